Source: an optimization exercise on an open RTL-to-GDS flow (aim: small area, a short achievable clock period and few clock cycles per item). Production flows keep margins and buffers that such runs may drop.
RTL that was checked went through simulation tests only; none was proved equivalent to the original.
Order is by start time. A run may have started before the one above it ended, and the first run may already hold edits.
Not every run is shown, and edits may drop behaviour that the tests do not exercise.
The RTL of runs 1 to 6 was laid out without a check of its function.

`flow/run.sh`:
```
#!/bin/bash
# synth_recipe.tcl (not shown) runs the flow's synth.tcl, then flattens the netlist and writes it again
# the make line also repeats each setting of config.mk as NAME=value (left out here)
make -C /OpenROAD-flow-scripts/flow DESIGN_CONFIG=/design/flow/config.mk WORK_HOME=/design/flow/orfs CLKGATE_MAP_FILE= SYNTH_SCRIPT=/design/flow/synth_recipe.tcl finish
```
`flow/config.mk`:
```
export PLATFORM = sky130hd
export DESIGN_NAME = shake256_core
export DESIGN_NICKNAME = shake256_core
export VERILOG_FILES = /design/flow/design.v
export SDC_FILE = /design/flow/constraint.sdc
export NUM_CORES = 8
export LEC_CHECK = 0
export CAP_MARGIN = 30
export CORE_MARGIN = 2
export CORE_UTILIZATION = 30
export SLEW_MARGIN = 30
```
`flow/constraint.sdc`:
```
create_clock -name core_clock -period 6.5 [get_ports {clk}]
set_input_delay 1.3000 -clock core_clock [delete_from_list [all_inputs] [get_ports {clk}]]
set_output_delay 1.3000 -clock core_clock [all_outputs]
set_load 0.01 [all_outputs]
```
`flow/design.v`:
```
module shake256_core (
    input  wire         clk,
    input  wire         rst,         
    input  wire         in_valid,
    output wire         in_ready,
    input  wire [63:0]  in_data,     
    input  wire         in_last,
    input  wire [3:0]   in_nbytes,   
    output wire         done,
    output wire [255:0] digest       
);
    localparam [2:0] S_ABSORB  = 3'd0,   
                     S_PERMUTE = 3'd1,   
                     S_PAD     = 3'd2,   
                     S_DONE    = 3'd3;   
    localparam integer RATE_LANES = 17;   
    reg [2:0]    fsm;
    reg [4:0]    lane;         
    reg [4:0]    round;
    reg          pad_due;      
    reg          final_blk;    
    reg [63:0]   st [0:24];    
    assign in_ready = (fsm == S_ABSORB);
    assign done     = (fsm == S_DONE);
    assign digest   = {st[3], st[2], st[1], st[0]};
    function [63:0] rc;
        input [4:0] r;
        begin
            case (r)
                5'd0:  rc = 64'h0000000000000001;
                5'd1:  rc = 64'h0000000000008082;
                5'd2:  rc = 64'h800000000000808A;
                5'd3:  rc = 64'h8000000080008000;
                5'd4:  rc = 64'h000000000000808B;
                5'd5:  rc = 64'h0000000080000001;
                5'd6:  rc = 64'h8000000080008081;
                5'd7:  rc = 64'h8000000000008009;
                5'd8:  rc = 64'h000000000000008A;
                5'd9:  rc = 64'h0000000000000088;
                5'd10: rc = 64'h0000000080008009;
                5'd11: rc = 64'h000000008000000A;
                5'd12: rc = 64'h000000008000808B;
                5'd13: rc = 64'h800000000000008B;
                5'd14: rc = 64'h8000000000008089;
                5'd15: rc = 64'h8000000000008003;
                5'd16: rc = 64'h8000000000008002;
                5'd17: rc = 64'h8000000000000080;
                5'd18: rc = 64'h000000000000800A;
                5'd19: rc = 64'h800000008000000A;
                5'd20: rc = 64'h8000000080008081;
                5'd21: rc = 64'h8000000000008080;
                5'd22: rc = 64'h0000000080000001;
                default: rc = 64'h8000000080008008;
            endcase
        end
    endfunction
    function integer rho;
        input integer i;
        begin
            case (i)
                0: rho = 0;   1: rho = 1;   2: rho = 62;  3: rho = 28;  4: rho = 27;
                5: rho = 36;  6: rho = 44;  7: rho = 6;   8: rho = 55;  9: rho = 20;
                10: rho = 3;  11: rho = 10; 12: rho = 43; 13: rho = 25; 14: rho = 39;
                15: rho = 41; 16: rho = 45; 17: rho = 15; 18: rho = 21; 19: rho = 8;
                20: rho = 18; 21: rho = 2;  22: rho = 61; 23: rho = 56; default: rho = 14;
            endcase
        end
    endfunction
    reg [63:0] c [0:4];
    reg [63:0] d [0:4];
    reg [63:0] a [0:24];
    reg [63:0] b [0:24];
    reg [63:0] nxt [0:24];
    integer x, y, i;
    always @* begin
        for (x = 0; x < 5; x = x + 1)
            c[x] = st[x] ^ st[x+5] ^ st[x+10] ^ st[x+15] ^ st[x+20];
        for (x = 0; x < 5; x = x + 1)
            d[x] = c[(x+4)%5] ^ {c[(x+1)%5][62:0], c[(x+1)%5][63]};
        for (i = 0; i < 25; i = i + 1)
            a[i] = st[i] ^ d[i%5];
        for (x = 0; x < 5; x = x + 1)
            for (y = 0; y < 5; y = y + 1)
                b[y + 5*((2*x + 3*y) % 5)] = (a[x+5*y] << rho(x+5*y)) |
                                             (a[x+5*y] >> ((64 - rho(x+5*y)) % 64));
        for (x = 0; x < 5; x = x + 1)
            for (y = 0; y < 5; y = y + 1)
                nxt[x+5*y] = b[x+5*y] ^ (~b[(x+1)%5+5*y] & b[(x+2)%5+5*y]);
        nxt[0] = nxt[0] ^ rc(round);
    end
    wire [63:0] keep = (!in_last || in_nbytes >= 4'd8) ? 64'hFFFFFFFFFFFFFFFF
                     : ((64'd1 << {in_nbytes[2:0], 3'b000}) - 64'd1);
    wire [63:0] pad1 = (in_last && in_nbytes < 4'd8)
                     ? (64'h1F << {in_nbytes[2:0], 3'b000}) : 64'd0;
    wire        pad_here = in_last && in_nbytes < 4'd8;
    always @(posedge clk) begin
        if (rst) begin
            fsm       <= S_ABSORB;
            lane      <= 5'd0;
            round     <= 5'd0;
            pad_due   <= 1'b0;
            final_blk <= 1'b0;
            for (i = 0; i < 25; i = i + 1)
                st[i] <= 64'd0;
        end else begin
            case (fsm)
                S_ABSORB: begin
                    if (in_valid) begin
                        for (i = 0; i < RATE_LANES; i = i + 1)
                            if (lane == i)
                                st[i] <= st[i] ^ (in_data & keep) ^ pad1 ^
                                         ((pad_here && i == RATE_LANES-1) ? 64'h8000000000000000 : 64'd0);
                        if (pad_here) begin
                            if (lane != RATE_LANES-1)
                                st[RATE_LANES-1] <= st[RATE_LANES-1] ^ 64'h8000000000000000;
                            fsm       <= S_PERMUTE;
                            final_blk <= 1'b1;
                            lane      <= 5'd0;
                        end else if (in_last) begin
                            if (lane == RATE_LANES-1) begin
                                fsm     <= S_PERMUTE;
                                pad_due <= 1'b1;
                                lane    <= 5'd0;
                            end else begin
                                fsm  <= S_PAD;
                                lane <= lane + 5'd1;
                            end
                        end else if (lane == RATE_LANES-1) begin
                            fsm  <= S_PERMUTE;
                            lane <= 5'd0;
                        end else begin
                            lane <= lane + 5'd1;
                        end
                    end
                end
                S_PAD: begin
                    for (i = 0; i < RATE_LANES; i = i + 1)
                        if (lane == i)
                            st[i] <= st[i] ^ 64'h1F ^
                                     ((i == RATE_LANES-1) ? 64'h8000000000000000 : 64'd0);
                    if (lane != RATE_LANES-1)
                        st[RATE_LANES-1] <= st[RATE_LANES-1] ^ 64'h8000000000000000;
                    fsm       <= S_PERMUTE;
                    final_blk <= 1'b1;
                    lane      <= 5'd0;
                end
                S_PERMUTE: begin
                    for (i = 0; i < 25; i = i + 1)
                        st[i] <= nxt[i];
                    if (round == 5'd23) begin
                        round <= 5'd0;
                        if (final_blk) begin
                            fsm       <= S_DONE;
                            final_blk <= 1'b0;
                        end else if (pad_due) begin
                            fsm     <= S_PAD;
                            pad_due <= 1'b0;
                        end else begin
                            fsm <= S_ABSORB;
                        end
                    end else begin
                        round <= round + 5'd1;
                    end
                end
                default: begin   
                    for (i = 0; i < 25; i = i + 1)
                        st[i] <= 64'd0;
                    fsm <= S_ABSORB;
                end
            endcase
        end
    end
endmodule
```
==> impl_summary.txt, run 1 <==
----------------------------------------------------
[Detailed routing]
  Vias after detailed routing ... between 100k and 150k
  Detailed-route DRC error count ... 0
  Wire length after detailed routing ... between 1000 and 1500 mm
  Routed met1 length ... 490.3 mm
  Post-route antenna net violation count ... 0
  Vias per cell ... 6.629
  Drt first-iter violations ... between 20000 and 30000
  Average wire per standard cell ... 64.80 um
  Uppermost metal layer occupied by signal nets ... met5
  Total met3 wirelength after detailed routing ... 250.1 mm
  WL met2 ... 516.3 mm
  Length of the first detailed-routing pass in iterations ... 7

[Place]
  Placer's final routability congestion estimate ... 1.220
  Half-perimeter wire length of the detailed placement result ... 1172 mm
  Setup Slack @ Placement ... 0.8385 ns
  Number of buffers added on ports ... 329

[Worst setup path]
  CP arrival ... approximately 6 ns
  FF-to-FF path depth ... 8
  Total buffers and inverters traversed by the critical path ... 4
  Required time worst endpoint ... 7.51 ns
  Number of logic stages on the critical path including buffering ... 13
  CP endpoint kind ... register
  CP Class ... input port to register
  Worst path max stage delay ... between 0.9 and 1 ns
  CP max FO ... 14
  Critical path launch point type ... input port
  List of cells traversed by the critical path ... clkdlybuf4s50_1 > nor3b_2 > inv_1 > ha_1 > buf_4 > nor3b_1 > buf_4 > a2bb2oi_1 > nand2_1 > nand3b_1 > o21ai_0 > o21ai_0 > and3_1
  Cell at the slowest stage of the critical path ... a2bb2oi_1
  Kind of cell with the highest combined delay on the critical path ... simple AND/OR/NAND/NOR gates

[Timing]
  Final setup viols ... 0
  Slew @ Worst Pin ... 1.308 ns
  Maximum achievable frequency ... 195.7 MHz
  Final worst path period need ... 5.111 ns
  Period utilisation layout ... 0.7863
  Largest clock skew in the final design ... 0.08325 ns
  Slew Limit Headroom ... 0.1282
  Hold violation total from the final report ... 0
  Worst Slack Setup Final ... 1.389 ns
  Setup repair after global routing missed its margin ... false
  Sum of negative setup slack ... 0 ns
  Number of pins exceeding their max-slew limit in the final report ... 0

[Floorplanning]
  Top-level port count ... 330
  Area of the placeable core ... 466400 sq um
  Initial Utilization ... 0.3006
  Die height ... 687.6 um
  Die ar. ... 472800 sq um
  Core Rows ... 251
  DIE WIDTH ... 687.6 um

[Clock tree]
  CTS buffer count ... 236
  Clock edge transition at the registers on the reported setup and hold paths ... 0.06 ns
  CTS resizes ... 0
  Number of sinks on the clock net ... 1621
  Master cell of the clock root buffer ... clkbuf_16
  Max clock buf depth ... 4
  Number of buffers added to fix hold violations after cts ... 0
  Post CTS Setup Buffer Count ... 0
  Clock latency at the later pin of the worst-skew pair ... roughly 1.1 ns
  Clock H-tree levels ... 4
  TritonCTS clock tree ... built

[GRT]
  Maximum number of pins on one net before global-route repair ... ~130
  Number of antenna violations at the first check in global routing ... 293
  Grt total ovfl ... 0
  First-pass GRT wire length ... around 1700 mm
  All-Layer GR Usage ... 0.5894
  Vias in the first global route ... 121300

[Synth]
  Gate count after technology mapping ... 14950
  Top post-synthesis cells by count ... xnor2_1 (2069), dfxtp_1 (1621), a21oi_1 (1306), xnor3_1 (1214), nand2_1 (1191)
  Biggest area consumer among synthesized cells ... dfxtp_1
  Synthesis-stage register bit count ... roughly 1600
  Total nets after synthesis ... 15040
  YS warnings ... 7
  Avg Cell Area, Syn ... 9.378 sq um
  Share of the synthesized area in the top cell type ... 0.2315
  Top cells by area in the synthesized netlist ... dfxtp_1 (23%), xnor3_1 (20%), xnor2_1 (13%)
  Ys async rst share ... 0
  Seq/Total Area, Yosys ... 0.2315
  Predominant post-synthesis flop cell ... dfxtp_1
  Most numerous cell in the Yosys netlist ... xnor2_1
  Netlist Area Pre-Place ... roughly 140000 sq um
  Post-synth cell types ... 77
  Number of synthesized flops with an enable pin ... 0

[Finish]
  Share of cells above drive strength 1 ... 0.1384
  Total Nets Final ... 15670
  Number of filler cells placed in the layout ... 47330
  Area added between synthesis and finish ... 20.96%

[Status]
  Run status ... finished clean

[Min path]
  Number of cells traversed by the worst hold path ... 2
  Path category of the worst min-delay check ... register to register

[Flow run]
  Number of maximum-capacitance constraint violations ... 0

----------------------------------------------------
logic make-up after synthesis:
family,share of synthesized area
xor+xnor,0.4614
compound gates,0.1357
buf+inv,0.02368
flops,0.2315
fa+ha+maj,0.001250
mux,0.0008747
simple gates,0.1456
cell usage in the layout, fill, tap and decap left out, types with 135 or more instances in the layout:
master,netlist,final
buf_4,0,788
xnor3_1,1214,1095
diode_2,0,345
nor2_1,1173,1135
clkbuf_16,0,238
a31oi_1,172,172
or3_1,135,135
xor2_1,811,725
nand2_1,1191,1171
o21ai_0,1112,1100
xnor2_2,192,318
a21oi_1,1306,1296
xnor2_1,2069,1861
dfxtp_1,1621,1613
clkdlybuf4s50_1,0,327
xor3_1,232,203
xnor2_4,124,206
nor2b_1,393,387
nor3_1,656,649
a22oi_1,194,194
nand2b_1,353,351
nand3_1,376,371
worst paths after layout:
check | from | endpoint | slack, ns
hold / removal | st[1][48] | st[1][48] | 0.48
setup reg to reg | st[8][39] | st[11][46] | 1.77
setup / recovery | in_nbytes[0] | st[8][16] | 1.39
hold reg to reg | st[1][48] | st[1][48] | 0.48
layout make-up:
type,count,area [sq um],share of cell area
Antenna cell,345,863.3,0.005091
Clock buffer,362,7009,0.04133
Clock inverter,59,560.5,0.003306
Inverter,50,207.7,0.001225
Multi-Input combinational cell,12450,109100,0.6432
Sequential cell,1621,32470,0.1915
Tap cell,6198,7755,0.04573
Timing Repair Buffer,1233,11640,0.06862
flip-flops by register name, indices dropped and copies added, names as in the netlist, named ones only:
| register | flops |
|---|---|
| final_blk | 1 |
| fsm | 2 |
| lane | 5 |
| pad_due | 1 |
| round | 5 |
| st | 1600 |
stage by stage:
stage	hold slack, ns	cell area [sq um]	utilization	cells
after global routing	0.4935	168900	0.3621	22030
final	0.4787	169600	0.3636	22310
after floorplan	0.4460	140200	-	14950
after global placement	0.4619	158700	0.3403	21510
after CTS	0.4760	168200	0.3606	21960
after detailed placement	0.4652	160600	0.3443	21540
tightest hold or removal path, cell delays in order, from the launching register on:
cell and delay, ns:
dfxtp_1 0.33, nand2_1 0.05, o21ai_0 0.06
routing by layer:
layer,up-vias,GRT usage
li1,53410,-
met1,74950,0.6354
met2,15260,0.7320
met3,4190,0.3915
met4,122,0.6007
met5,-,0.06837
Power of run 1 is not shown: default switching activity piles up to over one toggle a cycle in this logic, so the estimate is an artifact.
==> run 2: changes to the inputs <==
==> flow/design.v (replaced) <==
module shake256_core (
    input  wire         clk,
    input  wire         rst,         
    input  wire         in_valid,
    output wire         in_ready,
    input  wire [63:0]  in_data,     
    input  wire         in_last,
    input  wire [3:0]   in_nbytes,   
    output wire         done,
    output wire [255:0] digest       
);
    localparam integer RATE_LANES = 17;   
    reg [63:0] bl [0:RATE_LANES-1];
    reg [4:0]  wptr;       
    reg        bfull;      
    reg        blast;      
    reg        bfirst;     
    reg        wfirst;     
    reg        padpend;    
    reg [4:0]  blen;       
    reg [63:0] st [0:24];   
    reg        run;         
    reg [4:0]  rnd;         
    reg        plast;       
    reg        done_r;
    assign in_ready = !bfull && !padpend;
    assign done     = done_r;
    assign digest   = {st[3], st[2], st[1], st[0]};
    wire       acc     = in_valid && in_ready;
    wire       padw    = padpend && !bfull;
    wire       short_l = in_last && (in_nbytes < 4'd8);    
    wire       take    = !run && bfull;                     
    wire       go      = run || bfull;
    wire [63:0] keep = short_l ? ((64'd1 << {in_nbytes[2:0], 3'b000}) - 64'd1)
                               : 64'hFFFFFFFFFFFFFFFF;
    wire [63:0] pad1 = short_l ? (64'h1F << {in_nbytes[2:0], 3'b000}) : 64'd0;
    wire [63:0] din  = padpend ? 64'h1F : ((in_data & keep) ^ pad1);
    wire        wr   = acc || padw;
    integer i;
    always @(posedge clk) begin
        for (i = 0; i < RATE_LANES; i = i + 1)
            if (wr && wptr == i)
                bl[i] <= din;
    end
    always @(posedge clk) begin
        if (rst) begin
            wptr    <= 5'd0;
            bfull   <= 1'b0;
            blast   <= 1'b0;
            bfirst  <= 1'b0;
            wfirst  <= 1'b1;
            padpend <= 1'b0;
            blen    <= 5'd0;
        end else begin
            if (take)
                bfull <= 1'b0;
            if (padw) begin
                blen    <= wptr;
                bfull   <= 1'b1;
                blast   <= 1'b1;
                bfirst  <= wfirst;
                wfirst  <= 1'b1;
                wptr    <= 5'd0;
                padpend <= 1'b0;
            end else if (acc) begin
                blen <= wptr;
                if (short_l) begin
                    bfull  <= 1'b1;
                    blast  <= 1'b1;
                    bfirst <= wfirst;
                    wfirst <= 1'b1;
                    wptr   <= 5'd0;
                end else begin
                    if (in_last)
                        padpend <= 1'b1;
                    if (wptr == RATE_LANES-1) begin
                        bfull  <= 1'b1;
                        blast  <= 1'b0;
                        bfirst <= wfirst;
                        wfirst <= 1'b0;
                        wptr   <= 5'd0;
                    end else begin
                        wptr <= wptr + 5'd1;
                    end
                end
            end
        end
    end
    function [63:0] rc;
        input [4:0] r;
        begin
            case (r)
                5'd0:  rc = 64'h0000000000000001;
                5'd1:  rc = 64'h0000000000008082;
                5'd2:  rc = 64'h800000000000808A;
                5'd3:  rc = 64'h8000000080008000;
                5'd4:  rc = 64'h000000000000808B;
                5'd5:  rc = 64'h0000000080000001;
                5'd6:  rc = 64'h8000000080008081;
                5'd7:  rc = 64'h8000000000008009;
                5'd8:  rc = 64'h000000000000008A;
                5'd9:  rc = 64'h0000000000000088;
                5'd10: rc = 64'h0000000080008009;
                5'd11: rc = 64'h000000008000000A;
                5'd12: rc = 64'h000000008000808B;
                5'd13: rc = 64'h800000000000008B;
                5'd14: rc = 64'h8000000000008089;
                5'd15: rc = 64'h8000000000008003;
                5'd16: rc = 64'h8000000000008002;
                5'd17: rc = 64'h8000000000000080;
                5'd18: rc = 64'h000000000000800A;
                5'd19: rc = 64'h800000008000000A;
                5'd20: rc = 64'h8000000080008081;
                5'd21: rc = 64'h8000000000008080;
                5'd22: rc = 64'h0000000080000001;
                default: rc = 64'h8000000080008008;
            endcase
        end
    endfunction
    function integer rho;
        input integer k;
        begin
            case (k)
                0: rho = 0;   1: rho = 1;   2: rho = 62;  3: rho = 28;  4: rho = 27;
                5: rho = 36;  6: rho = 44;  7: rho = 6;   8: rho = 55;  9: rho = 20;
                10: rho = 3;  11: rho = 10; 12: rho = 43; 13: rho = 25; 14: rho = 39;
                15: rho = 41; 16: rho = 45; 17: rho = 15; 18: rho = 21; 19: rho = 8;
                20: rho = 18; 21: rho = 2;  22: rho = 61; 23: rho = 56; default: rho = 14;
            endcase
        end
    endfunction
    wire keep_st = run || !bfirst;
    reg [63:0] xs [0:24];
    reg [63:0] c [0:4];
    reg [63:0] d [0:4];
    reg [63:0] a [0:24];
    reg [63:0] b [0:24];
    reg [63:0] nxt [0:24];
    integer x, y;
    always @* begin
        for (i = 0; i < 25; i = i + 1) begin
            xs[i] = keep_st ? st[i] : 64'd0;
            if (i < RATE_LANES)
                xs[i] = xs[i] ^ ((run || i > blen) ? 64'd0 : bl[i]);
        end
        xs[RATE_LANES-1][63] = xs[RATE_LANES-1][63] ^ (!run && blast);
        for (x = 0; x < 5; x = x + 1)
            c[x] = xs[x] ^ xs[x+5] ^ xs[x+10] ^ xs[x+15] ^ xs[x+20];
        for (x = 0; x < 5; x = x + 1)
            d[x] = c[(x+4)%5] ^ {c[(x+1)%5][62:0], c[(x+1)%5][63]};
        for (i = 0; i < 25; i = i + 1)
            a[i] = xs[i] ^ d[i%5];
        for (x = 0; x < 5; x = x + 1)
            for (y = 0; y < 5; y = y + 1)
                b[y + 5*((2*x + 3*y) % 5)] = (a[x+5*y] << rho(x+5*y)) |
                                             (a[x+5*y] >> ((64 - rho(x+5*y)) % 64));
        for (x = 0; x < 5; x = x + 1)
            for (y = 0; y < 5; y = y + 1)
                nxt[x+5*y] = b[x+5*y] ^ (~b[(x+1)%5+5*y] & b[(x+2)%5+5*y]);
        nxt[0] = nxt[0] ^ rc(rnd);
    end
    always @(posedge clk) begin
        if (go)
            for (i = 0; i < 25; i = i + 1)
                st[i] <= nxt[i];
    end
    always @(posedge clk) begin
        if (rst) begin
            run    <= 1'b0;
            rnd    <= 5'd0;
            plast  <= 1'b0;
            done_r <= 1'b0;
        end else begin
            done_r <= run && rnd == 5'd23 && plast;
            if (run) begin
                if (rnd == 5'd23) begin
                    run <= 1'b0;
                    rnd <= 5'd0;
                end else begin
                    rnd <= rnd + 5'd1;
                end
            end else if (bfull) begin
                run   <= 1'b1;
                rnd   <= 5'd1;
                plast <= blast;
            end
        end
    end
endmodule
==> flow/flow/run.sh (new file) <==
#!/bin/bash
# Standard ORFS layout, except that synthesis maps the logic with an
# area-oriented ABC script (flow/abc_map.script) in place of ORFS's speed
# script. Everything else in synthesis (synth_recipe.tcl: no fsm/share passes,
# flattening, renaming) is the standard flow's own, so registers and their cells are the
# standard synthesis's.
set -euo pipefail
W=$(pwd)
{
  cat <<'EOT'
proc abc {args} {
  set i [lsearch -exact $args -script]
  if { $i >= 0 } { set args [lreplace $args $i [expr {$i + 1}] -script $::env(MY_ABC_SCRIPT)] }
  set j [lsearch -exact $args -D]
  if { $j >= 0 } { set args [lreplace $args $j [expr {$j + 1}]] }
  yosys abc {*}$args
}
EOT
  cat synth_recipe.tcl
} > "$W/flow_synth.tcl"
export MY_ABC_SCRIPT="$W/flow/abc_map.script"
bash standard.sh SYNTH_SCRIPT="$W/flow_synth.tcl" synth > "$W/synth_make.log" 2>&1
bash standard.sh > "$W/layout_make.log" 2>&1
==> flow/flow/abc_map.script (new file) <==
strash
dch
map -a
topo
stime -c
==> flow/standard.sh (new file) <==
#!/bin/bash
# synth_recipe.tcl (not shown) runs the flow's synth.tcl, then flattens the netlist and writes it again
# the make line also repeats each setting of config.mk as NAME=value (left out here)
make -C /OpenROAD-flow-scripts/flow DESIGN_CONFIG=/design/flow/config.mk WORK_HOME=/design/flow/orfs CLKGATE_MAP_FILE= SYNTH_SCRIPT=/design/flow/synth_recipe.tcl "${@:-finish}"
--- a/flow/config.mk
+++ b/flow/config.mk
@@ -7,5 +7,5 @@
 export LEC_CHECK = 0
 export CAP_MARGIN = 30
 export CORE_MARGIN = 2
-export CORE_UTILIZATION = 30
+export CORE_UTILIZATION = 45
 export SLEW_MARGIN = 30
removed: flow/run.sh
==> impl_summary.txt, run 2 <==
----------------------------------------------------
[Finish]
  Area added between synthesis and finish ... 22.06%
  Post-route standard cell area excluding fillers ... 189600 sq um (+12%)
  Max FFs per register ... 1600 (unchanged)
  Largest register by flop count ... st
  Share of cells above drive strength 1 ... 0.1360 (-0.002463)
  Number of filler cells placed in the layout ... 30430 (-36%)
  Most frequent standard cell in the layout excluding fill and tap cells ... nand2_1
  Commonest non-fill, non-tap cells in the layout ... nand2_1 (3680), xor2_1 (3200), edfxtp_1 (2688)
  Core occupancy in the finished layout ... 0.5523 (+0.1887)
  Largest registers ... st (1600), bl (1088)
  Total Nets Final ... 16760 (+6.9%)

[Worst setup path]
  Start of the worst register-to-register path ... blen[4]
  Cell at the slowest stage of the critical path ... xnor2_1
  CP max FO ... 19 (+5)
  Endpoint of the most critical setup path ... st[6][20]
  CP Class ... register to register
  List of cells traversed by the critical path ... clkinv_1 > nand2_1 > o21ai_0 > nor2_4 > buf_12 > buf_4 > nand2_1 > xnor2_1 > xor2_1 > xnor2_1 > xnor2_1 > xor2_1 > buf_4 > nand2_1 > xor2_1
  CP arrival ... 6.94 ns (+0.82 ns)
  Critical path launch point type ... register
  Endpoint of the worst-slack reg-to-reg timing path ... st[6][20]
  Worst path max stage delay ... 0.82 ns (-0.10 ns)
  Required time worst endpoint ... 7.23 ns (-0.28 ns)
  FF-to-FF path depth ... 15 (+7)
  CP endpoint kind ... register
  Crit path from ... blen[4]
  Setup slack, reg-to-reg ... 0.29 ns (-1.48 ns)

[GRT]
  Vias in the first global route ... 112600 (-7.2%)
  Grt total ovfl ... 0 (unchanged)
  Number of antenna violations at the first check in global routing ... 106 (-64%)
  All-Layer GR Usage ... 0.5589 (-0.03047)
  Maximum number of pins on one net before global-route repair ... 123 (-8.2%)
  First-pass GRT wire length ... 1227 mm (-28%)

[Synth]
  Synthesis-stage register bit count ... 2718 (+68%)
  Netlist Area Pre-Place ... 155300 sq um (+11%)
  Top cells by area in the synthesized netlist ... edfxtp_1 (52%), xor2_1 (19%), xnor2_1 (14%)
  Dominant combinational cell family by area after synthesis ... XOR/XNOR gates
  Biggest area consumer among synthesized cells ... edfxtp_1
  Share of the synthesized area in the top cell type ... 0.5197 (+0.2882)
  Predominant post-synthesis flop cell ... edfxtp_1
  Avg Cell Area, Syn ... 10.69 sq um (+14%)
  Post-synth cell types ... 25 (-68%)
  Multiplexer area fraction after synthesis ... 0 (-0.0008747)
  YS warnings ... 9 (+2)
  Ys async rst share ... 0 (unchanged)
  Area share of fa/ha/maj cells after synthesis ... 0.001128 (-0.0001218)
  Share of the synthesized area in compound gates (AO/OA/AOI/OAI) ... 0.004938 (-0.1308)
  Gate count after technology mapping ... 14540 (-2.8%)
  Number of synthesized flops with an enable pin ... 2688 (+2688)
  Total nets after synthesis ... 14620 (-2.8%)
  Top post-synthesis cells by count ... nand2_1 (3682), xor2_1 (3288), edfxtp_1 (2688), xnor2_1 (2490), clkinv_1 (1082)
  Seq/Total Area, Yosys ... 0.5235 (+0.2920)
  Most numerous cell in the Yosys netlist ... nand2_1
  Simple-Gate Fraction of Synth Area ... 0.1184 (-0.02720)
  Area share of xor/xnor cells in the synthesized design ... 0.3258 (-0.1356)

[Place]
  Half-perimeter wire length of the detailed placement result ... 816.1 mm (-30%)
  Number of buffers added on ports ... 329 (unchanged)
  Dpl cell area ... 178600 sq um (+11%)
  Setup Slack @ Placement ... 0.5895 ns (-0.2490 ns)
  Placer's final routability congestion estimate ... 1.170 (-4.1%)

[Floorplanning]
  DIE WIDTH ... 591.5 um (-14%)
  Die height ... 591.5 um (-14%)
  Top-level port count ... 330 (unchanged)
  Area of the placeable core ... 343300 sq um (-26%)
  Die ar. ... 349900 sq um (-26%)
  Core Rows ... 215 (-14%)
  Initial Utilization ... 0.4525 (+0.1519)

[Clock tree]
  CTS buffer count ... 324 (+37%)
  Clock edge transition at the registers on the reported setup and hold paths ... 0.06 ns (about the same)
  Master cell of the clock root buffer ... clkbuf_16
  TritonCTS clock tree ... built
  Number of sinks on the clock net ... 2718 (+68%)
  Post CTS Setup Buffer Count ... 0 (unchanged)
  Max clock buf depth ... 4 (unchanged)
  Clock latency at the later pin of the worst-skew pair ... 1.01 ns (-0.10 ns)
  Number of buffers added to fix hold violations after cts ... 0 (unchanged)
  CTS resizes ... 0 (unchanged)
  Clock H-tree levels ... 5 (+1)

[Timing]
  Setup repair after global routing missed its margin ... false
  Final worst path period need ... 6.206 ns (+1.095 ns)
  Final setup viols ... 0 (unchanged)
  Slew Limit Headroom ... 0.1568 (+0.02864)
  Hold violation total from the final report ... 0 (unchanged)
  Final hold slack ... 0.4372 ns (-0.04151 ns)
  Period utilisation layout ... 0.9548 (+0.1685)
  Maximum achievable frequency ... 161.1 MHz (-18%)
  Largest clock skew in the final design ... 0.05418 ns (-0.02907 ns)
  Slew @ Worst Pin ... 1.265 ns (-0.04297 ns)
  Number of pins exceeding their max-slew limit in the final report ... 0 (unchanged)
  Worst Slack Setup Final ... 0.2941 ns (-1.095 ns)

[Detailed routing]
  Detailed-route DRC error count ... 0 (unchanged)
  Vias after detailed routing ... 128000 (-13%)
  Drt first-iter violations ... 27510 (-5.6%)
  Wire length after detailed routing ... 997.0 mm (-31%)
  Length of the first detailed-routing pass in iterations ... 6 (-1)
  Post-route antenna net violation count ... 0 (unchanged)
  Vias per cell ... 5.943 (-10%)
  Average wire per standard cell ... 46.30 um (-29%)

[Status]
  Run status ... finished clean

[Flow run]
  Number of maximum-capacitance constraint violations ... 0 (unchanged)

[Min path]
  Path category of the worst min-delay check ... register to register

----------------------------------------------------
## run 2: logic make-up (layout without fill, tap and decap cells)
| logic type | after synthesis | after routing |
|---|---|---|
| XOR/XNOR | 5778 | 5778 |
| adder cells (fa/ha/maj) | 14 | 14 |
| AND/OR/NAND/NOR | 4807 | 4807 |
| buffers and inverters | 1084 | 3481 |
| other | 0 | 46 |
| flip-flops | 2718 | 2718 |
| AO/OA/AOI/OAI | 134 | 134 |
## run 2: worst min path at each step
stage / startpoint / to / slack (ns) / cells past startpoint
6_report: plast / done_r / 0.44 / 2
3_5_place_dp: plast / done_r / 0.43 / 2
2_1_floorplan: plast / done_r / 0.41 / 2
3_3_place_gp: plast / done_r / 0.43 / 2
5_1_grt: plast / done_r / 0.46 / 2
4_1_cts: plast / done_r / 0.44 / 2
## run 2: layout make-up
| class | instances | area (sq um) | share of cell area |
|---|---|---|---|
| Clock buffer | 385 | 8422 | 0.04442 |
| Sequential cell | 2718 | 81330 | 0.4290 |
| Multi-Input combinational cell | 10730 | 71990 | 0.3797 |
| Antenna cell | 46 | 115.1 | 0.0006071 |
| Timing Repair Buffer | 1810 | 15610 | 0.08235 |
| Tap cell | 4557 | 5702 | 0.03007 |
| Clock inverter | 204 | 2302 | 0.01214 |
| Inverter | 1082 | 4120 | 0.02173 |
## run 2: layer usage
layer,wire length (um),share of wire,global-route usage
met1,339800,0.34,0.6762
met2,377900,0.38,0.7353
met3,162600,0.16,0.2482
met4,116300,0.12,0.5197
met5,466,0.00047,0
## run 2: metrics by stage
stage / instances / setup TNS, ns
6_report: 21540 / 0
5_1_grt: 21490 / 0
4_1_cts: 21490 / 0
3_5_place_dp: 20900 / 0
3_3_place_gp: 20890 / 0
2_1_floorplan: 14540 / -3327.30
## run 2: worst max-delay path: cells and delay by family (launching register included)
kind,cells,cell delay [ns]
xor+xnor,6,3.01
compound gates,1,0.28
flops,1,0.36
buf+inv,4,1.12
simple gates,4,1.07
Power of run 2 is left out for the same reason.
==> run 3: changes to the inputs <==
==> flow/design.v (replaced) <==
module shake256_core (
    input  wire         clk,
    input  wire         rst,         
    input  wire         in_valid,
    output wire         in_ready,
    input  wire [63:0]  in_data,     
    input  wire         in_last,
    input  wire [3:0]   in_nbytes,   
    output wire         done,
    output wire [255:0] digest       
);
    localparam integer RATE_LANES = 17;   
    reg [4:0]  wptr;       
    reg        wfirst;     
    reg        padpend;    
    reg        bfull;      
    reg        blast;      
    reg        bfirst;     
    reg [4:0]  blen;       
    reg        run;        
    reg [4:0]  rnd;        
    reg        plast;      
    reg        done_r;
    reg        rdy_r;      
    reg        go_r;       
    reg        keep_r;     
    reg        nkeep_r;    
    reg [RATE_LANES-1:0] use_r;   
    reg        padb_r;     
    reg [63:0] bl [0:RATE_LANES-1];
    reg [63:0] st [0:24];   
    assign in_ready = rdy_r;
    assign done     = done_r;
    assign digest   = {st[3], st[2], st[1], st[0]};
    wire       acc     = in_valid && rdy_r;
    wire       padw    = padpend && !bfull;
    wire       short_l = in_last && (in_nbytes < 4'd8);    
    wire       wr      = acc || padw;
    wire       take    = !run && bfull;                     
    reg [63:0] din;
    integer j;
    always @* begin
        for (j = 0; j < 8; j = j + 1) begin
            if (padpend)
                din[8*j +: 8] = (j == 0) ? 8'h1F : 8'h00;
            else if (!short_l || j < in_nbytes[2:0])
                din[8*j +: 8] = in_data[8*j +: 8];
            else if (j == in_nbytes[2:0])
                din[8*j +: 8] = 8'h1F;
            else
                din[8*j +: 8] = 8'h00;
        end
    end
    integer i;
    always @(posedge clk) begin
        for (i = 0; i < RATE_LANES; i = i + 1)
            if (wr && wptr == i)
                bl[i] <= din;
    end
    reg [4:0] wptr_n, blen_n, rnd_n;
    reg       wfirst_n, padpend_n, bfull_n, blast_n, bfirst_n, run_n, plast_n;
    reg       cpl, cpl_last;
    always @* begin
        wptr_n = wptr; wfirst_n = wfirst; padpend_n = padpend;
        bfull_n = bfull && !take; blast_n = blast; bfirst_n = bfirst; blen_n = blen;
        cpl = 1'b0; cpl_last = 1'b0;
        if (padw) begin
            cpl = 1'b1; cpl_last = 1'b1; padpend_n = 1'b0;
        end else if (acc) begin
            if (short_l) begin
                cpl = 1'b1; cpl_last = 1'b1;
            end else begin
                if (in_last)
                    padpend_n = 1'b1;
                if (wptr == RATE_LANES-1)
                    cpl = 1'b1;
            end
        end
        if (cpl) begin
            bfull_n  = 1'b1;
            blast_n  = cpl_last;
            bfirst_n = wfirst;
            blen_n   = wptr;
            wfirst_n = cpl_last;
            wptr_n   = 5'd0;
        end else if (acc) begin
            wptr_n = wptr + 5'd1;
        end
        run_n = run; rnd_n = rnd; plast_n = plast;
        if (run) begin
            if (rnd == 5'd23) begin
                run_n = 1'b0; rnd_n = 5'd0;
            end else begin
                rnd_n = rnd + 5'd1;
            end
        end else if (bfull) begin
            run_n = 1'b1; rnd_n = 5'd1; plast_n = blast;
        end
        if (rst) begin
            wptr_n = 5'd0; wfirst_n = 1'b1; padpend_n = 1'b0; bfull_n = 1'b0;
            run_n = 1'b0; rnd_n = 5'd0;
        end
    end
    wire take_n = !run_n && bfull_n;
    always @(posedge clk) begin
        wptr    <= wptr_n;
        wfirst  <= wfirst_n;
        padpend <= padpend_n;
        bfull   <= bfull_n;
        blast   <= blast_n;
        bfirst  <= bfirst_n;
        blen    <= blen_n;
        run     <= run_n;
        rnd     <= rnd_n;
        plast   <= plast_n;
        done_r  <= !rst && run && rnd == 5'd23 && plast;
        rdy_r   <= !bfull_n && !padpend_n;
        go_r    <= run_n || bfull_n;
        keep_r  <= !(take_n && bfirst_n);
        nkeep_r <= take_n && bfirst_n;
        padb_r  <= take_n && blast_n;
        for (i = 0; i < RATE_LANES; i = i + 1)
            use_r[i] <= take_n && (i <= blen_n);
    end
    function [63:0] rc;
        input [4:0] r;
        begin
            case (r)
                5'd0:  rc = 64'h0000000000000001;
                5'd1:  rc = 64'h0000000000008082;
                5'd2:  rc = 64'h800000000000808A;
                5'd3:  rc = 64'h8000000080008000;
                5'd4:  rc = 64'h000000000000808B;
                5'd5:  rc = 64'h0000000080000001;
                5'd6:  rc = 64'h8000000080008081;
                5'd7:  rc = 64'h8000000000008009;
                5'd8:  rc = 64'h000000000000008A;
                5'd9:  rc = 64'h0000000000000088;
                5'd10: rc = 64'h0000000080008009;
                5'd11: rc = 64'h000000008000000A;
                5'd12: rc = 64'h000000008000808B;
                5'd13: rc = 64'h800000000000008B;
                5'd14: rc = 64'h8000000000008089;
                5'd15: rc = 64'h8000000000008003;
                5'd16: rc = 64'h8000000000008002;
                5'd17: rc = 64'h8000000000000080;
                5'd18: rc = 64'h000000000000800A;
                5'd19: rc = 64'h800000008000000A;
                5'd20: rc = 64'h8000000080008081;
                5'd21: rc = 64'h8000000000008080;
                5'd22: rc = 64'h0000000080000001;
                default: rc = 64'h8000000080008008;
            endcase
        end
    endfunction
    function integer rho;
        input integer k;
        begin
            case (k)
                0: rho = 0;   1: rho = 1;   2: rho = 62;  3: rho = 28;  4: rho = 27;
                5: rho = 36;  6: rho = 44;  7: rho = 6;   8: rho = 55;  9: rho = 20;
                10: rho = 3;  11: rho = 10; 12: rho = 43; 13: rho = 25; 14: rho = 39;
                15: rho = 41; 16: rho = 45; 17: rho = 15; 18: rho = 21; 19: rho = 8;
                20: rho = 18; 21: rho = 2;  22: rho = 61; 23: rho = 56; default: rho = 14;
            endcase
        end
    endfunction
    reg [63:0] xs [0:24];
    reg [63:0] c [0:4];
    reg [63:0] d [0:4];
    reg [63:0] a [0:24];
    reg [63:0] b [0:24];
    reg [63:0] nxt [0:24];
    integer x, y;
    always @* begin
        for (i = 0; i < 25; i = i + 1) begin
            xs[i] = ((i % 2 == 0) ? keep_r : !nkeep_r) ? st[i] : 64'd0;
            if (i < RATE_LANES)
                xs[i] = xs[i] ^ (use_r[i] ? bl[i] : 64'd0);
        end
        xs[RATE_LANES-1][63] = xs[RATE_LANES-1][63] ^ padb_r;
        for (x = 0; x < 5; x = x + 1)
            c[x] = xs[x] ^ xs[x+5] ^ xs[x+10] ^ xs[x+15] ^ xs[x+20];
        for (x = 0; x < 5; x = x + 1)
            d[x] = c[(x+4)%5] ^ {c[(x+1)%5][62:0], c[(x+1)%5][63]};
        for (i = 0; i < 25; i = i + 1)
            a[i] = xs[i] ^ d[i%5];
        for (x = 0; x < 5; x = x + 1)
            for (y = 0; y < 5; y = y + 1)
                b[y + 5*((2*x + 3*y) % 5)] = (a[x+5*y] << rho(x+5*y)) |
                                             (a[x+5*y] >> ((64 - rho(x+5*y)) % 64));
        for (x = 0; x < 5; x = x + 1)
            for (y = 0; y < 5; y = y + 1)
                nxt[x+5*y] = b[x+5*y] ^ (~b[(x+1)%5+5*y] & b[(x+2)%5+5*y]);
        nxt[0] = nxt[0] ^ rc(rnd);
    end
    always @(posedge clk) begin
        if (go_r)
            for (i = 0; i < 25; i = i + 1)
                st[i] <= nxt[i];
    end
endmodule
--- a/flow/config.mk
+++ b/flow/config.mk
@@ -8,4 +8,5 @@
 export CAP_MARGIN = 30
 export CORE_MARGIN = 2
 export CORE_UTILIZATION = 45
+export SETUP_SLACK_MARGIN = 2.5
 export SLEW_MARGIN = 30
==> impl_summary.txt, run 3 <==
----------------------------------------------------
[Status]
  Run status ... finished clean

[Timing]
  Largest clock skew in the final design ... 0.05857 ns (+0.004390 ns)
  Slew @ Worst Pin ... 1.170 ns (-0.09481 ns)
  Period utilisation layout ... 0.6473 (-0.3075)
  Slew Limit Headroom ... 0.2200 (+0.06321)
  Hold violation total from the final report ... 0 (unchanged)
  Number of pins exceeding their max-slew limit in the final report ... 0 (unchanged)
  Final worst path period need ... 4.207 ns (-1.999 ns)
  Maximum achievable frequency ... 237.7 MHz (+48%)
  Setup repair after global routing missed its margin ... true
  Sum of negative setup slack ... 0 ns (unchanged)
  Final setup viols ... 0 (unchanged)

[Detailed routing]
  Vias per cell ... 5.976 (+0.54%)
  Post-route antenna net violation count ... 0 (unchanged)
  Wire length after detailed routing ... 1022 mm (+2.5%)
  Detailed-route DRC error count ... 0 (unchanged)
  Length of the first detailed-routing pass in iterations ... 8 (+2)
  Average wire per standard cell ... 46.27 um (about the same)
  Drt first-iter violations ... 25040 (-9.0%)
  Vias after detailed routing ... 132000 (+3.2%)

[Floorplanning]
  Die ar. ... 349800 sq um (about the same)
  Initial Utilization ... 0.4523 (about the same)
  DIE WIDTH ... 591.4 um (about the same)
  Top-level port count ... 330 (unchanged)
  Core Rows ... 215 (unchanged)
  Die height ... 591.4 um (about the same)
  Area of the placeable core ... 343300 sq um (unchanged)

[GRT]
  Vias in the first global route ... 116000 (+3.0%)
  Number of antenna violations at the first check in global routing ... 116 (+9.4%)
  Grt total ovfl ... 0 (unchanged)
  All-Layer GR Usage ... 0.5689 (+0.009931)
  Maximum number of pins on one net before global-route repair ... 102 (-17%)
  First-pass GRT wire length ... 1245 mm (+1.5%)

[Finish]
  Largest registers ... st (1600), bl (1088), use_r (17)
  Total Nets Final ... 17230 (+2.8%)
  Max FFs per register ... 1600 (unchanged)
  Largest register by flop count ... st
  Share of cells above drive strength 1 ... 0.2730 (+0.1370)
  Most frequent standard cell in the layout excluding fill and tap cells ... nand2_1
  Commonest non-fill, non-tap cells in the layout ... nand2_1 (3551), edfxtp_1 (2689), xor2_1 (2197)
  Count of placed standard cells in the final layout, fillers left out ... 22100 (+2.6%)
  Area added between synthesis and finish ... 40.82%
  Number of filler cells placed in the layout ... 26850 (-12%)

[Place]
  Placed cell count ... 20520 (-1.8%)
  Placer's final routability congestion estimate ... 1.161 (-0.77%)
  Half-perimeter wire length of the detailed placement result ... 808.5 mm (-0.93%)
  Number of buffers added on ports ... 329 (unchanged)

[Synth]
  Predominant post-synthesis flop cell ... edfxtp_1
  Ys async rst share ... 0 (unchanged)
  Top cells by area in the synthesized netlist ... edfxtp_1 (52%), xor2_1 (18%), xnor2_1 (14%)
  YS warnings ... 9 (unchanged)
  Post-synth cell types ... 31 (+24%)
  Avg Cell Area, Syn ... 10.74 sq um (+0.52%)
  Synthesis-stage register bit count ... 2740 (+0.81%)
  Total nets after synthesis ... 14540 (-0.56%)
  Top post-synthesis cells by count ... nand2_1 (3658), xor2_1 (3235), edfxtp_1 (2689), xnor2_1 (2541), clkinv_1 (1006)
  Share of the synthesized area in the top cell type ... 0.5200 (about the same)
  Netlist Area Pre-Place ... 155300 sq um (about the same)
  Biggest area consumer among synthesized cells ... edfxtp_1
  Gate count after technology mapping ... 14460 (-0.55%)
  Seq/Total Area, Yosys ... 0.5266 (+0.003099)
  Number of synthesized flops with an enable pin ... 2689 (+0.037%)
  Most numerous cell in the Yosys netlist ... nand2_1

[Clock tree]
  Clock latency at the later pin of the worst-skew pair ... 1.02 ns (about the same)
  Number of sinks on the clock net ... 2740 (+0.81%)
  TritonCTS clock tree ... built
  Max clock buf depth ... 4 (unchanged)
  Clock edge transition at the registers on the reported setup and hold paths ... 0.06 ns (about the same)
  Master cell of the clock root buffer ... clkbuf_16
  Number of buffers added to fix hold violations after cts ... 0 (unchanged)
  Clock H-tree levels ... 5 (unchanged)
  CTS buffer count ... 328 (+1.2%)

[Worst setup path]
  CP arrival ... 4.92 ns (-2.02 ns)
  CP Class ... register to register
  Required time worst endpoint ... 7.21 ns (-0.02 ns)
  Critical path launch point type ... register
  CP max FO ... 28 (+9)
  CP endpoint kind ... register

[Min path]
  Path category of the worst min-delay check ... register to register

[Flow run]
  Number of maximum-capacitance constraint violations ... 0 (unchanged)

----------------------------------------------------
## run 3: worst max-delay path: stages (launching register included)
cell and delay, ns:
dfxtp_4 0.38, buf_12 0.17, clkbuf_16 0.24, buf_12 0.14, clkbuf_16 0.26, nand2_1 0.15
xor2_1 0.46, xnor2_1 0.21, xnor2_2 0.23, xnor2_2 0.38, buf_4 0.23, xor2_2 0.33
nand2_1 0.12, xnor2_1 0.56
## run 3: cells by family after synthesis
logic type | Yosys count | synth area share
buf+inv | 1008 | 0.02437
compound gates | 108 | 0.004013
fa+ha+maj | 12 | 0.0009670
flops | 2740 | 0.5266
simple gates | 4811 | 0.1182
xor+xnor | 5776 | 0.3258
## run 3: final cells by class
type | count | area [sq um] | area share
diodes | 132 | 330.3 | 0.001511
clock buffers | 419 | 8881 | 0.04062
clock inverters | 174 | 1797 | 0.008217
inverters | 1006 | 3847 | 0.01760
multi-input cells | 10710 | 92340 | 0.4223
flip-flops and latches | 2740 | 81850 | 0.3743
well taps | 4557 | 5702 | 0.02608
repair buffers | 2357 | 23850 | 0.1091
repair inverters | 3 | 62.56 | 0.0002861
## run 3: metal layers
metal / track usage / vias to the layer above / share of wire
met5: 0.007170 / - / 0.00082
met4: 0.5488 / 36 / 0.12
met3: 0.2826 / 2988 / 0.17
met2: 0.7415 / 12400 / 0.38
met1: 0.6672 / 65910 / 0.33
li1: - / 50700 / -
## run 3: final timing paths
kind	from	end	slack (ns)	depth (start not counted)
hold / removal	bfirst	bfirst	0.46	2
setup reg to reg	keep_r	st[18][56]	2.29	13
setup / recovery	keep_r	st[18][56]	2.29	13
hold reg to reg	bfirst	bfirst	0.46	2
## run 3: metrics by stage
stage	setup slack (ns)	hold slack [ns]	cell area (sq um)	util
2_1_floorplan	-5.212	0.4086	155300	-
4_1_cts	2.281	0.4658	208100	0.6063
6_report	2.293	0.4632	218700	0.6370
5_1_grt	2.279	0.4731	218300	0.6361
3_5_place_dp	1.252	0.4518	177600	0.5175
3_3_place_gp	1.008	0.4443	176900	0.5154
## run 3: timing repair
item                       4_1_cts  5_1_grt
gates resized for setup       1853      821
pin swaps                      205      264
gates cloned                    12       17
setup buffers                  418      398
setup endpoints to repair     1739     1382
Power of run 3 is left out for the same reason.
==> run 4: changes to the inputs <==
--- a/flow/design.v
+++ b/flow/design.v
@@ -166,6 +166,9 @@
         end
     endfunction
     reg [63:0] xs [0:24];
+    reg [63:0] ab [0:24];
+    reg [63:0] ps [0:4];
+    reg [63:0] pb [0:4];
     reg [63:0] c [0:4];
     reg [63:0] d [0:4];
     reg [63:0] a [0:24];
@@ -174,13 +177,18 @@
     integer x, y;
     always @* begin
         for (i = 0; i < 25; i = i + 1) begin
-            xs[i] = ((i % 2 == 0) ? keep_r : !nkeep_r) ? st[i] : 64'd0;
+            ab[i] = 64'd0;
             if (i < RATE_LANES)
-                xs[i] = xs[i] ^ (use_r[i] ? bl[i] : 64'd0);
-        end
-        xs[RATE_LANES-1][63] = xs[RATE_LANES-1][63] ^ padb_r;
-        for (x = 0; x < 5; x = x + 1)
-            c[x] = xs[x] ^ xs[x+5] ^ xs[x+10] ^ xs[x+15] ^ xs[x+20];
+                ab[i] = use_r[i] ? bl[i] : 64'd0;
+        end
+        ab[RATE_LANES-1][63] = ab[RATE_LANES-1][63] ^ padb_r;
+        for (i = 0; i < 25; i = i + 1)
+            xs[i] = (nkeep_r ? 64'd0 : st[i]) ^ ab[i];
+        for (x = 0; x < 5; x = x + 1) begin
+            ps[x] = st[x] ^ st[x+5] ^ st[x+10] ^ st[x+15] ^ st[x+20];
+            pb[x] = ab[x] ^ ab[x+5] ^ ab[x+10] ^ ab[x+15] ^ ab[x+20];
+            c[x]  = (keep_r ? ps[x] : 64'd0) ^ pb[x];
+        end
         for (x = 0; x < 5; x = x + 1)
             d[x] = c[(x+4)%5] ^ {c[(x+1)%5][62:0], c[(x+1)%5][63]};
         for (i = 0; i < 25; i = i + 1)
==> impl_summary.txt, run 4 <==
----------------------------------------------------
[Synth]
  Netlist Area Pre-Place ... 167800 sq um (+8.1%)
  Biggest area consumer among synthesized cells ... edfxtp_1
  Simple-Gate Fraction of Synth Area ... 0.1206 (+0.002336)
  Top post-synthesis cells by count ... xnor2_1 (3558), nand2_1 (3547), xor2_1 (3081), edfxtp_1 (2689), nor2_1 (1636)
  Area share of fa/ha/maj cells after synthesis ... 0.0008946 (-0.00007242)
  Post-synth cell types ... 26 (-16%)
  Number of synthesized flops with an enable pin ... 2689 (unchanged)
  Seq/Total Area, Yosys ... 0.4872 (-0.03944)
  YS warnings ... 12 (+3)
  Share of the synthesized area in compound gates (AO/OA/AOI/OAI) ... 0.01115 (+0.007139)
  Avg Cell Area, Syn ... 10.13 sq um (-5.7%)
  Predominant post-synthesis flop cell ... edfxtp_1
  Dominant combinational cell family by area after synthesis ... XOR/XNOR gates
  Total nets after synthesis ... 16650 (+15%)
  Synthesis-stage register bit count ... 2740 (unchanged)
  Top cells by area in the synthesized netlist ... edfxtp_1 (48%), xnor2_1 (19%), xor2_1 (16%)
  Multiplexer area fraction after synthesis ... 0 (unchanged)
  Ys async rst share ... 0 (unchanged)
  Gate count after technology mapping ... 16570 (+15%)
  Area share of xor/xnor cells in the synthesized design ... 0.3464 (+0.02063)
  Share of the synthesized area in the top cell type ... 0.4811 (-0.03895)
  Most numerous cell in the Yosys netlist ... xnor2_1

[Floorplanning]
  Top-level port count ... 330 (unchanged)
  Area of the placeable core ... 371600 sq um (+8.3%)
  Core Rows ... 224 (+4.2%)
  Die height ... 614.7 um (+3.9%)
  Initial Utilization ... 0.4516 (-0.0007237)
  DIE WIDTH ... 614.7 um (+3.9%)
  Die ar. ... 377900 sq um (+8.0%)

[Detailed routing]
  Vias per cell ... 5.880 (-1.6%)
  Wire length after detailed routing ... 1075 mm (+5.1%)
  Uppermost metal layer occupied by signal nets ... met5
  Vias after detailed routing ... 138800 (+5.1%)
  Routed met1 length ... 363.2 mm (+8.9%)
  Detailed-route DRC error count ... 0 (unchanged)
  Total met3 wirelength after detailed routing ... 177.8 mm (+1.9%)
  WL met2 ... 401.4 mm (+3.3%)
  Average wire per standard cell ... 45.54 um (-1.6%)
  Length of the first detailed-routing pass in iterations ... 8 (unchanged)
  Drt first-iter violations ... 27070 (+8.1%)
  Post-route antenna net violation count ... 0 (unchanged)

[Min path]
  Path category of the worst min-delay check ... register to register

[GRT]
  Grt total ovfl ... 0 (unchanged)
  All-Layer GR Usage ... 0.5555 (-0.01331)
  Maximum number of pins on one net before global-route repair ... 140 (+37%)
  First-pass GRT wire length ... 1323 mm (+6.2%)
  Vias in the first global route ... 121600 (+4.8%)
  Number of antenna violations at the first check in global routing ... 120 (+3.4%)

[Clock tree]
  Number of sinks on the clock net ... 2740 (unchanged)
  Master cell of the clock root buffer ... clkbuf_16
  TritonCTS clock tree ... built
  Clock edge transition at the registers on the reported setup and hold paths ... 0.06 ns (about the same)
  Clock H-tree levels ... 5 (unchanged)
  CTS buffer count ... 330 (+0.61%)
  Max clock buf depth ... 4 (unchanged)
  Number of buffers added to fix hold violations after cts ... 0 (unchanged)
  Clock latency at the later pin of the worst-skew pair ... 1.01 ns (about the same)

[Status]
  Run status ... finished clean

[Place]
  Number of buffers added on ports ... 329 (unchanged)
  Setup Slack @ Placement ... 1.369 ns (+0.1169 ns)
  Half-perimeter wire length of the detailed placement result ... 857.9 mm (+6.1%)
  Placed cell count ... 22800 (+11%)
  Placer's final routability congestion estimate ... 1.148 (-1.1%)

[Worst setup path]
  CP endpoint kind ... register
  Critical path launch point type ... register
  Required time worst endpoint ... 7.24 ns (+0.03 ns)
  CP Class ... register to register
  Most common cell type on the critical path ... xor2_1
  Worst path max stage delay ... 0.49 ns (-0.07 ns)
  Setup slack, reg-to-reg ... 2.15 ns (-0.15 ns)
  CP arrival ... 5.09 ns (+0.17 ns)
  Cell at the slowest stage of the critical path ... xor2_2
  CP max FO ... 34 (+21%)
  List of cells traversed by the critical path ... buf_12 > nand2_1 > xnor2_1 > xor2_1 > xor2_1 > clkinv_1 > xor2_4 > buf_4 > xor2_2 > clkinv_1 > nor2_1 > xor2_1

[Finish]
  Max FFs per register ... 1600 (unchanged)
  Number of filler cells placed in the layout ... 32870 (+22%)
  Core occupancy in the finished layout ... 0.5584 (-0.07858)
  Largest register by flop count ... st
  Largest registers ... st (1600), bl (1088), use_r (17)
  Total Nets Final ... 18360 (+6.6%)
  Count of placed standard cells in the final layout, fillers left out ... 23600 (+6.8%)
  Commonest non-fill, non-tap cells in the layout ... nand2_1 (3537), xnor2_1 (3258), edfxtp_1 (2689)
  Share of cells above drive strength 1 ... 0.1406 (-0.1323)
  Most frequent standard cell in the layout excluding fill and tap cells ... nand2_1
  Area added between synthesis and finish ... 23.65%

[Timing]
  Number of pins exceeding their max-slew limit in the final report ... 0 (unchanged)
  Slew Limit Headroom ... 0.2260 (+0.005980)
  Hold violation total from the final report ... 0 (unchanged)
  Sum of negative setup slack ... 0 ns (unchanged)
  Worst Slack Setup Final ... 2.145 ns (-0.1477 ns)
  Slew @ Worst Pin ... 1.157 ns (-0.01289 ns)
  Setup repair after global routing missed its margin ... true
  Final worst path period need ... 4.355 ns (+0.1477 ns)
  Maximum achievable frequency ... 229.6 MHz (-3.4%)
  Period utilisation layout ... 0.6700 (+0.02272)
  Largest clock skew in the final design ... 0.04620 ns (-0.01236 ns)
  Final setup viols ... 0 (unchanged)

[Flow run]
  Number of maximum-capacitance constraint violations ... 0 (unchanged)

----------------------------------------------------
## run 4: final timing paths
kind / from / to / depth (start not counted)
setup / recovery: use_r[8] / st[16][31] / 12
hold / removal: blast / plast / 0
setup reg to reg: use_r[8] / st[16][31] / 12
hold reg to reg: blast / plast / 0
## run 4: cells by family (layout without fill, tap and decap cells)
group                    count (synthesis)  count (layout)
AO/OA/AOI/OAI                          351             351
XOR/XNOR                              6639            6639
adder cells (fa/ha/maj)                 12              12
buffers and inverters                 1510            3481
flip-flops                            2740            2740
other                                    0              91
AND/OR/NAND/NOR                       5314            5314
## run 4: stage by stage
step                      instance area, sq um  hold WS, ns
after floorplan                         167800       0.4086
after global routing                    207300       0.4928
final                                   207500       0.4823
after detailed placement                190000       0.4703
after CTS                               205400       0.4823
after global placement                  188600       0.4634
## run 4: worst max-delay path: cells and delay by family (launching register included)
kind,cells,cell delay [ns]
xor gates and xnor gates,6,1.93
buffers and inverters,4,1.04
and+or+nand+nor,2,0.40
DFF,1,0.39
## run 4: cell type report
| class | instances | area (sq um) | area share |
|---|---|---|---|
| flip-flops and latches | 2740 | 81850 | 0.3944 |
| diodes | 91 | 227.7 | 0.001097 |
| clock inverters | 194 | 1750 | 0.008435 |
| inverters | 1508 | 5712 | 0.02752 |
| clock buffers | 403 | 8681 | 0.04183 |
| repair buffers | 1376 | 13090 | 0.06308 |
| well taps | 4972 | 6221 | 0.02998 |
| multi-input cells | 12320 | 90000 | 0.4337 |
## run 4: routing by layer
metal | vias up | global-route usage
li1 | 55020 | -
met4 | 44 | 0.5425
met5 | - | 0.001894
met3 | 2900 | 0.2616
met2 | 12230 | 0.7189
met1 | 68570 | 0.6615
## run 4: timing repair
| item | 4_1_cts | 5_1_grt |
|---|---|---|
| gates resized for setup | 461 | 174 |
| setup endpoints to repair | 1600 | 381 |
| pin swaps | 16 | 12 |
| gates cloned | 2 | 0 |
| endpoints found under the hold margin | 0 | 0 |
| setup buffers | 85 | 21 |
Power of run 4 is left out for the same reason.
==> run 5: changes to the inputs <==
--- a/flow/design.v
+++ b/flow/design.v
@@ -16,7 +16,6 @@
     reg        bfull;      
     reg        blast;      
     reg        bfirst;     
-    reg [4:0]  blen;       
     reg        run;        
     reg [4:0]  rnd;        
     reg        plast;      
@@ -25,8 +24,11 @@
     reg        go_r;       
     reg        keep_r;     
     reg        nkeep_r;    
-    reg [RATE_LANES-1:0] use_r;   
+    reg        abs_r;      
     reg        padb_r;     
+    reg [RATE_LANES-1:0] arm_r;    
+    reg [RATE_LANES-1:0] parm_r;   
+    reg        clr_r;      
     reg [63:0] bl [0:RATE_LANES-1];
     reg [63:0] st [0:24];   
     assign in_ready = rdy_r;
@@ -35,13 +37,14 @@
     wire       acc     = in_valid && rdy_r;
     wire       padw    = padpend && !bfull;
     wire       short_l = in_last && (in_nbytes < 4'd8);    
-    wire       wr      = acc || padw;
     wire       take    = !run && bfull;                     
     reg [63:0] din;
     integer j;
     always @* begin
         for (j = 0; j < 8; j = j + 1) begin
-            if (padpend)
+            if (clr_r)
+                din[8*j +: 8] = 8'h00;
+            else if (padpend)
                 din[8*j +: 8] = (j == 0) ? 8'h1F : 8'h00;
             else if (!short_l || j < in_nbytes[2:0])
                 din[8*j +: 8] = in_data[8*j +: 8];
@@ -54,15 +57,15 @@
     integer i;
     always @(posedge clk) begin
         for (i = 0; i < RATE_LANES; i = i + 1)
-            if (wr && wptr == i)
+            if ((arm_r[i] && in_valid) || parm_r[i] || clr_r)
                 bl[i] <= din;
     end
-    reg [4:0] wptr_n, blen_n, rnd_n;
+    reg [4:0] wptr_n, rnd_n;
     reg       wfirst_n, padpend_n, bfull_n, blast_n, bfirst_n, run_n, plast_n;
     reg       cpl, cpl_last;
     always @* begin
         wptr_n = wptr; wfirst_n = wfirst; padpend_n = padpend;
-        bfull_n = bfull && !take; blast_n = blast; bfirst_n = bfirst; blen_n = blen;
+        bfull_n = bfull && !take; blast_n = blast; bfirst_n = bfirst;
         cpl = 1'b0; cpl_last = 1'b0;
         if (padw) begin
             cpl = 1'b1; cpl_last = 1'b1; padpend_n = 1'b0;
@@ -80,7 +83,6 @@
             bfull_n  = 1'b1;
             blast_n  = cpl_last;
             bfirst_n = wfirst;
-            blen_n   = wptr;
             wfirst_n = cpl_last;
             wptr_n   = 5'd0;
         end else if (acc) begin
@@ -109,18 +111,21 @@
         bfull   <= bfull_n;
         blast   <= blast_n;
         bfirst  <= bfirst_n;
-        blen    <= blen_n;
         run     <= run_n;
         rnd     <= rnd_n;
         plast   <= plast_n;
         done_r  <= !rst && run && rnd == 5'd23 && plast;
-        rdy_r   <= !bfull_n && !padpend_n;
+        rdy_r   <= !bfull_n && !padpend_n && !rst;
         go_r    <= run_n || bfull_n;
         keep_r  <= !(take_n && bfirst_n);
         nkeep_r <= take_n && bfirst_n;
+        abs_r   <= take_n;
         padb_r  <= take_n && blast_n;
-        for (i = 0; i < RATE_LANES; i = i + 1)
-            use_r[i] <= take_n && (i <= blen_n);
+        clr_r   <= take_n || rst;
+        for (i = 0; i < RATE_LANES; i = i + 1) begin
+            arm_r[i]  <= !bfull_n && !padpend_n && !rst && (wptr_n == i);
+            parm_r[i] <= !bfull_n && padpend_n && (wptr_n == i);
+        end
     end
     function [63:0] rc;
         input [4:0] r;
@@ -165,8 +170,8 @@
             endcase
         end
     endfunction
+    reg [63:0] bx [0:24];
     reg [63:0] xs [0:24];
-    reg [63:0] ab [0:24];
     reg [63:0] ps [0:4];
     reg [63:0] pb [0:4];
     reg [63:0] c [0:4];
@@ -176,19 +181,17 @@
     reg [63:0] nxt [0:24];
     integer x, y;
     always @* begin
-        for (i = 0; i < 25; i = i + 1) begin
-            ab[i] = 64'd0;
-            if (i < RATE_LANES)
-                ab[i] = use_r[i] ? bl[i] : 64'd0;
-        end
-        ab[RATE_LANES-1][63] = ab[RATE_LANES-1][63] ^ padb_r;
         for (i = 0; i < 25; i = i + 1)
-            xs[i] = (nkeep_r ? 64'd0 : st[i]) ^ ab[i];
+            bx[i] = (i < RATE_LANES) ? bl[i] : 64'd0;
+        for (i = 0; i < 25; i = i + 1)
+            xs[i] = (nkeep_r ? 64'd0 : st[i]) ^ (abs_r ? bx[i] : 64'd0);
+        xs[RATE_LANES-1][63] = xs[RATE_LANES-1][63] ^ padb_r;
         for (x = 0; x < 5; x = x + 1) begin
             ps[x] = st[x] ^ st[x+5] ^ st[x+10] ^ st[x+15] ^ st[x+20];
-            pb[x] = ab[x] ^ ab[x+5] ^ ab[x+10] ^ ab[x+15] ^ ab[x+20];
-            c[x]  = (keep_r ? ps[x] : 64'd0) ^ pb[x];
-        end
+            pb[x] = bx[x] ^ bx[x+5] ^ bx[x+10] ^ bx[x+15] ^ bx[x+20];
+            c[x]  = (keep_r ? ps[x] : 64'd0) ^ (abs_r ? pb[x] : 64'd0);
+        end
+        c[RATE_LANES % 5 - 1][63] = c[RATE_LANES % 5 - 1][63] ^ padb_r;
         for (x = 0; x < 5; x = x + 1)
             d[x] = c[(x+4)%5] ^ {c[(x+1)%5][62:0], c[(x+1)%5][63]};
         for (i = 0; i < 25; i = i + 1)
==> flow/flow/run.sh (replaced) <==
#!/bin/bash
# Standard ORFS layout with two changes:
# - synthesis maps the logic with an area-oriented ABC script
#   (flow/abc_map.script) in place of ORFS's speed script. Everything else in
#   synthesis (synth_recipe.tcl: no fsm/share passes, flattening, renaming) is
#   the standard flow's own, so registers and their cells are the standard synthesis's.
# - the port buffers that global placement inserts are buf_2 cells.
# Each make run's output goes to its own log here; ORFS's per-step logs are
# under orfs/logs.
set -euo pipefail
W=$(pwd)
{
  cat <<'EOT'
proc abc {args} {
  set i [lsearch -exact $args -script]
  if { $i >= 0 } { set args [lreplace $args $i [expr {$i + 1}] -script $::env(MY_ABC_SCRIPT)] }
  set j [lsearch -exact $args -D]
  if { $j >= 0 } { set args [lreplace $args $j [expr {$j + 1}]] }
  yosys abc {*}$args
}
EOT
  cat synth_recipe.tcl
} > "$W/flow_synth.tcl"
export MY_ABC_SCRIPT="$W/flow/abc_map.script"
bash standard.sh SYNTH_SCRIPT="$W/flow_synth.tcl" synth > "$W/synth_make.log" 2>&1
bash standard.sh "BUFFER_PORTS_ARGS=-buffer_cell sky130_fd_sc_hd__buf_2" finish > "$W/layout_make.log" 2>&1
--- a/flow/config.mk
+++ b/flow/config.mk
@@ -8,5 +8,5 @@
 export CAP_MARGIN = 30
 export CORE_MARGIN = 2
 export CORE_UTILIZATION = 45
-export SETUP_SLACK_MARGIN = 2.5
+export SETUP_SLACK_MARGIN = 2.7
 export SLEW_MARGIN = 30
==> impl_summary.txt, run 5 <==
----------------------------------------------------
[Min path]
  Hold path start ... blast
  Path category of the worst min-delay check ... register to register

[Floorplanning]
  Die ar. ... 376200 sq um (-0.43%)
  Area of the placeable core ... 369400 sq um (-0.60%)
  DIE WIDTH ... 613.4 um (-0.22%)
  Initial Utilization ... 0.4524 (+0.0007393)
  Die height ... 613.4 um (-0.22%)
  Top-level port count ... 330 (unchanged)
  Core Rows ... 223 (-0.45%)

[Synth]
  Predominant post-synthesis flop cell ... edfxtp_1
  Biggest area consumer among synthesized cells ... edfxtp_1
  Total nets after synthesis ... 16350 (-1.8%)
  Synthesis-stage register bit count ... 2754 (+0.51%)
  Ys async rst share ... 0 (unchanged)
  Gate count after technology mapping ... 16270 (-1.8%)
  Avg Cell Area, Syn ... 10.27 sq um (+1.4%)
  Post-synth cell types ... 24 (-7.7%)
  Number of synthesized flops with an enable pin ... 2689 (unchanged)
  Most numerous cell in the Yosys netlist ... nand2_1
  Seq/Total Area, Yosys ... 0.4910 (+0.003800)
  Top cells by area in the synthesized netlist ... edfxtp_1 (48%), xnor2_1 (18%), xor2_1 (17%)
  YS warnings ... 12 (unchanged)
  Top post-synthesis cells by count ... nand2_1 (3471), xnor2_1 (3467), xor2_1 (3154), edfxtp_1 (2689), nor2_1 (1318)
  Netlist Area Pre-Place ... 167100 sq um (-0.43%)
  Share of the synthesized area in the top cell type ... 0.4832 (+0.002096)

[Detailed routing]
  Length of the first detailed-routing pass in iterations ... 8 (unchanged)
  Vias per cell ... 5.889 (+0.16%)
  Average wire per standard cell ... 44.40 um (-2.5%)
  Vias after detailed routing ... 136200 (-1.9%)
  Drt first-iter violations ... 25560 (-5.6%)
  Post-route antenna net violation count ... 0 (unchanged)
  Detailed-route DRC error count ... 0 (unchanged)
  Wire length after detailed routing ... 1027 mm (-4.5%)

[Place]
  Number of buffers added on ports ... 329 (unchanged)
  Placed cell count ... 22370 (-1.9%)
  Placer's final routability congestion estimate ... 1.138 (-0.88%)
  Half-perimeter wire length of the detailed placement result ... 836.8 mm (-2.5%)

[Worst setup path]
  Setup slack, reg-to-reg ... 2.38 ns (+0.23 ns)
  Number of logic stages on the critical path including buffering ... 8 (-4)
  Required time worst endpoint ... 7.22 ns (-0.02 ns)
  Kind of cell with the highest combined delay on the critical path ... XOR/XNOR gates
  CP Class ... register to register
  CP arrival ... 4.84 ns (-0.25 ns)
  Start of the worst register-to-register path ... abs_r
  Cell at the slowest stage of the critical path ... xor2_4
  Critical path launch point type ... register
  Endpoint of the worst-slack reg-to-reg timing path ... st[16][3]
  Total buffers and inverters traversed by the critical path ... 2 (-2)
  FF-to-FF path depth ... 8 (-4)
  Crit path from ... abs_r
  CP endpoint kind ... register
  Worst path max stage delay ... 0.62 ns (+0.13 ns)
  Endpoint of the most critical setup path ... st[16][3]
  CP max FO ... 48 (+41%)
  List of cells traversed by the critical path ... buf_12 > buf_4 > nand2_1 > xor2_1 > or2_2 > nand2_1 > xor2_4 > xor2_1

[GRT]
  All-Layer GR Usage ... 0.5352 (-0.02033)
  First-pass GRT wire length ... 1268 mm (-4.2%)
  Maximum number of pins on one net before global-route repair ... 149 (+6.4%)
  Grt total ovfl ... 0 (unchanged)
  Number of antenna violations at the first check in global routing ... 103 (-14%)
  Vias in the first global route ... 118800 (-2.3%)

[Timing]
  Setup repair after global routing missed its margin ... true
  Sum of negative setup slack ... 0 ns (unchanged)
  Slew Limit Headroom ... 0.1626 (-0.06344)
  Number of pins exceeding their max-slew limit in the final report ... 0 (unchanged)
  Final hold slack ... 0.4312 ns (-0.05112 ns)
  Slew @ Worst Pin ... 1.252 ns (+0.09484 ns)
  Final setup viols ... 0 (unchanged)
  Largest clock skew in the final design ... 0.04727 ns (+0.001064 ns)
  Period utilisation layout ... 0.6344 (-0.03560)
  Hold violation total from the final report ... 0 (unchanged)
  Final worst path period need ... 4.124 ns (-0.2314 ns)
  Maximum achievable frequency ... 242.5 MHz (+5.6%)

[Finish]
  Most frequent standard cell in the layout excluding fill and tap cells ... nand2_1
  Number of filler cells placed in the layout ... 32850 (-0.070%)
  Sequential cell area ... 82070 sq um (+0.27%)
  Max FFs per register ... 1600 (unchanged)
  Footprint of the multi-input gates ... 91530 sq um (+1.7%)
  Total Nets Final ... 17900 (-2.5%)
  Largest registers ... st (1600), bl (1088)
  Share of cells above drive strength 1 ... 0.1546 (+0.01396)
  Largest register by flop count ... st
  Count of placed standard cells in the final layout, fillers left out ... 23120 (-2.0%)
  Commonest non-fill, non-tap cells in the layout ... nand2_1 (3450), xnor2_1 (3116), edfxtp_1 (2689)
  Area added between synthesis and finish ... 22.53%

[Clock tree]
  CTS buffer count ... 334 (+1.2%)
  TritonCTS clock tree ... built
  Number of sinks on the clock net ... 2754 (+0.51%)
  Number of buffers added to fix hold violations after cts ... 0 (unchanged)
  Clock latency at the later pin of the worst-skew pair ... 1.02 ns (about the same)
  Master cell of the clock root buffer ... clkbuf_16
  Clock H-tree levels ... 5 (unchanged)
  Max clock buf depth ... 4 (unchanged)
  Clock edge transition at the registers on the reported setup and hold paths ... 0.06 ns (about the same)

[Flow run]
  Number of maximum-capacitance constraint violations ... 0 (unchanged)

[Status]
  Run status ... finished clean

----------------------------------------------------
-- run 5: changes by cell type after synthesis, moves of 4 or more --
cell and delta:
nor2_1 -318, a21oi_1 +299, clkinv_1 -260, o21ai_0 +160, xnor2_1 -91, or2_2 -78
nand2_1 -76, xor2_1 +73, nor3_1 +32, o21a_1 -31, dfxtp_1 +14, nand3_1 -11
a31oi_1 -6, nand4_1 -4
-- run 5: cell families after synthesis --
group                      count (synthesis)  synth area share
AOI/OAI and AO/OA                        773           0.02333
xor gates and xnor gates                6621            0.3470
and+or+nand+nor                         4860            0.1098
adders and majority gates                 10         0.0007487
buffers and inverters                   1250           0.02808
DFF                                     2754            0.4910
-- run 5: layout make-up --
| class | count | area share |
|---|---|---|
| inverters | 1248 | 0.02308 |
| flip-flops and latches | 2754 | 0.4008 |
| repair inverters | 1 | 0.00007943 |
| well taps | 4950 | 0.03025 |
| diodes | 91 | 0.001112 |
| clock buffers | 413 | 0.04290 |
| multi-input cells | 12260 | 0.4470 |
| repair buffers | 1217 | 0.04695 |
| clock inverters | 182 | 0.007870 |
-- run 5: through the flow --
stage,utilization,worst slack (ns),cell area (sq um)
after floorplan,-,-16.48,167100
after global placement,0.4980,-0.2844,184000
after detailed placement,0.5021,1.564,185500
after CTS,0.5464,2.567,201800
after global routing,0.5537,2.425,204500
final,0.5543,2.376,204800
-- run 5: worst min-delay path by stage --
stage | end | depth (start not counted) | slack [ns]
after floorplan | plast | 0 | 0.41
after global placement | plast | 0 | 0.41
after detailed placement | plast | 0 | 0.42
after CTS | plast | 0 | 0.43
after global routing | plast | 0 | 0.44
final | plast | 0 | 0.43
-- run 5: worst reg2reg max path: cells and delay by family (launching register included) --
| family | cells | cell delay, ns |
|---|---|---|
| xor gates and xnor gates | 3 | 1.76 |
| DFF | 1 | 0.36 |
| and+or+nand+nor | 3 | 0.79 |
| buffers and inverters | 2 | 0.95 |
-- run 5: repair_timing --
action | in CTS | in global routing
endpoints found under the hold margin | 0 | 0
pin swaps | 23 | 20
setup endpoints to repair | 1736 | 754
cloned | 1 | 0
gates resized for setup | 645 | 254
setup buffers | 38 | 29
-- run 5: metal layers --
| metal | vias up | wire (um) | GRT usage |
|---|---|---|---|
| met5 | - | 260 | 0 |
| met4 | 36 | 119900 | 0.5020 |
| met3 | 2468 | 155700 | 0.2134 |
| met2 | 11400 | 390300 | 0.7007 |
| met1 | 67890 | 360500 | 0.6634 |
| li1 | 54370 | - | - |
Power of run 5 is left out for the same reason.
==> run 6: changes to the inputs <==
--- a/flow/config.mk
+++ b/flow/config.mk
@@ -8,5 +8,5 @@
 export CAP_MARGIN = 30
 export CORE_MARGIN = 2
 export CORE_UTILIZATION = 45
-export SETUP_SLACK_MARGIN = 2.7
+export SETUP_SLACK_MARGIN = 2.2
 export SLEW_MARGIN = 30
==> impl_summary.txt, run 6 <==
----------------------------------------------------
[Clock tree]
  Clock latency at the later pin of the worst-skew pair ... 1.01 ns (about the same)
  TritonCTS clock tree ... built
  Number of buffers added to fix hold violations after cts ... 0 (unchanged)
  Clock H-tree levels ... 5 (unchanged)
  Clock edge transition at the registers on the reported setup and hold paths ... 0.06 ns (about the same)
  Max clock buf depth ... 4 (unchanged)
  Number of sinks on the clock net ... 2754 (unchanged)
  CTS buffer count ... 334 (unchanged)
  Master cell of the clock root buffer ... clkbuf_16

[Worst setup path]
  List of cells traversed by the critical path ... buf_12 > buf_12 > buf_4 > nand2_1 > xor2_1 > xnor2_1 > xor2_1 > clkinv_1 > nand2_1 > xor2_1
  Cell at the slowest stage of the critical path ... xor2_1
  CP max FO ... 104 (+120%)
  CP Class ... register to register
  CP endpoint kind ... register
  Most common cell type on the critical path ... xor2_1
  Required time worst endpoint ... 7.30 ns (+0.08 ns)
  CP arrival ... 5.55 ns (+0.71 ns)
  Critical path launch point type ... register
  Worst path max stage delay ... 0.93 ns (+0.31 ns)

[GRT]
  All-Layer GR Usage ... 0.5323 (-0.002906)
  Number of antenna violations at the first check in global routing ... 109 (+5.8%)
  Vias in the first global route ... 118000 (-0.62%)
  Grt total ovfl ... 0 (unchanged)
  Maximum number of pins on one net before global-route repair ... 149 (unchanged)
  First-pass GRT wire length ... 1262 mm (-0.47%)

[Finish]
  Area added between synthesis and finish ... 18.52%
  Share of cells above drive strength 1 ... 0.1249 (-0.02970)
  Largest register by flop count ... st
  Footprint of the multi-input gates ... 86000 sq um (-6.0%)
  Sequential cell area ... 82070 sq um (unchanged)
  Most frequent standard cell in the layout excluding fill and tap cells ... nand2_1
  Max FFs per register ... 1600 (unchanged)
  Commonest non-fill, non-tap cells in the layout ... nand2_1 (3454), xnor2_1 (3271), xor2_1 (2781)
  Number of filler cells placed in the layout ... 33600 (+2.3%)
  Total Nets Final ... 17840 (-0.36%)
  Largest registers ... st (1600), bl (1088)
  Core occupancy in the finished layout ... 0.5362 (-0.01814)

[Detailed routing]
  Wire length after detailed routing ... 1022 mm (-0.45%)
  Vias after detailed routing ... 135100 (-0.78%)
  Vias per cell ... 5.865 (-0.40%)
  Detailed-route DRC error count ... 0 (unchanged)
  Length of the first detailed-routing pass in iterations ... 6 (-2)
  Drt first-iter violations ... 25600 (+0.18%)
  Post-route antenna net violation count ... 0 (unchanged)
  Average wire per standard cell ... 44.37 um (about the same)

[Timing]
  Setup repair after global routing missed its margin ... true
  Final setup viols ... 0 (unchanged)
  Final worst path period need ... 4.744 ns (+0.6202 ns)
  Maximum achievable frequency ... 210.8 MHz (-13%)
  Period utilisation layout ... 0.7298 (+0.09542)
  Largest clock skew in the final design ... 0.06064 ns (+0.01337 ns)
  Number of pins exceeding their max-slew limit in the final report ... 0 (unchanged)
  Hold violation total from the final report ... 0 (unchanged)
  Slew Limit Headroom ... 0.1257 (-0.03683)
  Worst Slack Setup Final ... 1.756 ns (-0.6202 ns)
  Slew @ Worst Pin ... 1.311 ns (+0.05949 ns)

[Synth]
  Synthesis-stage register bit count ... 2754 (unchanged)
  Share of the synthesized area in compound gates (AO/OA/AOI/OAI) ... 0.02333 (unchanged)
  Predominant post-synthesis flop cell ... edfxtp_1
  Biggest area consumer among synthesized cells ... edfxtp_1
  Total nets after synthesis ... 16350 (unchanged)
  Avg Cell Area, Syn ... 10.27 sq um (unchanged)
  Area share of fa/ha/maj cells after synthesis ... 0.0007487 (unchanged)
  Seq/Total Area, Yosys ... 0.4910 (unchanged)
  Share of the synthesized area in the top cell type ... 0.4832 (unchanged)
  Area share of xor/xnor cells in the synthesized design ... 0.3470 (unchanged)
  Number of synthesized flops with an enable pin ... 2689 (unchanged)
  Ys async rst share ... 0 (unchanged)
  Gate count after technology mapping ... 16270 (unchanged)
  Post-synth cell types ... 24 (unchanged)
  Most numerous cell in the Yosys netlist ... nand2_1
  Dominant combinational cell family by area after synthesis ... XOR/XNOR gates
  Simple-Gate Fraction of Synth Area ... 0.1098 (unchanged)
  Netlist Area Pre-Place ... 167100 sq um (unchanged)
  Top post-synthesis cells by count ... nand2_1 (3471), xnor2_1 (3467), xor2_1 (3154), edfxtp_1 (2689), nor2_1 (1318)
  Multiplexer area fraction after synthesis ... 0 (unchanged)
  Top cells by area in the synthesized netlist ... edfxtp_1 (48%), xnor2_1 (18%), xor2_1 (17%)
  YS warnings ... 12 (unchanged)

[Flow run]
  Number of maximum-capacitance constraint violations ... 0 (unchanged)

[Floorplanning]
  Die ar. ... 376200 sq um (unchanged)
  DIE WIDTH ... 613.4 um (unchanged)
  Die height ... 613.4 um (unchanged)
  Initial Utilization ... 0.4524 (unchanged)
  Top-level port count ... 330 (unchanged)
  Area of the placeable core ... 369400 sq um (unchanged)
  Core Rows ... 223 (unchanged)

[Place]
  Setup Slack @ Placement ... 1.564 ns (unchanged)
  Number of buffers added on ports ... 329 (unchanged)
  Half-perimeter wire length of the detailed placement result ... 836.8 mm (unchanged)
  Placer's final routability congestion estimate ... 1.138 (unchanged)

[Status]
  Run status ... finished clean

[Min path]
  Path category of the worst min-delay check ... register to register

----------------------------------------------------
run 6: cell counts after synthesis:
No cell type changed its count.
run 6: routing by layer:
metal  vias to the layer above  GRT usage  routed length [um]  share of wire
met5                         -          0                 646        0.00063
met4                        56     0.4960              118600           0.12
met3                      2447     0.2130              156500           0.15
met2                     11100     0.6996              388500           0.38
met1                     67010     0.6578              357800           0.35
li1                      54470          -                   -              -
run 6: final timing paths:
check | slack (ns) | endpoint | cells after the start | startpoint
worst min register to register | 0.43 | plast | 0 | blast
worst max-delay path | 1.76 | st[5][24] | 10 | abs_r
worst min-delay path | 0.43 | plast | 0 | blast
worst max register to register | 1.76 | st[5][24] | 10 | abs_r
run 6: cell families (layout without fill, tap and decap cells):
kind of cell             count (synthesis)  count (layout)
XOR/XNOR                              6621            6621
AND/OR/NAND/NOR                       4860            4860
flip-flops                            2754            2754
buffers and inverters                 1250            2996
AO/OA/AOI/OAI                          773             773
adder cells (fa/ha/maj)                 10              10
other                                    0              68
run 6: what timing repair did:
action / CTS / global route
setup buffers: 0 / 2
pin swaps: 0 / 1
gates resized for setup: 71 / 102
setup endpoints to repair: 979 / 177
run 6: worst max-delay path: cells and delay by family (launching register included):
kind | cells | cell delay [ns]
xor+xnor | 4 | 2.36
buf+inv | 4 | 1.24
flops | 1 | 0.36
simple gates | 2 | 0.21
run 6: cell type report:
| cell class | instances | share of cell area |
|---|---|---|
| well taps | 4950 | 0.03127 |
| diodes | 68 | 0.0008591 |
| multi-input cells | 12260 | 0.4342 |
| repair buffers | 1153 | 0.04302 |
| clock buffers | 413 | 0.04435 |
| inverters | 1248 | 0.02385 |
| clock inverters | 182 | 0.008136 |
| flip-flops and latches | 2754 | 0.4143 |
run 6: stage by stage:
stage               hold slack [ns]  cells  cell area [sq um]  TNS, ns
finish                       0.4312  23030             198100        0
global route                 0.4391  22970             197900        0
CTS                          0.4344  22960             196500        0
detailed placement           0.4215  22370             185500        0
global placement             0.4123  22350             184000  -0.8737
floorplan                    0.4086  16270             167100        -
Power of run 6 is left out for the same reason.
==> run 7: changes to the inputs <==
--- a/flow/design.v
+++ b/flow/design.v
@@ -11,11 +11,9 @@
 );
     localparam integer RATE_LANES = 17;   
     reg [4:0]  wptr;       
-    reg        wfirst;     
     reg        padpend;    
     reg        bfull;      
     reg        blast;      
-    reg        bfirst;     
     reg        run;        
     reg [4:0]  rnd;        
     reg        plast;      
@@ -23,9 +21,9 @@
     reg        rdy_r;      
     reg        go_r;       
     reg        keep_r;     
-    reg        nkeep_r;    
     reg        abs_r;      
     reg        padb_r;     
+    reg [63:0] rc_r;       
     reg [RATE_LANES-1:0] arm_r;    
     reg [RATE_LANES-1:0] parm_r;   
     reg        clr_r;      
@@ -37,7 +35,6 @@
     wire       acc     = in_valid && rdy_r;
     wire       padw    = padpend && !bfull;
     wire       short_l = in_last && (in_nbytes < 4'd8);    
-    wire       take    = !run && bfull;                     
     reg [63:0] din;
     integer j;
     always @* begin
@@ -60,12 +57,17 @@
             if ((arm_r[i] && in_valid) || parm_r[i] || clr_r)
                 bl[i] <= din;
     end
+    wire load  = !run && bfull;                              
+    wire r23   = run && rnd == 5'd23;
+    wire cont  = r23 && !plast && bfull;                     
+    wire go    = load || (run && (!r23 || plast || bfull));
+    wire take  = load || cont;
     reg [4:0] wptr_n, rnd_n;
-    reg       wfirst_n, padpend_n, bfull_n, blast_n, bfirst_n, run_n, plast_n;
+    reg       padpend_n, bfull_n, blast_n, run_n, plast_n;
     reg       cpl, cpl_last;
     always @* begin
-        wptr_n = wptr; wfirst_n = wfirst; padpend_n = padpend;
-        bfull_n = bfull && !take; blast_n = blast; bfirst_n = bfirst;
+        wptr_n = wptr; padpend_n = padpend;
+        bfull_n = bfull && !take; blast_n = blast;
         cpl = 1'b0; cpl_last = 1'b0;
         if (padw) begin
             cpl = 1'b1; cpl_last = 1'b1; padpend_n = 1'b0;
@@ -80,48 +82,46 @@
             end
         end
         if (cpl) begin
-            bfull_n  = 1'b1;
-            blast_n  = cpl_last;
-            bfirst_n = wfirst;
-            wfirst_n = cpl_last;
-            wptr_n   = 5'd0;
+            bfull_n = 1'b1;
+            blast_n = cpl_last;
+            wptr_n  = 5'd0;
         end else if (acc) begin
             wptr_n = wptr + 5'd1;
         end
         run_n = run; rnd_n = rnd; plast_n = plast;
-        if (run) begin
-            if (rnd == 5'd23) begin
-                run_n = 1'b0; rnd_n = 5'd0;
-            end else begin
+        if (take) begin
+            run_n = 1'b1; rnd_n = 5'd0; plast_n = blast;
+        end else if (go) begin
+            if (r23)
+                run_n = 1'b0;
+            else
                 rnd_n = rnd + 5'd1;
-            end
-        end else if (bfull) begin
-            run_n = 1'b1; rnd_n = 5'd1; plast_n = blast;
         end
         if (rst) begin
-            wptr_n = 5'd0; wfirst_n = 1'b1; padpend_n = 1'b0; bfull_n = 1'b0;
+            wptr_n = 5'd0; padpend_n = 1'b0; bfull_n = 1'b0;
             run_n = 1'b0; rnd_n = 5'd0;
         end
     end
-    wire take_n = !run_n && bfull_n;
+    wire load_n = !run_n && bfull_n;
+    wire r23_n  = run_n && rnd_n == 5'd23;
+    wire cont_n = r23_n && !plast_n && bfull_n;
+    wire go_n   = load_n || (run_n && (!r23_n || plast_n || bfull_n));
     always @(posedge clk) begin
         wptr    <= wptr_n;
-        wfirst  <= wfirst_n;
         padpend <= padpend_n;
         bfull   <= bfull_n;
         blast   <= blast_n;
-        bfirst  <= bfirst_n;
         run     <= run_n;
         rnd     <= rnd_n;
         plast   <= plast_n;
-        done_r  <= !rst && run && rnd == 5'd23 && plast;
+        done_r  <= !rst && r23 && plast;
         rdy_r   <= !bfull_n && !padpend_n && !rst;
-        go_r    <= run_n || bfull_n;
-        keep_r  <= !(take_n && bfirst_n);
-        nkeep_r <= take_n && bfirst_n;
-        abs_r   <= take_n;
-        padb_r  <= take_n && blast_n;
-        clr_r   <= take_n || rst;
+        go_r    <= go_n;
+        keep_r  <= !load_n;
+        abs_r   <= load_n || cont_n;
+        padb_r  <= (load_n || cont_n) && blast_n;
+        rc_r    <= load_n ? 64'd0 : rc(rnd_n);
+        clr_r   <= load_n || cont_n || rst;
         for (i = 0; i < RATE_LANES; i = i + 1) begin
             arm_r[i]  <= !bfull_n && !padpend_n && !rst && (wptr_n == i);
             parm_r[i] <= !bfull_n && padpend_n && (wptr_n == i);
@@ -170,40 +170,32 @@
             endcase
         end
     endfunction
-    reg [63:0] bx [0:24];
-    reg [63:0] xs [0:24];
-    reg [63:0] ps [0:4];
-    reg [63:0] pb [0:4];
     reg [63:0] c [0:4];
     reg [63:0] d [0:4];
     reg [63:0] a [0:24];
     reg [63:0] b [0:24];
+    reg [63:0] ab [0:24];
     reg [63:0] nxt [0:24];
     integer x, y;
     always @* begin
-        for (i = 0; i < 25; i = i + 1)
-            bx[i] = (i < RATE_LANES) ? bl[i] : 64'd0;
-        for (i = 0; i < 25; i = i + 1)
-            xs[i] = (nkeep_r ? 64'd0 : st[i]) ^ (abs_r ? bx[i] : 64'd0);
-        xs[RATE_LANES-1][63] = xs[RATE_LANES-1][63] ^ padb_r;
-        for (x = 0; x < 5; x = x + 1) begin
-            ps[x] = st[x] ^ st[x+5] ^ st[x+10] ^ st[x+15] ^ st[x+20];
-            pb[x] = bx[x] ^ bx[x+5] ^ bx[x+10] ^ bx[x+15] ^ bx[x+20];
-            c[x]  = (keep_r ? ps[x] : 64'd0) ^ (abs_r ? pb[x] : 64'd0);
-        end
-        c[RATE_LANES % 5 - 1][63] = c[RATE_LANES % 5 - 1][63] ^ padb_r;
+        for (x = 0; x < 5; x = x + 1)
+            c[x] = st[x] ^ st[x+5] ^ st[x+10] ^ st[x+15] ^ st[x+20];
         for (x = 0; x < 5; x = x + 1)
             d[x] = c[(x+4)%5] ^ {c[(x+1)%5][62:0], c[(x+1)%5][63]};
         for (i = 0; i < 25; i = i + 1)
-            a[i] = xs[i] ^ d[i%5];
+            a[i] = st[i] ^ d[i%5];
         for (x = 0; x < 5; x = x + 1)
             for (y = 0; y < 5; y = y + 1)
                 b[y + 5*((2*x + 3*y) % 5)] = (a[x+5*y] << rho(x+5*y)) |
                                              (a[x+5*y] >> ((64 - rho(x+5*y)) % 64));
+        for (i = 0; i < 25; i = i + 1)
+            ab[i] = (i < RATE_LANES && abs_r) ? bl[i] : 64'd0;
+        ab[RATE_LANES-1][63] = ab[RATE_LANES-1][63] ^ padb_r;
+        ab[0] = ab[0] ^ rc_r;
         for (x = 0; x < 5; x = x + 1)
             for (y = 0; y < 5; y = y + 1)
-                nxt[x+5*y] = b[x+5*y] ^ (~b[(x+1)%5+5*y] & b[(x+2)%5+5*y]);
-        nxt[0] = nxt[0] ^ rc(rnd);
+                nxt[x+5*y] = ((keep_r ? b[x+5*y] : 64'd0) ^ ab[x+5*y]) ^
+                             (keep_r ? (~b[(x+1)%5+5*y] & b[(x+2)%5+5*y]) : 64'd0);
     end
     always @(posedge clk) begin
         if (go_r)
--- a/flow/flow/run.sh
+++ b/flow/flow/run.sh
@@ -1,6 +1,6 @@
 #!/bin/bash
 # Standard ORFS layout with two changes:
-# - synthesis maps the logic with an area-oriented ABC script
+# - synthesis maps the logic with an area-oriented, delay-aware ABC script
 #   (flow/abc_map.script) in place of ORFS's speed script. Everything else in
 #   synthesis (synth_recipe.tcl: no fsm/share passes, flattening, renaming) is
 #   the standard flow's own, so registers and their cells are the standard synthesis's.
==> flow/flow/abc_map.script (replaced) <==
strash
dch
map -D 2400 -A 1.5
topo
--- a/flow/config.mk
+++ b/flow/config.mk
@@ -8,5 +8,5 @@
 export CAP_MARGIN = 30
 export CORE_MARGIN = 2
 export CORE_UTILIZATION = 45
-export SETUP_SLACK_MARGIN = 2.2
+export SETUP_SLACK_MARGIN = 2.7
 export SLEW_MARGIN = 30
==> impl_summary.txt, run 7 <==
----------------------------------------------------
[Floorplanning]
  Top-level port count ... 330 (unchanged)
  Area of the placeable core ... 346200 sq um (-6.3%)
  Die height ... 593.6 um (-3.2%)
  Core Rows ... 216 (-3.1%)
  Die ar. ... 352300 sq um (-6.4%)
  Initial Utilization ... 0.4518 (-0.0005169)
  DIE WIDTH ... 593.6 um (-3.2%)

[Worst setup path]
  Total buffers and inverters traversed by the critical path ... 0 (-4)
  Required time worst endpoint ... 7.23 ns (-0.07 ns)
  Start of the worst register-to-register path ... st[0][57]
  List of cells traversed by the critical path ... xnor2_1 > xor2_1 > xnor2_2 > xnor2_2 > nand2_1 > xnor2_1 > xor2_1
  CP arrival ... 4.84 ns (-0.71 ns)
  FF-to-FF path depth ... 7 (-3)
  Kind of cell with the highest combined delay on the critical path ... XOR/XNOR gates
  Cell at the slowest stage of the critical path ... xnor2_2
  Critical path launch point type ... register
  Endpoint of the worst-slack reg-to-reg timing path ... st[15][21]
  Worst path max stage delay ... 1.03 ns (+0.10 ns)
  CP max FO ... 5 (-95%)
  CP endpoint kind ... register
  CP Class ... register to register
  Setup slack, reg-to-reg ... 2.39 ns (+0.64 ns)

[Synth]
  Netlist Area Pre-Place ... 156400 sq um (-6.4%)
  Post-synth cell types ... 13 (-46%)
  Most numerous cell in the Yosys netlist ... xor2_1
  YS warnings ... 9 (-3)
  Biggest area consumer among synthesized cells ... edfxtp_1
  Top post-synthesis cells by count ... xor2_1 (3413), nand2_1 (3137), edfxtp_1 (2688), xnor2_1 (2394), nor2_1 (1788)
  Share of the synthesized area in the top cell type ... 0.5160 (+0.03280)
  Ys async rst share ... 0 (unchanged)
  Top cells by area in the synthesized netlist ... edfxtp_1 (52%), xor2_1 (19%), xnor2_1 (13%)
  Gate count after technology mapping ... 14800 (-9.0%)
  Total nets after synthesis ... 14890 (-9.0%)
  Synthesis-stage register bit count ... 2751 (-0.11%)
  Predominant post-synthesis flop cell ... edfxtp_1
  Number of synthesized flops with an enable pin ... 2688 (-0.037%)
  Avg Cell Area, Syn ... 10.57 sq um (+2.9%)
  Seq/Total Area, Yosys ... 0.5241 (+0.03308)

[Min path]
  Path category of the worst min-delay check ... register to register
  End of the worst hold path ... blast
  Number of cells traversed by the worst hold path ... 2 (+2)
  Hold path start ... blast

[Flow run]
  Number of maximum-capacitance constraint violations ... 0 (unchanged)

[Detailed routing]
  Wire length after detailed routing ... 925.0 mm (-9.5%)
  Vias after detailed routing ... 120700 (-11%)
  Detailed-route DRC error count ... 0 (unchanged)
  Vias per cell ... 5.790 (-1.3%)
  Post-route antenna net violation count ... 0 (unchanged)
  Length of the first detailed-routing pass in iterations ... 8 (+2)
  Average wire per standard cell ... 44.35 um (about the same)
  Drt first-iter violations ... 22440 (-12%)

[Status]
  Run status ... finished clean

[Finish]
  Largest register by flop count ... st
  Commonest non-fill, non-tap cells in the layout ... xor2_1 (3247), nand2_1 (3119), edfxtp_1 (2688)
  Max FFs per register ... 1600 (unchanged)
  Total Nets Final ... 16010 (-10%)
  Most frequent standard cell in the layout excluding fill and tap cells ... xor2_1
  Largest registers ... st (1600), bl (1088)
  Share of cells above drive strength 1 ... 0.1234 (-0.001540)
  Core occupancy in the finished layout ... 0.5368 (+0.0006030)
  Area added between synthesis and finish ... 18.79%
  Number of filler cells placed in the layout ... 30900 (-8.0%)

[GRT]
  First-pass GRT wire length ... 1142 mm (-9.5%)
  Maximum number of pins on one net before global-route repair ... 159 (+6.7%)
  Number of antenna violations at the first check in global routing ... 160 (+47%)
  Vias in the first global route ... 106300 (-10%)
  Grt total ovfl ... 0 (unchanged)
  All-Layer GR Usage ... 0.5133 (-0.01900)

[Place]
  Number of buffers added on ports ... 329 (unchanged)
  Half-perimeter wire length of the detailed placement result ... 770.4 mm (-7.9%)
  Placer's final routability congestion estimate ... 1.133 (-0.44%)

[Timing]
  Maximum achievable frequency ... 243.5 MHz (+16%)
  Slew @ Worst Pin ... 1.280 ns (-0.03181 ns)
  Final setup viols ... 0 (unchanged)
  Sum of negative setup slack ... 0 ns (unchanged)
  Setup repair after global routing missed its margin ... true
  Slew Limit Headroom ... 0.1441 (+0.01831)
  Number of pins exceeding their max-slew limit in the final report ... 0 (unchanged)
  Final worst path period need ... 4.107 ns (-0.6366 ns)
  Largest clock skew in the final design ... 0.04854 ns (-0.01210 ns)
  Hold violation total from the final report ... 0 (unchanged)
  Period utilisation layout ... 0.6319 (-0.09794)

[Clock tree]
  TritonCTS clock tree ... built
  Max clock buf depth ... 4 (unchanged)
  Clock latency at the later pin of the worst-skew pair ... 0.99 ns (-0.02 ns)
  Master cell of the clock root buffer ... clkbuf_16
  Number of sinks on the clock net ... 2751 (-0.11%)
  Clock edge transition at the registers on the reported setup and hold paths ... 0.06 ns (about the same)
  Number of buffers added to fix hold violations after cts ... 0 (unchanged)
  CTS buffer count ... 330 (-1.2%)
  Clock H-tree levels ... 5 (unchanged)

----------------------------------------------------
==> run 7: how the worst max path moves through the flow <==
stage                    start          to  slack, ns  cells past startpoint
global route        st[14][46]   st[14][0]       2.48                      9
floorplan               keep_r  st[17][17]     -17.74                      4
global placement       in_last  bl[12][28]       1.60                     15
CTS                  st[14][7]  st[16][43]       2.58                     10
finish               st[0][57]  st[15][21]       2.39                      7
detailed placement     in_last   bl[12][2]       2.02                     11
==> run 7: area by class of cell <==
class                   instances  area, sq um  share of cell area
repair buffers                791         5818             0.03131
clock buffers                 390         8524             0.04587
well taps                    4578         5728             0.03082
multi-input cells           10780        76710              0.4128
diodes                         89        222.7            0.001198
flip-flops and latches       2751        81990              0.4412
clock inverters               204         1994             0.01073
inverters                    1276         4843             0.02606
==> run 7: tightest hold or removal path, cell delays in order, from the launching register on <==
cell	delay [ns]
dfxtp_1	0.31
nand2_1	0.06
nand2_1	0.06
==> run 7: what timing repair did <==
| item | CTS | global route |
|---|---|---|
| pin swaps | 8 | 18 |
| resized for setup | 126 | 105 |
| setup endpoints to repair | 217 | 174 |
| setup buffers | 2 | 8 |
==> run 7: cells by family after synthesis <==
family,Yosys count,synth area share
buffers and inverters,1276,0.03062
xor gates and xnor gates,5807,0.3251
and+or+nand+nor,4941,0.1188
adders and majority gates,10,0.0007999
DFF,2751,0.5241
AOI/OAI and AO/OA,18,0.0005759
==> run 7: metal layers <==
layer / track usage / routed length (um)
met5: 0 / 471
met4: 0.4516 / 99720
met2: 0.6962 / 362900
met3: 0.1815 / 129700
met1: 0.6433 / 332100
==> run 7: per-stage QoR <==
step | std cells | area, sq um | hold slack, ns | setup slack [ns]
after floorplan | 14800 | 156400 | 0.4387 | -17.74
after global placement | 20150 | 170100 | 0.4726 | 1.598
after detailed placement | 20160 | 172400 | 0.4736 | 2.021
after CTS | 20750 | 184000 | 0.4871 | 2.582
after global routing | 20770 | 185600 | 0.5389 | 2.475
final | 20860 | 185800 | 0.4886 | 2.393
Testbench counts for the RTL of run 7, summed over its fixed seeds: cycles 4,830, items 54.
Power of run 7 is left out for the same reason.
==> run 8: changes to the inputs <==
--- a/flow/config.mk
+++ b/flow/config.mk
@@ -8,5 +8,5 @@
 export CAP_MARGIN = 30
 export CORE_MARGIN = 2
 export CORE_UTILIZATION = 45
-export SETUP_SLACK_MARGIN = 2.7
+export SETUP_SLACK_MARGIN = 3.1
 export SLEW_MARGIN = 30
==> impl_summary.txt, run 8 <==
----------------------------------------------------
[Status]
  Run status ... finished clean

[Floorplanning]
  Initial Utilization ... 0.4518 (unchanged)
  DIE WIDTH ... 593.6 um (unchanged)
  Die ar. ... 352300 sq um (unchanged)
  Die height ... 593.6 um (unchanged)
  Area of the placeable core ... 346200 sq um (unchanged)
  Top-level port count ... 330 (unchanged)
  Core Rows ... 216 (unchanged)

[Clock tree]
  Master cell of the clock root buffer ... clkbuf_16
  Clock H-tree levels ... 5 (unchanged)
  Clock latency at the later pin of the worst-skew pair ... 1.00 ns (about the same)
  CTS buffer count ... 330 (unchanged)
  Clock edge transition at the registers on the reported setup and hold paths ... 0.06 ns (about the same)
  Max clock buf depth ... 4 (unchanged)
  Number of sinks on the clock net ... 2751 (unchanged)
  TritonCTS clock tree ... built

[Timing]
  Final setup viols ... 0 (unchanged)
  Setup repair after global routing missed its margin ... true
  Period utilisation layout ... 0.5657 (-0.06618)
  Number of pins exceeding their max-slew limit in the final report ... 0 (unchanged)
  Final worst path period need ... 3.677 ns (-0.4301 ns)
  Largest clock skew in the final design ... 0.04735 ns (-0.001188 ns)
  Sum of negative setup slack ... 0 ns (unchanged)
  Slew Limit Headroom ... 0.1088 (-0.03529)
  Slew @ Worst Pin ... 1.327 ns (+0.04774 ns)
  Maximum achievable frequency ... 272.0 MHz (+12%)
  Hold violation total from the final report ... 0 (unchanged)

[Finish]
  Max FFs per register ... 1600 (unchanged)
  Largest register by flop count ... st
  Commonest non-fill, non-tap cells in the layout ... nand2_1 (3076), xor2_1 (2938), edfxtp_1 (2688)
  Most frequent standard cell in the layout excluding fill and tap cells ... nand2_1
  Total Nets Final ... 16180 (+1.1%)
  Area added between synthesis and finish ... 24.69%
  Share of cells above drive strength 1 ... 0.1731 (+0.04969)
  Number of filler cells placed in the layout ... 29930 (-3.2%)
  Largest registers ... st (1600), bl (1088)

[Synth]
  Top post-synthesis cells by count ... xor2_1 (3413), nand2_1 (3137), edfxtp_1 (2688), xnor2_1 (2394), nor2_1 (1788)
  Biggest area consumer among synthesized cells ... edfxtp_1
  Seq/Total Area, Yosys ... 0.5241 (unchanged)
  Top cells by area in the synthesized netlist ... edfxtp_1 (52%), xor2_1 (19%), xnor2_1 (13%)
  Gate count after technology mapping ... 14800 (unchanged)
  Predominant post-synthesis flop cell ... edfxtp_1
  Number of synthesized flops with an enable pin ... 2688 (unchanged)
  Netlist Area Pre-Place ... 156400 sq um (unchanged)
  Synthesis-stage register bit count ... 2751 (unchanged)
  Share of the synthesized area in the top cell type ... 0.5160 (unchanged)
  Post-synth cell types ... 13 (unchanged)
  Ys async rst share ... 0 (unchanged)
  Avg Cell Area, Syn ... 10.57 sq um (unchanged)
  Most numerous cell in the Yosys netlist ... xor2_1
  Total nets after synthesis ... 14890 (unchanged)
  YS warnings ... 9 (unchanged)

[Worst setup path]
  List of cells traversed by the critical path ... xnor2_1 > xor2_1 > xor2_1 > xnor2_1 > buf_4 > xnor2_2 > clkinv_1 > nor2_1 > xor2_1 > xor2_1
  Critical path launch point type ... register
  CP Class ... register to register
  Most common cell type on the critical path ... xor2_1
  CP endpoint kind ... register
  Cell at the slowest stage of the critical path ... edfxtp_1
  Required time worst endpoint ... 7.25 ns (+0.02 ns)
  Worst path max stage delay ... 0.51 ns (-0.52 ns)
  CP arrival ... 4.43 ns (-0.41 ns)
  Kind of cell with the highest combined delay on the critical path ... XOR/XNOR gates
  Total buffers and inverters traversed by the critical path ... 2 (+2)
  CP max FO ... 5 (unchanged)

[GRT]
  Number of antenna violations at the first check in global routing ... 175 (+9.4%)
  Vias in the first global route ... 106900 (+0.63%)
  Maximum number of pins on one net before global-route repair ... 159 (unchanged)
  Grt total ovfl ... 0 (unchanged)
  All-Layer GR Usage ... 0.5158 (+0.002455)
  First-pass GRT wire length ... 1147 mm (+0.49%)

[Detailed routing]
  Wire length after detailed routing ... 929.0 mm (+0.44%)
  Detailed-route DRC error count ... 0 (unchanged)
  Vias per cell ... 5.748 (-0.73%)
  Drt first-iter violations ... 21230 (-5.4%)
  Vias after detailed routing ... 121000 (+0.19%)
  Length of the first detailed-routing pass in iterations ... 12 (+4)
  Post-route antenna net violation count ... 0 (unchanged)
  Average wire per standard cell ... 44.14 um (-0.48%)

[Place]
  Placer's final routability congestion estimate ... 1.133 (unchanged)
  Number of buffers added on ports ... 329 (unchanged)
  Half-perimeter wire length of the detailed placement result ... 770.4 mm (unchanged)

[Flow run]
  Number of maximum-capacitance constraint violations ... 0 (unchanged)

[Min path]
  Path category of the worst min-delay check ... register to register

----------------------------------------------------
## run 8: changes by cell type in the layout (fill, tap and decap cells not counted), moves of 41 or more
cell      previous run  this run
nand2_1           3119      3076
buf_4              401       520
nand2_2              1        42
clkinv_1          1329      1267
xor2_2             114       340
xnor2_4            121       293
xnor2_2            356       427
xor2_4              52       135
xor2_1            3247      2938
xnor2_1           1917      1674
buf_12              51       103
clkinv_2            75       117
## run 8: layout make-up
type	count	area (sq um)	area share
antenna	111	277.8	0.001424
timing repair buffer	962	7752	0.03975
clock buffer	390	8524	0.04370
inverter	1276	4920	0.02522
tap	4578	5728	0.02937
sequential	2751	81990	0.4204
clock inverter	204	1994	0.01023
multi-input combinational	10780	83860	0.4300
## run 8: per-stage QoR
step / hold slack (ns) / cells / cell area [sq um] / util / worst slack (ns)
global route: 0.5389 / 20940 / 194800 / 0.5626 / 2.934
floorplan: 0.4387 / 14800 / 156400 / - / -17.74
CTS: 0.4871 / 20810 / 190100 / 0.5492 / 2.746
finish: 0.4892 / 21050 / 195100 / 0.5634 / 2.823
global placement: 0.4726 / 20150 / 170100 / 0.4912 / 1.598
detailed placement: 0.4736 / 20160 / 172400 / 0.4980 / 2.021
## run 8: layer usage
layer	vias up	global-route usage	routed length [um]
li1	49000	-	-
met1	60580	0.6364	327000
met2	9240	0.6944	364500
met3	2071	0.1999	134800
met4	88	0.4620	102200
met5	-	0	621
## run 8: path summary, 6_finish.rpt
check,start,slack [ns],depth (start not counted),to
setup / recovery,st[19][5],2.82,10,st[16][41]
hold / removal,blast,0.49,2,blast
setup reg to reg,st[19][5],2.82,10,st[16][41]
hold reg to reg,blast,0.49,2,blast
## run 8: what timing repair did
action | 4_1_cts | 5_1_grt
pin swaps | 108 | 102
setup endpoints to repair | 1110 | 952
gates resized for setup | 820 | 390
hold endpoints to repair | 0 | 0
gates cloned | 0 | 0
hold buffers | 0 | 0
setup buffers | 57 | 125
## run 8: worst register-to-register path, stage by stage, from the launching register on
cell and delay [ns]:
edfxtp_1 0.51, xnor2_1 0.23, xor2_1 0.22, xor2_1 0.48
xnor2_1 0.15, buf_4 0.20, xnor2_2 0.50, clkinv_1 0.51
nor2_1 0.35, xor2_1 0.20, xor2_1 0.08
## run 8: kinds of logic after synthesis
logic type | synth area share
AOI/OAI and AO/OA | 0.0005759
xor gates and xnor gates | 0.3251
adders and majority gates | 0.0007999
buffers and inverters | 0.03062
DFF | 0.5241
and+or+nand+nor | 0.1188
Power of run 8 is left out for the same reason.
==> run 9: changes to the inputs <==
--- a/flow/config.mk
+++ b/flow/config.mk
@@ -8,5 +8,7 @@
 export CAP_MARGIN = 30
 export CORE_MARGIN = 2
 export CORE_UTILIZATION = 45
-export SETUP_SLACK_MARGIN = 3.1
+export CTS_CLUSTER_DIAMETER = 120
+export CTS_CLUSTER_SIZE = 16
+export SETUP_SLACK_MARGIN = 3.5
 export SLEW_MARGIN = 30
==> impl_summary.txt, run 9 <==
----------------------------------------------------
[Clock tree]
  TritonCTS clock tree ... built
  CTS buffer count ... 195 (-41%)
  Master cell of the clock root buffer ... clkbuf_16
  Clock H-tree levels ... 4 (-1)
  Clock latency at the later pin of the worst-skew pair ... 1.00 ns (about the same)
  Number of buffers added to fix hold violations after cts ... 0 (unchanged)
  Max clock buf depth ... 4 (unchanged)
  Number of sinks on the clock net ... 2751 (unchanged)
  Clock edge transition at the registers on the reported setup and hold paths ... 0.09 ns (+0.03 ns)

[Synth]
  Avg Cell Area, Syn ... 10.57 sq um (unchanged)
  Gate count after technology mapping ... 14800 (unchanged)
  Ys async rst share ... 0 (unchanged)
  Seq/Total Area, Yosys ... 0.5241 (unchanged)
  Share of the synthesized area in the top cell type ... 0.5160 (unchanged)
  Synthesis-stage register bit count ... 2751 (unchanged)
  Most numerous cell in the Yosys netlist ... xor2_1
  YS warnings ... 9 (unchanged)
  Post-synth cell types ... 13 (unchanged)
  Top cells by area in the synthesized netlist ... edfxtp_1 (52%), xor2_1 (19%), xnor2_1 (13%)
  Biggest area consumer among synthesized cells ... edfxtp_1
  Top post-synthesis cells by count ... xor2_1 (3413), nand2_1 (3137), edfxtp_1 (2688), xnor2_1 (2394), nor2_1 (1788)
  Number of synthesized flops with an enable pin ... 2688 (unchanged)
  Predominant post-synthesis flop cell ... edfxtp_1
  Netlist Area Pre-Place ... 156400 sq um (unchanged)
  Total nets after synthesis ... 14890 (unchanged)

[Timing]
  Final worst path period need ... 3.182 ns (-0.4947 ns)
  Final setup viols ... 0 (unchanged)
  Period utilisation layout ... 0.4896 (-0.07610)
  Slew Limit Headroom ... 0.2044 (+0.09558)
  Maximum achievable frequency ... 314.2 MHz (+16%)
  Sum of negative setup slack ... 0 ns (unchanged)
  Hold violation total from the final report ... 0 (unchanged)
  Final hold slack ... 0.4911 ns (+0.001941 ns)
  Slew @ Worst Pin ... 1.193 ns (-0.1338 ns)
  Number of pins exceeding their max-slew limit in the final report ... 0 (unchanged)
  Setup repair after global routing missed its margin ... true
  Largest clock skew in the final design ... 0.04747 ns (+0.0001217 ns)

[Finish]
  Number of filler cells placed in the layout ... 27860 (-6.9%)
  Largest registers ... st (1600), bl (1088)
  Most frequent standard cell in the layout excluding fill and tap cells ... nand2_1
  Commonest non-fill, non-tap cells in the layout ... nand2_1 (3002), edfxtp_1 (2688), xor2_1 (2677)
  Max FFs per register ... 1600 (unchanged)
  Largest register by flop count ... st
  Total Nets Final ... 17430 (+7.8%)
  Area added between synthesis and finish ... 36.77%
  Share of cells above drive strength 1 ... 0.2934 (+0.1203)
  Core occupancy in the finished layout ... 0.6180 (+0.05457)

[Detailed routing]
  Vias per cell ... 5.703 (-0.78%)
  Drt first-iter violations ... 20390 (-4.0%)
  Detailed-route DRC error count ... 0 (unchanged)
  Wire length after detailed routing ... 942.8 mm (+1.5%)
  Average wire per standard cell ... 42.75 um (-3.2%)
  Post-route antenna net violation count ... 0 (unchanged)
  Vias after detailed routing ... 125800 (+4.0%)
  Length of the first detailed-routing pass in iterations ... 9 (-3)

[Status]
  Run status ... finished clean

[GRT]
  All-Layer GR Usage ... 0.5225 (+0.006685)
  Maximum number of pins on one net before global-route repair ... 159 (unchanged)
  First-pass GRT wire length ... 1164 mm (+1.5%)
  Grt total ovfl ... 0 (unchanged)
  Number of antenna violations at the first check in global routing ... 148 (-15%)
  Vias in the first global route ... 111100 (+3.9%)

[Worst setup path]
  CP endpoint kind ... register
  Worst path max stage delay ... 0.67 ns (+0.16 ns)
  Most common cell type on the critical path ... xor2_1
  Critical path launch point type ... register
  Cell at the slowest stage of the critical path ... xnor2_4
  CP arrival ... 3.98 ns (-0.45 ns)
  List of cells traversed by the critical path ... xnor2_1 > xor2_1 > xor2_2 > buf_6 > xnor2_4 > xnor2_4 > clkinv_2 > nor2_4 > xor2_1 > xor2_1
  Required time worst endpoint ... 7.30 ns (+0.05 ns)
  FF-to-FF path depth ... 10 (unchanged)
  CP Class ... register to register
  CP max FO ... 5 (unchanged)

[Floorplanning]
  Initial Utilization ... 0.4518 (unchanged)
  Core Rows ... 216 (unchanged)
  Top-level port count ... 330 (unchanged)
  Die height ... 593.6 um (unchanged)
  Area of the placeable core ... 346200 sq um (unchanged)
  DIE WIDTH ... 593.6 um (unchanged)
  Die ar. ... 352300 sq um (unchanged)

[Min path]
  Path category of the worst min-delay check ... register to register
  Number of cells traversed by the worst hold path ... 2 (unchanged)

[Place]
  Placer's final routability congestion estimate ... 1.133 (unchanged)
  Number of buffers added on ports ... 329 (unchanged)
  Half-perimeter wire length of the detailed placement result ... 770.4 mm (unchanged)

[Flow run]
  Number of maximum-capacitance constraint violations ... 0 (unchanged)

----------------------------------------------------
run 9: cell counts after synthesis:
Identical to the previous run, type by type.
run 9: timing repair:
action / 4_1_cts / 5_1_grt
gates cloned: 0 / 0
setup buffers: 1035 / 539
resized for setup: 2187 / 980
endpoints found under the setup margin: 2355 / 1812
pin swaps: 445 / 514
run 9: logic make-up after synthesis:
group                      after synthesis  synth area share
AOI/OAI and AO/OA                       18         0.0005759
adders and majority gates               10         0.0007999
DFF                                   2751            0.5241
xor gates and xnor gates              5807            0.3251
and+or+nand+nor                       4941            0.1188
buffers and inverters                 1276           0.03062
run 9: area by class of cell:
| class | instances | area (sq um) | share of cell area |
|---|---|---|---|
| Sequential cell | 2751 | 81990 | 0.3832 |
| Inverter | 1276 | 5451 | 0.02548 |
| Antenna cell | 85 | 212.7 | 0.0009942 |
| Timing Repair Buffer | 2351 | 21140 | 0.09882 |
| Clock inverter | 20 | 292.8 | 0.001369 |
| Clock buffer | 219 | 4970 | 0.02323 |
| Tap cell | 4578 | 5728 | 0.02677 |
| Multi-Input combinational cell | 10780 | 94160 | 0.4401 |
run 9: metal layers:
metal,global-route usage,up-vias,wire length (um)
met5,0.003110,-,606
met4,0.4781,72,110200
met3,0.2099,2250,140300
met2,0.7017,9349,367300
met1,0.6377,63110,324400
li1,-,51010,-
run 9: final timing paths:
| check | startpoint | slack (ns) | end |
|---|---|---|---|
| max | st[15][29] | 3.32 | st[4][44] |
| min | blast | 0.49 | blast |
| max reg2reg | st[15][29] | 3.32 | st[4][44] |
| min reg2reg | blast | 0.49 | blast |
run 9: stage by stage:
step | std cells | area, sq um | setup slack, ns
5_1_grt | 21980 | 213700 | 3.284
2_1_floorplan | 14800 | 156400 | -17.74
6_report | 22060 | 213900 | 3.318
3_5_place_dp | 20160 | 172400 | 2.021
4_1_cts | 21430 | 203500 | 3.305
3_3_place_gp | 20150 | 170100 | 1.598
run 9: critical path: cells and delay by family (launching register included):
family | cells | cell delay [ns]
and+or+nand+nor | 1 | 0.19
xor gates and xnor gates | 7 | 1.92
buffers and inverters | 2 | 0.36
DFF | 1 | 0.52
Power of run 9 is left out for the same reason.
==> run 10: changes to the inputs <==
--- a/flow/design.v
+++ b/flow/design.v
@@ -22,6 +22,7 @@
     reg        go_r;       
     reg        keep_r;     
     reg        abs_r;      
+    reg        abs2_r;     
     reg        padb_r;     
     reg [63:0] rc_r;       
     reg [RATE_LANES-1:0] arm_r;    
@@ -119,6 +120,7 @@
         go_r    <= go_n;
         keep_r  <= !load_n;
         abs_r   <= load_n || cont_n;
+        abs2_r  <= bfull_n && (!run_n || cont_n);   
         padb_r  <= (load_n || cont_n) && blast_n;
         rc_r    <= load_n ? 64'd0 : rc(rnd_n);
         clr_r   <= load_n || cont_n || rst;
@@ -176,6 +178,7 @@
     reg [63:0] b [0:24];
     reg [63:0] ab [0:24];
     reg [63:0] nxt [0:24];
+    reg        kp [0:24];   
     integer x, y;
     always @* begin
         for (x = 0; x < 5; x = x + 1)
@@ -188,14 +191,16 @@
             for (y = 0; y < 5; y = y + 1)
                 b[y + 5*((2*x + 3*y) % 5)] = (a[x+5*y] << rho(x+5*y)) |
                                              (a[x+5*y] >> ((64 - rho(x+5*y)) % 64));
-        for (i = 0; i < 25; i = i + 1)
-            ab[i] = (i < RATE_LANES && abs_r) ? bl[i] : 64'd0;
+        for (i = 0; i < 25; i = i + 1) begin
+            kp[i] = keep_r;
+            ab[i] = (i < RATE_LANES && ((i < 9) ? abs_r : abs2_r)) ? bl[i] : 64'd0;
+        end
         ab[RATE_LANES-1][63] = ab[RATE_LANES-1][63] ^ padb_r;
         ab[0] = ab[0] ^ rc_r;
         for (x = 0; x < 5; x = x + 1)
             for (y = 0; y < 5; y = y + 1)
-                nxt[x+5*y] = ((keep_r ? b[x+5*y] : 64'd0) ^ ab[x+5*y]) ^
-                             (keep_r ? (~b[(x+1)%5+5*y] & b[(x+2)%5+5*y]) : 64'd0);
+                nxt[x+5*y] = ((kp[x+5*y] ? b[x+5*y] : 64'd0) ^ ab[x+5*y]) ^
+                             (kp[x+5*y] ? (~b[(x+1)%5+5*y] & b[(x+2)%5+5*y]) : 64'd0);
     end
     always @(posedge clk) begin
         if (go_r)
--- a/flow/flow/run.sh
+++ b/flow/flow/run.sh
@@ -1,7 +1,7 @@
 #!/bin/bash
 # Standard ORFS layout with two changes:
-# - synthesis maps the logic with an area-oriented, delay-aware ABC script
-#   (flow/abc_map.script) in place of ORFS's speed script. Everything else in
+# - synthesis maps the logic with flow/abc_map.script (dc2, &dch -f, &nf)
+#   in place of ORFS's speed script, for a smaller netlist. Everything else in
 #   synthesis (synth_recipe.tcl: no fsm/share passes, flattening, renaming) is
 #   the standard flow's own, so registers and their cells are the standard synthesis's.
 # - the port buffers that global placement inserts are buf_2 cells.
==> flow/flow/abc_map.script (replaced) <==
strash
dc2
&get -n
&dch -f
&nf -R 1000
&put
topo
--- a/flow/config.mk
+++ b/flow/config.mk
@@ -7,7 +7,7 @@
 export LEC_CHECK = 0
 export CAP_MARGIN = 30
 export CORE_MARGIN = 2
-export CORE_UTILIZATION = 45
+export CORE_UTILIZATION = 55
 export CTS_CLUSTER_DIAMETER = 120
 export CTS_CLUSTER_SIZE = 16
 export SETUP_SLACK_MARGIN = 3.5
==> impl_summary.txt, run 10 <==
----------------------------------------------------
[Detailed routing]
  Detailed-route DRC error count ... 0 (unchanged)
  Total met3 wirelength after detailed routing ... 172.7 mm (+23%)
  Wire length after detailed routing ... 879.7 mm (-6.7%)
  Average wire per standard cell ... 46.65 um (+9.1%)
  WL met2 ... 325.5 mm (-11%)
  Uppermost metal layer occupied by signal nets ... met5
  Vias per cell ... 6.703 (+18%)
  Vias after detailed routing ... 126400 (+0.48%)
  Post-route antenna net violation count ... 0 (unchanged)
  Routed met1 length ... 258.7 mm (-20%)
  Drt first-iter violations ... 25100 (+23%)
  Length of the first detailed-routing pass in iterations ... 10 (+1)

[Synth]
  Top post-synthesis cells by count ... xnor2_1 (4738), nand2_1 (2713), edfxtp_1 (2688), nor2_1 (1686), xor2_1 (651)
  Biggest area consumer among synthesized cells ... edfxtp_1
  YS warnings ... 10 (+1)
  Netlist Area Pre-Place ... 152100 sq um (-2.8%)
  Number of synthesized flops with an enable pin ... 2688 (unchanged)
  Top cells by area in the synthesized netlist ... edfxtp_1 (53%), xnor2_1 (27%), nand2_1 (6.7%)
  Seq/Total Area, Yosys ... 0.5391 (+0.01503)
  Share of the synthesized area in the top cell type ... 0.5307 (+0.01467)
  Total nets after synthesis ... 13330 (-10%)
  Post-synth cell types ... 36 (+23)
  Synthesis-stage register bit count ... 2752 (+0.036%)
  Ys async rst share ... 0 (unchanged)
  Gate count after technology mapping ... 13250 (-11%)
  Most numerous cell in the Yosys netlist ... xnor2_1
  Predominant post-synthesis flop cell ... edfxtp_1
  Avg Cell Area, Syn ... 11.48 sq um (+8.7%)

[Status]
  Run status ... finished clean

[Worst setup path]
  Total buffers and inverters traversed by the critical path ... 0 (-2)
  List of cells traversed by the critical path ... xor2_1 > xnor2_1 > xnor2_2 > xnor2_2 > xnor2_4 > nand2_1 > nor2_1 > xnor2_1
  Required time worst endpoint ... 7.23 ns (-0.07 ns)
  CP endpoint kind ... register
  Critical path launch point type ... register
  Worst path max stage delay ... 0.71 ns (+0.04 ns)
  Cell at the slowest stage of the critical path ... xnor2_4
  Endpoint of the worst-slack reg-to-reg timing path ... st[15][44]
  CP Class ... register to register
  Setup slack, reg-to-reg ... 3.19 ns (-0.13 ns)
  CP arrival ... 4.04 ns (+0.06 ns)
  FF-to-FF path depth ... 8 (-2)
  Kind of cell with the highest combined delay on the critical path ... XOR/XNOR gates
  Start of the worst register-to-register path ... st[10][34]
  CP max FO ... 5 (unchanged)

[Min path]
  Number of cells traversed by the worst hold path ... 2 (unchanged)
  End of the worst hold path ... blast
  Path category of the worst min-delay check ... register to register
  Hold path start ... blast

[GRT]
  Grt total ovfl ... 0 (unchanged)
  Number of antenna violations at the first check in global routing ... 123 (-17%)
  First-pass GRT wire length ... 1085 mm (-6.8%)
  Maximum number of pins on one net before global-route repair ... 206 (+30%)
  Vias in the first global route ... 108900 (-2.0%)
  All-Layer GR Usage ... 0.6086 (+0.08618)

[Timing]
  Period utilisation layout ... 0.5093 (+0.01969)
  Slew Limit Headroom ... 0.1717 (-0.03262)
  Hold violation total from the final report ... 0 (unchanged)
  Number of pins exceeding their max-slew limit in the final report ... 0 (unchanged)
  Setup repair after global routing missed its margin ... true
  Largest clock skew in the final design ... 0.05598 ns (+0.008514 ns)
  Final worst path period need ... 3.310 ns (+0.1280 ns)
  Slew @ Worst Pin ... 1.242 ns (+0.04893 ns)
  Sum of negative setup slack ... 0 ns (unchanged)
  Final setup viols ... 0 (unchanged)
  Maximum achievable frequency ... 302.1 MHz (-3.9%)

[Place]
  Half-perimeter wire length of the detailed placement result ... 690.1 mm (-10%)
  Placer's final routability congestion estimate ... 1.219 (+7.6%)
  Number of buffers added on ports ... 329 (unchanged)

[Finish]
  Max FFs per register ... 1600 (unchanged)
  Area added between synthesis and finish ... 29.47%
  Core occupancy in the finished layout ... 0.7141 (+0.09615)
  Number of filler cells placed in the layout ... 18410 (-34%)
  Total Nets Final ... 15020 (-14%)
  Most frequent standard cell in the layout excluding fill and tap cells ... xnor2_1
  Share of cells above drive strength 1 ... 0.2262 (-0.06719)
  Largest register by flop count ... st
  Largest registers ... st (1600), bl (1088)
  Commonest non-fill, non-tap cells in the layout ... xnor2_1 (3148), nand2_1 (2713), edfxtp_1 (2688)

[Floorplanning]
  Die ar. ... 280800 sq um (-20%)
  DIE WIDTH ... 529.9 um (-11%)
  Top-level port count ... 330 (unchanged)
  Initial Utilization ... 0.5516 (+0.09972)
  Area of the placeable core ... 275800 sq um (-20%)
  Die height ... 529.9 um (-11%)
  Core Rows ... 193 (-11%)

[Clock tree]
  TritonCTS clock tree ... built
  Clock edge transition at the registers on the reported setup and hold paths ... 0.08 ns (about the same)
  CTS buffer count ... 193 (-1.0%)
  Number of buffers added to fix hold violations after cts ... 0 (unchanged)
  Clock H-tree levels ... 4 (unchanged)
  Master cell of the clock root buffer ... clkbuf_16
  Clock latency at the later pin of the worst-skew pair ... 0.99 ns (about the same)
  Number of sinks on the clock net ... 2752 (+0.036%)
  Max clock buf depth ... 4 (unchanged)

[Flow run]
  Number of maximum-capacitance constraint violations ... 0 (unchanged)

----------------------------------------------------
[run 10: cell count changes in the layout (fill, tap and decap cells not counted), moves of 129 or more]
cell / change
mux2i_1: +501
xor2_2: -516
xnor2_1: +1833
xnor2_2: +418
nand2_1: -289
xor2_4: -210
nor2_1: +129
clkinv_1: -951
nor2_2: -161
xor2_1: -2036
buf_4: -750
[run 10: layout make-up]
class / count / area [sq um] / area share
Multi-Input combinational cell: 10480 / 90200 / 0.4580
Sequential cell: 2752 / 82010 / 0.4165
Timing Repair Buffer: 1499 / 14520 / 0.07375
Clock buffer: 218 / 4987 / 0.02532
Tap cell: 3705 / 4636 / 0.02354
Antenna cell: 182 / 455.4 / 0.002313
Clock inverter: 7 / 80.08 / 0.0004066
Inverter: 11 / 42.54 / 0.0002160
[run 10: worst max-delay path by stage]
stage / from / endpoint / slack, ns / cells after the start
6_report: st[10][34] / st[15][44] / 3.19 / 8
5_1_grt: st[14][28] / st[14][46] / 3.28 / 9
4_1_cts: st[11][20] / st[11][26] / 3.16 / 9
3_5_place_dp: in_nbytes[3] / bl[10][21] / 2.09 / 8
3_3_place_gp: st[11][53] / st[19][26] / 2.02 / 8
2_1_floorplan: go_r / st[0][0] / -5.21 / 0
[run 10: metal layers]
metal	track usage	vias to the layer above
li1	-	47350
met1	0.6515	61490
met2	0.7754	13570
met3	0.3872	3907
met4	0.6284	64
met5	0.06137	-
[run 10: stage by stage]
| step | cell area (sq um) | instances | hold slack (ns) | worst slack (ns) |
|---|---|---|---|---|
| 6_report | 196900 | 18860 | 0.5091 | 3.190 |
| 3_3_place_gp | 165100 | 17750 | 0.4718 | 2.022 |
| 5_1_grt | 196500 | 18700 | 0.5202 | 3.281 |
| 2_1_floorplan | 152100 | 13250 | 0.4457 | -5.212 |
| 3_5_place_dp | 167600 | 17760 | 0.4874 | 2.094 |
| 4_1_cts | 187900 | 18360 | 0.5058 | 3.162 |
[run 10: repair_timing]
item,4_1_cts,5_1_grt
setup endpoints to repair,1975,1321
pin swaps,233,249
setup buffers,379,307
gates resized for setup,1261,493
[run 10: logic make-up after synthesis]
kind of cell               synth area share
buffers and inverters             0.0002715
AOI/OAI and AO/OA                  0.003652
and+or+nand+nor                      0.1119
xor gates and xnor gates             0.3103
adders and majority gates         0.0008226
DFF                                  0.5391
muxes                               0.03396
[run 10: worst reg2reg max path, cell delays in order (launching register included)]
cell,delay [ns]
edfxtp_1,0.49
xor2_1,0.21
xnor2_1,0.16
xnor2_2,0.55
xnor2_2,0.39
xnor2_4,0.71
nand2_1,0.18
nor2_1,0.17
xnor2_1,0.24
Testbench counts for the RTL of run 10, summed over its fixed seeds: cycles 4,830, items 54.
Power of run 10 is left out for the same reason.
==> run 11: changes to the inputs <==
--- a/flow/config.mk
+++ b/flow/config.mk
@@ -7,7 +7,7 @@
 export LEC_CHECK = 0
 export CAP_MARGIN = 30
 export CORE_MARGIN = 2
-export CORE_UTILIZATION = 55
+export CORE_UTILIZATION = 45
 export CTS_CLUSTER_DIAMETER = 120
 export CTS_CLUSTER_SIZE = 16
 export SETUP_SLACK_MARGIN = 3.5
==> impl_summary.txt, run 11 <==
----------------------------------------------------
[Status]
  Run status ... finished clean

[Finish]
  Most frequent standard cell in the layout excluding fill and tap cells ... xnor2_1
  Largest registers ... st (1600), bl (1088)
  Largest register by flop count ... st
  Post-route standard cell area excluding fillers ... 201200 sq um (+2.1%)
  Share of cells above drive strength 1 ... 0.2426 (+0.01641)
  Total Nets Final ... 15270 (+1.6%)
  Commonest non-fill, non-tap cells in the layout ... xnor2_1 (3083), nand2_1 (2713), edfxtp_1 (2688)
  Max FFs per register ... 1600 (unchanged)
  Area added between synthesis and finish ... 32.26%
  Count of placed standard cells in the final layout, fillers left out ... 19870 (+5.4%)

[Timing]
  Worst Slack Setup Final ... 3.246 ns (+0.05602 ns)
  Hold violation total from the final report ... 0 (unchanged)
  Period utilisation layout ... 0.5007 (-0.008618)
  Slew Limit Headroom ... 0.2163 (+0.04458)
  Final worst path period need ... 3.254 ns (-0.05602 ns)
  Final setup viols ... 0 (unchanged)
  Setup repair after global routing missed its margin ... true
  Maximum achievable frequency ... 307.3 MHz (+1.7%)
  Largest clock skew in the final design ... 0.06945 ns (+0.01347 ns)
  Slew @ Worst Pin ... 1.176 ns (-0.06687 ns)
  Sum of negative setup slack ... 0 ns (unchanged)
  Number of pins exceeding their max-slew limit in the final report ... 0 (unchanged)

[GRT]
  Number of antenna violations at the first check in global routing ... 147 (+20%)
  Maximum number of pins on one net before global-route repair ... 150 (-27%)
  First-pass GRT wire length ... 1132 mm (+4.3%)
  All-Layer GR Usage ... 0.5302 (-0.07846)
  Vias in the first global route ... 102700 (-5.7%)
  Grt total ovfl ... 0 (unchanged)

[Floorplanning]
  Die ar. ... 342700 sq um (+22%)
  Die height ... 585.4 um (+10%)
  Top-level port count ... 330 (unchanged)
  Initial Utilization ... 0.4519 (-0.09967)
  Area of the placeable core ... 336600 sq um (+22%)
  DIE WIDTH ... 585.4 um (+10%)
  Core Rows ... 213 (+10%)

[Synth]
  Netlist Area Pre-Place ... 152100 sq um (unchanged)
  Top post-synthesis cells by count ... xnor2_1 (4738), nand2_1 (2713), edfxtp_1 (2688), nor2_1 (1686), xor2_1 (651)
  Ys async rst share ... 0 (unchanged)
  Synthesis-stage register bit count ... 2752 (unchanged)
  Avg Cell Area, Syn ... 11.48 sq um (unchanged)
  Post-synth cell types ... 36 (unchanged)
  Number of synthesized flops with an enable pin ... 2688 (unchanged)
  Gate count after technology mapping ... 13250 (unchanged)
  Seq/Total Area, Yosys ... 0.5391 (unchanged)
  Top cells by area in the synthesized netlist ... edfxtp_1 (53%), xnor2_1 (27%), nand2_1 (6.7%)
  Most numerous cell in the Yosys netlist ... xnor2_1
  Share of the synthesized area in the top cell type ... 0.5307 (unchanged)
  Predominant post-synthesis flop cell ... edfxtp_1
  Biggest area consumer among synthesized cells ... edfxtp_1
  Total nets after synthesis ... 13330 (unchanged)
  YS warnings ... 10 (unchanged)

[Detailed routing]
  Vias after detailed routing ... 119600 (-5.4%)
  Post-route antenna net violation count ... 0 (unchanged)
  Detailed-route DRC error count ... 0 (unchanged)
  Vias per cell ... 6.017 (-10%)
  Drt first-iter violations ... 20540 (-18%)
  Average wire per standard cell ... 46.60 um (-0.12%)
  Wire length after detailed routing ... 925.9 mm (+5.3%)
  Length of the first detailed-routing pass in iterations ... 8 (-2)

[Clock tree]
  TritonCTS clock tree ... built
  Max clock buf depth ... 4 (unchanged)
  Clock latency at the later pin of the worst-skew pair ... 1.01 ns (+0.02 ns)
  Clock H-tree levels ... 4 (unchanged)
  Master cell of the clock root buffer ... clkbuf_16
  CTS buffer count ... 195 (+1.0%)
  Number of sinks on the clock net ... 2752 (unchanged)
  Clock edge transition at the registers on the reported setup and hold paths ... 0.09 ns (about the same)

[Worst setup path]
  Critical path launch point type ... register
  CP max FO ... 5 (unchanged)
  CP arrival ... 3.97 ns (-0.07 ns)
  Required time worst endpoint ... 7.22 ns (about the same)
  CP Class ... register to register
  CP endpoint kind ... register
  Setup slack, reg-to-reg ... 3.25 ns (+0.06 ns)

[Min path]
  Path category of the worst min-delay check ... register to register

[Place]
  Placed cell count ... 18670 (+5.1%)
  Placer's final routability congestion estimate ... 1.134 (-6.9%)
  Dpl cell area ... 170700 sq um (+1.8%)
  Setup Slack @ Placement ... 2.016 ns (-0.07783 ns)
  Number of buffers added on ports ... 329 (unchanged)
  Half-perimeter wire length of the detailed placement result ... 761.2 mm (+10%)

[Flow run]
  Number of maximum-capacitance constraint violations ... 0 (unchanged)

----------------------------------------------------
-- run 11: metrics by stage --
stage / hold WS [ns] / util
2_1_floorplan: 0.4457 / -
5_1_grt: 0.5085 / 0.5967
3_5_place_dp: 0.4899 / 0.5070
3_3_place_gp: 0.4745 / 0.4985
4_1_cts: 0.4911 / 0.5756
6_report: 0.4945 / 0.5977
-- run 11: kinds of logic after synthesis --
family,count (synthesis),synth area share
adders and majority gates,10,0.0008226
xor gates and xnor gates,5389,0.3103
buffers and inverters,11,0.0002715
DFF,2752,0.5391
and+or+nand+nor,4485,0.1119
muxes,516,0.03396
AOI/OAI and AO/OA,82,0.003652
-- run 11: path summary, 6_finish.rpt --
kind,depth (start not counted),start,to
worst max-delay path,9,st[12][35],st[15][46]
worst min-delay path,2,plast,done_r
worst max register to register,9,st[12][35],st[15][46]
worst min register to register,2,plast,done_r
-- run 11: worst max-delay path: stages, from the launching register on --
cell and delay [ns]:
edfxtp_1 0.54, xor2_1 0.24, xnor2_2 0.33, xnor2_4 0.24, xnor2_4 0.39, xnor2_1 0.18
buf_4 0.25, nand2_1 0.10, nor2_1 0.45, xnor2_1 0.24
-- run 11: routing by layer --
layer	track usage	vias up	part of all wire
met5	0	-	0.00099
met4	0.4954	48	0.11
met3	0.2310	2109	0.15
met2	0.7006	9506	0.39
met1	0.6408	60070	0.34
li1	-	47840	-
-- run 11: what timing repair did --
action,4_1_cts,5_1_grt
setup endpoints to repair,2352,1118
endpoints found under the hold margin,0,0
cloned,1,0
setup buffers,498,333
hold buffers,0,0
gates resized for setup,1373,396
pin swaps,262,255
-- run 11: area by class of cell --
| cell class | count | area [sq um] |
|---|---|---|
| Antenna cell | 138 | 345.3 |
| Clock buffer | 213 | 4969 |
| Clock inverter | 17 | 336.6 |
| Fill cell | 27030 | 135400 |
| Inverter | 11 | 45.04 |
| Multi-Input combinational cell | 10480 | 91330 |
| Sequential cell | 2752 | 82020 |
| Tap cell | 4515 | 5649 |
| Timing Repair Buffer | 1742 | 16480 |
Power of run 11 is left out for the same reason.
==> run 12: changes to the inputs <==
==> flow/config.mk (replaced) <==
export PLATFORM = sky130hd
export DESIGN_NAME = shake256_core
export DESIGN_NICKNAME = shake256_core
export VERILOG_FILES = /design/flow/design.v
export SDC_FILE = /design/flow/constraint.sdc
export NUM_CORES = 8
export LEC_CHECK = 0
export CAP_MARGIN = 20
export CORE_MARGIN = 2
export CORE_UTILIZATION = 45
export CTS_CLUSTER_DIAMETER = 120
export CTS_CLUSTER_SIZE = 16
export SETUP_SLACK_MARGIN = 3.3
export SLEW_MARGIN = 20
==> impl_summary.txt, run 12 <==
----------------------------------------------------
[Finish]
  Commonest non-fill, non-tap cells in the layout ... xnor2_1 (3379), nand2_1 (2713), edfxtp_1 (2688)
  Largest register by flop count ... st
  Max FFs per register ... 1600 (unchanged)
  Most frequent standard cell in the layout excluding fill and tap cells ... xnor2_1
  Number of filler cells placed in the layout ... 28470 (+5.3%)
  Total Nets Final ... 14630 (-4.2%)
  Share of cells above drive strength 1 ... 0.1879 (-0.05472)
  Area added between synthesis and finish ... 23.75%
  Largest registers ... st (1600), bl (1088)
  Core occupancy in the finished layout ... 0.5592 (-0.03843)

[Floorplanning]
  Die height ... 585.4 um (unchanged)
  Die ar. ... 342700 sq um (unchanged)
  Core Rows ... 213 (unchanged)
  Top-level port count ... 330 (unchanged)
  Initial Utilization ... 0.4519 (unchanged)
  Area of the placeable core ... 336600 sq um (unchanged)
  DIE WIDTH ... 585.4 um (unchanged)

[Status]
  Run status ... finished clean

[GRT]
  Grt total ovfl ... 0 (unchanged)
  Vias in the first global route ... 100000 (-2.6%)
  Number of antenna violations at the first check in global routing ... 154 (+4.8%)
  First-pass GRT wire length ... 1120 mm (-1.1%)
  All-Layer GR Usage ... 0.5253 (-0.004865)
  Maximum number of pins on one net before global-route repair ... 150 (unchanged)

[Detailed routing]
  Detailed-route DRC error count ... 0 (unchanged)
  Vias after detailed routing ... 116400 (-2.6%)
  Vias per cell ... 6.045 (+0.46%)
  Post-route antenna net violation count ... 0 (unchanged)
  Wire length after detailed routing ... 916.6 mm (-1.0%)
  Drt first-iter violations ... 20610 (+0.34%)
  Average wire per standard cell ... 47.59 um (+2.1%)
  Length of the first detailed-routing pass in iterations ... 8 (unchanged)

[Timing]
  Largest clock skew in the final design ... 0.05643 ns (-0.01302 ns)
  Final setup viols ... 0 (unchanged)
  Period utilisation layout ... 0.5374 (+0.03676)
  Sum of negative setup slack ... 0 ns (unchanged)
  Maximum achievable frequency ... 286.3 MHz (-6.8%)
  Number of pins exceeding their max-slew limit in the final report ... 0 (unchanged)
  Final worst path period need ... 3.493 ns (+0.2389 ns)
  Hold violation total from the final report ... 0 (unchanged)
  Setup repair after global routing missed its margin ... true
  Slew @ Worst Pin ... 1.157 ns (-0.01814 ns)
  Slew Limit Headroom ... 0.2284 (+0.01209)

[Synth]
  Total nets after synthesis ... 13330 (unchanged)
  Predominant post-synthesis flop cell ... edfxtp_1
  Most numerous cell in the Yosys netlist ... xnor2_1
  Share of the synthesized area in the top cell type ... 0.5307 (unchanged)
  Seq/Total Area, Yosys ... 0.5391 (unchanged)
  Ys async rst share ... 0 (unchanged)
  Gate count after technology mapping ... 13250 (unchanged)
  YS warnings ... 10 (unchanged)
  Number of synthesized flops with an enable pin ... 2688 (unchanged)
  Top post-synthesis cells by count ... xnor2_1 (4738), nand2_1 (2713), edfxtp_1 (2688), nor2_1 (1686), xor2_1 (651)
  Biggest area consumer among synthesized cells ... edfxtp_1
  Avg Cell Area, Syn ... 11.48 sq um (unchanged)
  Top cells by area in the synthesized netlist ... edfxtp_1 (53%), xnor2_1 (27%), nand2_1 (6.7%)
  Post-synth cell types ... 36 (unchanged)
  Netlist Area Pre-Place ... 152100 sq um (unchanged)
  Synthesis-stage register bit count ... 2752 (unchanged)

[Min path]
  Path category of the worst min-delay check ... register to register

[Worst setup path]
  Kind of cell with the highest combined delay on the critical path ... XOR/XNOR gates
  List of cells traversed by the critical path ... xor2_1 > xnor2_1 > xnor2_2 > xnor2_1 > buf_4 > xnor2_2 > nand2_1 > nor2_1 > xnor2_2
  Worst path max stage delay ... 0.68 ns (+0.14 ns)
  CP endpoint kind ... register
  CP arrival ... 4.21 ns (+0.24 ns)
  CP max FO ... 5 (unchanged)
  Critical path launch point type ... register
  Cell at the slowest stage of the critical path ... xnor2_2
  Total buffers and inverters traversed by the critical path ... 1 (unchanged)
  Required time worst endpoint ... 7.21 ns (about the same)
  CP Class ... register to register
  Most common cell type on the critical path ... xnor2_2

[Place]
  Half-perimeter wire length of the detailed placement result ... 761.1 mm (about the same)
  Number of buffers added on ports ... 329 (unchanged)
  Placer's final routability congestion estimate ... 1.134 (unchanged)

[Clock tree]
  CTS buffer count ... 195 (unchanged)
  Number of buffers added to fix hold violations after cts ... 0 (unchanged)
  Max clock buf depth ... 4 (unchanged)
  Clock H-tree levels ... 4 (unchanged)
  TritonCTS clock tree ... built
  Clock latency at the later pin of the worst-skew pair ... 1.00 ns (about the same)
  Number of sinks on the clock net ... 2752 (unchanged)
  Clock edge transition at the registers on the reported setup and hold paths ... 0.09 ns (about the same)
  Master cell of the clock root buffer ... clkbuf_16

[Flow run]
  Number of maximum-capacitance constraint violations ... 0 (unchanged)

----------------------------------------------------
run 12: layout make-up:
class	count	area (sq um)	share of cell area
clock buffers	210	4936	0.02622
multi-input cells	10480	85340	0.4534
well taps	4515	5649	0.03001
clock inverters	20	275.3	0.001462
diodes	161	402.9	0.002140
repair buffers	1108	9568	0.05083
inverters	11	41.29	0.0002194
flip-flops and latches	2752	82020	0.4357
run 12: per-layer routing:
metal / vias up / GRT usage / wire, um
met5: - / 0.006584 / 789
li1: 46630 / - / -
met1: 58530 / 0.6352 / 319000
met3: 1974 / 0.2294 / 138700
met2: 9239 / 0.6960 / 356500
met4: 48 / 0.4831 / 101600
run 12: kinds of logic after synthesis:
family / synth area share
adder cells (fa/ha/maj): 0.0008226
AO/OA/AOI/OAI: 0.003652
multiplexers: 0.03396
flip-flops: 0.5391
AND/OR/NAND/NOR: 0.1119
buffers and inverters: 0.0002715
XOR/XNOR: 0.3103
run 12: final timing paths:
path / from / endpoint / slack [ns] / cells after the start
max: st[10][16] / st[15][26] / 3.01 / 9
min: plast / done_r / 0.49 / 2
max reg2reg: st[10][16] / st[15][26] / 3.01 / 9
min reg2reg: plast / done_r / 0.49 / 2
run 12: timing repair:
| item | in CTS | in global routing |
|---|---|---|
| pin swaps | 114 | 71 |
| setup buffers | 127 | 69 |
| endpoints found under the setup margin | 1590 | 783 |
| gates resized for setup | 944 | 371 |
run 12: stage by stage:
stage / setup slack (ns) / hold slack (ns) / std cells / instance area, sq um
2_1_floorplan: -5.212 / 0.4457 / 13250 / 152100
3_3_place_gp: 2.004 / 0.4745 / 18660 / 167800
3_5_place_dp: 2.002 / 0.4766 / 18670 / 168300
4_1_cts: 2.934 / 0.4817 / 19030 / 183500
5_1_grt: 3.112 / 0.5144 / 19110 / 187900
6_report: 3.007 / 0.4900 / 19260 / 188200
run 12: worst min-delay path: cells and delay by family (launching register included):
family	cells	cell delay, ns
DFF	1	0.34
and+or+nand+nor	2	0.12
Power of run 12 is left out for the same reason.
==> run 13: changes to the inputs <==
--- a/flow/flow/run.sh
+++ b/flow/flow/run.sh
@@ -5,6 +5,7 @@
 #   synthesis (synth_recipe.tcl: no fsm/share passes, flattening, renaming) is
 #   the standard flow's own, so registers and their cells are the standard synthesis's.
 # - the port buffers that global placement inserts are buf_2 cells.
+# - timing is repaired once, after global routing, not also after CTS.
 # Each make run's output goes to its own log here; ORFS's per-step logs are
 # under orfs/logs.
 set -euo pipefail
@@ -23,4 +24,4 @@
 } > "$W/flow_synth.tcl"
 export MY_ABC_SCRIPT="$W/flow/abc_map.script"
 bash standard.sh SYNTH_SCRIPT="$W/flow_synth.tcl" synth > "$W/synth_make.log" 2>&1
-bash standard.sh "BUFFER_PORTS_ARGS=-buffer_cell sky130_fd_sc_hd__buf_2" finish > "$W/layout_make.log" 2>&1
+bash standard.sh "BUFFER_PORTS_ARGS=-buffer_cell sky130_fd_sc_hd__buf_2" SKIP_CTS_REPAIR_TIMING=1 finish > "$W/layout_make.log" 2>&1
--- a/flow/config.mk
+++ b/flow/config.mk
@@ -10,5 +10,5 @@
 export CORE_UTILIZATION = 45
 export CTS_CLUSTER_DIAMETER = 120
 export CTS_CLUSTER_SIZE = 16
-export SETUP_SLACK_MARGIN = 3.3
+export SETUP_SLACK_MARGIN = 3.5
 export SLEW_MARGIN = 20
==> impl_summary.txt, run 13 <==
----------------------------------------------------
[Synth]
  Total nets after synthesis ... 13330 (unchanged)
  YS warnings ... 10 (unchanged)
  Top cells by area in the synthesized netlist ... edfxtp_1 (53%), xnor2_1 (27%), nand2_1 (6.7%)
  Biggest area consumer among synthesized cells ... edfxtp_1
  Post-synth cell types ... 36 (unchanged)
  Top post-synthesis cells by count ... xnor2_1 (4738), nand2_1 (2713), edfxtp_1 (2688), nor2_1 (1686), xor2_1 (651)
  Ys async rst share ... 0 (unchanged)
  Number of synthesized flops with an enable pin ... 2688 (unchanged)
  Most numerous cell in the Yosys netlist ... xnor2_1
  Netlist Area Pre-Place ... 152100 sq um (unchanged)
  Seq/Total Area, Yosys ... 0.5391 (unchanged)
  Predominant post-synthesis flop cell ... edfxtp_1
  Gate count after technology mapping ... 13250 (unchanged)
  Synthesis-stage register bit count ... 2752 (unchanged)
  Share of the synthesized area in the top cell type ... 0.5307 (unchanged)
  Avg Cell Area, Syn ... 11.48 sq um (unchanged)

[Detailed routing]
  Drt first-iter violations ... 19820 (-3.8%)
  Wire length after detailed routing ... 925.3 mm (+0.95%)
  Vias per cell ... 5.996 (-0.81%)
  Vias after detailed routing ... 118700 (+2.0%)
  Length of the first detailed-routing pass in iterations ... 7 (-1)
  Post-route antenna net violation count ... 0 (unchanged)
  Detailed-route DRC error count ... 0 (unchanged)
  Average wire per standard cell ... 46.74 um (-1.8%)

[Worst setup path]
  Critical path launch point type ... register
  Endpoint of the worst-slack reg-to-reg timing path ... st[16][2]
  CP Class ... register to register
  FF-to-FF path depth ... 8 (-1)
  Start of the worst register-to-register path ... st[13][50]
  CP endpoint kind ... register
  Required time worst endpoint ... 7.23 ns (+0.02 ns)
  Setup slack, reg-to-reg ... 3.10 ns (+0.09 ns)
  CP arrival ... 4.13 ns (-0.08 ns)
  CP max FO ... 5 (unchanged)

[Floorplanning]
  DIE WIDTH ... 585.4 um (unchanged)
  Initial Utilization ... 0.4519 (unchanged)
  Area of the placeable core ... 336600 sq um (unchanged)
  Die ar. ... 342700 sq um (unchanged)
  Die height ... 585.4 um (unchanged)
  Top-level port count ... 330 (unchanged)
  Core Rows ... 213 (unchanged)

[Timing]
  Number of pins exceeding their max-slew limit in the final report ... 0 (unchanged)
  Setup repair after global routing missed its margin ... true
  Largest clock skew in the final design ... 0.06026 ns (+0.003828 ns)
  Period utilisation layout ... 0.5233 (-0.01412)
  Hold violation total from the final report ... 0 (unchanged)
  Slew Limit Headroom ... 0.1587 (-0.06966)
  Final setup viols ... 0 (unchanged)
  Maximum achievable frequency ... 294.0 MHz (+2.7%)
  Sum of negative setup slack ... 0 ns (unchanged)
  Final worst path period need ... 3.402 ns (-0.09179 ns)
  Final hold slack ... 0.4858 ns (-0.004180 ns)
  Slew @ Worst Pin ... 1.256 ns (+0.09831 ns)

[GRT]
  Maximum number of pins on one net before global-route repair ... 150 (unchanged)
  Vias in the first global route ... 98780 (-1.3%)
  Number of antenna violations at the first check in global routing ... 155 (+0.65%)
  All-Layer GR Usage ... 0.5217 (-0.003623)
  Grt total ovfl ... 0 (unchanged)
  First-pass GRT wire length ... 1111 mm (-0.77%)

[Finish]
  Count of placed standard cells in the final layout, fillers left out ... 19800 (+2.8%)
  Area added between synthesis and finish ... 31.21%
  Post-route standard cell area excluding fillers ... 199600 sq um (+6.0%)
  Most frequent standard cell in the layout excluding fill and tap cells ... xnor2_1
  Total Nets Final ... 15160 (+3.6%)
  Largest register by flop count ... st
  Share of cells above drive strength 1 ... 0.2352 (+0.04732)
  Largest registers ... st (1600), bl (1088)
  Commonest non-fill, non-tap cells in the layout ... xnor2_1 (3112), nand2_1 (2713), edfxtp_1 (2688)
  Max FFs per register ... 1600 (unchanged)

[Status]
  Run status ... finished clean

[Clock tree]
  Clock edge transition at the registers on the reported setup and hold paths ... 0.08 ns (about the same)
  Clock H-tree levels ... 4 (unchanged)
  Max clock buf depth ... 4 (unchanged)
  CTS buffer count ... 195 (unchanged)
  Master cell of the clock root buffer ... clkbuf_16
  Number of sinks on the clock net ... 2752 (unchanged)
  Clock latency at the later pin of the worst-skew pair ... 1.01 ns (about the same)
  TritonCTS clock tree ... built

[Min path]
  Number of cells traversed by the worst hold path ... 2 (unchanged)
  End of the worst hold path ... done_r
  Path category of the worst min-delay check ... register to register
  Hold path start ... plast

[Flow run]
  Number of maximum-capacitance constraint violations ... 0 (unchanged)

[Place]
  Dpl cell area ... 168300 sq um (unchanged)
  Placed cell count ... 18670 (unchanged)
  Placer's final routability congestion estimate ... 1.134 (unchanged)
  Half-perimeter wire length of the detailed placement result ... 761.1 mm (unchanged)
  Number of buffers added on ports ... 329 (unchanged)

----------------------------------------------------
## run 13: cell counts after synthesis
Identical to the previous run, type by type.
## run 13: cell type report
type | instances | area, sq um
tap | 4515 | 5649
inverter | 11 | 45.04
clock inverter | 20 | 275.3
timing repair buffer | 1638 | 15420
antenna | 169 | 422.9
sequential | 2752 | 82020
clock buffer | 210 | 4936
fill | 27220 | 137000
multi-input combinational | 10480 | 90810
## run 13: critical path: stages, from the launching register on
cell,delay (ns)
edfxtp_1,0.55
xor2_1,0.23
xnor2_1,0.17
xnor2_2,0.50
xnor2_4,0.29
xnor2_4,0.77
nand2_1,0.22
nor2_1,0.26
xnor2_1,0.12
## run 13: how the worst max path moves through the flow
stage	startpoint	to	slack, ns	depth (start not counted)
2_1_floorplan	go_r	st[0][0]	-5.21	0
3_3_place_gp	st[11][21]	st[9][18]	2.00	8
3_5_place_dp	in_nbytes[3]	bl[2][23]	2.00	9
4_1_cts	st[15][50]	st[13][59]	2.30	8
5_1_grt	st[13][50]	st[16][2]	3.16	8
6_report	st[13][50]	st[16][2]	3.10	8
## run 13: cells by family after synthesis
kind of cell | count (synthesis) | share of synthesized area
multiplexers | 516 | 0.03396
XOR/XNOR | 5389 | 0.3103
AO/OA/AOI/OAI | 82 | 0.003652
AND/OR/NAND/NOR | 4485 | 0.1119
adder cells (fa/ha/maj) | 10 | 0.0008226
buffers and inverters | 11 | 0.0002715
flip-flops | 2752 | 0.5391
## run 13: routing by layer
| metal | share of wire | track usage |
|---|---|---|
| met5 | 0.0018 | 0 |
| met4 | 0.11 | 0.4770 |
| met3 | 0.16 | 0.2277 |
| met2 | 0.39 | 0.6923 |
| met1 | 0.34 | 0.6312 |
## run 13: stage by stage
| step | utilization | setup slack, ns |
|---|---|---|
| after CTS | 0.5156 | 2.301 |
| after floorplan | - | -5.212 |
| after global placement | 0.4985 | 2.004 |
| after global routing | 0.5918 | 3.157 |
| after detailed placement | 0.5001 | 2.002 |
| final | 0.5929 | 3.098 |
Power of run 13 is left out for the same reason.
==> run 14: changes to the inputs <==
--- a/flow/flow/run.sh
+++ b/flow/flow/run.sh
@@ -5,7 +5,6 @@
 #   synthesis (synth_recipe.tcl: no fsm/share passes, flattening, renaming) is
 #   the standard flow's own, so registers and their cells are the standard synthesis's.
 # - the port buffers that global placement inserts are buf_2 cells.
-# - timing is repaired once, after global routing, not also after CTS.
 # Each make run's output goes to its own log here; ORFS's per-step logs are
 # under orfs/logs.
 set -euo pipefail
@@ -24,4 +23,4 @@
 } > "$W/flow_synth.tcl"
 export MY_ABC_SCRIPT="$W/flow/abc_map.script"
 bash standard.sh SYNTH_SCRIPT="$W/flow_synth.tcl" synth > "$W/synth_make.log" 2>&1
-bash standard.sh "BUFFER_PORTS_ARGS=-buffer_cell sky130_fd_sc_hd__buf_2" SKIP_CTS_REPAIR_TIMING=1 finish > "$W/layout_make.log" 2>&1
+bash standard.sh "BUFFER_PORTS_ARGS=-buffer_cell sky130_fd_sc_hd__buf_2" finish > "$W/layout_make.log" 2>&1
==> flow/config.mk (replaced) <==
export PLATFORM = sky130hd
export DESIGN_NAME = shake256_core
export DESIGN_NICKNAME = shake256_core
export VERILOG_FILES = /design/flow/design.v
export SDC_FILE = /design/flow/constraint.sdc
export NUM_CORES = 8
export LEC_CHECK = 0
export CAP_MARGIN = 30
export CORE_MARGIN = 2
export CORE_UTILIZATION = 50
export CTS_CLUSTER_DIAMETER = 120
export CTS_CLUSTER_SIZE = 16
export SETUP_SLACK_MARGIN = 3.4
export SLEW_MARGIN = 30
==> impl_summary.txt, run 14 <==
----------------------------------------------------
[Clock tree]
  Master cell of the clock root buffer ... clkbuf_16
  Number of sinks on the clock net ... 2752 (unchanged)
  Clock edge transition at the registers on the reported setup and hold paths ... 0.07 ns (about the same)
  Clock latency at the later pin of the worst-skew pair ... 0.97 ns (-0.04 ns)
  Max clock buf depth ... 4 (unchanged)
  CTS buffer count ... 193 (-1.0%)
  Clock H-tree levels ... 4 (unchanged)
  TritonCTS clock tree ... built

[Place]
  Number of buffers added on ports ... 329 (unchanged)
  Placer's final routability congestion estimate ... 1.179 (+3.9%)
  Half-perimeter wire length of the detailed placement result ... 720.3 mm (-5.4%)

[Worst setup path]
  List of cells traversed by the critical path ... xor2_1 > xnor2_1 > xnor2_1 > xnor2_2 > xnor2_1 > nand2_1 > nor2_1 > xnor2_1
  CP max FO ... 5 (unchanged)
  FF-to-FF path depth ... 8 (unchanged)
  CP endpoint kind ... register
  Number of logic stages on the critical path including buffering ... 8 (unchanged)
  Crit path from ... st[11][12]
  Kind of cell with the highest combined delay on the critical path ... XOR/XNOR gates
  Worst path max stage delay ... 0.80 ns (+0.03 ns)
  Start of the worst register-to-register path ... st[11][12]
  Cell at the slowest stage of the critical path ... xnor2_1
  Setup slack, reg-to-reg ... 3.12 ns (+0.03 ns)
  Required time worst endpoint ... 7.21 ns (-0.02 ns)
  Most common cell type on the critical path ... xnor2_1
  Critical path launch point type ... register
  Total buffers and inverters traversed by the critical path ... 0 (unchanged)
  CP arrival ... 4.08 ns (-0.05 ns)
  Endpoint of the worst-slack reg-to-reg timing path ... st[0][55]
  Endpoint of the most critical setup path ... st[0][55]
  CP Class ... register to register

[Floorplanning]
  Top-level port count ... 330 (unchanged)
  DIE WIDTH ... 555.6 um (-5.1%)
  Area of the placeable core ... 302800 sq um (-10%)
  Initial Utilization ... 0.5024 (+0.05046)
  Die ar. ... 308600 sq um (-9.9%)
  Core Rows ... 202 (-5.2%)
  Die height ... 555.6 um (-5.1%)

[Synth]
  Top post-synthesis cells by count ... xnor2_1 (4738), nand2_1 (2713), edfxtp_1 (2688), nor2_1 (1686), xor2_1 (651)
  Ys async rst share ... 0 (unchanged)
  Post-synth cell types ... 36 (unchanged)
  Synthesis-stage register bit count ... 2752 (unchanged)
  Biggest area consumer among synthesized cells ... edfxtp_1
  Share of the synthesized area in the top cell type ... 0.5307 (unchanged)
  Top cells by area in the synthesized netlist ... edfxtp_1 (53%), xnor2_1 (27%), nand2_1 (6.7%)
  Gate count after technology mapping ... 13250 (unchanged)
  Number of synthesized flops with an enable pin ... 2688 (unchanged)
  Seq/Total Area, Yosys ... 0.5391 (unchanged)
  Avg Cell Area, Syn ... 11.48 sq um (unchanged)
  YS warnings ... 10 (unchanged)
  Predominant post-synthesis flop cell ... edfxtp_1
  Most numerous cell in the Yosys netlist ... xnor2_1
  Netlist Area Pre-Place ... 152100 sq um (unchanged)
  Total nets after synthesis ... 13330 (unchanged)

[Detailed routing]
  Length of the first detailed-routing pass in iterations ... 8 (+1)
  Vias per cell ... 6.494 (+8.3%)
  Vias after detailed routing ... 122400 (+3.1%)
  Average wire per standard cell ... 47.39 um (+1.4%)
  Wire length after detailed routing ... 893.3 mm (-3.5%)
  Detailed-route DRC error count ... 0 (unchanged)
  Drt first-iter violations ... 23710 (+20%)
  Post-route antenna net violation count ... 0 (unchanged)

[GRT]
  Maximum number of pins on one net before global-route repair ... 167 (+11%)
  All-Layer GR Usage ... 0.5672 (+0.04548)
  First-pass GRT wire length ... 1105 mm (-0.54%)
  Number of antenna violations at the first check in global routing ... 148 (-4.5%)
  Grt total ovfl ... 0 (unchanged)
  Vias in the first global route ... 106200 (+7.5%)

[Timing]
  Number of pins exceeding their max-slew limit in the final report ... 0 (unchanged)
  Maximum achievable frequency ... 296.3 MHz (+0.78%)
  Slew Limit Headroom ... 0.2470 (+0.08822)
  Period utilisation layout ... 0.5192 (-0.004074)
  Largest clock skew in the final design ... 0.05333 ns (-0.006929 ns)
  Sum of negative setup slack ... 0 ns (unchanged)
  Setup repair after global routing missed its margin ... true
  Final setup viols ... 0 (unchanged)
  Hold violation total from the final report ... 0 (unchanged)
  Final worst path period need ... 3.375 ns (-0.02648 ns)
  Slew @ Worst Pin ... 1.130 ns (-0.1262 ns)

[Finish]
  Area added between synthesis and finish ... 26.44%
  Commonest non-fill, non-tap cells in the layout ... xnor2_1 (3240), nand2_1 (2712), edfxtp_1 (2688)
  Max FFs per register ... 1600 (unchanged)
  Largest registers ... st (1600), bl (1088)
  Most frequent standard cell in the layout excluding fill and tap cells ... xnor2_1
  Largest register by flop count ... st
  Total Nets Final ... 14750 (-2.7%)
  Share of cells above drive strength 1 ... 0.2047 (-0.03048)

[Min path]
  Number of cells traversed by the worst hold path ... 2 (unchanged)
  Path category of the worst min-delay check ... register to register

[Status]
  Run status ... finished clean

[Flow run]
  Number of maximum-capacitance constraint violations ... 0 (unchanged)

----------------------------------------------------
## run 14: worst min path at each step
stage                     endpoint  slack (ns)  start
after floorplan             done_r        0.45  plast
after global placement      done_r        0.49  plast
after detailed placement    done_r        0.49  plast
after CTS                   done_r        0.50  plast
after global routing        done_r        0.53  plast
final                       done_r        0.51  plast
## run 14: stage by stage
stage / std cells / utilization / setup slack [ns] / hold WS [ns] / instance area (sq um)
6_report: 18850 / 0.6352 / 3.125 / 0.5057 / 192300
5_1_grt: 18680 / 0.6337 / 3.195 / 0.5325 / 191900
4_1_cts: 18500 / 0.6124 / 3.097 / 0.5030 / 185400
3_5_place_dp: 18060 / 0.5579 / 1.772 / 0.4869 / 168900
3_3_place_gp: 18040 / 0.5482 / 1.890 / 0.4862 / 166000
2_1_floorplan: 13250 / - / -5.212 / 0.4457 / 152100
## run 14: cell families (layout without fill, tap and decap cells)
family | after synthesis | count (layout) | share of synthesized area
other | 0 | 181 | 0
muxes | 516 | 516 | 0.03396
AOI/OAI and AO/OA | 82 | 83 | 0.003652
xor gates and xnor gates | 5389 | 5389 | 0.3103
adders and majority gates | 10 | 10 | 0.0008226
and+or+nand+nor | 4485 | 4485 | 0.1119
DFF | 2752 | 2752 | 0.5391
buffers and inverters | 11 | 1457 | 0.0002715
## run 14: layer usage
layer / vias up / track usage / wire [um]
met4: 62 / 0.5811 / 114600
met1: 60500 / 0.6323 / 281300
met5: - / 0.01406 / 1967
met2: 11900 / 0.7286 / 336300
li1: 46840 / - / -
met3: 3109 / 0.3229 / 159100
## run 14: repair_timing
action                                  4_1_cts  5_1_grt
setup buffers                               221      173
endpoints found under the setup margin     1873      923
pin swaps                                   146      159
resized for setup                           993      413
cloned                                        1        0
hold buffers                                  0        0
## run 14: layout make-up
cell class / instances / area (sq um)
Multi-Input combinational cell: 10480 / 88000
Antenna cell: 181 / 452.9
Fill cell: 22750 / 110500
Inverter: 11 / 45.04
Clock inverter: 8 / 122.6
Timing Repair Buffer: 1231 / 11750
Tap cell: 3978 / 4977
Sequential cell: 2752 / 82010
Clock buffer: 207 / 4967
## run 14: tightest hold or removal path: cells and delay by family, from the launching register on
kind             cells  cell delay, ns
DFF                  1            0.33
and+or+nand+nor      2            0.13
Power of run 14 is left out for the same reason.
==> run 15: changes to the inputs <==
==> flow/config.mk (replaced) <==
export PLATFORM = sky130hd
export DESIGN_NAME = shake256_core
export DESIGN_NICKNAME = shake256_core
export VERILOG_FILES = /design/flow/design.v
export SDC_FILE = /design/flow/constraint.sdc
export NUM_CORES = 8
export LEC_CHECK = 0
export CAP_MARGIN = 25
export CORE_MARGIN = 2
export CORE_UTILIZATION = 45
export CTS_CLUSTER_DIAMETER = 150
export CTS_CLUSTER_SIZE = 20
export PLACE_DENSITY = 0.7
export SETUP_SLACK_MARGIN = 3.5
export SLEW_MARGIN = 25
==> impl_summary.txt, run 15 <==
----------------------------------------------------
[Clock tree]
  Number of sinks on the clock net ... 2752 (unchanged)
  Max clock buf depth ... 4 (unchanged)
  Clock edge transition at the registers on the reported setup and hold paths ... 0.10 ns (+0.03 ns)
  TritonCTS clock tree ... built
  CTS buffer count ... 159 (-18%)
  Clock latency at the later pin of the worst-skew pair ... 0.99 ns (+0.02 ns)
  Master cell of the clock root buffer ... clkbuf_16
  Clock H-tree levels ... 4 (unchanged)

[Floorplanning]
  Die height ... 585.4 um (+5.4%)
  Core Rows ... 213 (+5.4%)
  Area of the placeable core ... 336600 sq um (+11%)
  Initial Utilization ... 0.4519 (-0.05046)
  DIE WIDTH ... 585.4 um (+5.4%)
  Top-level port count ... 330 (unchanged)
  Die ar. ... 342700 sq um (+11%)

[Synth]
  Avg Cell Area, Syn ... 11.48 sq um (unchanged)
  Synthesis-stage register bit count ... 2752 (unchanged)
  Most numerous cell in the Yosys netlist ... xnor2_1
  YS warnings ... 10 (unchanged)
  Number of synthesized flops with an enable pin ... 2688 (unchanged)
  Share of the synthesized area in the top cell type ... 0.5307 (unchanged)
  Gate count after technology mapping ... 13250 (unchanged)
  Top cells by area in the synthesized netlist ... edfxtp_1 (53%), xnor2_1 (27%), nand2_1 (6.7%)
  Top post-synthesis cells by count ... xnor2_1 (4738), nand2_1 (2713), edfxtp_1 (2688), nor2_1 (1686), xor2_1 (651)
  Predominant post-synthesis flop cell ... edfxtp_1
  Post-synth cell types ... 36 (unchanged)
  Seq/Total Area, Yosys ... 0.5391 (unchanged)
  Biggest area consumer among synthesized cells ... edfxtp_1
  Total nets after synthesis ... 13330 (unchanged)
  Netlist Area Pre-Place ... 152100 sq um (unchanged)
  Ys async rst share ... 0 (unchanged)

[Timing]
  Slew Limit Headroom ... 0.1527 (-0.09422)
  Largest clock skew in the final design ... 0.05995 ns (+0.006623 ns)
  Number of pins exceeding their max-slew limit in the final report ... 0 (unchanged)
  Period utilisation layout ... 0.5164 (-0.002795)
  Maximum achievable frequency ... 297.9 MHz (+0.54%)
  Final worst path period need ... 3.357 ns (-0.01817 ns)
  Sum of negative setup slack ... 0 ns (unchanged)
  Slew @ Worst Pin ... 1.271 ns (+0.1413 ns)
  Hold violation total from the final report ... 0 (unchanged)
  Setup repair after global routing missed its margin ... true
  Final setup viols ... 0 (unchanged)

[Place]
  Number of buffers added on ports ... 329 (unchanged)
  Dpl cell area ... 169100 sq um (+0.10%)
  Placer's final routability congestion estimate ... 1.142 (-3.1%)
  Placed cell count ... 18640 (+3.2%)
  Half-perimeter wire length of the detailed placement result ... 767.7 mm (+6.6%)

[GRT]
  Grt total ovfl ... 0 (unchanged)
  Maximum number of pins on one net before global-route repair ... 166 (-0.60%)
  First-pass GRT wire length ... 1151 mm (+4.1%)
  Vias in the first global route ... 102800 (-3.1%)
  Number of antenna violations at the first check in global routing ... 157 (+6.1%)
  All-Layer GR Usage ... 0.5400 (-0.02721)

[Status]
  Run status ... finished clean

[Detailed routing]
  Detailed-route DRC error count ... 0 (unchanged)
  Wire length after detailed routing ... 942.7 mm (+5.5%)
  Average wire per standard cell ... 47.28 um (-0.24%)
  Vias after detailed routing ... 121400 (-0.83%)
  Vias per cell ... 6.088 (-6.2%)
  Post-route antenna net violation count ... 0 (unchanged)
  Length of the first detailed-routing pass in iterations ... 9 (+1)
  Drt first-iter violations ... 20970 (-12%)

[Worst setup path]
  Worst path max stage delay ... 0.57 ns (-0.23 ns)
  Cell at the slowest stage of the critical path ... edfxtp_1
  CP arrival ... 4.04 ns (-0.04 ns)
  List of cells traversed by the critical path ... xor2_1 > xnor2_1 > xnor2_2 > xnor2_2 > buf_4 > xnor2_4 > buf_12 > nand2_1 > xnor2_1 > xnor2_2
  Most common cell type on the critical path ... xnor2_2
  Required time worst endpoint ... 7.18 ns (-0.03 ns)
  CP Class ... register to register
  FF-to-FF path depth ... 10 (+2)
  CP endpoint kind ... register
  CP max FO ... 4 (-1)
  Critical path launch point type ... register

[Finish]
  Footprint of the multi-input gates ... 91710 sq um (+4.2%)
  Sequential cell area ... 82020 sq um (about the same)
  Max FFs per register ... 1600 (unchanged)
  Largest registers ... st (1600), bl (1088)
  Number of filler cells placed in the layout ... 26800 (+18%)
  Area added between synthesis and finish ... 32.91%
  Commonest non-fill, non-tap cells in the layout ... xnor2_1 (3067), nand2_1 (2713), edfxtp_1 (2688)
  Total Nets Final ... 15310 (+3.8%)
  Share of cells above drive strength 1 ... 0.2455 (+0.04076)
  Most frequent standard cell in the layout excluding fill and tap cells ... xnor2_1
  Count of placed standard cells in the final layout, fillers left out ... 19940 (+5.8%)
  Post-route standard cell area excluding fillers ... 202200 sq um (+5.1%)
  Largest register by flop count ... st

[Flow run]
  Number of maximum-capacitance constraint violations ... 0 (unchanged)

[Min path]
  Number of cells traversed by the worst hold path ... 2 (unchanged)
  Path category of the worst min-delay check ... register to register

----------------------------------------------------
-- run 15: cell types whose count changed in the layout (fill, tap and decap cells not counted), moves of 15 or more --
| cell | before | now |
|---|---|---|
| clkbuf_1 | 10 | 25 |
| xnor2_2 | 941 | 905 |
| xnor2_1 | 3240 | 3067 |
| buf_12 | 251 | 386 |
| buf_2 | 329 | 309 |
| xnor2_4 | 557 | 766 |
| clkbuf_16 | 197 | 160 |
| diode_2 | 181 | 163 |
| buf_4 | 631 | 1063 |
| buf_6 | 7 | 48 |
-- run 15: final cells by class --
class	count	area share
Antenna cell	163	0.002018
Clock buffer	185	0.02027
Clock inverter	11	0.0008479
Inverter	11	0.0002104
Multi-Input combinational cell	10480	0.4536
Sequential cell	2752	0.4057
Tap cell	4515	0.02794
Timing Repair Buffer	1822	0.08938
-- run 15: path summary, 6_finish.rpt --
check / from / endpoint / slack, ns
worst max-delay path: st[18][47] / st[4][61] / 3.14
worst min-delay path: plast / done_r / 0.51
worst max register to register: st[18][47] / st[4][61] / 3.14
worst min register to register: plast / done_r / 0.51
-- run 15: timing repair --
action,4_1_cts,5_1_grt
hold buffers,0,0
gates resized for setup,1607,363
gates cloned,1,0
pin swaps,309,279
setup buffers,533,412
setup endpoints to repair,2462,1146
-- run 15: cells by family (layout without fill, tap and decap cells) --
group	after synthesis	count (layout)	share of synthesized area
and+or+nand+nor	4485	4485	0.1119
adders and majority gates	10	10	0.0008226
other	0	163	0
muxes	516	516	0.03396
DFF	2752	2752	0.5391
xor gates and xnor gates	5389	5389	0.3103
AOI/OAI and AO/OA	82	82	0.003652
buffers and inverters	11	2029	0.0002715
-- run 15: worst max-delay path: cells and delay by family, from the launching register on --
family / cells / cell delay (ns)
xor+xnor: 7 / 1.86
flops: 1 / 0.57
buf+inv: 2 / 0.50
simple gates: 1 / 0.10
-- run 15: per-layer routing --
layer  GRT usage  vias to the layer above  part of all wire
li1            -                    47950                 -
met1      0.6543                    61020              0.34
met2      0.7027                    10150              0.38
met3      0.2536                     2227              0.16
met4      0.4916                       56              0.11
met5    0.009807                        -            0.0018
-- run 15: metrics by stage --
stage	setup slack [ns]	util	hold WS [ns]
after global placement	2.024	0.4985	0.4746
after floorplan	-5.212	-	0.4457
final	3.143	0.6006	0.5150
after detailed placement	2.009	0.5024	0.4834
after global routing	3.207	0.5995	0.5287
after CTS	3.224	0.5763	0.5026
Power of run 15 is left out for the same reason.
==> run 16: changes to the inputs <==
==> flow/config.mk (replaced) <==
export PLATFORM = sky130hd
export DESIGN_NAME = shake256_core
export DESIGN_NICKNAME = shake256_core
export VERILOG_FILES = /design/flow/design.v
export SDC_FILE = /design/flow/constraint.sdc
export NUM_CORES = 8
export LEC_CHECK = 0
export CAP_MARGIN = 30
export CORE_MARGIN = 2
export CORE_UTILIZATION = 45
export CTS_CLUSTER_DIAMETER = 120
export CTS_CLUSTER_SIZE = 16
export PLACE_DENSITY = 0.7
export SETUP_SLACK_MARGIN = 3.5
export SLEW_MARGIN = 30
==> impl_summary.txt, run 16 <==
----------------------------------------------------
[Synth]
  Area share of xor/xnor cells in the synthesized design ... 0.3103 (unchanged)
  Synthesis-stage register bit count ... 2752 (unchanged)
  Dominant combinational cell family by area after synthesis ... XOR/XNOR gates
  Area share of fa/ha/maj cells after synthesis ... 0.0008226 (unchanged)
  Avg Cell Area, Syn ... 11.48 sq um (unchanged)
  Predominant post-synthesis flop cell ... edfxtp_1
  Share of the synthesized area in compound gates (AO/OA/AOI/OAI) ... 0.003652 (unchanged)
  Seq/Total Area, Yosys ... 0.5391 (unchanged)
  Netlist Area Pre-Place ... 152100 sq um (unchanged)
  YS warnings ... 10 (unchanged)
  Most numerous cell in the Yosys netlist ... xnor2_1
  Gate count after technology mapping ... 13250 (unchanged)
  Top post-synthesis cells by count ... xnor2_1 (4738), nand2_1 (2713), edfxtp_1 (2688), nor2_1 (1686), xor2_1 (651)
  Top cells by area in the synthesized netlist ... edfxtp_1 (53%), xnor2_1 (27%), nand2_1 (6.7%)
  Multiplexer area fraction after synthesis ... 0.03396 (unchanged)
  Ys async rst share ... 0 (unchanged)
  Post-synth cell types ... 36 (unchanged)
  Share of the synthesized area in the top cell type ... 0.5307 (unchanged)
  Biggest area consumer among synthesized cells ... edfxtp_1
  Total nets after synthesis ... 13330 (unchanged)
  Number of synthesized flops with an enable pin ... 2688 (unchanged)
  Simple-Gate Fraction of Synth Area ... 0.1119 (unchanged)

[Worst setup path]
  Critical path launch point type ... register
  CP max FO ... 5 (+1)
  CP Class ... register to register
  Worst path max stage delay ... 0.58 ns (about the same)
  CP endpoint kind ... register
  Cell at the slowest stage of the critical path ... xnor2_1
  CP arrival ... 3.91 ns (-0.13 ns)
  Required time worst endpoint ... 7.23 ns (+0.05 ns)
  List of cells traversed by the critical path ... xor2_1 > xnor2_2 > xnor2_2 > xnor2_1 > buf_4 > xnor2_1 > nand2_1 > nor2_1 > mux2i_1

[GRT]
  Number of antenna violations at the first check in global routing ... 144 (-8.3%)
  All-Layer GR Usage ... 0.5414 (+0.001476)
  First-pass GRT wire length ... 1155 mm (+0.36%)
  Maximum number of pins on one net before global-route repair ... 166 (unchanged)
  Vias in the first global route ... 103800 (+0.89%)
  Grt total ovfl ... 0 (unchanged)

[Detailed routing]
  Detailed-route DRC error count ... 0 (unchanged)
  Average wire per standard cell ... 47.30 um (about the same)
  Post-route antenna net violation count ... 0 (unchanged)
  Length of the first detailed-routing pass in iterations ... 7 (-2)
  Vias after detailed routing ... 121300 (-0.044%)
  Vias per cell ... 6.065 (-0.37%)
  Wire length after detailed routing ... 946.3 mm (+0.37%)
  Drt first-iter violations ... 22510 (+7.3%)

[Clock tree]
  Clock latency at the later pin of the worst-skew pair ... 1.01 ns (+0.02 ns)
  CTS buffer count ... 195 (+23%)
  TritonCTS clock tree ... built
  Max clock buf depth ... 4 (unchanged)
  Number of sinks on the clock net ... 2752 (unchanged)
  Master cell of the clock root buffer ... clkbuf_16
  Clock edge transition at the registers on the reported setup and hold paths ... 0.09 ns (about the same)
  Clock H-tree levels ... 4 (unchanged)

[Timing]
  Period utilisation layout ... 0.4887 (-0.02775)
  Maximum achievable frequency ... 314.8 MHz (+5.7%)
  Number of pins exceeding their max-slew limit in the final report ... 0 (unchanged)
  Largest clock skew in the final design ... 0.05196 ns (-0.007992 ns)
  Slew Limit Headroom ... 0.2285 (+0.07573)
  Sum of negative setup slack ... 0 ns (unchanged)
  Final setup viols ... 0 (unchanged)
  Hold violation total from the final report ... 0 (unchanged)
  Setup repair after global routing missed its margin ... true
  Final worst path period need ... 3.177 ns (-0.1804 ns)
  Slew @ Worst Pin ... 1.157 ns (-0.1136 ns)

[Flow run]
  Number of maximum-capacitance constraint violations ... 0 (unchanged)

[Min path]
  Path category of the worst min-delay check ... register to register

[Finish]
  Commonest non-fill, non-tap cells in the layout ... xnor2_1 (3063), nand2_1 (2712), edfxtp_1 (2688)
  Share of cells above drive strength 1 ... 0.2493 (+0.003836)
  Most frequent standard cell in the layout excluding fill and tap cells ... xnor2_1
  Total Nets Final ... 15380 (+0.44%)
  Area added between synthesis and finish ... 33.79%
  Max FFs per register ... 1600 (unchanged)
  Largest register by flop count ... st
  Largest registers ... st (1600), bl (1088)

[Floorplanning]
  Area of the placeable core ... 336600 sq um (unchanged)
  Core Rows ... 213 (unchanged)
  Top-level port count ... 330 (unchanged)
  DIE WIDTH ... 585.4 um (unchanged)
  Die ar. ... 342700 sq um (unchanged)
  Initial Utilization ... 0.4519 (unchanged)
  Die height ... 585.4 um (unchanged)

[Place]
  Half-perimeter wire length of the detailed placement result ... 768.9 mm (+0.16%)
  Number of buffers added on ports ... 329 (unchanged)
  Placer's final routability congestion estimate ... 1.142 (unchanged)

[Status]
  Run status ... finished clean

----------------------------------------------------
run 16: cell counts after synthesis:
Identical to the previous run, type by type.
run 16: repair_timing:
item	in CTS	in global routing
hold buffers	0	0
pin swaps	287	289
cloned	1	0
endpoints found under the setup margin	2452	1207
setup buffers	589	385
gates resized for setup	1432	401
run 16: cell type report:
cell class,count,area [sq um]
Fill cell,26770,133100
Multi-Input combinational cell,10480,91580
Sequential cell,2752,82020
Timing Repair Buffer,1853,18550
Tap cell,4515,5649
Clock buffer,231,5057
Antenna cell,146,365.4
Clock inverter,16,237.7
Inverter,11,42.54
run 16: routing by layer:
layer | part of all wire | track usage | routed length (um)
met5 | 0.0010 | 0.001401 | 954
met4 | 0.11 | 0.4986 | 106400
met3 | 0.16 | 0.2639 | 155200
met2 | 0.38 | 0.7020 | 361000
met1 | 0.34 | 0.6505 | 322700
run 16: kinds of logic (layout without fill, tap and decap cells):
family,after synthesis,count (layout)
adders and majority gates,10,10
other,0,146
AOI/OAI and AO/OA,82,82
buffers and inverters,11,2111
xor gates and xnor gates,5389,5389
and+or+nand+nor,4485,4485
DFF,2752,2752
muxes,516,516
run 16: metrics by stage:
step	setup WS, ns	util	instance area [sq um]	hold slack, ns	instances
CTS	3.140	0.5799	195200	0.4937	19480
global placement	2.024	0.4985	167800	0.4746	18620
finish	3.323	0.6046	203500	0.4968	20010
floorplan	-5.212	-	152100	0.4457	13250
detailed placement	1.952	0.5073	170800	0.4838	18640
global route	3.321	0.6036	203200	0.5339	19870
run 16: final timing paths:
kind               from         to  slack (ns)  cells past startpoint
min reg2reg       plast     done_r        0.50                      2
max          st[15][31]  st[20][7]        3.32                      9
max reg2reg  st[15][31]  st[20][7]        3.32                      9
min               plast     done_r        0.50                      2
run 16: critical path, delay by kind of cell, from the launching register on:
family,cells,cell delay (ns)
buffers and inverters,1,0.24
muxes,1,0.09
DFF,1,0.56
xor gates and xnor gates,5,1.64
and+or+nand+nor,2,0.35
Power of run 16 is left out for the same reason.
==> run 17: changes to the inputs <==
--- a/flow/config.mk
+++ b/flow/config.mk
@@ -10,6 +10,6 @@
 export CORE_UTILIZATION = 45
 export CTS_CLUSTER_DIAMETER = 120
 export CTS_CLUSTER_SIZE = 16
-export PLACE_DENSITY = 0.7
+export PLACE_DENSITY = 0.8
 export SETUP_SLACK_MARGIN = 3.5
 export SLEW_MARGIN = 30
==> impl_summary.txt, run 17 <==
----------------------------------------------------
[Floorplanning]
  DIE WIDTH ... 585.4 um (unchanged)
  Top-level port count ... 330 (unchanged)
  Initial Utilization ... 0.4519 (unchanged)
  Die ar. ... 342700 sq um (unchanged)
  Area of the placeable core ... 336600 sq um (unchanged)
  Core Rows ... 213 (unchanged)
  Die height ... 585.4 um (unchanged)

[Worst setup path]
  CP arrival ... 4.04 ns (+0.13 ns)
  Cell at the slowest stage of the critical path ... xnor2_2
  Worst path max stage delay ... 0.58 ns (about the same)
  Most common cell type on the critical path ... xnor2_2
  Required time worst endpoint ... 7.30 ns (+0.07 ns)
  Total buffers and inverters traversed by the critical path ... 1 (unchanged)
  FF-to-FF path depth ... 8 (-1)
  Endpoint of the worst-slack reg-to-reg timing path ... st[18][19]
  CP endpoint kind ... register
  CP Class ... register to register
  Critical path launch point type ... register
  Start of the worst register-to-register path ... st[0][55]
  Kind of cell with the highest combined delay on the critical path ... XOR/XNOR gates
  Setup slack, reg-to-reg ... 3.26 ns (-0.06 ns)
  List of cells traversed by the critical path ... buf_4 > xor2_1 > xnor2_2 > xnor2_4 > xnor2_2 > nand2_1 > nor2_1 > mux2i_1
  CP max FO ... 5 (unchanged)

[Detailed routing]
  Drt first-iter violations ... 21520 (-4.4%)
  Average wire per standard cell ... 47.35 um (+0.11%)
  Detailed-route DRC error count ... 0 (unchanged)
  Vias per cell ... 6.090 (+0.40%)
  Wire length after detailed routing ... 948.6 mm (+0.25%)
  Post-route antenna net violation count ... 1 (+1)
  Vias after detailed routing ... 122000 (+0.54%)
  Length of the first detailed-routing pass in iterations ... 9 (+2)

[Synth]
  Seq/Total Area, Yosys ... 0.5391 (unchanged)
  Top post-synthesis cells by count ... xnor2_1 (4738), nand2_1 (2713), edfxtp_1 (2688), nor2_1 (1686), xor2_1 (651)
  YS warnings ... 10 (unchanged)
  Synthesis-stage register bit count ... 2752 (unchanged)
  Area share of xor/xnor cells in the synthesized design ... 0.3103 (unchanged)
  Top cells by area in the synthesized netlist ... edfxtp_1 (53%), xnor2_1 (27%), nand2_1 (6.7%)
  Share of the synthesized area in compound gates (AO/OA/AOI/OAI) ... 0.003652 (unchanged)
  Predominant post-synthesis flop cell ... edfxtp_1
  Biggest area consumer among synthesized cells ... edfxtp_1
  Number of synthesized flops with an enable pin ... 2688 (unchanged)
  Multiplexer area fraction after synthesis ... 0.03396 (unchanged)
  Post-synth cell types ... 36 (unchanged)
  Netlist Area Pre-Place ... 152100 sq um (unchanged)
  Simple-Gate Fraction of Synth Area ... 0.1119 (unchanged)
  Share of the synthesized area in the top cell type ... 0.5307 (unchanged)
  Gate count after technology mapping ... 13250 (unchanged)
  Area share of fa/ha/maj cells after synthesis ... 0.0008226 (unchanged)
  Ys async rst share ... 0 (unchanged)
  Total nets after synthesis ... 13330 (unchanged)
  Avg Cell Area, Syn ... 11.48 sq um (unchanged)
  Most numerous cell in the Yosys netlist ... xnor2_1
  Dominant combinational cell family by area after synthesis ... XOR/XNOR gates

[Timing]
  Final hold slack ... 0.6078 ns (+0.1111 ns)
  Number of pins exceeding their max-slew limit in the final report ... 0 (unchanged)
  Largest clock skew in the final design ... 0.06646 ns (+0.01450 ns)
  Slew Limit Headroom ... 0.2331 (+0.004659)
  Final setup viols ... 0 (unchanged)
  Slew @ Worst Pin ... 1.150 ns (-0.006989 ns)
  Maximum achievable frequency ... 308.8 MHz (-1.9%)
  Setup repair after global routing missed its margin ... true
  Final worst path period need ... 3.239 ns (+0.06217 ns)
  Sum of negative setup slack ... 0 ns (unchanged)
  Period utilisation layout ... 0.4983 (+0.009565)
  Hold violation total from the final report ... 0 (unchanged)

[Finish]
  Commonest non-fill, non-tap cells in the layout ... xnor2_1 (3081), nand2_1 (2712), edfxtp_1 (2688)
  Most frequent standard cell in the layout excluding fill and tap cells ... xnor2_1
  Max FFs per register ... 1600 (unchanged)
  Total Nets Final ... 15400 (+0.16%)
  Count of placed standard cells in the final layout, fillers left out ... 20030 (+0.14%)
  Core occupancy in the finished layout ... 0.6045 (about the same)
  Largest register by flop count ... st
  Share of cells above drive strength 1 ... 0.2510 (+0.001677)
  Area added between synthesis and finish ... 33.76% (about the same)
  Largest registers ... st (1600), bl (1088)

[Clock tree]
  Clock latency at the later pin of the worst-skew pair ... 1.03 ns (+0.02 ns)
  Clock edge transition at the registers on the reported setup and hold paths ... 0.08 ns (about the same)
  Number of sinks on the clock net ... 2752 (unchanged)
  CTS buffer count ... 194 (-0.51%)
  Clock H-tree levels ... 4 (unchanged)
  TritonCTS clock tree ... built
  Master cell of the clock root buffer ... clkbuf_16
  Max clock buf depth ... 4 (unchanged)

[GRT]
  Grt total ovfl ... 0 (unchanged)
  Vias in the first global route ... 105100 (+1.3%)
  First-pass GRT wire length ... 1160 mm (+0.41%)
  Number of antenna violations at the first check in global routing ... 163 (+13%)
  All-Layer GR Usage ... 0.5432 (+0.001765)
  Maximum number of pins on one net before global-route repair ... 166 (unchanged)

[Place]
  Placer's final routability congestion estimate ... 1.149 (+0.63%)
  Half-perimeter wire length of the detailed placement result ... 769.4 mm (about the same)
  Number of buffers added on ports ... 329 (unchanged)
  Placed cell count ... 18660 (+0.13%)

[Min path]
  Number of cells traversed by the worst hold path ... 1 (-1)
  Path category of the worst min-delay check ... register to register
  End of the worst hold path ... plast
  Hold path start ... plast

[Flow run]
  Number of maximum-capacitance constraint violations ... 0 (unchanged)

[Status]
  Layout Check Failures ... antenna rules
  Run status ... finished with violations

----------------------------------------------------
run 17: area by class of cell:
type	count	area, sq um
Sequential cell	2752	82020
Fill cell	26700	133100
Inverter	11	41.29
Tap cell	4515	5649
Antenna cell	157	392.9
Clock inverter	12	196.4
Multi-Input combinational cell	10480	91770
Timing Repair Buffer	1878	18400
Clock buffer	227	5000
run 17: timing repair:
action / in CTS / in global routing
gates resized for setup: 1495 / 352
setup endpoints to repair: 2167 / 1114
setup buffers: 595 / 381
pin swaps: 316 / 264
hold endpoints to repair: 0 / 0
hold buffers: 0 / 0
run 17: cell families after synthesis:
logic type,after synthesis
AO/OA/AOI/OAI,82
flip-flops,2752
multiplexers,516
adder cells (fa/ha/maj),10
XOR/XNOR,5389
AND/OR/NAND/NOR,4485
buffers and inverters,11
run 17: how the worst max path moves through the flow:
stage | startpoint | cells past startpoint | endpoint
after floorplan | go_r | 0 | st[0][0]
after global placement | st[10][49] | 8 | st[18][13]
after detailed placement | in_valid | 8 | rc_r[31]
after CTS | st[14][58] | 9 | st[16][30]
after global routing | st[11][45] | 8 | st[14][0]
final | st[0][55] | 8 | st[18][19]
run 17: stage by stage:
step                      worst slack (ns)  cell area [sq um]
final                                3.261             203500
after global routing                 3.347             203100
after CTS                            3.271             195700
after detailed placement             2.274             170700
after global placement               1.787             167800
after floorplan                     -5.212             152100
run 17: routing by layer:
metal | global-route usage | wire length (um)
met1 | 0.6389 | 317000
met2 | 0.7143 | 363700
met3 | 0.2583 | 153000
met4 | 0.5247 | 114300
met5 | 0 | 761
Power of run 17 is left out for the same reason.
==> run 18: changes to the inputs <==
==> flow/config.mk (replaced) <==
export PLATFORM = sky130hd
export DESIGN_NAME = shake256_core
export DESIGN_NICKNAME = shake256_core
export VERILOG_FILES = /design/flow/design.v
export SDC_FILE = /design/flow/constraint.sdc
export NUM_CORES = 8
export LEC_CHECK = 0
export CAP_MARGIN = 25
export CORE_MARGIN = 2
export CORE_UTILIZATION = 45
export CTS_CLUSTER_DIAMETER = 120
export CTS_CLUSTER_SIZE = 16
export PLACE_DENSITY = 0.7
export SETUP_SLACK_MARGIN = 3.4
export SLEW_MARGIN = 25
==> impl_summary.txt, run 18 <==
----------------------------------------------------
[Status]
  Run status ... finished clean

[Timing]
  Number of pins exceeding their max-slew limit in the final report ... 0 (unchanged)
  Largest clock skew in the final design ... 0.06729 ns (+0.0008332 ns)
  Maximum achievable frequency ... 294.8 MHz (-4.5%)
  Slew Limit Headroom ... 0.1578 (-0.07534)
  Worst Slack Setup Final ... 3.108 ns (-0.1530 ns)
  Period utilisation layout ... 0.5218 (+0.02354)
  Slew @ Worst Pin ... 1.263 ns (+0.1130 ns)
  Setup repair after global routing missed its margin ... true
  Sum of negative setup slack ... 0 ns (unchanged)
  Final worst path period need ... 3.392 ns (+0.1530 ns)
  Hold violation total from the final report ... 0 (unchanged)
  Final setup viols ... 0 (unchanged)

[GRT]
  All-Layer GR Usage ... 0.5379 (-0.005337)
  Grt total ovfl ... 0 (unchanged)
  First-pass GRT wire length ... 1145 mm (-1.3%)
  Number of antenna violations at the first check in global routing ... 157 (-3.7%)
  Vias in the first global route ... 101600 (-3.3%)
  Maximum number of pins on one net before global-route repair ... 166 (unchanged)

[Worst setup path]
  Critical path launch point type ... register
  Start of the worst register-to-register path ... st[15][55]
  CP Class ... register to register
  CP max FO ... 5 (unchanged)
  Required time worst endpoint ... 7.18 ns (-0.12 ns)
  Crit path from ... st[15][55]
  CP arrival ... 4.07 ns (+0.03 ns)
  CP endpoint kind ... register

[Detailed routing]
  Wire length after detailed routing ... 938.4 mm (-1.1%)
  Post-route antenna net violation count ... 0 (-1)
  Detailed-route DRC error count ... 0 (unchanged)
  Vias after detailed routing ... 119300 (-2.2%)
  Vias per cell ... 6.103 (+0.21%)
  Drt first-iter violations ... 21870 (+1.6%)
  Average wire per standard cell ... 48.00 um (+1.4%)
  Length of the first detailed-routing pass in iterations ... 7 (-2)

[Clock tree]
  Master cell of the clock root buffer ... clkbuf_16
  Number of sinks on the clock net ... 2752 (unchanged)
  Max clock buf depth ... 4 (unchanged)
  CTS buffer count ... 195 (+0.52%)
  Clock latency at the later pin of the worst-skew pair ... 1.01 ns (-0.02 ns)
  Clock H-tree levels ... 4 (unchanged)
  Clock edge transition at the registers on the reported setup and hold paths ... 0.08 ns (about the same)
  TritonCTS clock tree ... built

[Place]
  Half-perimeter wire length of the detailed placement result ... 767.7 mm (-0.22%)
  Setup Slack @ Placement ... 2.009 ns (-0.2645 ns)
  Placed cell count ... 18640 (-0.14%)
  Number of buffers added on ports ... 329 (unchanged)
  Placer's final routability congestion estimate ... 1.142 (-0.63%)

[Floorplanning]
  Area of the placeable core ... 336600 sq um (unchanged)
  Die height ... 585.4 um (unchanged)
  DIE WIDTH ... 585.4 um (unchanged)
  Core Rows ... 213 (unchanged)
  Initial Utilization ... 0.4519 (unchanged)
  Top-level port count ... 330 (unchanged)
  Die ar. ... 342700 sq um (unchanged)

[Finish]
  Area added between synthesis and finish ... 28.55%
  Max FFs per register ... 1600 (unchanged)
  Share of cells above drive strength 1 ... 0.2152 (-0.03585)
  Most frequent standard cell in the layout excluding fill and tap cells ... xnor2_1
  Largest registers ... st (1600), bl (1088)
  Count of placed standard cells in the final layout, fillers left out ... 19550 (-2.4%)
  Commonest non-fill, non-tap cells in the layout ... xnor2_1 (3203), nand2_1 (2713), edfxtp_1 (2688)
  Largest register by flop count ... st
  Total Nets Final ... 14910 (-3.2%)
  Core occupancy in the finished layout ... 0.5809 (-0.02357)

[Min path]
  Hold path start ... plast
  Path category of the worst min-delay check ... register to register

[Synth]
  Post-synth cell types ... 36 (unchanged)
  Total nets after synthesis ... 13330 (unchanged)
  YS warnings ... 10 (unchanged)
  Seq/Total Area, Yosys ... 0.5391 (unchanged)
  Netlist Area Pre-Place ... 152100 sq um (unchanged)
  Most numerous cell in the Yosys netlist ... xnor2_1
  Share of the synthesized area in the top cell type ... 0.5307 (unchanged)
  Avg Cell Area, Syn ... 11.48 sq um (unchanged)
  Predominant post-synthesis flop cell ... edfxtp_1
  Biggest area consumer among synthesized cells ... edfxtp_1
  Number of synthesized flops with an enable pin ... 2688 (unchanged)
  Top cells by area in the synthesized netlist ... edfxtp_1 (53%), xnor2_1 (27%), nand2_1 (6.7%)
  Gate count after technology mapping ... 13250 (unchanged)
  Synthesis-stage register bit count ... 2752 (unchanged)
  Ys async rst share ... 0 (unchanged)
  Top post-synthesis cells by count ... xnor2_1 (4738), nand2_1 (2713), edfxtp_1 (2688), nor2_1 (1686), xor2_1 (651)

[Flow run]
  Number of maximum-capacitance constraint violations ... 0 (unchanged)

----------------------------------------------------
-- run 18: metal layers --
layer | global-route usage | vias to the layer above | routed length [um] | share of wire
met5 | 0 | - | 593 | 0.00063
met4 | 0.4896 | 50 | 103400 | 0.11
met3 | 0.2603 | 2166 | 152100 | 0.16
met2 | 0.6986 | 10070 | 358700 | 0.38
met1 | 0.6486 | 59840 | 323600 | 0.34
li1 | - | 47170 | - | -
-- run 18: metrics by stage --
stage	area (sq um)	hold slack [ns]
after floorplan	152100	0.4457
after global placement	167800	0.4746
after detailed placement	169100	0.4834
after CTS	189100	0.5013
after global routing	195100	0.5273
final	195500	0.5096
-- run 18: cell type report --
type	instances	area, sq um
multi-input combinational	10480	88910
inverter	11	41.29
clock inverter	15	234.0
timing repair buffer	1385	13220
sequential	2752	82020
tap	4515	5649
antenna	161	402.9
clock buffer	228	5046
fill	27500	141100
-- run 18: worst paths after layout --
check | endpoint | slack [ns] | cells after the start
worst max-delay path | st[20][31] | 3.11 | 8
worst min register to register | done_r | 0.51 | 2
worst max register to register | st[20][31] | 3.11 | 8
worst min-delay path | done_r | 0.51 | 2
-- run 18: cell families after synthesis --
group                      Yosys count  share of synthesized area
AOI/OAI and AO/OA                   82                   0.003652
xor gates and xnor gates          5389                     0.3103
adders and majority gates           10                  0.0008226
buffers and inverters               11                  0.0002715
DFF                               2752                     0.5391
muxes                              516                    0.03396
and+or+nand+nor                   4485                     0.1119
-- run 18: worst max-delay path, stage by stage, from the launching register on --
cell      delay [ns]
edfxtp_1        0.52
xor2_1          0.20
xnor2_1         0.17
xnor2_2         0.47
xnor2_4         0.24
xnor2_4         0.51
nand2_1         0.18
nor2_1          0.17
mux2i_1         0.60
-- run 18: what timing repair did --
item	4_1_cts	5_1_grt
hold buffers	0	0
setup buffers	290	216
endpoints found under the setup margin	2015	884
pin swaps	186	159
gates resized for setup	1232	374
gates cloned	0	1
Power of run 18 is left out for the same reason.
==> run 19: changes to the inputs <==
==> flow/config.mk (replaced) <==
export PLATFORM = sky130hd
export DESIGN_NAME = shake256_core
export DESIGN_NICKNAME = shake256_core
export VERILOG_FILES = /design/flow/design.v
export SDC_FILE = /design/flow/constraint.sdc
export NUM_CORES = 8
export LEC_CHECK = 0
export CAP_MARGIN = 30
export CORE_MARGIN = 2
export CORE_UTILIZATION = 45
export CTS_CLUSTER_DIAMETER = 120
export CTS_CLUSTER_SIZE = 16
export PLACE_DENSITY = 0.65
export SETUP_SLACK_MARGIN = 3.5
export SLEW_MARGIN = 30
==> impl_summary.txt, run 19 <==
----------------------------------------------------
[Finish]
  Most frequent standard cell in the layout excluding fill and tap cells ... xnor2_1
  Max FFs per register ... 1600 (unchanged)
  Share of cells above drive strength 1 ... 0.2484 (+0.03322)
  Number of filler cells placed in the layout ... 26850 (-2.4%)
  Largest registers ... st (1600), bl (1088)
  Area added between synthesis and finish ... 33.51%
  Largest register by flop count ... st
  Total Nets Final ... 15440 (+3.6%)
  Commonest non-fill, non-tap cells in the layout ... xnor2_1 (3117), nand2_1 (2712), edfxtp_1 (2688)

[GRT]
  Number of antenna violations at the first check in global routing ... 174 (+11%)
  Grt total ovfl ... 0 (unchanged)
  First-pass GRT wire length ... 1159 mm (+1.2%)
  Vias in the first global route ... 103500 (+1.9%)
  All-Layer GR Usage ... 0.5448 (+0.006959)
  Maximum number of pins on one net before global-route repair ... 186 (+12%)

[Worst setup path]
  Setup slack, reg-to-reg ... 3.31 ns (+0.20 ns)
  CP Class ... register to register
  Start of the worst register-to-register path ... st[12][31]
  CP endpoint kind ... register
  FF-to-FF path depth ... 9 (+1)
  Endpoint of the worst-slack reg-to-reg timing path ... st[8][13]
  Total buffers and inverters traversed by the critical path ... 1 (+1)
  Required time worst endpoint ... 7.23 ns (+0.05 ns)
  Cell at the slowest stage of the critical path ... edfxtp_1
  Critical path launch point type ... register
  List of cells traversed by the critical path ... xor2_1 > xnor2_1 > xnor2_2 > xnor2_2 > buf_4 > xnor2_2 > nand2_1 > xnor2_1 > xnor2_1
  Kind of cell with the highest combined delay on the critical path ... XOR/XNOR gates
  Crit path from ... st[12][31]
  CP max FO ... 4 (-1)
  Worst path max stage delay ... 0.54 ns (-0.06 ns)
  CP arrival ... 3.92 ns (-0.15 ns)

[Min path]
  Path category of the worst min-delay check ... register to register
  Number of cells traversed by the worst hold path ... 2 (unchanged)
  Hold path start ... plast
  End of the worst hold path ... done_r

[Synth]
  Predominant post-synthesis flop cell ... edfxtp_1
  Ys async rst share ... 0 (unchanged)
  Post-synth cell types ... 36 (unchanged)
  Top post-synthesis cells by count ... xnor2_1 (4738), nand2_1 (2713), edfxtp_1 (2688), nor2_1 (1686), xor2_1 (651)
  Biggest area consumer among synthesized cells ... edfxtp_1
  Synthesis-stage register bit count ... 2752 (unchanged)
  Most numerous cell in the Yosys netlist ... xnor2_1
  Seq/Total Area, Yosys ... 0.5391 (unchanged)
  YS warnings ... 10 (unchanged)
  Netlist Area Pre-Place ... 152100 sq um (unchanged)
  Share of the synthesized area in the top cell type ... 0.5307 (unchanged)
  Total nets after synthesis ... 13330 (unchanged)
  Gate count after technology mapping ... 13250 (unchanged)
  Top cells by area in the synthesized netlist ... edfxtp_1 (53%), xnor2_1 (27%), nand2_1 (6.7%)
  Number of synthesized flops with an enable pin ... 2688 (unchanged)
  Avg Cell Area, Syn ... 11.48 sq um (unchanged)

[Place]
  Half-perimeter wire length of the detailed placement result ... 778.2 mm (+1.4%)
  Placer's final routability congestion estimate ... 1.134 (-0.69%)
  Number of buffers added on ports ... 329 (unchanged)

[Clock tree]
  Clock latency at the later pin of the worst-skew pair ... 1.02 ns (about the same)
  Clock H-tree levels ... 4 (unchanged)
  Clock edge transition at the registers on the reported setup and hold paths ... 0.08 ns (about the same)
  Master cell of the clock root buffer ... clkbuf_16
  TritonCTS clock tree ... built
  Max clock buf depth ... 4 (unchanged)
  CTS buffer count ... 194 (-0.51%)
  Number of sinks on the clock net ... 2752 (unchanged)

[Timing]
  Final worst path period need ... 3.187 ns (-0.2048 ns)
  Slew Limit Headroom ... 0.1583 (+0.0004790)
  Slew @ Worst Pin ... 1.261 ns (-0.002443 ns)
  Setup repair after global routing missed its margin ... true
  Number of pins exceeding their max-slew limit in the final report ... 0 (unchanged)
  Largest clock skew in the final design ... 0.07145 ns (+0.004161 ns)
  Sum of negative setup slack ... 0 ns (unchanged)
  Maximum achievable frequency ... 313.8 MHz (+6.4%)
  Final setup viols ... 0 (unchanged)
  Hold violation total from the final report ... 0 (unchanged)
  Period utilisation layout ... 0.4903 (-0.03151)

[Floorplanning]
  Core Rows ... 213 (unchanged)
  Top-level port count ... 330 (unchanged)
  Die ar. ... 342700 sq um (unchanged)
  DIE WIDTH ... 585.4 um (unchanged)
  Die height ... 585.4 um (unchanged)
  Initial Utilization ... 0.4519 (unchanged)
  Area of the placeable core ... 336600 sq um (unchanged)

[Detailed routing]
  Detailed-route DRC error count ... 0 (unchanged)
  Average wire per standard cell ... 47.55 um (-0.95%)
  Post-route antenna net violation count ... 0 (unchanged)
  Length of the first detailed-routing pass in iterations ... 9 (+2)
  Vias per cell ... 6.085 (-0.29%)
  Drt first-iter violations ... 22390 (+2.4%)
  Vias after detailed routing ... 122200 (+2.4%)
  Wire length after detailed routing ... 954.9 mm (+1.8%)

[Status]
  Run status ... finished clean

[Flow run]
  Number of maximum-capacitance constraint violations ... 0 (unchanged)

----------------------------------------------------
[run 19: cell counts after synthesis]
Identical to the previous run, type by type.
[run 19: stage by stage]
step	worst slack (ns)	std cells	hold slack, ns	cell area (sq um)	util
CTS	3.291	19560	0.4870	195200	0.5800
detailed placement	2.345	18740	0.4745	171200	0.5085
global placement	1.209	18720	0.4762	168300	0.5001
global route	3.353	19930	0.5205	202700	0.6022
finish	3.313	20080	0.4910	203100	0.6033
floorplan	-5.212	13250	0.4457	152100	-
[run 19: worst max-delay path by stage]
stage / endpoint / slack (ns) / cells after the start
2_1_floorplan: st[0][0] / -5.21 / 0
3_3_place_gp: st[23][63] / 1.21 / 8
3_5_place_dp: bl[3][11] / 2.35 / 10
4_1_cts: st[7][5] / 3.29 / 11
5_1_grt: st[16][63] / 3.35 / 8
6_report: st[8][13] / 3.31 / 9
[run 19: routing by layer]
metal	vias to the layer above	wire [um]	track usage
li1	48250	-	-
met1	61270	328400	0.6563
met2	10460	361400	0.6954
met3	2179	161400	0.2814
met4	48	103000	0.4917
met5	-	609	0.01527
[run 19: layout make-up]
type | count | area [sq um] | area share
Timing Repair Buffer | 1920 | 18670 | 0.09195
Tap cell | 4515 | 5649 | 0.02782
Inverter | 11 | 41.29 | 0.0002033
Multi-Input combinational cell | 10480 | 91100 | 0.4486
Clock buffer | 214 | 4930 | 0.02428
Sequential cell | 2752 | 82010 | 0.4039
Clock inverter | 17 | 232.7 | 0.001146
Antenna cell | 172 | 430.4 | 0.002120
[run 19: tightest hold or removal path: stages (launching register included)]
cell     delay [ns]
dfxtp_1        0.34
nand2_1        0.08
nor2_1         0.04
[run 19: what timing repair did]
action                                  4_1_cts  5_1_grt
gates resized for setup                    1393      371
cloned                                        0        0
setup buffers                               587      355
hold buffers                                  0        0
endpoints found under the setup margin     2172      991
pin swaps                                   285      246
[run 19: cell families after synthesis]
logic type / Yosys count / share of synthesized area
adder cells (fa/ha/maj): 10 / 0.0008226
buffers and inverters: 11 / 0.0002715
AND/OR/NAND/NOR: 4485 / 0.1119
XOR/XNOR: 5389 / 0.3103
flip-flops: 2752 / 0.5391
multiplexers: 516 / 0.03396
AO/OA/AOI/OAI: 82 / 0.003652
Power of run 19 is left out for the same reason.
==> run 20: changes to the inputs <==
--- a/flow/config.mk
+++ b/flow/config.mk
@@ -7,7 +7,7 @@
 export LEC_CHECK = 0
 export CAP_MARGIN = 30
 export CORE_MARGIN = 2
-export CORE_UTILIZATION = 45
+export CORE_UTILIZATION = 48
 export CTS_CLUSTER_DIAMETER = 120
 export CTS_CLUSTER_SIZE = 16
 export PLACE_DENSITY = 0.65
==> impl_summary.txt, run 20 <==
----------------------------------------------------
[GRT]
  Vias in the first global route ... 102500 (-0.99%)
  Maximum number of pins on one net before global-route repair ... 178 (-4.3%)
  Number of antenna violations at the first check in global routing ... 142 (-18%)
  First-pass GRT wire length ... 1101 mm (-5.0%)
  All-Layer GR Usage ... 0.5454 (+0.0005671)
  Grt total ovfl ... 0 (unchanged)

[Worst setup path]
  FF-to-FF path depth ... 9 (unchanged)
  CP max FO ... 4 (unchanged)
  CP Class ... register to register
  Start of the worst register-to-register path ... st[5][5]
  Required time worst endpoint ... 7.21 ns (-0.02 ns)
  CP arrival ... 3.94 ns (+0.02 ns)
  Setup slack, reg-to-reg ... 3.27 ns (-0.04 ns)
  Endpoint of the worst-slack reg-to-reg timing path ... st[13][14]
  CP endpoint kind ... register
  Critical path launch point type ... register

[Detailed routing]
  Vias per cell ... 6.177 (+1.5%)
  Detailed-route DRC error count ... 0 (unchanged)
  Wire length after detailed routing ... 899.5 mm (-5.8%)
  Drt first-iter violations ... 21810 (-2.6%)
  Routed met1 length ... 301.8 mm (-8.1%)
  Average wire per standard cell ... 46.22 um (-2.8%)
  Vias after detailed routing ... 120200 (-1.6%)
  Post-route antenna net violation count ... 0 (unchanged)
  Total met3 wirelength after detailed routing ... 152.0 mm (-5.8%)
  Uppermost metal layer occupied by signal nets ... met5
  Length of the first detailed-routing pass in iterations ... 6 (-3)
  WL met2 ... 340.4 mm (-5.8%)

[Min path]
  End of the worst hold path ... done_r
  Number of cells traversed by the worst hold path ... 2 (unchanged)
  Path category of the worst min-delay check ... register to register
  Hold path start ... plast

[Timing]
  Final worst path period need ... 3.231 ns (+0.04457 ns)
  Number of pins exceeding their max-slew limit in the final report ... 0 (unchanged)
  Slew @ Worst Pin ... 1.207 ns (-0.05348 ns)
  Final hold slack ... 0.4915 ns (+0.0004730 ns)
  Sum of negative setup slack ... 0 ns (unchanged)
  Final setup viols ... 0 (unchanged)
  Setup repair after global routing missed its margin ... true
  Maximum achievable frequency ... 309.5 MHz (-1.4%)
  Slew Limit Headroom ... 0.1951 (+0.03680)
  Hold violation total from the final report ... 0 (unchanged)
  Period utilisation layout ... 0.4971 (+0.006857)
  Largest clock skew in the final design ... 0.07454 ns (+0.003090 ns)

[Synth]
  Post-synth cell types ... 36 (unchanged)
  Seq/Total Area, Yosys ... 0.5391 (unchanged)
  Synthesis-stage register bit count ... 2752 (unchanged)
  Top cells by area in the synthesized netlist ... edfxtp_1 (53%), xnor2_1 (27%), nand2_1 (6.7%)
  Total nets after synthesis ... 13330 (unchanged)
  Share of the synthesized area in the top cell type ... 0.5307 (unchanged)
  Biggest area consumer among synthesized cells ... edfxtp_1
  Most numerous cell in the Yosys netlist ... xnor2_1
  YS warnings ... 10 (unchanged)
  Number of synthesized flops with an enable pin ... 2688 (unchanged)
  Predominant post-synthesis flop cell ... edfxtp_1
  Avg Cell Area, Syn ... 11.48 sq um (unchanged)
  Netlist Area Pre-Place ... 152100 sq um (unchanged)
  Gate count after technology mapping ... 13250 (unchanged)
  Ys async rst share ... 0 (unchanged)
  Top post-synthesis cells by count ... xnor2_1 (4738), nand2_1 (2713), edfxtp_1 (2688), nor2_1 (1686), xor2_1 (651)

[Floorplanning]
  Top-level port count ... 330 (unchanged)
  Die height ... 566.9 um (-3.2%)
  Area of the placeable core ... 315200 sq um (-6.3%)
  Initial Utilization ... 0.4825 (+0.03064)
  Die ar. ... 321400 sq um (-6.2%)
  DIE WIDTH ... 566.9 um (-3.2%)
  Core Rows ... 206 (-3.3%)

[Clock tree]
  Clock edge transition at the registers on the reported setup and hold paths ... 0.08 ns (about the same)
  TritonCTS clock tree ... built
  Clock H-tree levels ... 4 (unchanged)
  CTS buffer count ... 194 (unchanged)
  Master cell of the clock root buffer ... clkbuf_16
  Clock latency at the later pin of the worst-skew pair ... 1.00 ns (-0.02 ns)
  Number of buffers added to fix hold violations after cts ... 0 (unchanged)
  Number of sinks on the clock net ... 2752 (unchanged)
  Max clock buf depth ... 4 (unchanged)

[Place]
  Placer's final routability congestion estimate ... 1.159 (+2.2%)
  Half-perimeter wire length of the detailed placement result ... 732.9 mm (-5.8%)
  Number of buffers added on ports ... 329 (unchanged)

[Finish]
  Largest registers ... st (1600), bl (1088)
  Most frequent standard cell in the layout excluding fill and tap cells ... xnor2_1
  Total Nets Final ... 15210 (-1.5%)
  Share of cells above drive strength 1 ... 0.2385 (-0.009854)
  Area added between synthesis and finish ... 31.66%
  Max FFs per register ... 1600 (unchanged)
  Commonest non-fill, non-tap cells in the layout ... xnor2_1 (3105), nand2_1 (2712), edfxtp_1 (2688)
  Largest register by flop count ... st

[Flow run]
  Number of maximum-capacitance constraint violations ... 0 (unchanged)

[Status]
  Run status ... finished clean

----------------------------------------------------
-- run 20: worst max-delay path: stages (launching register included) --
cell and delay [ns]:
edfxtp_1 0.52, xor2_1 0.22, xnor2_1 0.17, xnor2_2 0.46, xnor2_1 0.23, buf_4 0.24, xnor2_4 0.59, nand2_1 0.21
xnor2_1 0.20, xnor2_1 0.13
-- run 20: timing repair --
action                     in CTS  in global routing
pin swaps                     239                241
setup buffers                 452                339
setup endpoints to repair    2320               1381
resized for setup            1413                439
-- run 20: how the worst max path moves through the flow --
| stage | startpoint | end | slack (ns) | cells after the start |
|---|---|---|---|---|
| after floorplan | go_r | st[0][0] | -5.21 | 0 |
| after global placement | in_nbytes[3] | bl[9][21] | 1.18 | 7 |
| after detailed placement | in_nbytes[3] | bl[0][8] | 1.87 | 7 |
| after CTS | st[5][4] | st[1][48] | 3.21 | 9 |
| after global routing | st[5][5] | st[13][14] | 3.34 | 9 |
| final | st[5][5] | st[13][14] | 3.27 | 9 |
-- run 20: area by class of cell --
class	instances	area, sq um
Antenna cell	141	352.8
Tap cell	4160	5205
Multi-Input combinational cell	10480	90980
Clock buffer	219	4991
Timing Repair Buffer	1685	16470
Clock inverter	11	196.4
Fill cell	24140	115000
Sequential cell	2752	82010
Inverter	11	41.29
-- run 20: cell families after synthesis --
kind of cell    Yosys count  synth area share
compound gates           82          0.003652
xor+xnor               5389            0.3103
fa+ha+maj                10         0.0008226
buf+inv                  11         0.0002715
flops                  2752            0.5391
mux                     516           0.03396
simple gates           4485            0.1119
-- run 20: per-layer routing --
layer / global-route usage / vias up
li1: - / 47710
met1: 0.6561 / 59860
met2: 0.7036 / 10300
met3: 0.2670 / 2271
met4: 0.5075 / 62
met5: 0 / -
-- run 20: per-stage QoR --
stage                       util  worst slack (ns)  instances  instance area [sq um]
final                     0.6353             3.269      19460                 200300
after detailed placement  0.5374             1.867      18300                 169400
after global routing      0.6343             3.340      19340                 199900
after global placement    0.5295             1.183      18290                 166900
after floorplan                -            -5.212      13250                 152100
after CTS                 0.6091             3.211      18980                 192000
Power of run 20 is left out for the same reason.

-- separate check: timing with driven ports --
In the flow no input, the clock included, has a driving cell. The finished layouts below were timed again as built, in two steps. Step 1 assumes that a clkbuf_16 drives the clock port and a buf_2 every other input. Step 2 adds t to the input delays and takes it off the output delays; t is the mean of the earliest and latest rising clock arrival at the registers after step 1. Input paths then give back, and output paths get back, about the clock's delay inside the block. a / b / c = no drivers / after step 1 / after step 2; a / b = the first two.
| run | shift t [ns] | slack for setup (ns) | worst data-port slew with drivers (ns) | pins driven straight from the clock port |
|---|---|---|---|---|
| run 1 | 1.204 | 1.389 / 1.504 / 0.300 | 0.09 | 1 |
| run 2 | 1.115 | 0.294 / 0.294 / 0.294 | 0.13 | 1 |
| run 3 | 1.107 | 2.293 / 2.293 / 1.508 | 0.12 | 1 |
| run 4 | 1.122 | 2.145 / 2.145 / 1.425 | 0.11 | 1 |
| run 5 | 1.109 | 2.376 / 2.376 / 1.863 | 0.08 | 1 |
| run 6 | 1.105 | 1.756 / 1.756 / 1.720 | 0.08 | 1 |
| run 7 | 1.098 | 2.393 / 2.393 / 1.976 | 0.11 | 1 |
| run 8 | 1.108 | 2.823 / 2.823 / 2.104 | 0.11 | 1 |
| run 9 | 1.109 | 3.318 / 3.318 / 2.445 | 0.10 | 1 |
| run 10 | 1.081 | 3.190 / 3.190 / 2.317 | 0.17 | 1 |
| run 11 | 1.114 | 3.246 / 3.246 / 2.514 | 0.21 | 1 |
| run 12 | 1.115 | 3.007 / 3.007 / 2.058 | 0.14 | 1 |
| run 13 | 1.111 | 3.098 / 3.098 / 2.456 | 0.15 | 1 |
| run 14 | 1.068 | 3.125 / 3.125 / 2.313 | 0.10 | 1 |
| run 15 | 1.095 | 3.143 / 3.143 / 2.463 | 0.19 | 1 |
| run 16 | 1.105 | 3.323 / 3.229 / 2.405 | 0.17 | 1 |
| run 17 | 1.107 | 3.261 / 3.261 / 2.468 | 0.10 | 1 |
| run 18 | 1.090 | 3.108 / 3.108 / 2.341 | 0.20 | 1 |
| run 19 | 1.109 | 3.313 / 3.254 / 2.371 | 0.09 | 1 |
| run 20 | 1.087 | 3.269 / 3.254 / 2.579 | 0.11 | 1 |
The setup slack of run 1, which loses most, moves by +0.115 ns with the drivers and by -1.089 ns with both steps.
